This is an optimization exercise on Yosys and OpenROAD, whose aim is small area, a short achievable clock period and few clock cycles, not a production implementation. At most, simulation tests tie the RTL to the original design; equivalence was not proved. The runs stand in the order in which they began. Some may have run side by side, so a run need not build on the results above it, and the first need not be the original design. The series may have gaps, and a smaller design here may also do less where the tests do not look. Only the layout flow was run in runs 2 and 4; the RTL was not checked for function there.

==> flow/design.v <==
module stripe_engine (
  input  wire        clk,
  input  wire        rst,           
  input  wire        cmd_valid,
  output wire        cmd_ready,
  input  wire [5:0]  cmd_k,         
  input  wire [1:0]  cmd_m,         
  input  wire [34:0] cmd_lost,      
  input  wire [9:0]  cmd_cols,      
  input  wire        in_valid,
  output wire        in_ready,
  input  wire [31:0] in_data,
  output wire        out_valid,
  input  wire        out_ready,
  output wire [31:0] out_data,
  output wire [5:0]  out_member,
  output wire        out_last
);
  function automatic [7:0] gf_mul(input [7:0] a, input [7:0] b);
    reg [7:0] p, t;
    integer i;
    begin
      p = 8'h00;
      t = a;
      for (i = 0; i < 8; i = i + 1) begin
        if (b[i]) p = p ^ t;
        t = t[7] ? ((t << 1) ^ 8'h1D) : (t << 1);
      end
      gf_mul = p;
    end
  endfunction
  function automatic [31:0] gf_mul4(input [31:0] d, input [7:0] c);
    begin
      gf_mul4 = {gf_mul(d[31:24], c), gf_mul(d[23:16], c),
                 gf_mul(d[15:8], c),  gf_mul(d[7:0], c)};
    end
  endfunction
  function automatic [7:0] gf_exp(input [5:0] n);
    case (n)
      6'd0: gf_exp = 8'h01;
      6'd1: gf_exp = 8'h02;
      6'd2: gf_exp = 8'h04;
      6'd3: gf_exp = 8'h08;
      6'd4: gf_exp = 8'h10;
      6'd5: gf_exp = 8'h20;
      6'd6: gf_exp = 8'h40;
      6'd7: gf_exp = 8'h80;
      6'd8: gf_exp = 8'h1D;
      6'd9: gf_exp = 8'h3A;
      6'd10: gf_exp = 8'h74;
      6'd11: gf_exp = 8'hE8;
      6'd12: gf_exp = 8'hCD;
      6'd13: gf_exp = 8'h87;
      6'd14: gf_exp = 8'h13;
      6'd15: gf_exp = 8'h26;
      6'd16: gf_exp = 8'h4C;
      6'd17: gf_exp = 8'h98;
      6'd18: gf_exp = 8'h2D;
      6'd19: gf_exp = 8'h5A;
      6'd20: gf_exp = 8'hB4;
      6'd21: gf_exp = 8'h75;
      6'd22: gf_exp = 8'hEA;
      6'd23: gf_exp = 8'hC9;
      6'd24: gf_exp = 8'h8F;
      6'd25: gf_exp = 8'h03;
      6'd26: gf_exp = 8'h06;
      6'd27: gf_exp = 8'h0C;
      6'd28: gf_exp = 8'h18;
      6'd29: gf_exp = 8'h30;
      6'd30: gf_exp = 8'h60;
      6'd31: gf_exp = 8'hC0;
      6'd32: gf_exp = 8'h9D;
      6'd33: gf_exp = 8'h27;
      6'd34: gf_exp = 8'h4E;
      6'd35: gf_exp = 8'h9C;
      6'd36: gf_exp = 8'h25;
      6'd37: gf_exp = 8'h4A;
      6'd38: gf_exp = 8'h94;
      6'd39: gf_exp = 8'h35;
      6'd40: gf_exp = 8'h6A;
      6'd41: gf_exp = 8'hD4;
      6'd42: gf_exp = 8'hB5;
      6'd43: gf_exp = 8'h77;
      6'd44: gf_exp = 8'hEE;
      6'd45: gf_exp = 8'hC1;
      6'd46: gf_exp = 8'h9F;
      6'd47: gf_exp = 8'h23;
      6'd48: gf_exp = 8'h46;
      6'd49: gf_exp = 8'h8C;
      6'd50: gf_exp = 8'h05;
      6'd51: gf_exp = 8'h0A;
      6'd52: gf_exp = 8'h14;
      6'd53: gf_exp = 8'h28;
      6'd54: gf_exp = 8'h50;
      6'd55: gf_exp = 8'hA0;
      6'd56: gf_exp = 8'h5D;
      6'd57: gf_exp = 8'hBA;
      6'd58: gf_exp = 8'h69;
      6'd59: gf_exp = 8'hD2;
      6'd60: gf_exp = 8'hB9;
      6'd61: gf_exp = 8'h6F;
      6'd62: gf_exp = 8'hDE;
      6'd63: gf_exp = 8'hA1;
      default: gf_exp = 8'h00;
    endcase
  endfunction
  function automatic [7:0] gf_inv(input [7:0] a);
    case (a)
      8'h00: gf_inv = 8'h00;
      8'h01: gf_inv = 8'h01;
      8'h02: gf_inv = 8'h8E;
      8'h03: gf_inv = 8'hF4;
      8'h04: gf_inv = 8'h47;
      8'h05: gf_inv = 8'hA7;
      8'h06: gf_inv = 8'h7A;
      8'h07: gf_inv = 8'hBA;
      8'h08: gf_inv = 8'hAD;
      8'h09: gf_inv = 8'h9D;
      8'h0A: gf_inv = 8'hDD;
      8'h0B: gf_inv = 8'h98;
      8'h0C: gf_inv = 8'h3D;
      8'h0D: gf_inv = 8'hAA;
      8'h0E: gf_inv = 8'h5D;
      8'h0F: gf_inv = 8'h96;
      8'h10: gf_inv = 8'hD8;
      8'h11: gf_inv = 8'h72;
      8'h12: gf_inv = 8'hC0;
      8'h13: gf_inv = 8'h58;
      8'h14: gf_inv = 8'hE0;
      8'h15: gf_inv = 8'h3E;
      8'h16: gf_inv = 8'h4C;
      8'h17: gf_inv = 8'h66;
      8'h18: gf_inv = 8'h90;
      8'h19: gf_inv = 8'hDE;
      8'h1A: gf_inv = 8'h55;
      8'h1B: gf_inv = 8'h80;
      8'h1C: gf_inv = 8'hA0;
      8'h1D: gf_inv = 8'h83;
      8'h1E: gf_inv = 8'h4B;
      8'h1F: gf_inv = 8'h2A;
      8'h20: gf_inv = 8'h6C;
      8'h21: gf_inv = 8'hED;
      8'h22: gf_inv = 8'h39;
      8'h23: gf_inv = 8'h51;
      8'h24: gf_inv = 8'h60;
      8'h25: gf_inv = 8'h56;
      8'h26: gf_inv = 8'h2C;
      8'h27: gf_inv = 8'h8A;
      8'h28: gf_inv = 8'h70;
      8'h29: gf_inv = 8'hD0;
      8'h2A: gf_inv = 8'h1F;
      8'h2B: gf_inv = 8'h4A;
      8'h2C: gf_inv = 8'h26;
      8'h2D: gf_inv = 8'h8B;
      8'h2E: gf_inv = 8'h33;
      8'h2F: gf_inv = 8'h6E;
      8'h30: gf_inv = 8'h48;
      8'h31: gf_inv = 8'h89;
      8'h32: gf_inv = 8'h6F;
      8'h33: gf_inv = 8'h2E;
      8'h34: gf_inv = 8'hA4;
      8'h35: gf_inv = 8'hC3;
      8'h36: gf_inv = 8'h40;
      8'h37: gf_inv = 8'h5E;
      8'h38: gf_inv = 8'h50;
      8'h39: gf_inv = 8'h22;
      8'h3A: gf_inv = 8'hCF;
      8'h3B: gf_inv = 8'hA9;
      8'h3C: gf_inv = 8'hAB;
      8'h3D: gf_inv = 8'h0C;
      8'h3E: gf_inv = 8'h15;
      8'h3F: gf_inv = 8'hE1;
      8'h40: gf_inv = 8'h36;
      8'h41: gf_inv = 8'h5F;
      8'h42: gf_inv = 8'hF8;
      8'h43: gf_inv = 8'hD5;
      8'h44: gf_inv = 8'h92;
      8'h45: gf_inv = 8'h4E;
      8'h46: gf_inv = 8'hA6;
      8'h47: gf_inv = 8'h04;
      8'h48: gf_inv = 8'h30;
      8'h49: gf_inv = 8'h88;
      8'h4A: gf_inv = 8'h2B;
      8'h4B: gf_inv = 8'h1E;
      8'h4C: gf_inv = 8'h16;
      8'h4D: gf_inv = 8'h67;
      8'h4E: gf_inv = 8'h45;
      8'h4F: gf_inv = 8'h93;
      8'h50: gf_inv = 8'h38;
      8'h51: gf_inv = 8'h23;
      8'h52: gf_inv = 8'h68;
      8'h53: gf_inv = 8'h8C;
      8'h54: gf_inv = 8'h81;
      8'h55: gf_inv = 8'h1A;
      8'h56: gf_inv = 8'h25;
      8'h57: gf_inv = 8'h61;
      8'h58: gf_inv = 8'h13;
      8'h59: gf_inv = 8'hC1;
      8'h5A: gf_inv = 8'hCB;
      8'h5B: gf_inv = 8'h63;
      8'h5C: gf_inv = 8'h97;
      8'h5D: gf_inv = 8'h0E;
      8'h5E: gf_inv = 8'h37;
      8'h5F: gf_inv = 8'h41;
      8'h60: gf_inv = 8'h24;
      8'h61: gf_inv = 8'h57;
      8'h62: gf_inv = 8'hCA;
      8'h63: gf_inv = 8'h5B;
      8'h64: gf_inv = 8'hB9;
      8'h65: gf_inv = 8'hC4;
      8'h66: gf_inv = 8'h17;
      8'h67: gf_inv = 8'h4D;
      8'h68: gf_inv = 8'h52;
      8'h69: gf_inv = 8'h8D;
      8'h6A: gf_inv = 8'hEF;
      8'h6B: gf_inv = 8'hB3;
      8'h6C: gf_inv = 8'h20;
      8'h6D: gf_inv = 8'hEC;
      8'h6E: gf_inv = 8'h2F;
      8'h6F: gf_inv = 8'h32;
      8'h70: gf_inv = 8'h28;
      8'h71: gf_inv = 8'hD1;
      8'h72: gf_inv = 8'h11;
      8'h73: gf_inv = 8'hD9;
      8'h74: gf_inv = 8'hE9;
      8'h75: gf_inv = 8'hFB;
      8'h76: gf_inv = 8'hDA;
      8'h77: gf_inv = 8'h79;
      8'h78: gf_inv = 8'hDB;
      8'h79: gf_inv = 8'h77;
      8'h7A: gf_inv = 8'h06;
      8'h7B: gf_inv = 8'hBB;
      8'h7C: gf_inv = 8'h84;
      8'h7D: gf_inv = 8'hCD;
      8'h7E: gf_inv = 8'hFE;
      8'h7F: gf_inv = 8'hFC;
      8'h80: gf_inv = 8'h1B;
      8'h81: gf_inv = 8'h54;
      8'h82: gf_inv = 8'hA1;
      8'h83: gf_inv = 8'h1D;
      8'h84: gf_inv = 8'h7C;
      8'h85: gf_inv = 8'hCC;
      8'h86: gf_inv = 8'hE4;
      8'h87: gf_inv = 8'hB0;
      8'h88: gf_inv = 8'h49;
      8'h89: gf_inv = 8'h31;
      8'h8A: gf_inv = 8'h27;
      8'h8B: gf_inv = 8'h2D;
      8'h8C: gf_inv = 8'h53;
      8'h8D: gf_inv = 8'h69;
      8'h8E: gf_inv = 8'h02;
      8'h8F: gf_inv = 8'hF5;
      8'h90: gf_inv = 8'h18;
      8'h91: gf_inv = 8'hDF;
      8'h92: gf_inv = 8'h44;
      8'h93: gf_inv = 8'h4F;
      8'h94: gf_inv = 8'h9B;
      8'h95: gf_inv = 8'hBC;
      8'h96: gf_inv = 8'h0F;
      8'h97: gf_inv = 8'h5C;
      8'h98: gf_inv = 8'h0B;
      8'h99: gf_inv = 8'hDC;
      8'h9A: gf_inv = 8'hBD;
      8'h9B: gf_inv = 8'h94;
      8'h9C: gf_inv = 8'hAC;
      8'h9D: gf_inv = 8'h09;
      8'h9E: gf_inv = 8'hC7;
      8'h9F: gf_inv = 8'hA2;
      8'hA0: gf_inv = 8'h1C;
      8'hA1: gf_inv = 8'h82;
      8'hA2: gf_inv = 8'h9F;
      8'hA3: gf_inv = 8'hC6;
      8'hA4: gf_inv = 8'h34;
      8'hA5: gf_inv = 8'hC2;
      8'hA6: gf_inv = 8'h46;
      8'hA7: gf_inv = 8'h05;
      8'hA8: gf_inv = 8'hCE;
      8'hA9: gf_inv = 8'h3B;
      8'hAA: gf_inv = 8'h0D;
      8'hAB: gf_inv = 8'h3C;
      8'hAC: gf_inv = 8'h9C;
      8'hAD: gf_inv = 8'h08;
      8'hAE: gf_inv = 8'hBE;
      8'hAF: gf_inv = 8'hB7;
      8'hB0: gf_inv = 8'h87;
      8'hB1: gf_inv = 8'hE5;
      8'hB2: gf_inv = 8'hEE;
      8'hB3: gf_inv = 8'h6B;
      8'hB4: gf_inv = 8'hEB;
      8'hB5: gf_inv = 8'hF2;
      8'hB6: gf_inv = 8'hBF;
      8'hB7: gf_inv = 8'hAF;
      8'hB8: gf_inv = 8'hC5;
      8'hB9: gf_inv = 8'h64;
      8'hBA: gf_inv = 8'h07;
      8'hBB: gf_inv = 8'h7B;
      8'hBC: gf_inv = 8'h95;
      8'hBD: gf_inv = 8'h9A;
      8'hBE: gf_inv = 8'hAE;
      8'hBF: gf_inv = 8'hB6;
      8'hC0: gf_inv = 8'h12;
      8'hC1: gf_inv = 8'h59;
      8'hC2: gf_inv = 8'hA5;
      8'hC3: gf_inv = 8'h35;
      8'hC4: gf_inv = 8'h65;
      8'hC5: gf_inv = 8'hB8;
      8'hC6: gf_inv = 8'hA3;
      8'hC7: gf_inv = 8'h9E;
      8'hC8: gf_inv = 8'hD2;
      8'hC9: gf_inv = 8'hF7;
      8'hCA: gf_inv = 8'h62;
      8'hCB: gf_inv = 8'h5A;
      8'hCC: gf_inv = 8'h85;
      8'hCD: gf_inv = 8'h7D;
      8'hCE: gf_inv = 8'hA8;
      8'hCF: gf_inv = 8'h3A;
      8'hD0: gf_inv = 8'h29;
      8'hD1: gf_inv = 8'h71;
      8'hD2: gf_inv = 8'hC8;
      8'hD3: gf_inv = 8'hF6;
      8'hD4: gf_inv = 8'hF9;
      8'hD5: gf_inv = 8'h43;
      8'hD6: gf_inv = 8'hD7;
      8'hD7: gf_inv = 8'hD6;
      8'hD8: gf_inv = 8'h10;
      8'hD9: gf_inv = 8'h73;
      8'hDA: gf_inv = 8'h76;
      8'hDB: gf_inv = 8'h78;
      8'hDC: gf_inv = 8'h99;
      8'hDD: gf_inv = 8'h0A;
      8'hDE: gf_inv = 8'h19;
      8'hDF: gf_inv = 8'h91;
      8'hE0: gf_inv = 8'h14;
      8'hE1: gf_inv = 8'h3F;
      8'hE2: gf_inv = 8'hE6;
      8'hE3: gf_inv = 8'hF0;
      8'hE4: gf_inv = 8'h86;
      8'hE5: gf_inv = 8'hB1;
      8'hE6: gf_inv = 8'hE2;
      8'hE7: gf_inv = 8'hF1;
      8'hE8: gf_inv = 8'hFA;
      8'hE9: gf_inv = 8'h74;
      8'hEA: gf_inv = 8'hF3;
      8'hEB: gf_inv = 8'hB4;
      8'hEC: gf_inv = 8'h6D;
      8'hED: gf_inv = 8'h21;
      8'hEE: gf_inv = 8'hB2;
      8'hEF: gf_inv = 8'h6A;
      8'hF0: gf_inv = 8'hE3;
      8'hF1: gf_inv = 8'hE7;
      8'hF2: gf_inv = 8'hB5;
      8'hF3: gf_inv = 8'hEA;
      8'hF4: gf_inv = 8'h03;
      8'hF5: gf_inv = 8'h8F;
      8'hF6: gf_inv = 8'hD3;
      8'hF7: gf_inv = 8'hC9;
      8'hF8: gf_inv = 8'h42;
      8'hF9: gf_inv = 8'hD4;
      8'hFA: gf_inv = 8'hE8;
      8'hFB: gf_inv = 8'h75;
      8'hFC: gf_inv = 8'h7F;
      8'hFD: gf_inv = 8'hFF;
      8'hFE: gf_inv = 8'h7E;
      8'hFF: gf_inv = 8'hFD;
      default: gf_inv = 8'h00;
    endcase
  endfunction
  localparam [2:0] S_IDLE   = 3'd0,
                   S_MASK   = 3'd1,    
                   S_SETUP  = 3'd2,    
                   S_ADJ    = 3'd3,    
                   S_INV    = 3'd4,    
                   S_RUN    = 3'd5;
  reg  [2:0]  state;
  reg  [5:0]  k_r;
  reg  [1:0]  m_r;
  reg  [34:0] lost_r;
  reg  [9:0]  cols_left;
  reg  [34:0] avail_r;
  reg  [31:0] ldmask_r;          
  reg  [2:0]  lpar_r;            
  reg  [2:0]  apar_r;            
  reg  [7:0]  adj_r [0:2][0:2];
  reg  [7:0]  det_r;
  reg  [1:0]  nld_r;             
  reg  [4:0]  ld_r   [0:2];      
  reg  [1:0]  srow_r [0:2];      
  reg  [1:0]  nout_r;            
  reg  [5:0]  slot_mem [0:2];    
  reg         slot_par [0:2];    
  reg  [1:0]  slot_sel [0:2];    
  reg  [5:0]  first_r;           
  reg  [7:0]  inv_r [0:2][0:2];  
  reg  [7:0]  pc_r  [0:2][0:2];  
  reg  [5:0]  cur;
  reg  [31:0] acc_r [0:2];       
  reg  [31:0] par_r [0:2];       
  reg         sn_v;
  reg         sn_last;
  reg  [31:0] sn_syn [0:2];
  reg  [31:0] sn_acc [0:2];
  reg  [31:0] ob_data [0:2];
  reg  [1:0]  ob_cnt;
  reg  [1:0]  ob_ptr;
  reg         ob_last;
  integer i, j, c, s;
  reg  [5:0] nxt;
  reg        has_nxt;
  always @* begin
    nxt     = 6'd0;
    has_nxt = 1'b0;
    for (i = 34; i >= 0; i = i - 1)
      if (avail_r[i] && i > cur) begin
        nxt     = i[5:0];
        has_nxt = 1'b1;
      end
  end
  wire is_last  = !has_nxt;
  wire run      = (state == S_RUN);
  wire sn_move  = sn_v && (ob_cnt == 2'd0);
  assign in_ready  = run && !(is_last && sn_v);
  assign cmd_ready = (state == S_IDLE) && !sn_v && (ob_cnt == 2'd0);
  wire in_fire  = in_valid && in_ready;
  wire cmd_fire = cmd_valid && cmd_ready;
  wire out_fire = out_valid && out_ready;
  reg [31:0] accn [0:2];
  reg [31:0] parn [0:2];
  always @* begin
    for (s = 0; s < 3; s = s + 1) begin
      accn[s] = acc_r[s];
      parn[s] = par_r[s];
    end
    if (cur < {1'b0, k_r}) begin
      accn[0] = acc_r[0] ^ in_data;
      accn[1] = acc_r[1] ^ gf_mul4(in_data, gf_exp(cur));
      accn[2] = acc_r[2] ^ gf_mul4(in_data, gf_exp({cur[4:0], 1'b0}));
    end else begin
      for (s = 0; s < 3; s = s + 1)
        if (cur - k_r == s) parn[s] = in_data;
    end
  end
  reg [31:0] syn [0:2];
  reg [31:0] xd  [0:2];    
  reg [31:0] pv  [0:2];    
  reg [31:0] slot_val [0:2];
  always @* begin
    for (i = 0; i < 3; i = i + 1)
      syn[i] = (i < nld_r) ? (accn[srow_r[i]] ^ parn[srow_r[i]]) : 32'h0;
    for (c = 0; c < 3; c = c + 1) begin
      xd[c] = 32'h0;
      for (i = 0; i < 3; i = i + 1)
        xd[c] = xd[c] ^ gf_mul4(sn_syn[i], inv_r[c][i]);
    end
    for (s = 0; s < 3; s = s + 1) begin
      pv[s] = sn_acc[s];
      for (c = 0; c < 3; c = c + 1)
        pv[s] = pv[s] ^ gf_mul4(xd[c], pc_r[s][c]);
    end
    for (i = 0; i < 3; i = i + 1)
      slot_val[i] = slot_par[i] ? pv[slot_sel[i]] : xd[slot_sel[i]];
  end
  function automatic [5:0] first_one(input [31:0] v);    
    integer n;
    begin
      first_one = 6'd0;
      for (n = 31; n >= 0; n = n - 1)
        if (v[n]) first_one = {1'b1, n[4:0]};
    end
  endfunction
  wire [34:0] kmask    = (35'h1 << k_r) - 35'h1;
  wire [34:0] kmmask   = (35'h1 << (k_r + {4'd0, m_r})) - 35'h1;
  wire [34:0] avail_c  = ~lost_r & kmmask;
  wire [31:0] ldmask0  = lost_r[31:0] & kmask[31:0];
  wire [34:0] lost_sh  = lost_r >> k_r;
  wire [2:0]  mmask    = (m_r == 2'd1) ? 3'b001 : (m_r == 2'd2) ? 3'b011 : 3'b111;
  wire [2:0]  lpar     = lost_sh[2:0] & mmask;    
  wire [2:0]  apar     = ~lost_sh[2:0] & mmask;   
  wire [5:0]  ld0      = first_one(ldmask_r);
  wire [31:0] ldmask1  = ldmask_r & ~(32'h1 << ld0[4:0]);
  wire [5:0]  ld1      = first_one(ldmask1);
  wire [31:0] ldmask2  = ldmask1 & ~(32'h1 << ld1[4:0]);
  wire [5:0]  ld2      = first_one(ldmask2);
  wire [1:0]  nld_c    = ld2[5] ? 2'd3 : ld1[5] ? 2'd2 : ld0[5] ? 2'd1 : 2'd0;
  reg  [5:0]  first_c;
  always @* begin
    first_c = 6'd0;
    for (j = 34; j >= 0; j = j - 1)
      if (avail_c[j]) first_c = j[5:0];
  end
  reg  [1:0]  srow_c [0:2];
  always @* begin
    srow_c[0] = apar_r[0] ? 2'd0 : apar_r[1] ? 2'd1 : 2'd2;
    srow_c[1] = (apar_r[0] && apar_r[1]) ? 2'd1 : 2'd2;
    srow_c[2] = 2'd2;
  end
  reg  [1:0]  nout_c;
  reg  [5:0]  smem_c [0:2];
  reg         spar_c [0:2];
  reg  [1:0]  ssel_c [0:2];
  reg  [1:0]  n;
  always @* begin
    for (c = 0; c < 3; c = c + 1) begin
      smem_c[c] = 6'd0;
      spar_c[c] = 1'b0;
      ssel_c[c] = 2'd0;
    end
    smem_c[0] = {1'b0, ld0[4:0]};
    smem_c[1] = {1'b0, ld1[4:0]};
    smem_c[2] = {1'b0, ld2[4:0]};
    ssel_c[0] = 2'd0;
    ssel_c[1] = 2'd1;
    ssel_c[2] = 2'd2;
    n = nld_c;
    for (s = 0; s < 3; s = s + 1)
      if (lpar_r[s] && n != 2'd3) begin
        smem_c[n] = k_r + s[5:0];
        spar_c[n] = 1'b1;
        ssel_c[n] = s[1:0];
        n = n + 2'd1;
      end
    nout_c = n;
  end
  reg [7:0] mx [0:2][0:2];
  reg [7:0] adj [0:2][0:2];
  reg [7:0] det, det_inv;
  reg [7:0] pc_c [0:2][0:2];
  always @* begin
    for (i = 0; i < 3; i = i + 1)
      for (c = 0; c < 3; c = c + 1)
        if (i < nld_r && c < nld_r)
          mx[i][c] = gf_exp(srow_r[i] * ld_r[c]);
        else
          mx[i][c] = (i == c) ? 8'h01 : 8'h00;
    adj[0][0] = gf_mul(mx[1][1], mx[2][2]) ^ gf_mul(mx[1][2], mx[2][1]);
    adj[0][1] = gf_mul(mx[0][1], mx[2][2]) ^ gf_mul(mx[0][2], mx[2][1]);
    adj[0][2] = gf_mul(mx[0][1], mx[1][2]) ^ gf_mul(mx[0][2], mx[1][1]);
    adj[1][0] = gf_mul(mx[1][0], mx[2][2]) ^ gf_mul(mx[1][2], mx[2][0]);
    adj[1][1] = gf_mul(mx[0][0], mx[2][2]) ^ gf_mul(mx[0][2], mx[2][0]);
    adj[1][2] = gf_mul(mx[0][0], mx[1][2]) ^ gf_mul(mx[0][2], mx[1][0]);
    adj[2][0] = gf_mul(mx[1][0], mx[2][1]) ^ gf_mul(mx[1][1], mx[2][0]);
    adj[2][1] = gf_mul(mx[0][0], mx[2][1]) ^ gf_mul(mx[0][1], mx[2][0]);
    adj[2][2] = gf_mul(mx[0][0], mx[1][1]) ^ gf_mul(mx[0][1], mx[1][0]);
    det = gf_mul(mx[0][0], adj[0][0]) ^ gf_mul(mx[0][1], adj[1][0])
        ^ gf_mul(mx[0][2], adj[2][0]);
    det_inv = gf_inv(det_r);
    for (s = 0; s < 3; s = s + 1)
      for (c = 0; c < 3; c = c + 1)
        pc_c[s][c] = (c < nld_r) ? gf_exp(s[1:0] * ld_r[c]) : 8'h00;
  end
  always @(posedge clk) begin
    if (rst) begin
      state  <= S_IDLE;
      sn_v   <= 1'b0;
      ob_cnt <= 2'd0;
    end else begin
      case (state)
        S_IDLE:
          if (cmd_fire) begin
            k_r       <= cmd_k;
            m_r       <= cmd_m;
            lost_r    <= cmd_lost;
            cols_left <= cmd_cols;
            state     <= S_MASK;
          end
        S_MASK: begin
          avail_r  <= avail_c;
          first_r  <= first_c;
          ldmask_r <= ldmask0;
          lpar_r   <= lpar;
          apar_r   <= apar;
          state    <= S_SETUP;
        end
        S_SETUP: begin
          nld_r   <= nld_c;
          nout_r  <= nout_c;
          ld_r[0] <= ld0[4:0];
          ld_r[1] <= ld1[4:0];
          ld_r[2] <= ld2[4:0];
          for (c = 0; c < 3; c = c + 1) begin
            srow_r[c]   <= srow_c[c];
            slot_mem[c] <= smem_c[c];
            slot_par[c] <= spar_c[c];
            slot_sel[c] <= ssel_c[c];
          end
          state <= S_ADJ;
        end
        S_ADJ: begin
          for (i = 0; i < 3; i = i + 1)
            for (c = 0; c < 3; c = c + 1)
              adj_r[i][c] <= adj[i][c];
          det_r <= det;
          state <= S_INV;
        end
        S_INV: begin
          for (i = 0; i < 3; i = i + 1)
            for (c = 0; c < 3; c = c + 1) begin
              inv_r[i][c] <= gf_mul(adj_r[i][c], det_inv);
              pc_r[i][c]  <= pc_c[i][c];
            end
          for (s = 0; s < 3; s = s + 1)
            acc_r[s] <= 32'h0;
          cur   <= first_r;
          state <= S_RUN;
        end
        S_RUN:
          if (in_fire) begin
            if (is_last) begin
              for (s = 0; s < 3; s = s + 1)
                acc_r[s] <= 32'h0;
              cur       <= first_r;
              cols_left <= cols_left - 10'd1;
              if (cols_left == 10'd1)
                state <= S_IDLE;
            end else begin
              for (s = 0; s < 3; s = s + 1) begin
                acc_r[s] <= accn[s];
                par_r[s] <= parn[s];
              end
              cur <= nxt;
            end
          end
        default: state <= S_IDLE;
      endcase
      if (in_fire && is_last) begin
        for (i = 0; i < 3; i = i + 1) begin
          sn_syn[i] <= syn[i];
          sn_acc[i] <= accn[i];
        end
        sn_last <= (cols_left == 10'd1);
        sn_v    <= 1'b1;
      end else if (sn_move) begin
        sn_v    <= 1'b0;
      end
      if (sn_move) begin
        for (i = 0; i < 3; i = i + 1)
          ob_data[i] <= slot_val[i];
        ob_cnt  <= nout_r;
        ob_ptr  <= 2'd0;
        ob_last <= sn_last;
      end else if (out_fire) begin
        ob_cnt <= ob_cnt - 2'd1;
        ob_ptr <= ob_ptr + 2'd1;
      end
    end
  end
  assign out_valid  = (ob_cnt != 2'd0);
  assign out_data   = ob_data[ob_ptr];
  assign out_member = slot_mem[ob_ptr];
  assign out_last   = ob_last && (ob_cnt == 2'd1);
endmodule
==> flow/run.sh <==
#!/bin/bash
# synth_recipe.tcl (not shown) runs the flow's synth.tcl, then flattens the netlist and writes it again
# the make line also repeats each setting of config.mk as NAME=value (left out here)
make -C /OpenROAD-flow-scripts/flow DESIGN_CONFIG=/design/flow/config.mk WORK_HOME=/design/flow/orfs CLKGATE_MAP_FILE= SYNTH_SCRIPT=/design/flow/synth_recipe.tcl finish
==> flow/config.mk <==
export PLATFORM = sky130hd
export DESIGN_NAME = stripe_engine
export DESIGN_NICKNAME = stripe_engine
export VERILOG_FILES = /design/flow/design.v
export SDC_FILE = /design/flow/constraint.sdc
export NUM_CORES = 8
export LEC_CHECK = 0
export CAP_MARGIN = 20
export CORE_MARGIN = 2
export CORE_UTILIZATION = 40
export SLEW_MARGIN = 20
==> flow/constraint.sdc <==
create_clock -name core_clock -period 10.0 [get_ports {clk}]
set_input_delay 2.0000 -clock core_clock [delete_from_list [all_inputs] [get_ports {clk}]]
set_output_delay 2.0000 -clock core_clock [all_outputs]
set_load 0.01 [all_outputs]
==> impl_metrics.ini, run 1 <==
[clock_tree]
cts_tree = done
cts_sinks = 910
postCtsHoldBufs = 0
cts_buffers = 120
h-tree-depth = 3
cts_setup_buffers = 0
path_clk_slew_ns = 0.07
cts-root-buf = clkbuf_16
clock_path_buffers = 4
clk_latency_ns = 0.96

[die]
die_y_um = 633
start_util_pct = 40.1
fp.coreArea_mm2 = 0.395
dieArea_mm2 = 0.401
placementRows = 231
io_pins = 132
die_x_um = 633

[timing]
max-slew-margin-rel_pct = 11.9
min_period_ns = 9.55
rsz0062_at_grt = false
setup_viol = 0
fin_tns_setup_ns = 0
fmax_mhz = 105
period_share_pct = 95.5
hold-worst-slack_ns = 0.428
hold_viol = 0
skew_ns = 0.132
tightestPinTransition_ns = 1.31
maxSlewViolCount = 0

[route]
final_antenna_net_count = 0
first_iter_violations = 23400
route.vias.total = 162000
drcViolationCount = 0
dr.pass1.iters = 9
avgViaCountPerCell = 6.00
wl_mm = 742
post_drt_wl_per_cell_um = 27.5

[placed_design]
place_congestion = 1.05
io_buffers = 131
place.detailed.hpwl_mm = 503

[final_layout]
fillers = 40200
final_nets = 21900
area_growth_pct = 8.84
drive_above_1_share_pct = 7.46

[setup_path]
critical_path.slowest_cell = mux4_2
startpoint_type = flip-flop
critPathRequiredTime_ns = 10.85
rrSetupSlack_ns = 0.45
cp-end-kind = flip-flop
cp_num_buf_inv = 7
worst_ep_arrival_time_ns = 10.41
path_class = reg -> reg
cp_common_cell = buf_4
crit_path_max_incr_delay_ns = 0.60
crit_family = XOR/XNOR gates
path_max_fanout = 32

[synthesis]
yosys.area_share.simple_pct = 21.5
synth-seq-cells = 910
synthFlopType = edfxtp_1
muxShareOfSynthArea_pct = 3.17
synth_edf_count = 864
ys_warn_count = 27
synthCells = 22100
avgSynthCellArea_um2 = 7.18
synth-async-reset-ratio_pct = 0
synth_cell_types = 119
synth_fa_ha_area_share_pct = 1.63
synth_compound_area_share_pct = 12.6
synth_area_mm2 = 0.158
synth_fp_nets = 22400
synthXorXnorAreaFrac_pct = 39.1
ys_seq_area_share_pct = 17.0
synth_comb_area_leader = XOR/XNOR gates

[global_routing]
antenna_found_initial = 28
track_usage_pct = 35.4
first_global_vias = 149000
grt_pass1_wl_mm = 1060
grt-ovfl-total = 0
grt_max_degree = 117

[run]
cap_violations = 0

[worst_hold_path]
holdCritPathClass = reg -> reg

[outcome]
outcome = timing/DRC/antenna clean
==> per-stage QoR <==
stage	util [%]	setup slack, ns	cells	cell area [um2]
after floorplan	-	1.43	22100	158000
after global placement	42.6	0.423	26700	168000
after detailed placement	42.6	0.482	26700	168000
after CTS	43.6	0.409	27000	172000
after global routing	43.6	0.0124	27000	172000
final	43.7	0.446	27000	172000
==> sequential cells by signal, indices dropped and copies added (netlist names), 6 cells and up, named ones only <==
register and flops:
adj_r 72, slot_sel 6, k_r 6, cur 6, slot_mem 18, pc_r 42, par_r 96, acc_r 96
sn_acc 96, ld_r 15, avail_r 34, lost_r 35, inv_r 72, sn_syn 96, ldmask_r 32, det_r 8
first_r 6, det_inv 8, ob_data 96, cols_left 10
==> path summary, 6_finish.rpt <==
check,start,endpoint,depth (start not counted)
max,srow_r[1][1],det_inv[1],32
min,sn_last,ob_last,0
max reg2reg,srow_r[1][1],det_inv[1],32
min reg2reg,sn_last,ob_last,0
==> repair_timing <==
item / CTS / global route
endpoints found under the setup margin: 0 / 7
resized for setup: 0 / 8
hold endpoints to repair: 0 / 0
==> area by class of cell <==
class | count | area [um2] | share of cell area [%]
sequential | 910 | 26900 | 15.6
tap | 5242 | 6560 | 3.80
timing repair buffer | 1125 | 9000 | 5.22
clock inverter | 78 | 776 | 0.450
multi-input combinational | 19100 | 125000 | 72.2
clock buffer | 141 | 3200 | 1.85
inverter | 395 | 1490 | 0.864
antenna | 18 | 45.0 | 0.0261
==> synth_stat cells (94+ instances only) <==
library cell  instances  area (um2)
nor3_1              166         831
nor2_1             1616        6070
buf_1               245         920
o21ai_0             694        3470
xnor2_1            5154       45100
a211oi_1            272        2040
mux2_2               94        1060
a21oi_1             668        3340
o22ai_1             121         757
a22oi_1             290        2180
nand3_1             191         956
nand2b_1            102         638
edfxtp_1            864       25900
nor2b_1             102         638
ha_1                193        2410
a221oi_1            173        1520
mux2i_1             240        2400
xor2_1             1627       14200
o211ai_1            134        1010
clkbuf_1           1353        5080
inv_1               369        1390
nand2_1            6031       22600
==> layout by cell type (no fill, tap or decap), types with 32 or more instances in the layout <==
cell and n:
and2_1 70, o211ai_1 134, nand2b_1 99, a211oi_1 266, xnor2_1 5087, mux2_2 94
mux2i_1 238, and3_1 67, o221ai_1 50, ha_1 181, a22oi_1 290, a21o_1 57
a22o_1 32, o21ai_0 693, mux4_2 67, clkdlybuf4s50_1 130, dfxtp_1 38, nor2b_1 100
inv_1 367, o21a_1 32, o22ai_1 121, o31ai_1 49, xnor3_1 86, clkbuf_16 124
xnor2_2 75, xor2_1 1617, nand2_1 6028, edfxtp_1 864, a31oi_1 78, buf_4 975
nor3_1 164, a221oi_1 172, nor2_1 1602, nand3_1 191, or3_1 35, a21oi_1 664
clkinv_1 32
==> kinds of logic (layout without fill, tap and decap cells) <==
kind of cell,Yosys count,count (layout)
multiplexers,405,405
XOR/XNOR,6900,6900
AND/OR/NAND/NOR,8542,8542
adder cells (fa/ha/maj),202,202
AO/OA/AOI/OAI,3020,3020
flip-flops,910,910
buffers and inverters,2091,1739
other,0,18
==> layer usage <==
metal	track usage (%)	share of wire, %
met1	45.2	38
met2	52.3	41
met5	0	0.013
met3	9.05	13
met4	24.2	8.4
Testbench counts, summed over its fixed seeds: cycles 140,580.
Power of run 1 is not shown: default switching activity piles up to over one toggle a cycle in this logic, so the estimate is an artifact.
==> run 2, diff against run 1 <==
==> flow/design.v (replaced) <==
module stripe_engine (
  input  wire        clk,
  input  wire        rst,
  input  wire        cmd_valid,
  output wire        cmd_ready,
  input  wire [5:0]  cmd_k,
  input  wire [1:0]  cmd_m,
  input  wire [34:0] cmd_lost,
  input  wire [9:0]  cmd_cols,
  input  wire        in_valid,
  output wire        in_ready,
  input  wire [31:0] in_data,
  output wire        out_valid,
  input  wire        out_ready,
  output wire [31:0] out_data,
  output wire [5:0]  out_member,
  output wire        out_last
);
  function [7:0] gmul(input [7:0] a, input [7:0] b);
    reg [7:0] p, t;
    integer i;
    begin
      p = 8'h00;
      t = a;
      for (i = 0; i < 8; i = i + 1) begin
        if (b[i]) p = p ^ t;
        t = t[7] ? ((t << 1) ^ 8'h1D) : (t << 1);
      end
      gmul = p;
    end
  endfunction
  function [31:0] gmul4(input [31:0] a, input [7:0] b);
    gmul4 = {gmul(a[31:24], b), gmul(a[23:16], b), gmul(a[15:8], b), gmul(a[7:0], b)};
  endfunction
  function [7:0] dg(input [7:0] b);
    dg = {1'b0, b[7:1]} ^ (b[0] ? 8'h8E : 8'h00);
  endfunction
  function [31:0] h1(input [31:0] a);
    h1 = {dg(a[31:24]), dg(a[23:16]), dg(a[15:8]), dg(a[7:0])};
  endfunction
  function [31:0] h2(input [31:0] a);
    h2 = h1(h1(a));
  endfunction
  function [7:0] gpos(input [4:0] q);
    case (q)
      5'd0: gpos = 8'h01;
      5'd1: gpos = 8'h02;
      5'd2: gpos = 8'h04;
      5'd3: gpos = 8'h08;
      5'd4: gpos = 8'h10;
      5'd5: gpos = 8'h20;
      5'd6: gpos = 8'h40;
      5'd7: gpos = 8'h80;
      5'd8: gpos = 8'h1D;
      5'd9: gpos = 8'h3A;
      5'd10: gpos = 8'h74;
      5'd11: gpos = 8'hE8;
      5'd12: gpos = 8'hCD;
      5'd13: gpos = 8'h87;
      5'd14: gpos = 8'h13;
      5'd15: gpos = 8'h26;
      5'd16: gpos = 8'h4C;
      5'd17: gpos = 8'h98;
      5'd18: gpos = 8'h2D;
      5'd19: gpos = 8'h5A;
      5'd20: gpos = 8'hB4;
      5'd21: gpos = 8'h75;
      5'd22: gpos = 8'hEA;
      5'd23: gpos = 8'hC9;
      5'd24: gpos = 8'h8F;
      5'd25: gpos = 8'h03;
      5'd26: gpos = 8'h06;
      5'd27: gpos = 8'h0C;
      5'd28: gpos = 8'h18;
      5'd29: gpos = 8'h30;
      5'd30: gpos = 8'h60;
      5'd31: gpos = 8'hC0;
    endcase
  endfunction
  function [7:0] gneg(input [4:0] q);
    case (q)
      5'd0: gneg = 8'h01;
      5'd1: gneg = 8'h8E;
      5'd2: gneg = 8'h47;
      5'd3: gneg = 8'hAD;
      5'd4: gneg = 8'hD8;
      5'd5: gneg = 8'h6C;
      5'd6: gneg = 8'h36;
      5'd7: gneg = 8'h1B;
      5'd8: gneg = 8'h83;
      5'd9: gneg = 8'hCF;
      5'd10: gneg = 8'hE9;
      5'd11: gneg = 8'hFA;
      5'd12: gneg = 8'h7D;
      5'd13: gneg = 8'hB0;
      5'd14: gneg = 8'h58;
      5'd15: gneg = 8'h2C;
      5'd16: gneg = 8'h16;
      5'd17: gneg = 8'h0B;
      5'd18: gneg = 8'h8B;
      5'd19: gneg = 8'hCB;
      5'd20: gneg = 8'hEB;
      5'd21: gneg = 8'hFB;
      5'd22: gneg = 8'hF3;
      5'd23: gneg = 8'hF7;
      5'd24: gneg = 8'hF5;
      5'd25: gneg = 8'hF4;
      5'd26: gneg = 8'h7A;
      5'd27: gneg = 8'h3D;
      5'd28: gneg = 8'h90;
      5'd29: gneg = 8'h48;
      5'd30: gneg = 8'h24;
      5'd31: gneg = 8'h12;
    endcase
  endfunction
  function [7:0] zinv(input [4:0] d);
    case (d)
      5'd0: zinv = 8'h00;
      5'd1: zinv = 8'hF4;
      5'd2: zinv = 8'hA7;
      5'd3: zinv = 8'h9D;
      5'd4: zinv = 8'h72;
      5'd5: zinv = 8'hED;
      5'd6: zinv = 8'h5F;
      5'd7: zinv = 8'h54;
      5'd8: zinv = 8'hA0;
      5'd9: zinv = 8'hA9;
      5'd10: zinv = 8'hFB;
      5'd11: zinv = 8'h74;
      5'd12: zinv = 8'h85;
      5'd13: zinv = 8'hE4;
      5'd14: zinv = 8'hC0;
      5'd15: zinv = 8'h8A;
      5'd16: zinv = 8'h67;
      5'd17: zinv = 8'hDC;
      5'd18: zinv = 8'h26;
      5'd19: zinv = 8'h63;
      5'd20: zinv = 8'hF2;
      5'd21: zinv = 8'hE9;
      5'd22: zinv = 8'hB4;
      5'd23: zinv = 8'hD2;
      5'd24: zinv = 8'h02;
      5'd25: zinv = 8'h8E;
      5'd26: zinv = 8'hBA;
      5'd27: zinv = 8'hAA;
      5'd28: zinv = 8'hDE;
      5'd29: zinv = 8'h89;
      5'd30: zinv = 8'h57;
      5'd31: zinv = 8'h59;
    endcase
  endfunction
  function [7:0] gsq(input [7:0] a);
    begin
      gsq[0] = a[0] ^ a[4] ^ a[6] ^ a[7];
      gsq[1] = a[7];
      gsq[2] = a[1] ^ a[4] ^ a[5] ^ a[6];
      gsq[3] = a[4] ^ a[6];
      gsq[4] = a[2] ^ a[4] ^ a[5] ^ a[7];
      gsq[5] = a[5];
      gsq[6] = a[3] ^ a[5] ^ a[6];
      gsq[7] = a[6];
    end
  endfunction
  localparam [1:0] ST_IDLE = 2'd0, ST_SETUP = 2'd1, ST_RUN = 2'd2, ST_DRAIN = 2'd3;
  reg  [1:0]  st;
  reg         cmd_ready_r, in_ready_r, pok_r;
  reg  [5:0]  k_r;
  reg  [1:0]  m_r;
  reg  [34:0] lost_r;
  reg  [9:0]  cols_r;           
  reg  [1:0]  scnt;             
  reg  [2:0]  lpar;             
  reg  [4:0]  pos;              
  reg         inpar;            
  reg  [1:0]  ps;
  reg         plost;            
  reg         first;            
  reg  [4:0]  l0, l1, l2;       
  reg  [1:0]  ecnt;             
  reg  [31:0] A0, A1, A2;
  reg         op_v;
  reg         ed;               
  reg  [3:0]  ei;
  reg  [2:0]  ptodo;            
  reg  [1:0]  ej;
  reg  [1:0]  op_src, op_dst;
  reg         op_wr, op_acc, op_emit, op_one, op_plast;
  reg  [5:0]  op_mem;
  reg  [7:0]  mc_r;             
  reg         elast;            
  reg         pend0;
  reg  [5:0]  pm0;
  reg         pl0;
  reg         ov;
  reg  [31:0] od;
  reg  [5:0]  om;
  reg         ol;
  assign cmd_ready  = cmd_ready_r;
  assign in_ready   = in_ready_r;
  assign out_valid  = ov;
  assign out_data   = od;
  assign out_member = om;
  assign out_last   = ol;
  wire [2:0] mmask = (m_r == 2'd1) ? 3'b001 : (m_r == 2'd2) ? 3'b011 : 3'b111;
  wire [2:0] lp    = lpar & mmask;            
  wire [2:0] ap    = ~lpar & mmask;           
  wire [1:0] e     = ecnt;
  wire [4:0] klast = k_r[4:0] - 5'd1;
  wire [1:0] ra = ap[0] ? 2'd0 : ap[1] ? 2'd1 : 2'd2;
  wire [1:0] rb = (ap[0] && ap[1]) ? 2'd1 : 2'd2;
  wire [1:0] rank1 = {1'b0, ap[0]};
  wire [1:0] rank2 = {1'b0, ap[0]} + {1'b0, ap[1]};
  wire [2:0] used  = {ap[2] && (rank2 < e), ap[1] && (rank1 < e), ap[0] && (e != 2'd0)};
  wire       run   = (st == ST_RUN);
  wire       lastcol = (cols_r == 10'd1);
  wire [5:0] lidx  = (st == ST_SETUP) ? (k_r + {4'd0, scnt}) : {1'b0, pos} + 6'd1;
  wire       lbit  = lost_r[lidx];
  wire       out_free = !ov || out_ready;
  wire       bub    = run && !inpar && plost;
  wire       cons   = in_ready_r && in_valid;
  wire       adv    = cons || (bub && pok_r);
  wire       at_ld  = !inpar && (pos == klast);
  wire [2:0] cand   = ap & (!inpar ? 3'b111 : (ps == 2'd0) ? 3'b110 : (ps == 2'd1) ? 3'b100 : 3'b000);
  wire       has_np = |cand;
  wire [1:0] np     = cand[0] ? 2'd0 : cand[1] ? 2'd1 : 2'd2;
  wire       dadv   = adv && !inpar;                  
  wire       dend   = adv && at_ld;                   
  wire       cend   = adv && (at_ld || inpar) && !has_np;
  wire       sform  = cons && inpar && used[ps];      
  wire [31:0] hd    = cons ? in_data : 32'h0;
  wire       sc_p   = dend && !bub && (e == 2'd0) && lp[0];
  wire       sc_x   = cons && inpar && (ps == 2'd0) && (e == 2'd1) && ap[0];
  wire       sc     = sc_p || sc_x;
  wire [5:0] sc_mem = sc_p ? k_r : {1'b0, l0};
  wire       sc_last = lastcol && (sc_p ? (lp == 3'b001) : (lp == 3'b000));
  wire       dskip  = (e == 2'd1) && ap[0];           
  wire       start0 = dend && !bub && (e == 2'd0) && (lp[2:1] != 2'b00);
  wire       start1 = cend && (e != 2'd0) && (!dskip || (lp != 3'b000));
  wire       start  = start0 || start1;
  wire [3:0] dlen   = (e == 2'd1) ? 4'd1 : (e == 2'd2) ? ((ra == 2'd0) ? 4'd4 : 4'd5) : 4'd12;
  function [1:0] lowb(input [2:0] v);
    lowb = v[0] ? 2'd0 : v[1] ? 2'd1 : 2'd2;
  endfunction
  function [2:0] bitof(input [1:0] s);
    bitof = (s == 2'd0) ? 3'b001 : (s == 2'd1) ? 3'b010 : 3'b100;
  endfunction
  reg        n_ed;
  reg [3:0]  n_ei;
  reg [2:0]  n_ptodo;
  reg [1:0]  n_ej;
  reg        n_done;
  always @* begin
    n_ed = ed; n_ei = ei; n_ptodo = ptodo; n_ej = ej;
    if (!op_v) begin
      n_ed    = (e != 2'd0) && !dskip;
      n_ei    = 4'd0;
      n_ptodo = (e == 2'd0) ? (lp & 3'b110) : lp;
    end else if (ed) begin
      if (ei == dlen - 4'd1) n_ed = 1'b0;
      else n_ei = ei + 4'd1;
    end else begin
      if (ej == e) n_ptodo = ptodo & ~bitof(lowb(ptodo));
      else n_ej = ej + 2'd1;
    end
    if (!op_v || (ed && !n_ed) || (!ed && n_ptodo != ptodo))
      n_ej = {1'b0, (e != 2'd0) && n_ptodo[0]};
    n_done = !n_ed && (n_ptodo == 3'b000);
  end
  reg [1:0]  d_src, d_dst;
  reg        d_wr, d_acc, d_emit, d_one, d_plast;
  reg [5:0]  d_mem;
  reg [1:0]  d_f, d_q;
  reg        d_sq;
  reg [1:0]  d_s;
  reg [1:0]  xr;
  always @* begin
    d_src = 2'd0; d_dst = 2'd0; d_wr = 1'b0; d_acc = 1'b0; d_emit = 1'b0; d_one = 1'b0;
    d_mem = 6'd0; d_f = 2'd0; d_q = 2'd0; d_sq = 1'b0; d_plast = 1'b0;
    d_s = lowb(n_ptodo);
    xr = 2'd0;
    if (n_ed) begin
      d_plast = (n_ei == dlen - 4'd1) && (n_ptodo == 3'b000);
      d_wr = 1'b1;
      case (e)
        2'd1: begin     
          d_src = ra; d_dst = ra; d_f = 2'd1; d_q = 2'd0; d_sq = (ra == 2'd2);
          d_emit = 1'b1; d_mem = {1'b0, l0};
        end
        2'd2: begin
          case (n_ei)
            4'd0: begin d_src = ra; d_dst = rb; d_acc = 1'b1; d_f = 2'd0; d_q = 2'd1; d_sq = (rb - ra == 2'd2); end
            4'd1: begin d_src = rb; d_dst = rb; d_f = 2'd1; d_q = 2'd0; d_sq = (rb == 2'd2); end
            4'd2: begin d_src = rb; d_dst = rb; d_f = 2'd2; d_q = 2'd0; d_sq = (rb - ra == 2'd2);
                        d_emit = 1'b1; d_mem = {1'b0, l0}; end
            4'd3: begin d_src = rb; d_dst = ra; d_acc = 1'b1; d_one = (ra == 2'd0); d_f = 2'd0; d_q = 2'd0;
                        d_emit = (ra == 2'd0); d_mem = {1'b0, l1}; end
            default: begin d_src = ra; d_dst = ra; d_f = 2'd1; d_q = 2'd1;
                        d_emit = 1'b1; d_mem = {1'b0, l1}; end
          endcase
        end
        default: begin
          case (n_ei)
            4'd0:  begin d_src = 2'd1; d_dst = 2'd2; d_acc = 1'b1; d_f = 2'd0; d_q = 2'd2; end
            4'd1:  begin d_src = 2'd0; d_dst = 2'd1; d_acc = 1'b1; d_f = 2'd0; d_q = 2'd2; end
            4'd2:  begin d_src = 2'd1; d_dst = 2'd2; d_acc = 1'b1; d_f = 2'd0; d_q = 2'd1; end
            4'd3:  begin d_src = 2'd2; d_dst = 2'd2; d_f = 2'd1; d_q = 2'd0; d_sq = 1'b1; end
            4'd4:  begin d_src = 2'd2; d_dst = 2'd2; d_f = 2'd2; d_q = 2'd0; end
            4'd5:  begin d_src = 2'd2; d_dst = 2'd2; d_f = 2'd2; d_q = 2'd1;
                         d_emit = 1'b1; d_mem = {1'b0, l0}; end
            4'd6:  begin d_src = 2'd2; d_dst = 2'd1; d_acc = 1'b1; d_f = 2'd0; d_q = 2'd0; end
            4'd7:  begin d_src = 2'd2; d_dst = 2'd1; d_acc = 1'b1; d_f = 2'd0; d_q = 2'd2; end
            4'd8:  begin d_src = 2'd1; d_dst = 2'd1; d_f = 2'd1; d_q = 2'd1; end
            4'd9:  begin d_src = 2'd1; d_dst = 2'd1; d_f = 2'd2; d_q = 2'd2;
                         d_emit = 1'b1; d_mem = {1'b0, l1}; end
            4'd10: begin d_src = 2'd2; d_dst = 2'd0; d_acc = 1'b1; d_one = 1'b1; end
            default: begin d_src = 2'd1; d_dst = 2'd0; d_acc = 1'b1; d_one = 1'b1;
                         d_emit = 1'b1; d_mem = {1'b0, l2}; end
          endcase
        end
      endcase
    end else begin
      d_plast = (n_ej == e) && ((n_ptodo & ~bitof(d_s)) == 3'b000);
      d_mem = k_r + {4'd0, d_s};
      xr = (e == 2'd2 && n_ej == 2'd1) ? rb : ra;
      if (n_ej == 2'd0) begin
        d_src = d_s; d_dst = d_s; d_wr = (e != 2'd0); d_emit = (e == 2'd0);
        d_f = 2'd0; d_q = 2'd3; d_sq = (d_s == 2'd2); d_one = (d_s == 2'd0);
      end else begin
        d_src = xr; d_dst = d_s; d_wr = 1'b1; d_acc = 1'b1; d_emit = (n_ej == e);
        d_f = 2'd0; d_q = n_ej - 2'd1; d_sq = (d_s == 2'd2); d_one = (d_s == 2'd0);
      end
    end
  end
  wire       cf_op = start || (op_v && !n_done);
  reg  [1:0] c_f, c_q;
  reg        c_sq;
  reg  [4:0] cq, cda, cdb;
  reg  [7:0] cbase, cval;
  always @* begin
    if (cf_op) begin
      c_f = d_f; c_q = d_q; c_sq = d_sq;
    end else begin
      c_f = 2'd0; c_q = 2'd3; c_sq = (np == 2'd2);
    end
    case (c_q)
      2'd0: cq = l0;
      2'd1: cq = l1;
      2'd2: cq = l2;
      default: cq = klast;
    endcase
    cda = (c_q == 2'd2) ? l1 : l0;
    cdb = (c_q == 2'd0) ? l1 : l2;
    case (c_f)
      2'd0: cbase = gpos(cq);
      2'd1: cbase = gneg(cq);
      default: cbase = zinv(cdb - cda);
    endcase
    cval = c_sq ? gsq(cbase) : cbase;
  end
  wire        sf_sel = inpar && used[ps] && !op_v;    
  wire [1:0]  m_src  = sf_sel ? ps : op_src;
  wire [31:0] m_a    = (m_src == 2'd0) ? A0 : (m_src == 2'd1) ? A1 : A2;
  wire [7:0]  m_c    = (!sf_sel && op_one) ? 8'h01 : mc_r;
  wire [31:0] m_d    = (op_dst == 2'd0) ? A0 : (op_dst == 2'd1) ? A1 : A2;
  wire [31:0] m_p    = gmul4(m_a, m_c) ^ ((!sf_sel && op_acc) ? m_d : 32'h0);
  wire [31:0] m_sf   = m_p ^ (sf_sel ? in_data : 32'h0);
  wire        op_go  = op_v && !pend0 && (!op_emit || out_free);
  wire        op_w   = op_go && op_wr;
  wire        e0_go  = pend0 && out_free;             
  reg  [1:0]  st_n;
  reg  [4:0]  pos_n;
  reg         inpar_n, plost_n;
  reg         opv_n, pend0_n;
  always @* begin
    st_n = st; pos_n = pos; inpar_n = inpar; plost_n = plost;
    case (st)
      ST_IDLE:  if (cmd_valid && cmd_ready_r) st_n = ST_SETUP;
      ST_SETUP: if (scnt == m_r - 2'd1) begin
                  st_n = ST_RUN; pos_n = 5'd0; inpar_n = 1'b0; plost_n = lost_r[0];
                end
      ST_RUN:   if (adv) begin
                  if (!inpar && !at_ld) begin
                    pos_n = pos + 5'd1; plost_n = lbit;
                  end else if (has_np) begin
                    inpar_n = 1'b1;
                  end else if (lastcol) begin
                    st_n = ST_DRAIN;
                  end else begin
                    pos_n = 5'd0; inpar_n = 1'b0; plost_n = lost_r[0];
                  end
                end
      default:  ;
    endcase
    opv_n   = start || (op_v && !(op_go && n_done));
    pend0_n = (pend0 && !out_free) || (sc && !out_free);
    if (st_n == ST_DRAIN && !opv_n && !pend0_n) st_n = ST_IDLE;
  end
  wire pok_n = !pend0_n && (((!inpar_n && pos_n == 5'd0) && e == 2'd0) || !opv_n);
  always @(posedge clk) begin
    if (cmd_ready_r) begin
      k_r    <= cmd_k;
      m_r    <= cmd_m;
      lost_r <= cmd_lost;
      cols_r <= cmd_cols;
    end
    if (rst) begin
      st          <= ST_IDLE;
      cmd_ready_r <= 1'b1;
      in_ready_r  <= 1'b0;
      pok_r       <= 1'b0;
      op_v        <= 1'b0;
      pend0       <= 1'b0;
      ov          <= 1'b0;
    end else begin
      st          <= st_n;
      cmd_ready_r <= (st_n == ST_IDLE);
      pok_r       <= pok_n;
      in_ready_r  <= (st_n == ST_RUN) && pok_n && !(!inpar_n && plost_n);
      op_v        <= opv_n;
      pend0       <= pend0_n;
      if (op_go && op_emit) ov <= 1'b1;
      else if (e0_go || (sc && out_free)) ov <= 1'b1;
      else if (out_ready) ov <= 1'b0;
    end
    pos   <= pos_n;
    inpar <= inpar_n;
    plost <= plost_n;
    if (st == ST_IDLE) begin
      scnt <= 2'd0;
      lpar <= 3'b111;
    end else if (st == ST_SETUP) begin
      scnt <= scnt + 2'd1;
      lpar[scnt] <= lbit;
      first <= 1'b1;
      ecnt  <= 2'd0;
    end
    if (run && adv) begin
      if (!inpar && at_ld) ps <= np;
      else if (inpar) ps <= np;
      if (cend && !lastcol) begin
        cols_r <= cols_r - 10'd1;
        first  <= 1'b0;
      end
    end
    if (bub && pok_r && first) begin
      case (ecnt)
        2'd0: l0 <= pos;
        2'd1: l1 <= pos;
        default: l2 <= pos;
      endcase
      ecnt <= ecnt + 2'd1;
    end
    if (start || (op_v && op_go)) begin
      ed <= n_ed; ei <= n_ei; ptodo <= n_ptodo; ej <= n_ej;
      op_src <= d_src; op_dst <= d_dst; op_wr <= d_wr; op_acc <= d_acc;
      op_emit <= d_emit; op_one <= d_one; op_mem <= d_mem; op_plast <= d_plast;
    end
    if (start) elast <= lastcol;
    if (start || (op_v && op_go) || (run && adv && !op_v && has_np && (at_ld || inpar)))
      mc_r <= cval;
    if (sc) begin
      pm0 <= sc_mem;
      pl0 <= sc_last;
    end
    if (op_w && op_dst == 2'd0)
      A0 <= m_p;
    else if (run && dadv)
      A0 <= (pos == 5'd0) ? hd : A0 ^ hd;
    else if (sform && ps == 2'd0)
      A0 <= A0 ^ in_data;
    if (op_w && op_dst == 2'd1)
      A1 <= m_p;
    else if (run && dadv && pos != 5'd0)
      A1 <= h1((pos == 5'd1) ? A0 : A1) ^ hd;
    else if (sform && ps == 2'd1)
      A1 <= m_sf;
    if (op_w && op_dst == 2'd2)
      A2 <= m_p;
    else if (run && dadv && pos != 5'd0)
      A2 <= h2((pos == 5'd1) ? A0 : A2) ^ hd;
    else if (sform && ps == 2'd2)
      A2 <= m_sf;
    if (op_go && op_emit) begin
      od <= m_p;
      om <= op_mem;
      ol <= op_plast && elast;
    end else if (e0_go) begin
      od <= A0;
      om <= pm0;
      ol <= pl0;
    end else if (sc && out_free) begin
      od <= A0 ^ in_data;
      om <= sc_mem;
      ol <= sc_last;
    end
  end
endmodule
==> run 2 against run 1 <==
Against the previous run:
- global-route usage shrank 9.9 points
- critical endpoint is now mc_r[2]
- worst hold slack better by 0.022 ns
- wire length is 88% lower
- cell area decreased by 83%
- clock-buffer cell count shrank 99
==> impl_metrics.ini, run 2 <==
[global_routing]
grt_pass1_wl_mm = 135
track_usage_pct = 25.6
grt_max_degree = 81
grt-ovfl-total = 0
antenna_found_initial = 0
first_global_vias = 23500

[timing]
setup_viol = 0
hold_viol = 0
period_share_pct = 83.6
fin_tns_setup_ns = 0
tightestPinTransition_ns = 1.14
skew_ns = 0.0279
min_period_ns = 8.36
rsz0062_at_grt = false
fmax_mhz = 120
maxSlewViolCount = 0
max-slew-margin-rel_pct = 23.9

[route]
route.vias.total = 24200
dr.pass1.iters = 7
route.met2.wl_mm = 42.7
drcViolationCount = 0
avgViaCountPerCell = 6.04
post_drt_wl_per_cell_um = 21.9
wl_mm = 87.9
first_iter_violations = 2575
met3_length_mm = 5.10
dr.max_layer_used = met4
final_antenna_net_count = 0
wl_met1_mm = 34.9

[synthesis]
synthFlopType = edfxtp_1
synth_compound_area_share_pct = 19.9
synthXorXnorAreaFrac_pct = 19.4
synth_fa_ha_area_share_pct = 2.27
synth_area_leaders = edfxtp_1 28%, xnor2_1 12%, nand2_1 6.2%, xor2_1 5.9%, nor2_1 5.0%
synth_commonest_cells = 425 x nand2_1, 344 x nor2_1, 339 x xnor2_1, 245 x a21oi_1, 238 x edfxtp_1
synth.largest_area_cell = edfxtp_1
synth_area_mm2 = 0.0257
synth-seq-cells = 269
muxShareOfSynthArea_pct = 5.59
synth_edf_count = 238
ys_seq_area_share_pct = 30.2
synth_fp_nets = 3296
synth_comb_area_leader = compound AO/OA/AOI/OAI gates
yosys.area.top_type_share_pct = 27.8
avgSynthCellArea_um2 = 8.13
ys_warn_count = 1
synth_cell_types = 98
synthCells = 3162
synth-async-reset-ratio_pct = 0
yosys.area_share.simple_pct = 18.1
yosysMostFrequentCell = nand2_1

[clock_tree]
cts_tree = done
cts_sinks = 269
cts_setup_buffers = 0
h-tree-depth = 2
path_clk_slew_ns = 0.06
clk_latency_ns = 0.57
cts-root-buf = clkbuf_16
clock_path_buffers = 3
postCtsHoldBufs = 0
cts_buffers = 34
cts_resized = 0

[setup_path]
critPathRequiredTime_ns = 10.31
worst_ep_arrival_time_ns = 8.67
path_class = in -> reg
startpoint_type = input port
path_max_fanout = 16
cp-end-kind = flip-flop

[final_layout]
diodes = 0
mostFrequentLayoutCells = 422 x nand2_1, 341 x nor2_1, 338 x xnor2_1
largest_register_ffs = 35
regMostFlops = lost_r
final_nets = 3278
area_growth_pct = 11.9
mostFrequentLayoutCell = nand2_1
drive_above_1_share_pct = 6.03
postLayoutCoreUtil_pct = 45.4

[worst_hold_path]
holdCritPathClass = reg -> reg

[die]
io_pins = 132
die_x_um = 258
die_y_um = 258
start_util_pct = 40.6
fp.coreArea_mm2 = 0.0633
placementRows = 92
dieArea_mm2 = 0.0663

[outcome]
outcome = timing/DRC/antenna clean

[run]
cap_violations = 0

[placed_design]
place.detailed.hpwl_mm = 62.7
place_congestion = 0.934
io_buffers = 131
-- run 2: kinds of logic (layout without fill, tap and decap cells) --
group	Yosys count	in the layout
AND/OR/NAND/NOR	1070	1070
AO/OA/AOI/OAI	811	811
XOR/XNOR	534	534
buffers and inverters	303	308
flip-flops	269	269
multiplexers	130	130
adder cells (fa/ha/maj)	45	45
-- run 2: metrics by stage --
stage	hold WS, ns	cells	cell area (um2)	setup WS, ns
after floorplan	0.427	3162	25700	2.67
after global placement	0.444	3954	27700	1.25
after detailed placement	0.446	3954	27700	1.17
after CTS	0.454	4013	28800	1.75
after global routing	0.486	4013	28800	1.15
final	0.451	4013	28800	1.64
-- run 2: path summary, 6_finish.rpt --
check	cells after the start	endpoint	slack, ns	start
worst max-delay path	21	mc_r[2]	1.64	in_valid
worst max register to register	22	mc_r[2]	1.66	ecnt[0]
worst min-delay path	2	cols_r[6]	0.45	cols_r[6]
worst min register to register	2	cols_r[6]	0.45	cols_r[6]
-- run 2: layout make-up --
cell class,count,area [um2]
Clock buffer,42,901
Clock inverter,17,191
Fill cell,6151,34500
Inverter,53,199
Multi-Input combinational cell,2590,16900
Sequential cell,269,7770
Tap cell,846,1060
Timing Repair Buffer,196,1800
-- run 2: routing by layer --
layer	track usage, %	vias up
met2	43.8	1062
met5	0	-
met1	31.2	11700
met3	2.78	242
li1	-	11200
met4	14.6	0
-- run 2: critical path, stage by stage --
cell	delay (ns)
clkdlybuf4s50_1	0.50
nand4b_1	0.14
nor4b_1	0.26
and4_1	0.29
o2bb2ai_1	0.28
o32ai_2	0.25
or3_1	0.60
nor2_1	0.37
mux2_2	0.39
ha_1	0.23
fa_1	0.93
inv_1	0.21
nor2_1	0.36
o21ai_0	0.15
nand2_1	0.10
a311oi_1	0.04
a21boi_1	0.18
a311oi_2	0.57
xor2_4	0.21
xnor3_1	0.32
mux2_2	0.27
Power of run 2 is not shown: the default activity estimate is doubtful for this run.
==> run 3, diff against run 2 <==
==> flow/design.v (replaced) <==
module stripe_engine (
  input  wire        clk,
  input  wire        rst,
  input  wire        cmd_valid,
  output wire        cmd_ready,
  input  wire [5:0]  cmd_k,
  input  wire [1:0]  cmd_m,
  input  wire [34:0] cmd_lost,
  input  wire [9:0]  cmd_cols,
  input  wire        in_valid,
  output wire        in_ready,
  input  wire [31:0] in_data,
  output wire        out_valid,
  input  wire        out_ready,
  output wire [31:0] out_data,
  output wire [5:0]  out_member,
  output wire        out_last
);
  function [7:0] gmul(input [7:0] a, input [7:0] b);
    reg [7:0] p, t;
    integer i;
    begin
      p = 8'h00;
      t = a;
      for (i = 0; i < 8; i = i + 1) begin
        if (b[i]) p = p ^ t;
        t = t[7] ? ((t << 1) ^ 8'h1D) : (t << 1);
      end
      gmul = p;
    end
  endfunction
  function [31:0] gmul4(input [31:0] a, input [7:0] b);
    gmul4 = {gmul(a[31:24], b), gmul(a[23:16], b), gmul(a[15:8], b), gmul(a[7:0], b)};
  endfunction
  function [7:0] dg(input [7:0] b);
    dg = {1'b0, b[7:1]} ^ (b[0] ? 8'h8E : 8'h00);
  endfunction
  function [31:0] h1(input [31:0] a);
    h1 = {dg(a[31:24]), dg(a[23:16]), dg(a[15:8]), dg(a[7:0])};
  endfunction
  function [31:0] h2(input [31:0] a);
    h2 = h1(h1(a));
  endfunction
  function [7:0] gpos(input [4:0] q);
    case (q)
      5'd0: gpos = 8'h01;
      5'd1: gpos = 8'h02;
      5'd2: gpos = 8'h04;
      5'd3: gpos = 8'h08;
      5'd4: gpos = 8'h10;
      5'd5: gpos = 8'h20;
      5'd6: gpos = 8'h40;
      5'd7: gpos = 8'h80;
      5'd8: gpos = 8'h1D;
      5'd9: gpos = 8'h3A;
      5'd10: gpos = 8'h74;
      5'd11: gpos = 8'hE8;
      5'd12: gpos = 8'hCD;
      5'd13: gpos = 8'h87;
      5'd14: gpos = 8'h13;
      5'd15: gpos = 8'h26;
      5'd16: gpos = 8'h4C;
      5'd17: gpos = 8'h98;
      5'd18: gpos = 8'h2D;
      5'd19: gpos = 8'h5A;
      5'd20: gpos = 8'hB4;
      5'd21: gpos = 8'h75;
      5'd22: gpos = 8'hEA;
      5'd23: gpos = 8'hC9;
      5'd24: gpos = 8'h8F;
      5'd25: gpos = 8'h03;
      5'd26: gpos = 8'h06;
      5'd27: gpos = 8'h0C;
      5'd28: gpos = 8'h18;
      5'd29: gpos = 8'h30;
      5'd30: gpos = 8'h60;
      5'd31: gpos = 8'hC0;
    endcase
  endfunction
  function [7:0] gneg(input [4:0] q);
    case (q)
      5'd0: gneg = 8'h01;
      5'd1: gneg = 8'h8E;
      5'd2: gneg = 8'h47;
      5'd3: gneg = 8'hAD;
      5'd4: gneg = 8'hD8;
      5'd5: gneg = 8'h6C;
      5'd6: gneg = 8'h36;
      5'd7: gneg = 8'h1B;
      5'd8: gneg = 8'h83;
      5'd9: gneg = 8'hCF;
      5'd10: gneg = 8'hE9;
      5'd11: gneg = 8'hFA;
      5'd12: gneg = 8'h7D;
      5'd13: gneg = 8'hB0;
      5'd14: gneg = 8'h58;
      5'd15: gneg = 8'h2C;
      5'd16: gneg = 8'h16;
      5'd17: gneg = 8'h0B;
      5'd18: gneg = 8'h8B;
      5'd19: gneg = 8'hCB;
      5'd20: gneg = 8'hEB;
      5'd21: gneg = 8'hFB;
      5'd22: gneg = 8'hF3;
      5'd23: gneg = 8'hF7;
      5'd24: gneg = 8'hF5;
      5'd25: gneg = 8'hF4;
      5'd26: gneg = 8'h7A;
      5'd27: gneg = 8'h3D;
      5'd28: gneg = 8'h90;
      5'd29: gneg = 8'h48;
      5'd30: gneg = 8'h24;
      5'd31: gneg = 8'h12;
    endcase
  endfunction
  function [7:0] zinv(input [4:0] d);
    case (d)
      5'd0: zinv = 8'h00;
      5'd1: zinv = 8'hF4;
      5'd2: zinv = 8'hA7;
      5'd3: zinv = 8'h9D;
      5'd4: zinv = 8'h72;
      5'd5: zinv = 8'hED;
      5'd6: zinv = 8'h5F;
      5'd7: zinv = 8'h54;
      5'd8: zinv = 8'hA0;
      5'd9: zinv = 8'hA9;
      5'd10: zinv = 8'hFB;
      5'd11: zinv = 8'h74;
      5'd12: zinv = 8'h85;
      5'd13: zinv = 8'hE4;
      5'd14: zinv = 8'hC0;
      5'd15: zinv = 8'h8A;
      5'd16: zinv = 8'h67;
      5'd17: zinv = 8'hDC;
      5'd18: zinv = 8'h26;
      5'd19: zinv = 8'h63;
      5'd20: zinv = 8'hF2;
      5'd21: zinv = 8'hE9;
      5'd22: zinv = 8'hB4;
      5'd23: zinv = 8'hD2;
      5'd24: zinv = 8'h02;
      5'd25: zinv = 8'h8E;
      5'd26: zinv = 8'hBA;
      5'd27: zinv = 8'hAA;
      5'd28: zinv = 8'hDE;
      5'd29: zinv = 8'h89;
      5'd30: zinv = 8'h57;
      5'd31: zinv = 8'h59;
    endcase
  endfunction
  function [7:0] gsq(input [7:0] a);
    begin
      gsq[0] = a[0] ^ a[4] ^ a[6] ^ a[7];
      gsq[1] = a[7];
      gsq[2] = a[1] ^ a[4] ^ a[5] ^ a[6];
      gsq[3] = a[4] ^ a[6];
      gsq[4] = a[2] ^ a[4] ^ a[5] ^ a[7];
      gsq[5] = a[5];
      gsq[6] = a[3] ^ a[5] ^ a[6];
      gsq[7] = a[6];
    end
  endfunction
  localparam [1:0] ST_IDLE = 2'd0, ST_SETUP = 2'd1, ST_RUN = 2'd2, ST_DRAIN = 2'd3;
  reg  [1:0]  st;
  reg         cmd_ready_r, in_ready_r, pok_r;
  reg  [5:0]  k_r;
  reg  [1:0]  m_r;
  reg  [34:0] lost_r;
  reg  [9:0]  cols_r;           
  reg         lastcol;          
  reg  [4:0]  klast;            
  reg  [1:0]  scnt;             
  reg  [2:0]  lp, ap;           
  reg  [5:0]  lix;              
  reg  [4:0]  pos;              
  reg         inpar;            
  reg  [1:0]  ps;
  reg         plost;            
  reg         p0, p1;           
  reg         ald;              
  reg         sfu;              
  reg  [2:0]  used;             
  reg         first;            
  reg  [4:0]  l0, l1, l2;       
  reg  [1:0]  ecnt;             
  reg  [31:0] A0, A1, A2;
  reg         op_v;
  reg  [1:0]  op_dst;
  reg         op_wr, op_emit, op_last;
  reg  [5:0]  op_mem;
  reg  [7:0]  mc_r;             
  reg  [2:0]  ms_r;             
  reg         mone_r, macc_r;   
  reg         elast;            
  reg         pe0;              
  reg         ed;
  reg  [3:0]  ei;
  reg  [2:0]  ptodo;
  reg  [1:0]  ej;
  reg  [1:0]  sp_f, sp_q;
  reg         sp_sq;
  reg         pend0;
  reg  [5:0]  pm0;
  reg         pl0;
  reg         ov;
  reg  [31:0] od;
  reg  [5:0]  om;
  reg         ol;
  assign cmd_ready  = cmd_ready_r;
  assign in_ready   = in_ready_r;
  assign out_valid  = ov;
  assign out_data   = od;
  assign out_member = om;
  assign out_last   = ol;
  wire [1:0] e     = ecnt;
  wire [1:0] ra = ap[0] ? 2'd0 : ap[1] ? 2'd1 : 2'd2;
  wire [1:0] rb = (ap[0] && ap[1]) ? 2'd1 : 2'd2;
  wire       run   = (st == ST_RUN);
  wire       out_free = !ov || out_ready;
  wire       bub    = run && plost && !inpar;
  wire       cons   = in_ready_r && in_valid;
  wire       adv    = cons || (bub && pok_r);
  wire [2:0] cand   = ap & (!inpar ? 3'b111 : (ps == 2'd0) ? 3'b110 : (ps == 2'd1) ? 3'b100 : 3'b000);
  wire       has_np = |cand;
  wire [1:0] np     = cand[0] ? 2'd0 : cand[1] ? 2'd1 : 2'd2;
  wire       lastpos = (ald || inpar) && !has_np;
  wire       capt   = bub && pok_r && first;          
  wire [1:0] e_n    = capt ? ecnt + 2'd1 : ecnt;
  wire [2:0] used_n = {ap[2] && (({1'b0, ap[0]} + {1'b0, ap[1]}) < e_n),
                       ap[1] && ({1'b0, ap[0]} < e_n), ap[0] && (e_n != 2'd0)};
  wire [31:0] hd    = bub ? 32'h0 : in_data;         
  wire       lbit  = lost_r[lix];
  reg  [4:0] a_pos;
  reg        a_inpar, a_plost, a_p0, a_p1, a_ald, a_colend;
  always @* begin
    a_pos = pos; a_inpar = inpar; a_plost = plost; a_p0 = 1'b0; a_p1 = 1'b0;
    a_ald = 1'b0; a_colend = 1'b0;
    if (!inpar && !ald) begin
      a_pos = pos + 5'd1; a_plost = lbit; a_p1 = p0; a_ald = (pos + 5'd1 == klast);
    end else if (has_np) begin
      a_inpar = 1'b1;
    end else begin
      a_colend = 1'b1;
      a_pos = 5'd0; a_inpar = 1'b0; a_plost = lost_r[0]; a_p0 = 1'b1;
    end
  end
  wire       scp_c  = ald && !plost && (e == 2'd0) && lp[0];
  wire       scx_c  = inpar && (ps == 2'd0) && (e == 2'd1) && ap[0];
  wire       sc     = cons && (scp_c || scx_c);
  wire [5:0] sc_mem = scp_c ? k_r : {1'b0, l0};
  wire       sc_last = lastcol && (scp_c ? (lp == 3'b001) : (lp == 3'b000));
  wire       dskip  = (e == 2'd1) && ap[0];
  wire       st_c   = (ald && !plost && (e == 2'd0) && (lp[2:1] != 2'b00)) ||
                      (lastpos && (e != 2'd0) && (!dskip || (lp != 3'b000)));
  wire       start  = adv && st_c;
  function [1:0] lowb(input [2:0] v);
    lowb = v[0] ? 2'd0 : v[1] ? 2'd1 : 2'd2;
  endfunction
  function [2:0] bitof(input [1:0] s);
    bitof = (s == 2'd0) ? 3'b001 : (s == 2'd1) ? 3'b010 : 3'b100;
  endfunction
  wire [3:0] dlen = (e == 2'd1) ? 4'd1 : (e == 2'd2) ? ((ra == 2'd0 && rb == 2'd1) ? 4'd4 : 4'd5) : 4'd12;
  localparam OPW = 20;
  function [OPW-1:0] dec(input ded, input [3:0] dei, input [2:0] dpt, input [1:0] dej,
                         input [1:0] de, input [1:0] dra, input [1:0] drb, input [3:0] ddl,
                         input [5:0] dk, input [4:0] dl0, input [4:0] dl1, input [4:0] dl2);
    reg [1:0] src, dst, f, q, s, xr;
    reg       wr, acc, emit, one, last, sq;
    reg [5:0] mem;
    begin
      src = 2'd0; dst = 2'd0; wr = 1'b0; acc = 1'b0; emit = 1'b0; one = 1'b0;
      mem = 6'd0; f = 2'd0; q = 2'd0; sq = 1'b0; last = 1'b0;
      s = lowb(dpt);
      xr = (de == 2'd2 && dej == 2'd1) ? drb : dra;
      if (ded) begin
        last = (dei == ddl - 4'd1) && (dpt == 3'b000);
        wr = 1'b1;
        if (de == 2'd1) begin
          src = dra; dst = dra; f = 2'd1; q = 2'd0; sq = (dra == 2'd2);
          emit = 1'b1; mem = {1'b0, dl0};
        end else if (de == 2'd2) begin
          if (dra == 2'd0 && drb == 2'd1) begin
            case (dei)
              4'd0: begin src = 2'd0; dst = 2'd1; acc = 1'b1; f = 2'd0; q = 2'd1; end
              4'd1: begin src = 2'd1; dst = 2'd1; f = 2'd1; q = 2'd0; end
              4'd2: begin src = 2'd1; dst = 2'd1; f = 2'd2; q = 2'd0; emit = 1'b1; mem = {1'b0, dl0}; end
              default: begin src = 2'd1; dst = 2'd0; acc = 1'b1; one = 1'b1; emit = 1'b1; mem = {1'b0, dl1}; end
            endcase
          end else if (dra == 2'd0) begin
            case (dei)
              4'd0: begin src = 2'd0; dst = 2'd2; acc = 1'b1; f = 2'd0; q = 2'd1; sq = 1'b1; end
              4'd1: begin src = 2'd2; dst = 2'd2; f = 2'd1; q = 2'd0; sq = 1'b1; end
              4'd2: begin src = 2'd2; dst = 2'd2; f = 2'd2; q = 2'd0; end
              4'd3: begin src = 2'd2; dst = 2'd2; f = 2'd2; q = 2'd0; emit = 1'b1; mem = {1'b0, dl0}; end
              default: begin src = 2'd2; dst = 2'd0; acc = 1'b1; one = 1'b1; emit = 1'b1; mem = {1'b0, dl1}; end
            endcase
          end else begin
            case (dei)
              4'd0: begin src = 2'd1; dst = 2'd2; acc = 1'b1; f = 2'd0; q = 2'd1; end
              4'd1: begin src = 2'd2; dst = 2'd2; f = 2'd1; q = 2'd0; sq = 1'b1; end
              4'd2: begin src = 2'd2; dst = 2'd2; f = 2'd2; q = 2'd0; emit = 1'b1; mem = {1'b0, dl0}; end
              4'd3: begin src = 2'd2; dst = 2'd1; acc = 1'b1; f = 2'd0; q = 2'd0; end
              default: begin src = 2'd1; dst = 2'd1; f = 2'd1; q = 2'd1; emit = 1'b1; mem = {1'b0, dl1}; end
            endcase
          end
        end else begin
          case (dei)
            4'd0:  begin src = 2'd1; dst = 2'd2; acc = 1'b1; f = 2'd0; q = 2'd2; end
            4'd1:  begin src = 2'd0; dst = 2'd1; acc = 1'b1; f = 2'd0; q = 2'd2; end
            4'd2:  begin src = 2'd1; dst = 2'd2; acc = 1'b1; f = 2'd0; q = 2'd1; end
            4'd3:  begin src = 2'd2; dst = 2'd2; f = 2'd1; q = 2'd0; sq = 1'b1; end
            4'd4:  begin src = 2'd2; dst = 2'd2; f = 2'd2; q = 2'd0; end
            4'd5:  begin src = 2'd2; dst = 2'd2; f = 2'd2; q = 2'd1; emit = 1'b1; mem = {1'b0, dl0}; end
            4'd6:  begin src = 2'd2; dst = 2'd1; acc = 1'b1; f = 2'd0; q = 2'd0; end
            4'd7:  begin src = 2'd2; dst = 2'd1; acc = 1'b1; f = 2'd0; q = 2'd2; end
            4'd8:  begin src = 2'd1; dst = 2'd1; f = 2'd1; q = 2'd1; end
            4'd9:  begin src = 2'd1; dst = 2'd1; f = 2'd2; q = 2'd2; emit = 1'b1; mem = {1'b0, dl1}; end
            4'd10: begin src = 2'd2; dst = 2'd0; acc = 1'b1; one = 1'b1; end
            default: begin src = 2'd1; dst = 2'd0; acc = 1'b1; one = 1'b1; emit = 1'b1; mem = {1'b0, dl2}; end
          endcase
        end
      end else begin
        last = (dej == de) && ((dpt & ~bitof(s)) == 3'b000);
        mem = dk + {4'd0, s};
        sq = (s == 2'd2);
        one = (s == 2'd0);
        if (dej == 2'd0) begin
          src = s; dst = s; wr = (de != 2'd0); emit = (de == 2'd0);
          f = 2'd0; q = 2'd3;
        end else begin
          src = xr; dst = s; wr = 1'b1; acc = 1'b1; emit = (dej == de);
          f = 2'd0; q = dej - 2'd1;
        end
      end
      dec = {src, dst, wr, acc, emit, one, mem, last, f, q, sq};
    end
  endfunction
  reg        s_ed;
  reg [3:0]  s_ei;
  reg [2:0]  s_pt;
  reg [1:0]  s_ej;
  always @* begin
    s_ed = ed; s_ei = ei; s_pt = ptodo; s_ej = ej;
    if (ed) begin
      if (ei == dlen - 4'd1) s_ed = 1'b0;
      else s_ei = ei + 4'd1;
    end else begin
      if (ej == e) s_pt = ptodo & ~bitof(lowb(ptodo));
      else s_ej = ej + 2'd1;
    end
    if ((ed && !s_ed) || (!ed && s_pt != ptodo))
      s_ej = {1'b0, (e != 2'd0) && s_pt[0]};
  end
  wire       dskip_n = (e_n == 2'd1) && ap[0];
  wire       z_ed    = (e_n != 2'd0) && !dskip_n;
  wire [2:0] z_pt    = (e_n == 2'd0) ? (lp & 3'b110) : lp;
  wire [1:0] z_ej    = {1'b0, (e_n != 2'd0) && z_pt[0]};
  wire [OPW-1:0] dcur = dec(ed, ei, ptodo, ej, e, ra, rb, dlen, k_r, l0, l1, l2);
  wire [OPW-1:0] dnxt = dec(s_ed, s_ei, s_pt, s_ej, e, ra, rb, dlen, k_r, l0, l1, l2);
  wire [3:0] dlen_n = (e_n == 2'd1) ? 4'd1 : (e_n == 2'd2) ? ((ra == 2'd0 && rb == 2'd1) ? 4'd4 : 4'd5) : 4'd12;
  wire [OPW-1:0] dst0 = dec(z_ed, 4'd0, z_pt, z_ej, e_n, ra, rb, dlen_n, k_r, l0, l1, l2);
  wire [4:0] cq   = (sp_q == 2'd0) ? l0 : (sp_q == 2'd1) ? l1 : (sp_q == 2'd2) ? l2 : klast;
  wire [4:0] cda  = (sp_q == 2'd2) ? l1 : l0;
  wire [4:0] cdb  = (sp_q == 2'd0) ? l1 : l2;
  wire [7:0] cpn  = (sp_f == 2'd0) ? gpos(cq) : gneg(cq);
  wire [7:0] cval = (sp_f == 2'd2) ? zinv(cdb - cda) : sp_sq ? gsq(cpn) : cpn;
  wire [7:0] yk   = gpos(klast);
  wire [7:0] ycoef = (np == 2'd2) ? gsq(yk) : yk;
  wire [31:0] m_a    = ({32{ms_r[0]}} & A0) | ({32{ms_r[1]}} & A1) | ({32{ms_r[2]}} & A2);
  wire [7:0]  m_c    = mone_r ? 8'h01 : mc_r;
  wire [31:0] m_d    = (op_dst == 2'd0) ? A0 : (op_dst == 2'd1) ? A1 : A2;
  wire [31:0] m_p    = gmul4(m_a, m_c) ^ (macc_r ? m_d : 32'h0);
  wire [31:0] m_sf   = m_p ^ in_data;
  wire        op_go  = op_v && !pend0 && (!op_emit || out_free);
  wire        op_w   = op_go && op_wr;
  wire        e0_go  = pend0 && out_free;             
  wire        load   = start || (op_go && !op_last);
  wire        wload  = adv && !op_v && !lastpos && has_np && (ald || inpar);   
  wire        opv_n   = load || (op_v && !op_go);
  wire        pend0_n = (pend0 || sc) && !out_free;
  wire        pe0_n   = start ? (e == 2'd0) : pe0;
  reg  [1:0]  st_n;
  reg  [4:0]  pos_n;
  reg         inpar_n, plost_n, p0_n;
  reg  [1:0]  ps_n;
  always @* begin
    st_n = st; pos_n = pos; inpar_n = inpar; plost_n = plost; p0_n = p0; ps_n = ps;
    case (st)
      ST_IDLE:  if (cmd_valid && cmd_ready_r) st_n = ST_SETUP;
      ST_SETUP: if (scnt == m_r - 2'd1) begin
                  st_n = ST_RUN; pos_n = 5'd0; inpar_n = 1'b0; plost_n = lost_r[0]; p0_n = 1'b1;
                end
      ST_RUN:   if (adv) begin
                  pos_n = a_pos; inpar_n = a_inpar; plost_n = a_plost; p0_n = a_p0; ps_n = np;
                  if (a_colend && lastcol) st_n = ST_DRAIN;
                end
      default:  ;
    endcase
    if (st_n == ST_DRAIN && !opv_n && !pend0_n) st_n = ST_IDLE;
  end
  wire pok_n = !pend0_n && ((p0_n && pe0_n) || !opv_n);
  always @(posedge clk) begin
    if (cmd_ready_r) begin
      k_r    <= cmd_k;
      m_r    <= cmd_m;
      lost_r <= cmd_lost;
      cols_r <= cmd_cols;
    end
    if (rst) begin
      st          <= ST_IDLE;
      cmd_ready_r <= 1'b1;
      in_ready_r  <= 1'b0;
      pok_r       <= 1'b0;
      op_v        <= 1'b0;
      pend0       <= 1'b0;
      ov          <= 1'b0;
    end else begin
      st          <= st_n;
      cmd_ready_r <= (st_n == ST_IDLE);
      pok_r       <= pok_n;
      in_ready_r  <= (st_n == ST_RUN) && pok_n && !(!inpar_n && plost_n);
      op_v        <= opv_n;
      pend0       <= pend0_n;
      if ((op_go && op_emit) || e0_go || sc) ov <= 1'b1;
      else if (out_ready) ov <= 1'b0;
    end
    pos   <= pos_n;
    inpar <= inpar_n;
    plost <= plost_n;
    p0    <= p0_n;
    ps    <= ps_n;
    used  <= used_n;
    if (st == ST_SETUP || (run && adv)) begin
      p1  <= run && a_p1;
      ald <= run && a_ald;
      sfu <= run && a_inpar && used_n[np];
    end
    if (st == ST_IDLE) begin
      scnt <= 2'd0;
      lp   <= 3'b000;
      ap   <= 3'b000;
      lix  <= cmd_k;
    end else if (st == ST_SETUP) begin
      scnt  <= scnt + 2'd1;
      lp[scnt] <= lbit;
      ap[scnt] <= !lbit;
      lix   <= (scnt == m_r - 2'd1) ? 6'd1 : lix + 6'd1;
      klast <= k_r[4:0] - 5'd1;
      lastcol <= (cols_r == 10'd1);
      first <= 1'b1;
      ecnt  <= 2'd0;
    end
    if (run && adv && !inpar && !ald)
      lix <= lix + 6'd1;
    if (run && adv && a_colend)
      lix <= 6'd1;
    if (run && adv && a_colend && !lastcol) begin
      cols_r  <= cols_r - 10'd1;
      lastcol <= (cols_r == 10'd2);
      first   <= 1'b0;
    end
    if (capt) begin
      case (ecnt)
        2'd0: l0 <= pos;
        2'd1: l1 <= pos;
        default: l2 <= pos;
      endcase
      ecnt <= e_n;
    end
    if (load) begin
      {op_dst, op_wr, macc_r, op_emit, mone_r, op_mem, op_last} <= dcur[OPW-3:5];
      ms_r <= bitof(dcur[OPW-1:OPW-2]);
      if (dcur[5]) begin
        ed <= z_ed; ei <= 4'd0; ptodo <= z_pt; ej <= z_ej;
        {sp_f, sp_q, sp_sq} <= dst0[4:0];
      end else begin
        ed <= s_ed; ei <= s_ei; ptodo <= s_pt; ej <= s_ej;
        {sp_f, sp_q, sp_sq} <= dnxt[4:0];
      end
    end else begin
      if (!op_v || (op_go && op_last)) begin
        ed <= z_ed; ei <= 4'd0; ptodo <= z_pt; ej <= z_ej;
        {sp_f, sp_q, sp_sq} <= dst0[4:0];
      end
      if (wload) begin
        ms_r <= bitof(np); mone_r <= 1'b0; macc_r <= 1'b0;
      end
    end
    if (start) begin
      elast <= lastcol;
      pe0   <= (e == 2'd0);
    end
    if (load)
      mc_r <= cval;
    else if (wload)
      mc_r <= ycoef;
    if (sc) begin
      pm0 <= sc_mem;
      pl0 <= sc_last;
    end
    if (op_w && op_dst == 2'd0)
      A0 <= m_p;
    else if (cons || bub && pok_r) begin
      if (!inpar)
        A0 <= p0 ? hd : A0 ^ hd;
      else if (sfu && ps == 2'd0)
        A0 <= A0 ^ in_data;
    end
    if (op_w && op_dst == 2'd1)
      A1 <= m_p;
    else if ((cons || bub && pok_r) && !p0) begin
      if (!inpar)
        A1 <= h1(p1 ? A0 : A1) ^ hd;
      else if (sfu && ps == 2'd1)
        A1 <= m_sf;
    end
    if (op_w && op_dst == 2'd2)
      A2 <= m_p;
    else if ((cons || bub && pok_r) && !p0) begin
      if (!inpar)
        A2 <= h2(p1 ? A0 : A2) ^ hd;
      else if (sfu && ps == 2'd2)
        A2 <= m_sf;
    end
    if (op_go && op_emit) begin
      od <= m_p;
      om <= op_mem;
      ol <= op_last && elast;
    end else if (e0_go) begin
      od <= A0;
      om <= pm0;
      ol <= pl0;
    end else if (sc && out_free) begin
      od <= A0 ^ in_data;
      om <= sc_mem;
      ol <= sc_last;
    end
  end
endmodule
--- a/flow/config.mk
+++ b/flow/config.mk
@@ -5,7 +5,9 @@
 export SDC_FILE = /design/flow/constraint.sdc
 export NUM_CORES = 8
 export LEC_CHECK = 0
+export ABC_CLOCK_PERIOD_IN_PS = 3000
 export CAP_MARGIN = 20
 export CORE_MARGIN = 2
-export CORE_UTILIZATION = 40
+export CORE_UTILIZATION = 55
+export SETUP_SLACK_MARGIN = 5
 export SLEW_MARGIN = 20
==> run 3 against run 2 <==
Against the previous run:
- fmax grew 80%
- still clean
- cell area up 5.8%
- sequential cell count is 34 higher
- critical path type unchanged
- via count grew 1.1%
- clock-buffer cell count rose by 1
- synthesized cell count grew 2.8%
==> impl_metrics.ini, run 3 <==
[timing]
maxSlewViolCount = 0
min_period_ns = 4.64
tightestPinTransition_ns = 1.16
rsz0062_at_grt = false
skew_ns = 0.0247
max-slew-margin-rel_pct = 22.2
setup_viol = 0
fmax_mhz = 216
period_share_pct = 46.4
hold_viol = 0
fin_tns_setup_ns = 0

[synthesis]
avgSynthCellArea_um2 = 8.47
ys_seq_area_share_pct = 31.8
yosysMostFrequentCell = nor2_1
muxShareOfSynthArea_pct = 8.89
synth_area_leaders = edfxtp_1 29%, xnor2_1 10%, mux2i_1 6.4%, nor2_1 5.7%, nand2_1 5.2%
synth.largest_area_cell = edfxtp_1
synth_comb_area_leader = compound AO/OA/AOI/OAI gates
synth-seq-cells = 303
synth_commonest_cells = 415 x nor2_1, 381 x nand2_1, 324 x xnor2_1, 268 x edfxtp_1, 239 x clkbuf_1
synthFlopType = edfxtp_1
synthCells = 3250
yosys.area_share.simple_pct = 16.3
synth_fa_ha_area_share_pct = 2.68
yosys.area.top_type_share_pct = 29.2
synth_area_mm2 = 0.0275
synth_edf_count = 268
ys_warn_count = 1
synth_compound_area_share_pct = 17.7
synth_fp_nets = 3397
synth-async-reset-ratio_pct = 0
synthXorXnorAreaFrac_pct = 17.7
synth_cell_types = 90

[global_routing]
grt-ovfl-total = 0
grt_max_degree = 69
grt_pass1_wl_mm = 136
antenna_found_initial = 0
track_usage_pct = 33.1
first_global_vias = 23900

[route]
post_drt_wl_per_cell_um = 22.6
route.vias.total = 24500
final_antenna_net_count = 0
drcViolationCount = 0
avgViaCountPerCell = 6.28
dr.pass1.iters = 7
first_iter_violations = 2698
wl_mm = 88.1

[die]
start_util_pct = 56.0
die_y_um = 228
dieArea_mm2 = 0.0519
fp.coreArea_mm2 = 0.0492
io_pins = 132
placementRows = 81
die_x_um = 228

[final_layout]
mostFrequentLayoutCell = nor2_1
drive_above_1_share_pct = 7.41
regMostFlops = lost_r
fin_area_mm2 = 0.0304
largest_register_ffs = 35
mostFrequentLayoutCells = 414 x nor2_1, 379 x nand2_1, 323 x xnor2_1
area_growth_pct = 10.5
final_nets = 3355
diodes = 0

[placed_design]
place.detailed.hpwl_mm = 62.4
io_buffers = 131
place_area_mm2 = 0.0292
place_congestion = 0.910

[worst_hold_path]
holdCritPathClass = reg -> reg
hold_path_depth = 1

[setup_path]
critical_path.slowest_cell = nand2b_2
worst_ep_arrival_time_ns = 4.94
path_class = in -> reg
startpoint_type = input port
crit_path_max_incr_delay_ns = 0.66
critPathRequiredTime_ns = 10.30
cp_common_cell = a21oi_1
cp_cell_sequence = clkdlybuf4s50_1 -> nor2b_1 -> a21oi_1 -> nand2_1 -> nor2_1 -> nand2_2 -> buf_4 -> nand2b_2 -> o22ai_1 -> a21oi_1
path_max_fanout = 55
cp-end-kind = flip-flop
r2r_cells = 12

[clock_tree]
cts_buffers = 38
path_clk_slew_ns = 0.06
postCtsHoldBufs = 0
cts_resized = 0
cts_setup_buffers = 0
h-tree-depth = 2
cts-root-buf = clkbuf_16
clk_latency_ns = 0.58
clock_path_buffers = 3
cts_sinks = 303
cts_tree = done

[outcome]
outcome = timing/DRC/antenna clean

[run]
cap_violations = 0
-- run 3: changes by cell type in the layout (fill, tap and decap cells not counted), sizes merged, moves of 24 or more --
| cell | delta |
|---|---|
| a21oi | -31 |
| mux2i | +73 |
| a31oi | -24 |
| nor2 | +73 |
| nand2 | -44 |
| nand3 | -43 |
| a222oi | +26 |
| edfxtp | +30 |
| a32oi | -28 |
| o221ai | +34 |
-- run 3: final timing paths --
check | startpoint | to | slack (ns)
hold reg to reg | pe0 | pe0 | 0.49
setup reg to reg | sp_q[1] | mc_r[2] | 5.44
hold / removal | pe0 | pe0 | 0.49
setup / recovery | out_ready | A1[0] | 5.36
-- run 3: metal layers --
layer	GRT usage (%)	part of all wire, %	up-vias
met5	0	0	-
met4	21.3	6.6	0
met3	3.36	5.4	263
met2	57.1	49	1036
met1	39.5	39	11800
li1	-	-	11400
-- run 3: worst max-delay path: cells and delay by family --
kind | cells | cell delay, ns
AOI/OAI and AO/OA | 3 | 0.59
and+or+nand+nor | 5 | 1.33
buffers and inverters | 2 | 0.98
-- run 3: kinds of logic (layout without fill, tap and decap cells) --
kind of cell | after synthesis | after routing
buffers and inverters | 346 | 334
multiplexers | 220 | 220
AND/OR/NAND/NOR | 1044 | 1044
AO/OA/AOI/OAI | 763 | 763
adder cells (fa/ha/maj) | 58 | 58
XOR/XNOR | 516 | 516
flip-flops | 303 | 303
-- run 3: final cells by class --
class,count,area [um2]
Multi-Input combinational cell,2601,17500
Inverter,57,214
Sequential cell,303,8750
Clock buffer,43,991
Fill cell,4311,18700
Clock inverter,27,279
Timing Repair Buffer,207,1880
Tap cell,664,831
-- run 3: per-stage QoR --
step | std cells | hold WS (ns) | utilization [%] | setup slack, ns
after floorplan | 3250 | 0.449 | - | 5.14
after global placement | 3831 | 0.465 | 59.3 | 4.96
after detailed placement | 3831 | 0.476 | 59.3 | 4.90
after CTS | 3901 | 0.486 | 61.9 | 5.45
after global routing | 3902 | 0.504 | 61.9 | 5.16
final | 3902 | 0.485 | 61.9 | 5.36
Testbench counts for the RTL of run 3, summed over its fixed seeds: cycles 148,604.
Power of run 3 is not shown: the default activity estimate is doubtful for this run.
==> run 4, diff against run 3 <==
--- a/flow/design.v
+++ b/flow/design.v
@@ -30,7 +30,20 @@
     end
   endfunction
   function [31:0] gmul4(input [31:0] a, input [7:0] b);
-    gmul4 = {gmul(a[31:24], b), gmul(a[23:16], b), gmul(a[15:8], b), gmul(a[7:0], b)};
+    reg [63:0] cx;
+    reg [7:0]  t;
+    integer i, l;
+    begin
+      t = b;
+      for (i = 0; i < 8; i = i + 1) begin
+        cx[8*i +: 8] = t;
+        t = t[7] ? ((t << 1) ^ 8'h1D) : (t << 1);
+      end
+      gmul4 = 32'h0;
+      for (l = 0; l < 4; l = l + 1)
+        for (i = 0; i < 8; i = i + 1)
+          if (a[8*l + i]) gmul4[8*l +: 8] = gmul4[8*l +: 8] ^ cx[8*i +: 8];
+    end
   endfunction
   function [7:0] dg(input [7:0] b);
     dg = {1'b0, b[7:1]} ^ (b[0] ? 8'h8E : 8'h00);
@@ -184,14 +197,18 @@
   reg         first;            
   reg  [4:0]  l0, l1, l2;       
   reg  [1:0]  ecnt;             
+  reg  [4:0]  zd01, zd02, zd12;  
+  reg         scf, scpf;        
   reg  [31:0] A0, A1, A2;
   reg         op_v;
   reg  [1:0]  op_dst;
   reg         op_wr, op_emit, op_last;
   reg  [5:0]  op_mem;
   reg  [7:0]  mc_r;             
-  reg  [2:0]  ms_r;             
-  reg         mone_r, macc_r;   
+  reg  [2:0]  op_src;           
+  reg         op_one, op_acc;
+  reg  [2:0]  ms_r;
+  reg         mone_r, macc_r, mxin_r;
   reg         elast;            
   reg         pe0;              
   reg         ed;
@@ -245,11 +262,9 @@
       a_pos = 5'd0; a_inpar = 1'b0; a_plost = lost_r[0]; a_p0 = 1'b1;
     end
   end
-  wire       scp_c  = ald && !plost && (e == 2'd0) && lp[0];
-  wire       scx_c  = inpar && (ps == 2'd0) && (e == 2'd1) && ap[0];
-  wire       sc     = cons && (scp_c || scx_c);
-  wire [5:0] sc_mem = scp_c ? k_r : {1'b0, l0};
-  wire       sc_last = lastcol && (scp_c ? (lp == 3'b001) : (lp == 3'b000));
+  wire       sc     = cons && scf;
+  wire [5:0] sc_mem = scpf ? k_r : {1'b0, l0};
+  wire       sc_last = lastcol && (scpf ? (lp == 3'b001) : (lp == 3'b000));
   wire       dskip  = (e == 2'd1) && ap[0];
   wire       st_c   = (ald && !plost && (e == 2'd0) && (lp[2:1] != 2'b00)) ||
                       (lastpos && (e != 2'd0) && (!dskip || (lp != 3'b000)));
@@ -361,17 +376,15 @@
   wire [3:0] dlen_n = (e_n == 2'd1) ? 4'd1 : (e_n == 2'd2) ? ((ra == 2'd0 && rb == 2'd1) ? 4'd4 : 4'd5) : 4'd12;
   wire [OPW-1:0] dst0 = dec(z_ed, 4'd0, z_pt, z_ej, e_n, ra, rb, dlen_n, k_r, l0, l1, l2);
   wire [4:0] cq   = (sp_q == 2'd0) ? l0 : (sp_q == 2'd1) ? l1 : (sp_q == 2'd2) ? l2 : klast;
-  wire [4:0] cda  = (sp_q == 2'd2) ? l1 : l0;
-  wire [4:0] cdb  = (sp_q == 2'd0) ? l1 : l2;
+  wire [4:0] czd  = (sp_q == 2'd0) ? zd01 : (sp_q == 2'd1) ? zd02 : zd12;
   wire [7:0] cpn  = (sp_f == 2'd0) ? gpos(cq) : gneg(cq);
-  wire [7:0] cval = (sp_f == 2'd2) ? zinv(cdb - cda) : sp_sq ? gsq(cpn) : cpn;
+  wire [7:0] cval = (sp_f == 2'd2) ? zinv(czd) : sp_sq ? gsq(cpn) : cpn;
   wire [7:0] yk   = gpos(klast);
   wire [7:0] ycoef = (np == 2'd2) ? gsq(yk) : yk;
   wire [31:0] m_a    = ({32{ms_r[0]}} & A0) | ({32{ms_r[1]}} & A1) | ({32{ms_r[2]}} & A2);
   wire [7:0]  m_c    = mone_r ? 8'h01 : mc_r;
   wire [31:0] m_d    = (op_dst == 2'd0) ? A0 : (op_dst == 2'd1) ? A1 : A2;
-  wire [31:0] m_p    = gmul4(m_a, m_c) ^ (macc_r ? m_d : 32'h0);
-  wire [31:0] m_sf   = m_p ^ in_data;
+  wire [31:0] m_x    = gmul4(m_a, m_c) ^ (macc_r ? m_d : 32'h0) ^ (mxin_r ? in_data : 32'h0);
   wire        op_go  = op_v && !pend0 && (!op_emit || out_free);
   wire        op_w   = op_go && op_wr;
   wire        e0_go  = pend0 && out_free;             
@@ -400,6 +413,28 @@
     if (st_n == ST_DRAIN && !opv_n && !pend0_n) st_n = ST_IDLE;
   end
   wire pok_n = !pend0_n && ((p0_n && pe0_n) || !opv_n);
+  wire       wscp_c = ald && !plost && (e == 2'd0) && lp[0];
+  wire       wscp_a = a_ald && !a_plost && (e_n == 2'd0) && lp[0];
+  wire       wsc_c = wscp_c || (inpar && ps == 2'd0 && (e == 2'd1) && ap[0]);
+  wire       wsc_a = wscp_a || (a_inpar && np == 2'd0 && (e_n == 2'd1) && ap[0]);
+  wire [1:0] wps_a = a_inpar ? np : ps;
+  wire       wsc   = adv ? wsc_a : wsc_c;
+  wire [1:0] wps   = adv ? wps_a : ps;
+  reg  [2:0] ms_n;
+  reg        mone_n, macc_n, mxin_n;
+  always @* begin
+    if (pend0_n) begin
+      ms_n = 3'b001; mone_n = 1'b1; macc_n = 1'b0; mxin_n = 1'b0;
+    end else if (load) begin
+      ms_n = bitof(dcur[OPW-1:OPW-2]); mone_n = dcur[OPW-8]; macc_n = dcur[OPW-6]; mxin_n = 1'b0;
+    end else if (op_v && !op_go) begin
+      ms_n = op_src; mone_n = op_one; macc_n = op_acc; mxin_n = 1'b0;
+    end else if (wsc) begin
+      ms_n = 3'b001; mone_n = 1'b1; macc_n = 1'b0; mxin_n = 1'b1;
+    end else begin
+      ms_n = bitof(wps); mone_n = 1'b0; macc_n = 1'b0; mxin_n = 1'b1;
+    end
+  end
   always @(posedge clk) begin
     if (cmd_ready_r) begin
       k_r    <= cmd_k;
@@ -469,8 +504,8 @@
       ecnt <= e_n;
     end
     if (load) begin
-      {op_dst, op_wr, macc_r, op_emit, mone_r, op_mem, op_last} <= dcur[OPW-3:5];
-      ms_r <= bitof(dcur[OPW-1:OPW-2]);
+      {op_dst, op_wr, op_acc, op_emit, op_one, op_mem, op_last} <= dcur[OPW-3:5];
+      op_src <= bitof(dcur[OPW-1:OPW-2]);
       if (dcur[5]) begin
         ed <= z_ed; ei <= 4'd0; ptodo <= z_pt; ej <= z_ej;
         {sp_f, sp_q, sp_sq} <= dst0[4:0];
@@ -483,14 +518,20 @@
         ed <= z_ed; ei <= 4'd0; ptodo <= z_pt; ej <= z_ej;
         {sp_f, sp_q, sp_sq} <= dst0[4:0];
       end
-      if (wload) begin
-        ms_r <= bitof(np); mone_r <= 1'b0; macc_r <= 1'b0;
-      end
     end
     if (start) begin
       elast <= lastcol;
       pe0   <= (e == 2'd0);
     end
+    scf    <= wsc;
+    scpf   <= adv ? wscp_a : wscp_c;
+    zd01   <= l1 - l0;
+    zd02   <= l2 - l0;
+    zd12   <= l2 - l1;
+    ms_r   <= ms_n;
+    mone_r <= mone_n;
+    macc_r <= macc_n;
+    mxin_r <= mxin_n;
     if (load)
       mc_r <= cval;
     else if (wload)
@@ -500,7 +541,7 @@
       pl0 <= sc_last;
     end
     if (op_w && op_dst == 2'd0)
-      A0 <= m_p;
+      A0 <= m_x;
     else if (cons || bub && pok_r) begin
       if (!inpar)
         A0 <= p0 ? hd : A0 ^ hd;
@@ -508,31 +549,30 @@
         A0 <= A0 ^ in_data;
     end
     if (op_w && op_dst == 2'd1)
-      A1 <= m_p;
+      A1 <= m_x;
     else if ((cons || bub && pok_r) && !p0) begin
       if (!inpar)
         A1 <= h1(p1 ? A0 : A1) ^ hd;
       else if (sfu && ps == 2'd1)
-        A1 <= m_sf;
+        A1 <= m_x;
     end
     if (op_w && op_dst == 2'd2)
-      A2 <= m_p;
+      A2 <= m_x;
     else if ((cons || bub && pok_r) && !p0) begin
       if (!inpar)
         A2 <= h2(p1 ? A0 : A2) ^ hd;
       else if (sfu && ps == 2'd2)
-        A2 <= m_sf;
+        A2 <= m_x;
     end
+    if ((op_go && op_emit) || e0_go || (sc && out_free))
+      od <= m_x;
     if (op_go && op_emit) begin
-      od <= m_p;
       om <= op_mem;
       ol <= op_last && elast;
     end else if (e0_go) begin
-      od <= A0;
       om <= pm0;
       ol <= pl0;
     end else if (sc && out_free) begin
-      od <= A0 ^ in_data;
       om <= sc_mem;
       ol <= sc_last;
     end
==> flow/flow/run.sh (new file) <==
#!/bin/bash
set -euo pipefail
bash standard.sh "BUFFER_PORTS_ARGS=-buffer_cell sky130_fd_sc_hd__buf_4" finish > orfs_make.log 2>&1
==> flow/standard.sh (new file) <==
#!/bin/bash
# synth_recipe.tcl (not shown) runs the flow's synth.tcl, then flattens the netlist and writes it again
# the make line also repeats each setting of config.mk as NAME=value (left out here)
make -C /OpenROAD-flow-scripts/flow DESIGN_CONFIG=/design/flow/config.mk WORK_HOME=/design/flow/orfs CLKGATE_MAP_FILE= SYNTH_SCRIPT=/design/flow/synth_recipe.tcl "${@:-finish}"
--- a/flow/config.mk
+++ b/flow/config.mk
@@ -5,9 +5,10 @@
 export SDC_FILE = /design/flow/constraint.sdc
 export NUM_CORES = 8
 export LEC_CHECK = 0
-export ABC_CLOCK_PERIOD_IN_PS = 3000
+export ABC_CLOCK_PERIOD_IN_PS = 2000
 export CAP_MARGIN = 20
 export CORE_MARGIN = 2
-export CORE_UTILIZATION = 55
+export CORE_UTILIZATION = 70
+export CTS_BUF_LIST = sky130_fd_sc_hd__clkbuf_4 sky130_fd_sc_hd__clkbuf_8
 export SETUP_SLACK_MARGIN = 5
 export SLEW_MARGIN = 20
removed: flow/run.sh
==> run 4 against run 3 <==
Against the previous run:
- non-clock buffer count is 9 lower
- sequential share of layout area increased by 3.6 points
- register-to-register slack improved by 0.11 ns
- synthesized cell count down 8.7%
- global-route usage grew 6.2 points
- critical path depth grew 2
- cell area shrank 6.6%
- fmax is 4.2% higher
- setup slack improved by 0.19 ns
- critical path type is now reg -> reg
==> impl_metrics.ini, run 4 <==
[outcome]
outcome = timing/DRC/antenna clean

[synthesis]
synth_fp_nets = 3130
avgSynthCellArea_um2 = 8.72
synth_area_mm2 = 0.0259
synth_cell_types = 93
synth-seq-cells = 326
synth_commonest_cells = 390 x nor2_1, 348 x xnor2_1, 327 x nand2_1, 268 x edfxtp_1, 261 x a21oi_1
synth.largest_area_cell = edfxtp_1
synth_edf_count = 268
synth_area_leaders = edfxtp_1 31%, xnor2_1 12%, nor2_1 5.7%, mux2i_1 5.1%, a21oi_1 5.1%
yosysMostFrequentCell = nor2_1
ys_seq_area_share_pct = 35.6
synthCells = 2966
yosys.area.top_type_share_pct = 31.1
synth-async-reset-ratio_pct = 0
ys_warn_count = 1
synthFlopType = edfxtp_1

[setup_path]
cp-end-kind = flip-flop
startpoint_type = flip-flop
critPathRequiredTime_ns = 10.41
crit_family = multiplexers
crit_path_max_incr_delay_ns = 0.90
cp_num_buf_inv = 2
path_max_fanout = 12
worst_ep_arrival_time_ns = 4.86
path_class = reg -> reg
critical_path.slowest_cell = mux4_1
cp_cell_sequence = mux4_1 -> inv_1 -> ha_1 -> inv_1 -> ha_1 -> o2111ai_1 -> o31a_1 -> o211ai_2 -> xor2_1 -> xnor2_1 -> a21oi_1 -> or3_1

[final_layout]
mostFrequentLayoutCell = nor2_1
largest_register_ffs = 35
diodes = 0
mostFrequentLayoutCells = 389 x nor2_1, 347 x xnor2_1, 327 x nand2_1
final_nets = 3184
regMostFlops = lost_r
drive_above_1_share_pct = 11.7
postLayoutCoreUtil_pct = 77.8
area_growth_pct = 9.94

[route]
post_drt_wl_per_cell_um = 21.7
avgViaCountPerCell = 6.62
drcViolationCount = 0
wl_mm = 76.6
route.vias.total = 23400
dr.pass1.iters = 9
first_iter_violations = 3108
final_antenna_net_count = 0

[clock_tree]
clock_path_buffers = 3
cts-root-buf = clkbuf_8
clk_latency_ns = 0.67
cts_sinks = 326
cts_resized = 0
postCtsHoldBufs = 0
path_clk_slew_ns = 0.06
cts_setup_buffers = 0
cts_tree = done
h-tree-depth = 2
cts_buffers = 55

[worst_hold_path]
holdCritPathClass = reg -> reg

[timing]
max-slew-margin-rel_pct = 30.2
setup_viol = 0
fin_tns_setup_ns = 0
rsz0062_at_grt = false
skew_ns = 0.0558
fmax_mhz = 225
period_share_pct = 44.5
maxSlewViolCount = 0
hold_viol = 0
min_period_ns = 4.45
tightestPinTransition_ns = 1.05

[global_routing]
first_global_vias = 22400
track_usage_pct = 39.3
grt_max_degree = 69
antenna_found_initial = 0
grt-ovfl-total = 0
grt_pass1_wl_mm = 120

[die]
die_x_um = 196
start_util_pct = 70.8
die_y_um = 196
dieArea_mm2 = 0.0385
placementRows = 70
io_pins = 132
fp.coreArea_mm2 = 0.0365

[placed_design]
place_congestion = 0.961
io_buffers = 131
place.detailed.hpwl_mm = 51.9

[run]
cap_violations = 0
==> run 4: logic make-up after synthesis <==
| kind of cell | synth area share (%) |
|---|---|
| AOI/OAI and AO/OA | 16.7 |
| adders and majority gates | 3.74 |
| DFF | 35.6 |
| xor gates and xnor gates | 16.3 |
| and+or+nand+nor | 15.8 |
| buffers and inverters | 4.53 |
| muxes | 7.31 |
==> run 4: metal layers <==
layer,up-vias,global-route usage [%],share of wire [%]
met2,1567,61.5,44
met5,-,0,0
met1,11000,52.7,39
met3,305,7.75,12
li1,10600,-,-
met4,0,18.9,5.0
==> run 4: worst register-to-register path, stage by stage (launching register included) <==
cell	delay, ns
edfxtp_1	0.86
mux4_1	0.91
inv_1	0.27
ha_1	0.34
inv_1	0.13
ha_1	0.21
o2111ai_1	0.19
o31a_1	0.18
o211ai_2	0.17
xor2_1	0.22
xnor2_1	0.22
a21oi_1	0.10
or3_1	0.39
==> run 4: stage by stage <==
step / instance area (um2) / hold slack, ns / instances / worst slack (ns)
final: 28400 / 0.517 / 3534 / 5.55
after global routing: 28400 / 0.543 / 3534 / 5.30
after CTS: 28400 / 0.510 / 3534 / 5.58
after detailed placement: 27200 / 0.493 / 3431 / 5.39
after global placement: 27100 / 0.491 / 3430 / 5.46
after floorplan: 25900 / 0.418 / 2966 / 5.37
==> run 4: cell type report <==
class,instances,area (um2)
clock inverter,41,445
timing repair buffer,198,1480
tap,468,586
inverter,91,342
clock buffer,62,816
multi-input combinational,2348,15500
sequential,326,9210
fill,2513,8100
==> run 4: worst paths after layout <==
kind,to,start,slack (ns),depth (start not counted)
setup reg to reg,mc_r[4],sp_q[0],5.55,12
hold / removal,scnt[1],scnt[1],0.52,2
setup / recovery,mc_r[4],sp_q[0],5.55,12
hold reg to reg,scnt[1],scnt[1],0.52,2
Power of run 4 is not shown: the default activity estimate is doubtful for this run.
==> run 5, diff against run 4 <==
--- a/flow/design.v
+++ b/flow/design.v
@@ -177,7 +177,6 @@
   localparam [1:0] ST_IDLE = 2'd0, ST_SETUP = 2'd1, ST_RUN = 2'd2, ST_DRAIN = 2'd3;
   reg  [1:0]  st;
   reg         cmd_ready_r, in_ready_r, pok_r;
-  reg  [5:0]  k_r;
   reg  [1:0]  m_r;
   reg  [34:0] lost_r;
   reg  [9:0]  cols_r;           
@@ -263,7 +262,7 @@
     end
   end
   wire       sc     = cons && scf;
-  wire [5:0] sc_mem = scpf ? k_r : {1'b0, l0};
+  wire [5:0] sc_mem = scpf ? {1'b0, klast} + 6'd1 : {1'b0, l0};
   wire       sc_last = lastcol && (scpf ? (lp == 3'b001) : (lp == 3'b000));
   wire       dskip  = (e == 2'd1) && ap[0];
   wire       st_c   = (ald && !plost && (e == 2'd0) && (lp[2:1] != 2'b00)) ||
@@ -371,10 +370,10 @@
   wire       z_ed    = (e_n != 2'd0) && !dskip_n;
   wire [2:0] z_pt    = (e_n == 2'd0) ? (lp & 3'b110) : lp;
   wire [1:0] z_ej    = {1'b0, (e_n != 2'd0) && z_pt[0]};
-  wire [OPW-1:0] dcur = dec(ed, ei, ptodo, ej, e, ra, rb, dlen, k_r, l0, l1, l2);
-  wire [OPW-1:0] dnxt = dec(s_ed, s_ei, s_pt, s_ej, e, ra, rb, dlen, k_r, l0, l1, l2);
+  wire [OPW-1:0] dcur = dec(ed, ei, ptodo, ej, e, ra, rb, dlen, {1'b0, klast} + 6'd1, l0, l1, l2);
+  wire [OPW-1:0] dnxt = dec(s_ed, s_ei, s_pt, s_ej, e, ra, rb, dlen, {1'b0, klast} + 6'd1, l0, l1, l2);
   wire [3:0] dlen_n = (e_n == 2'd1) ? 4'd1 : (e_n == 2'd2) ? ((ra == 2'd0 && rb == 2'd1) ? 4'd4 : 4'd5) : 4'd12;
-  wire [OPW-1:0] dst0 = dec(z_ed, 4'd0, z_pt, z_ej, e_n, ra, rb, dlen_n, k_r, l0, l1, l2);
+  wire [OPW-1:0] dst0 = dec(z_ed, 4'd0, z_pt, z_ej, e_n, ra, rb, dlen_n, {1'b0, klast} + 6'd1, l0, l1, l2);
   wire [4:0] cq   = (sp_q == 2'd0) ? l0 : (sp_q == 2'd1) ? l1 : (sp_q == 2'd2) ? l2 : klast;
   wire [4:0] czd  = (sp_q == 2'd0) ? zd01 : (sp_q == 2'd1) ? zd02 : zd12;
   wire [7:0] cpn  = (sp_f == 2'd0) ? gpos(cq) : gneg(cq);
@@ -408,7 +407,7 @@
                   pos_n = a_pos; inpar_n = a_inpar; plost_n = a_plost; p0_n = a_p0; ps_n = np;
                   if (a_colend && lastcol) st_n = ST_DRAIN;
                 end
-      default:  ;
+      default:  if (cmd_valid && cmd_ready_r) st_n = ST_SETUP;
     endcase
     if (st_n == ST_DRAIN && !opv_n && !pend0_n) st_n = ST_IDLE;
   end
@@ -437,7 +436,7 @@
   end
   always @(posedge clk) begin
     if (cmd_ready_r) begin
-      k_r    <= cmd_k;
+      klast  <= cmd_k[4:0] - 5'd1;
       m_r    <= cmd_m;
       lost_r <= cmd_lost;
       cols_r <= cmd_cols;
@@ -452,7 +451,8 @@
       ov          <= 1'b0;
     end else begin
       st          <= st_n;
-      cmd_ready_r <= (st_n == ST_IDLE);
+      cmd_ready_r <= (st_n == ST_IDLE) ||
+                     (st_n == ST_DRAIN && (!opv_n || (load ? dcur[5] : op_last)));
       pok_r       <= pok_n;
       in_ready_r  <= (st_n == ST_RUN) && pok_n && !(!inpar_n && plost_n);
       op_v        <= opv_n;
@@ -471,7 +471,7 @@
       ald <= run && a_ald;
       sfu <= run && a_inpar && used_n[np];
     end
-    if (st == ST_IDLE) begin
+    if (cmd_ready_r) begin
       scnt <= 2'd0;
       lp   <= 3'b000;
       ap   <= 3'b000;
@@ -481,7 +481,6 @@
       lp[scnt] <= lbit;
       ap[scnt] <= !lbit;
       lix   <= (scnt == m_r - 2'd1) ? 6'd1 : lix + 6'd1;
-      klast <= k_r[4:0] - 5'd1;
       lastcol <= (cols_r == 10'd1);
       first <= 1'b1;
       ecnt  <= 2'd0;
==> run 5 against run 4 <==
Against the previous run:
- still clean on timing, DRC and antenna
- final cell count grew 1.2%
- setup slack worse by 0.16 ns
- fmax shrank 3.4%
- global-route usage up 1.3 points
- sequential cell count shrank 6
- synthesized cell count grew 2.1%
- area after synthesis is 1.2% higher
- die area is 1.2% higher
- sequential share of layout area decreased by 0.82 points
- wire length increased by 3.6%
==> impl_metrics.ini, run 5 <==
[setup_path]
critPathRequiredTime_ns = 10.38
cp-startpoint = ap[0]
r2r-end = sp_q[0]
worst_ep_arrival_time_ns = 4.99
startpoint_type = flip-flop
cp_cell_sequence = ha_1 -> nand2b_1 -> a22oi_1 -> o21a_1 -> o21ai_1 -> mux2_2 -> nor3_1 -> a21oi_1 -> a2111o_1 -> o21ai_0
r2r_cells = 10
path_depth = 10
critical_path.slowest_cell = o21ai_1
crit_path_max_incr_delay_ns = 0.79
rrSetupSlack_ns = 5.39
path_class = reg -> reg
path_max_fanout = 20
cp_num_buf_inv = 0
reg2reg_from = ap[0]
crit_family = compound AO/OA/AOI/OAI gates
cp-end-kind = flip-flop

[die]
die_y_um = 197
die_x_um = 197
fp.coreArea_mm2 = 0.0367
io_pins = 132
dieArea_mm2 = 0.0389
start_util_pct = 71.3
placementRows = 70

[clock_tree]
path_clk_slew_ns = 0.07
cts_setup_buffers = 0
clk_latency_ns = 0.70
h-tree-depth = 2
cts-root-buf = clkbuf_8
cts_resized = 0
cts_buffers = 54
postCtsHoldBufs = 0
cts_sinks = 320
clock_path_buffers = 3
cts_tree = done

[synthesis]
synth_commonest_cells = 445 x nor2_1, 339 x xnor2_1, 337 x nand2_1, 261 x edfxtp_1, 197 x a21oi_1
synth.largest_area_cell = edfxtp_1
synth-seq-cells = 320
synth_area_leaders = edfxtp_1 30%, xnor2_1 11%, nor2_1 6.4%, mux2i_1 5.0%, nand2_1 4.8%
yosys.area.top_type_share_pct = 29.9
avgSynthCellArea_um2 = 8.64
synth-async-reset-ratio_pct = 0
synth_area_mm2 = 0.0262
synth_cell_types = 86
synth_fp_nets = 3192
ys_seq_area_share_pct = 34.5
synthCells = 3029
synth_edf_count = 261
ys_warn_count = 1
synthFlopType = edfxtp_1
yosysMostFrequentCell = nor2_1

[global_routing]
grt_max_degree = 72
grt-ovfl-total = 0
first_global_vias = 23000
antenna_found_initial = 0
grt_pass1_wl_mm = 124
track_usage_pct = 40.6

[timing]
maxSlewViolCount = 0
rsz0062_at_grt = false
fmax_mhz = 217
fin_tns_setup_ns = 0
period_share_pct = 46.1
max-slew-margin-rel_pct = 21.4
hold_viol = 0
setup_viol = 0
skew_ns = 0.0522
tightestPinTransition_ns = 1.18
min_period_ns = 4.61

[final_layout]
drive_above_1_share_pct = 12.4
area_growth_pct = 9.13
diodes = 0
mostFrequentLayoutCell = nor2_1
final_nets = 3226
largest_register_ffs = 35
mostFrequentLayoutCells = 444 x nor2_1, 338 x xnor2_1, 337 x nand2_1
regMostFlops = lost_r

[route]
post_drt_wl_per_cell_um = 22.2
avgViaCountPerCell = 6.70
dr.pass1.iters = 8
final_antenna_net_count = 0
drcViolationCount = 0
wl_mm = 79.4
route.vias.total = 24000
first_iter_violations = 3015

[placed_design]
io_buffers = 131
place_congestion = 0.950
place.detailed.hpwl_mm = 54.0

[worst_hold_path]
min_from = pe0
hold_path_depth = 2
hold_end = pe0
holdCritPathClass = reg -> reg

[run]
cap_violations = 0

[outcome]
outcome = timing/DRC/antenna clean
run 5: cell types whose count changed after synthesis, sizes merged, moves of 11 or more:
| cell | before | now |
|---|---|---|
| nor2 | 390 | 445 |
| a22oi | 18 | 48 |
| a21oi | 262 | 197 |
| buf | 35 | 50 |
| o21ai | 200 | 155 |
| o221ai | 6 | 36 |
| a31oi | 16 | 27 |
| mux2 | 12 | 41 |
run 5: area by class of cell:
type | instances | area [um2]
clock buffer | 79 | 956
fill | 2533 | 8140
sequential | 320 | 9020
timing repair buffer | 195 | 1460
multi-input combinational | 2407 | 16000
inverter | 85 | 319
clock inverter | 23 | 214
tap | 468 | 586
run 5: worst max-delay path by stage:
stage / to / slack (ns)
4_1_cts: sp_q[0] / 5.53
2_1_floorplan: od[0] / 5.37
3_5_place_dp: mc_r[2] / 5.28
5_1_grt: sp_q[0] / 5.08
6_report: sp_q[0] / 5.39
3_3_place_gp: mc_r[0] / 5.38
run 5: routing by layer:
layer	GRT usage [%]	share of wire (%)	vias up
met5	0	0	-
met4	19.5	4.5	0
met3	9.48	12	289
met2	62.0	45	1568
met1	54.7	39	11300
li1	-	-	10800
run 5: per-stage QoR:
| stage | hold WS [ns] | instance area (um2) | instances | util (%) | setup slack (ns) |
|---|---|---|---|---|---|
| floorplan | 0.429 | 26200 | 3029 | - | 5.37 |
| global placement | 0.443 | 27400 | 3472 | 74.6 | 5.38 |
| detailed placement | 0.456 | 27400 | 3475 | 74.6 | 5.28 |
| CTS | 0.472 | 28600 | 3577 | 77.8 | 5.53 |
| global route | 0.508 | 28600 | 3577 | 77.8 | 5.08 |
| finish | 0.477 | 28600 | 3577 | 77.8 | 5.39 |
run 5: worst min-delay path, delay by kind of cell (launching register included):
family,cells,cell delay (ns)
flip-flops,1,0.31
buffers and inverters,1,0.06
multiplexers,1,0.08
run 5: cell families after synthesis:
family	after synthesis	share of synthesized area (%)
AOI/OAI and AO/OA	669	16.6
and+or+nand+nor	1014	16.6
adders and majority gates	74	3.64
xor gates and xnor gates	461	15.9
muxes	189	8.19
buffers and inverters	302	4.62
DFF	320	34.5
Testbench counts for the RTL of run 5, summed over its fixed seeds: cycles 148,422.
Power of run 5 is not shown: the default activity estimate is doubtful for this run.
==> run 6, diff against run 5 <==
--- a/flow/design.v
+++ b/flow/design.v
@@ -54,113 +54,17 @@
   function [31:0] h2(input [31:0] a);
     h2 = h1(h1(a));
   endfunction
+  localparam [255:0] T_GPOS = 256'hC06030180C06038FC9EA75B45A2D984C261387CDE8743A1D8040201008040201;
   function [7:0] gpos(input [4:0] q);
-    case (q)
-      5'd0: gpos = 8'h01;
-      5'd1: gpos = 8'h02;
-      5'd2: gpos = 8'h04;
-      5'd3: gpos = 8'h08;
-      5'd4: gpos = 8'h10;
-      5'd5: gpos = 8'h20;
-      5'd6: gpos = 8'h40;
-      5'd7: gpos = 8'h80;
-      5'd8: gpos = 8'h1D;
-      5'd9: gpos = 8'h3A;
-      5'd10: gpos = 8'h74;
-      5'd11: gpos = 8'hE8;
-      5'd12: gpos = 8'hCD;
-      5'd13: gpos = 8'h87;
-      5'd14: gpos = 8'h13;
-      5'd15: gpos = 8'h26;
-      5'd16: gpos = 8'h4C;
-      5'd17: gpos = 8'h98;
-      5'd18: gpos = 8'h2D;
-      5'd19: gpos = 8'h5A;
-      5'd20: gpos = 8'hB4;
-      5'd21: gpos = 8'h75;
-      5'd22: gpos = 8'hEA;
-      5'd23: gpos = 8'hC9;
-      5'd24: gpos = 8'h8F;
-      5'd25: gpos = 8'h03;
-      5'd26: gpos = 8'h06;
-      5'd27: gpos = 8'h0C;
-      5'd28: gpos = 8'h18;
-      5'd29: gpos = 8'h30;
-      5'd30: gpos = 8'h60;
-      5'd31: gpos = 8'hC0;
-    endcase
+    gpos = T_GPOS >> {q, 3'b000};
   endfunction
+  localparam [255:0] T_GNEG = 256'h122448903D7AF4F5F7F3FBEBCB8B0B162C58B07DFAE9CF831B366CD8AD478E01;
   function [7:0] gneg(input [4:0] q);
-    case (q)
-      5'd0: gneg = 8'h01;
-      5'd1: gneg = 8'h8E;
-      5'd2: gneg = 8'h47;
-      5'd3: gneg = 8'hAD;
-      5'd4: gneg = 8'hD8;
-      5'd5: gneg = 8'h6C;
-      5'd6: gneg = 8'h36;
-      5'd7: gneg = 8'h1B;
-      5'd8: gneg = 8'h83;
-      5'd9: gneg = 8'hCF;
-      5'd10: gneg = 8'hE9;
-      5'd11: gneg = 8'hFA;
-      5'd12: gneg = 8'h7D;
-      5'd13: gneg = 8'hB0;
-      5'd14: gneg = 8'h58;
-      5'd15: gneg = 8'h2C;
-      5'd16: gneg = 8'h16;
-      5'd17: gneg = 8'h0B;
-      5'd18: gneg = 8'h8B;
-      5'd19: gneg = 8'hCB;
-      5'd20: gneg = 8'hEB;
-      5'd21: gneg = 8'hFB;
-      5'd22: gneg = 8'hF3;
-      5'd23: gneg = 8'hF7;
-      5'd24: gneg = 8'hF5;
-      5'd25: gneg = 8'hF4;
-      5'd26: gneg = 8'h7A;
-      5'd27: gneg = 8'h3D;
-      5'd28: gneg = 8'h90;
-      5'd29: gneg = 8'h48;
-      5'd30: gneg = 8'h24;
-      5'd31: gneg = 8'h12;
-    endcase
+    gneg = T_GNEG >> {q, 3'b000};
   endfunction
+  localparam [255:0] T_ZINV = 256'h595789DEAABA8E02D2B4E9F26326DC678AC0E48574FBA9A0545FED729DA7F400;
   function [7:0] zinv(input [4:0] d);
-    case (d)
-      5'd0: zinv = 8'h00;
-      5'd1: zinv = 8'hF4;
-      5'd2: zinv = 8'hA7;
-      5'd3: zinv = 8'h9D;
-      5'd4: zinv = 8'h72;
-      5'd5: zinv = 8'hED;
-      5'd6: zinv = 8'h5F;
-      5'd7: zinv = 8'h54;
-      5'd8: zinv = 8'hA0;
-      5'd9: zinv = 8'hA9;
-      5'd10: zinv = 8'hFB;
-      5'd11: zinv = 8'h74;
-      5'd12: zinv = 8'h85;
-      5'd13: zinv = 8'hE4;
-      5'd14: zinv = 8'hC0;
-      5'd15: zinv = 8'h8A;
-      5'd16: zinv = 8'h67;
-      5'd17: zinv = 8'hDC;
-      5'd18: zinv = 8'h26;
-      5'd19: zinv = 8'h63;
-      5'd20: zinv = 8'hF2;
-      5'd21: zinv = 8'hE9;
-      5'd22: zinv = 8'hB4;
-      5'd23: zinv = 8'hD2;
-      5'd24: zinv = 8'h02;
-      5'd25: zinv = 8'h8E;
-      5'd26: zinv = 8'hBA;
-      5'd27: zinv = 8'hAA;
-      5'd28: zinv = 8'hDE;
-      5'd29: zinv = 8'h89;
-      5'd30: zinv = 8'h57;
-      5'd31: zinv = 8'h59;
-    endcase
+    zinv = T_ZINV >> {d, 3'b000};
   endfunction
   function [7:0] gsq(input [7:0] a);
     begin
@@ -207,7 +111,7 @@
   reg  [2:0]  op_src;           
   reg         op_one, op_acc;
   reg  [2:0]  ms_r;
-  reg         mone_r, macc_r, mxin_r;
+  reg         macc_r, mxin_r;
   reg         elast;            
   reg         pe0;              
   reg         ed;
@@ -216,9 +120,6 @@
   reg  [1:0]  ej;
   reg  [1:0]  sp_f, sp_q;
   reg         sp_sq;
-  reg         pend0;
-  reg  [5:0]  pm0;
-  reg         pl0;
   reg         ov;
   reg  [31:0] od;
   reg  [5:0]  om;
@@ -347,6 +248,7 @@
           f = 2'd0; q = dej - 2'd1;
         end
       end
+      if (one) f = 2'd3;
       dec = {src, dst, wr, acc, emit, one, mem, last, f, q, sq};
     end
   endfunction
@@ -377,20 +279,19 @@
   wire [4:0] cq   = (sp_q == 2'd0) ? l0 : (sp_q == 2'd1) ? l1 : (sp_q == 2'd2) ? l2 : klast;
   wire [4:0] czd  = (sp_q == 2'd0) ? zd01 : (sp_q == 2'd1) ? zd02 : zd12;
   wire [7:0] cpn  = (sp_f == 2'd0) ? gpos(cq) : gneg(cq);
-  wire [7:0] cval = (sp_f == 2'd2) ? zinv(czd) : sp_sq ? gsq(cpn) : cpn;
+  wire [7:0] cval = (sp_f == 2'd3) ? 8'h01 : (sp_f == 2'd2) ? zinv(czd) : sp_sq ? gsq(cpn) : cpn;
   wire [7:0] yk   = gpos(klast);
   wire [7:0] ycoef = (np == 2'd2) ? gsq(yk) : yk;
   wire [31:0] m_a    = ({32{ms_r[0]}} & A0) | ({32{ms_r[1]}} & A1) | ({32{ms_r[2]}} & A2);
-  wire [7:0]  m_c    = mone_r ? 8'h01 : mc_r;
+  wire [7:0]  m_c    = mc_r;
   wire [31:0] m_d    = (op_dst == 2'd0) ? A0 : (op_dst == 2'd1) ? A1 : A2;
   wire [31:0] m_x    = gmul4(m_a, m_c) ^ (macc_r ? m_d : 32'h0) ^ (mxin_r ? in_data : 32'h0);
-  wire        op_go  = op_v && !pend0 && (!op_emit || out_free);
+  wire        op_go  = op_v && (!op_emit || out_free);
   wire        op_w   = op_go && op_wr;
-  wire        e0_go  = pend0 && out_free;             
   wire        load   = start || (op_go && !op_last);
   wire        wload  = adv && !op_v && !lastpos && has_np && (ald || inpar);   
   wire        opv_n   = load || (op_v && !op_go);
-  wire        pend0_n = (pend0 || sc) && !out_free;
+  wire        ov_n    = (op_go && op_emit) || sc || (ov && !out_ready);
   wire        pe0_n   = start ? (e == 2'd0) : pe0;
   reg  [1:0]  st_n;
   reg  [4:0]  pos_n;
@@ -409,9 +310,9 @@
                 end
       default:  if (cmd_valid && cmd_ready_r) st_n = ST_SETUP;
     endcase
-    if (st_n == ST_DRAIN && !opv_n && !pend0_n) st_n = ST_IDLE;
+    if (st_n == ST_DRAIN && !opv_n) st_n = ST_IDLE;
   end
-  wire pok_n = !pend0_n && ((p0_n && pe0_n) || !opv_n);
+  wire pok_n = (p0_n && pe0_n) || !opv_n;
   wire       wscp_c = ald && !plost && (e == 2'd0) && lp[0];
   wire       wscp_a = a_ald && !a_plost && (e_n == 2'd0) && lp[0];
   wire       wsc_c = wscp_c || (inpar && ps == 2'd0 && (e == 2'd1) && ap[0]);
@@ -420,18 +321,14 @@
   wire       wsc   = adv ? wsc_a : wsc_c;
   wire [1:0] wps   = adv ? wps_a : ps;
   reg  [2:0] ms_n;
-  reg        mone_n, macc_n, mxin_n;
+  reg        macc_n, mxin_n;
   always @* begin
-    if (pend0_n) begin
-      ms_n = 3'b001; mone_n = 1'b1; macc_n = 1'b0; mxin_n = 1'b0;
-    end else if (load) begin
-      ms_n = bitof(dcur[OPW-1:OPW-2]); mone_n = dcur[OPW-8]; macc_n = dcur[OPW-6]; mxin_n = 1'b0;
+    if (load) begin
+      ms_n = bitof(dcur[OPW-1:OPW-2]); macc_n = dcur[OPW-6]; mxin_n = 1'b0;
     end else if (op_v && !op_go) begin
-      ms_n = op_src; mone_n = op_one; macc_n = op_acc; mxin_n = 1'b0;
-    end else if (wsc) begin
-      ms_n = 3'b001; mone_n = 1'b1; macc_n = 1'b0; mxin_n = 1'b1;
+      ms_n = op_src; macc_n = op_acc; mxin_n = 1'b0;
     end else begin
-      ms_n = bitof(wps); mone_n = 1'b0; macc_n = 1'b0; mxin_n = 1'b1;
+      ms_n = bitof(wps); macc_n = 1'b0; mxin_n = 1'b1;
     end
   end
   always @(posedge clk) begin
@@ -447,18 +344,15 @@
       in_ready_r  <= 1'b0;
       pok_r       <= 1'b0;
       op_v        <= 1'b0;
-      pend0       <= 1'b0;
       ov          <= 1'b0;
     end else begin
       st          <= st_n;
       cmd_ready_r <= (st_n == ST_IDLE) ||
                      (st_n == ST_DRAIN && (!opv_n || (load ? dcur[5] : op_last)));
       pok_r       <= pok_n;
-      in_ready_r  <= (st_n == ST_RUN) && pok_n && !(!inpar_n && plost_n);
+      in_ready_r  <= (st_n == ST_RUN) && pok_n && !(!inpar_n && plost_n) && !(wsc && ov_n);
       op_v        <= opv_n;
-      pend0       <= pend0_n;
-      if ((op_go && op_emit) || e0_go || sc) ov <= 1'b1;
-      else if (out_ready) ov <= 1'b0;
+      ov          <= ov_n;
     end
     pos   <= pos_n;
     inpar <= inpar_n;
@@ -528,17 +422,12 @@
     zd02   <= l2 - l0;
     zd12   <= l2 - l1;
     ms_r   <= ms_n;
-    mone_r <= mone_n;
     macc_r <= macc_n;
     mxin_r <= mxin_n;
     if (load)
       mc_r <= cval;
     else if (wload)
       mc_r <= ycoef;
-    if (sc) begin
-      pm0 <= sc_mem;
-      pl0 <= sc_last;
-    end
     if (op_w && op_dst == 2'd0)
       A0 <= m_x;
     else if (cons || bub && pok_r) begin
@@ -563,15 +452,12 @@
       else if (sfu && ps == 2'd2)
         A2 <= m_x;
     end
-    if ((op_go && op_emit) || e0_go || (sc && out_free))
-      od <= m_x;
     if (op_go && op_emit) begin
+      od <= m_x;
       om <= op_mem;
       ol <= op_last && elast;
-    end else if (e0_go) begin
-      om <= pm0;
-      ol <= pl0;
-    end else if (sc && out_free) begin
+    end else if (sc) begin
+      od <= A0 ^ in_data;
       om <= sc_mem;
       ol <= sc_last;
     end
--- a/flow/config.mk
+++ b/flow/config.mk
@@ -6,9 +6,9 @@
 export NUM_CORES = 8
 export LEC_CHECK = 0
 export ABC_CLOCK_PERIOD_IN_PS = 2000
-export CAP_MARGIN = 20
+export CAP_MARGIN = 50
 export CORE_MARGIN = 2
-export CORE_UTILIZATION = 70
+export CORE_UTILIZATION = 75
 export CTS_BUF_LIST = sky130_fd_sc_hd__clkbuf_4 sky130_fd_sc_hd__clkbuf_8
 export SETUP_SLACK_MARGIN = 5
-export SLEW_MARGIN = 20
+export SLEW_MARGIN = 50
==> run 6 against run 5 <==
Against the previous run:
- setup slack improved by 0.44 ns
- still clean on timing, DRC and antenna
- clock skew fell by 0.023 ns
- critical path type unchanged
- utilization rose by 5.0 points
- global-route usage rose by 4.6 points
- sequential share of layout area fell by 1.6 points
- die area fell by 6.1%
- cell area rose by 0.16%
- non-clock buffer count rose by 2
==> impl_metrics.ini, run 6 <==
[synthesis]
synth_fp_nets = 3375
synthFlopType = edfxtp_1
synth-async-reset-ratio_pct = 0
synth_area_mm2 = 0.0263
synth_area_leaders = edfxtp_1 29%, xnor2_1 12%, nand2_1 7.0%, nor2_1 5.8%, mux2i_1 4.8%
avgSynthCellArea_um2 = 8.19
synth-seq-cells = 302
ys_warn_count = 1
synth.largest_area_cell = edfxtp_1
synthCells = 3210
yosysMostFrequentCell = nand2_1
yosys.area.top_type_share_pct = 28.9
synth_cell_types = 90
synth_edf_count = 253
synth_commonest_cells = 488 x nand2_1, 404 x nor2_1, 362 x xnor2_1, 253 x edfxtp_1, 233 x o21ai_0
ys_seq_area_share_pct = 32.6

[global_routing]
track_usage_pct = 45.2
first_global_vias = 24300
grt-ovfl-total = 0
grt_pass1_wl_mm = 130
grt_max_degree = 69
antenna_found_initial = 4

[die]
placementRows = 68
fp.coreArea_mm2 = 0.0345
die_x_um = 191
start_util_pct = 76.1
die_y_um = 191
dieArea_mm2 = 0.0366
io_pins = 132

[final_layout]
mostFrequentLayoutCell = nand2_1
mostFrequentLayoutCells = 487 x nand2_1, 401 x nor2_1, 355 x xnor2_1
multi_input_area_mm2 = 0.0166
fillers = 2200
area_growth_pct = 8.82
largest_register_ffs = 35
seq_area_mm2 = 0.00858
drive_above_1_share_pct = 11.3
regMostFlops = lost_r
final_nets = 3377

[setup_path]
cp_common_cell = inv_1
rrSetupSlack_ns = 5.83
path_max_fanout = 13
crit_path_max_incr_delay_ns = 0.77
r2r-end = mc_r[4]
reg2reg_from = sp_q[0]
cp-startpoint = sp_q[0]
crit_family = compound AO/OA/AOI/OAI gates
path_class = reg -> reg
critical_path.slowest_cell = mux4_2
cp-end-kind = flip-flop
critPathRequiredTime_ns = 10.38
cp_num_buf_inv = 2
worst_ep_arrival_time_ns = 4.54
startpoint_type = flip-flop
r2r_cells = 12
cp_cell_sequence = mux4_2 -> inv_1 -> ha_1 -> inv_1 -> o21a_1 -> a21oi_1 -> o32ai_1 -> a311oi_1 -> xor2_1 -> xnor2_1 -> mux2i_1 -> a211oi_1

[route]
dr.pass1.iters = 7
avgViaCountPerCell = 6.91
post_drt_wl_per_cell_um = 22.7
drcViolationCount = 0
final_antenna_net_count = 0
route.vias.total = 25600
first_iter_violations = 4326
wl_mm = 84.2

[placed_design]
io_buffers = 131
place.detailed.hpwl_mm = 55.5
place_congestion = 0.991

[clock_tree]
cts_buffers = 50
cts_resized = 0
cts-root-buf = clkbuf_8
cts_setup_buffers = 0
cts_sinks = 302
postCtsHoldBufs = 0
h-tree-depth = 2
clock_path_buffers = 3
clk_latency_ns = 0.67
cts_tree = done
path_clk_slew_ns = 0.06

[timing]
skew_ns = 0.0295
min_period_ns = 4.17
period_share_pct = 41.7
maxSlewViolCount = 0
max-slew-margin-rel_pct = 47.0
rsz0062_at_grt = false
setup_viol = 0
tightestPinTransition_ns = 0.780
fmax_mhz = 240
fin_tns_setup_ns = 0
hold_viol = 0

[worst_hold_path]
hold_end = macc_r
hold_path_depth = 2
min_from = op_acc
holdCritPathClass = reg -> reg

[run]
cap_violations = 0

[outcome]
outcome = timing/DRC/antenna clean
==> run 6: cell count changes in the layout (fill, tap and decap cells not counted), moves of 12 or more <==
cell and change:
nand3_1 +12, a31oi_1 -15, nor2_1 -43, xnor2_1 +17
a22oi_1 +24, mux2i_1 -13, mux2_2 -35, nand2b_1 -18
o21ai_0 +82, nand2_1 +150
==> run 6: worst register-to-register path, stage by stage (launching register included) <==
cell and delay, ns:
edfxtp_1 0.73, mux4_2 0.78, inv_1 0.17, ha_1 0.34
inv_1 0.16, o21a_1 0.20, a21oi_1 0.16, o32ai_1 0.11
a311oi_1 0.48, xor2_1 0.22, xnor2_1 0.17, mux2i_1 0.26
a211oi_1 0.10
==> run 6: cell type report <==
cell class                 count  area share (%)
antenna                        3          0.0262
clock buffer                  82            3.42
clock inverter                11           0.258
inverter                      87            1.15
multi-input combinational   2574            57.9
sequential                   302            30.0
tap                          455            1.99
timing repair buffer         197            5.26
==> run 6: routing by layer <==
layer	global-route usage (%)	wire (um)	vias to the layer above	part of all wire (%)
li1	-	-	11200	-
met1	58.9	29800	11800	35
met2	69.8	37100	2181	44
met3	12.2	12700	434	15
met4	21.7	4580	2	5.4
met5	0	13	-	0.015
==> run 6: worst max path at each step <==
stage,to,cells after the start
CTS,mc_r[4],12
floorplan,A0[0],3
finish,mc_r[4],12
detailed placement,sp_f[1],9
global route,mc_r[4],12
global placement,sp_f[1],9
==> run 6: logic make-up after synthesis <==
family	synth area share, %
flip-flops	32.6
XOR/XNOR	16.1
adder cells (fa/ha/maj)	3.68
AO/OA/AOI/OAI	18.1
buffers and inverters	5.11
AND/OR/NAND/NOR	17.9
multiplexers	6.46
==> run 6: per-stage QoR <==
stage	area, um2	cells	hold slack [ns]	util (%)	setup slack [ns]
finish	28600	3711	0.478	82.8	5.83
global route	28600	3710	0.507	82.8	5.59
CTS	28500	3703	0.470	82.4	5.89
detailed placement	27400	3610	0.452	79.4	5.52
global placement	27300	3604	0.453	79.0	5.61
floorplan	26300	3210	0.434	-	5.01
Testbench counts for the RTL of run 6, summed over its fixed seeds: cycles 148,484.
Power of run 6 is not shown: the default activity estimate is doubtful for this run.
==> run 7, diff against run 6 <==
==> flow/flow/run.sh (replaced) <==
#!/bin/bash
set -euo pipefail
bash standard.sh "BUFFER_PORTS_ARGS=-buffer_cell sky130_fd_sc_hd__buf_2" finish > orfs_make.log 2>&1
--- a/flow/config.mk
+++ b/flow/config.mk
@@ -8,7 +8,9 @@
 export ABC_CLOCK_PERIOD_IN_PS = 2000
 export CAP_MARGIN = 50
 export CORE_MARGIN = 2
-export CORE_UTILIZATION = 75
-export CTS_BUF_LIST = sky130_fd_sc_hd__clkbuf_4 sky130_fd_sc_hd__clkbuf_8
+export CORE_UTILIZATION = 70
+export CTS_BUF_LIST = sky130_fd_sc_hd__clkbuf_8 sky130_fd_sc_hd__clkbuf_16
+export CTS_CLUSTER_DIAMETER = 80
+export CTS_CLUSTER_SIZE = 30
 export SETUP_SLACK_MARGIN = 5
 export SLEW_MARGIN = 50
==> run 7 against run 6 <==
Against the previous run:
- first-iteration DRC count shrank 17%
- still clean on timing, DRC and antenna
- utilization shrank 6.5 points
- critical endpoint unchanged
- critical path type unchanged
- critical path depth is the same
- final cell count shrank 1.1%
==> impl_metrics.ini, run 7 <==
[outcome]
outcome = timing/DRC/antenna clean

[die]
fp.coreArea_mm2 = 0.0368
dieArea_mm2 = 0.0391
io_pins = 132
die_y_um = 198
start_util_pct = 71.5
die_x_um = 198
placementRows = 70

[synthesis]
synthFlopType = edfxtp_1
ys_seq_area_share_pct = 32.6
synth_comb_area_leader = compound AO/OA/AOI/OAI gates
avgSynthCellArea_um2 = 8.19
yosysMostFrequentCell = nand2_1
synth_fa_ha_area_share_pct = 3.68
synth_commonest_cells = 488 x nand2_1, 404 x nor2_1, 362 x xnor2_1, 253 x edfxtp_1, 233 x o21ai_0
synth_area_mm2 = 0.0263
synth_area_leaders = edfxtp_1 29%, xnor2_1 12%, nand2_1 7.0%, nor2_1 5.8%, mux2i_1 4.8%
yosys.area_share.simple_pct = 17.9
synthXorXnorAreaFrac_pct = 16.1
yosys.area.top_type_share_pct = 28.9
synth-seq-cells = 302
synth_fp_nets = 3375
synth.largest_area_cell = edfxtp_1
synth_edf_count = 253
ys_warn_count = 1
synth_cell_types = 90
synthCells = 3210
muxShareOfSynthArea_pct = 6.46
synth-async-reset-ratio_pct = 0
synth_compound_area_share_pct = 18.1

[timing]
fin_tns_setup_ns = 0
min_period_ns = 4.23
skew_ns = 0.0513
hold_viol = 0
rsz0062_at_grt = false
tightestPinTransition_ns = 0.733
setup_viol = 0
maxSlewViolCount = 0
fmax_mhz = 236
max-slew-margin-rel_pct = 49.7
period_share_pct = 42.3

[clock_tree]
clk_latency_ns = 0.59
postCtsHoldBufs = 0
clock_path_buffers = 3
cts_buffers = 20
cts-root-buf = clkbuf_16
cts_sinks = 302
h-tree-depth = 1
cts_setup_buffers = 0
path_clk_slew_ns = 0.12
cts_tree = done
cts_resized = 0

[final_layout]
fillers = 2701
mostFrequentLayoutCells = 485 x nand2_1, 401 x nor2_1, 355 x xnor2_1
drive_above_1_share_pct = 9.95
largest_register_ffs = 35
mostFrequentLayoutCell = nand2_1
final_nets = 3347
regMostFlops = lost_r
area_growth_pct = 6.76

[run]
cap_violations = 0

[setup_path]
startpoint_type = flip-flop
worst_ep_arrival_time_ns = 4.53
critPathRequiredTime_ns = 10.30
path_max_fanout = 13
path_class = reg -> reg
cp-end-kind = flip-flop

[route]
post_drt_wl_per_cell_um = 22.1
avgViaCountPerCell = 6.67
first_iter_violations = 3587
wl_mm = 81.2
route.vias.total = 24500
drcViolationCount = 0
dr.pass1.iters = 9
final_antenna_net_count = 0

[global_routing]
first_global_vias = 23200
antenna_found_initial = 12
track_usage_pct = 41.1
grt-ovfl-total = 0
grt_pass1_wl_mm = 126
grt_max_degree = 69

[worst_hold_path]
holdCritPathClass = reg -> reg

[placed_design]
place.detailed.hpwl_mm = 55.6
place_congestion = 0.998
io_buffers = 131
run 7: cell counts after synthesis:
Identical to the previous run, type by type.
run 7: per-layer routing:
metal  up-vias  track usage [%]  routed length [um]
met1     11400             55.4               31400
met2      1668             63.4               36300
li1      11100                -                   -
met4        14             17.0                2880
met5         -                0                  77
met3       264             10.1               10600
run 7: cell families (layout without fill, tap and decap cells):
family                     after synthesis  in the layout
AOI/OAI and AO/OA                      751            751
DFF                                    302            302
muxes                                  149            149
and+or+nand+nor                       1119           1119
buffers and inverters                  334            320
xor gates and xnor gates               480            480
other                                    0              5
adders and majority gates               75             75
run 7: per-stage QoR:
step	hold slack [ns]	instance area [um2]	worst slack (ns)	std cells	util (%)
6_report	0.494	28100	5.77	3669	76.3
5_1_grt	0.524	28100	5.47	3667	76.3
4_1_cts	0.492	27900	5.77	3657	75.8
3_5_place_dp	0.466	27100	5.36	3621	73.8
3_3_place_gp	0.451	27000	5.46	3615	73.4
2_1_floorplan	0.434	26300	5.01	3210	-
run 7: layout make-up:
type	count	area [um2]	area share (%)
Antenna cell	5	12.5	0.0446
Clock buffer	21	526	1.87
Clock inverter	15	221	0.789
Inverter	87	329	1.17
Multi-Input combinational cell	2574	16600	59.2
Sequential cell	302	8580	30.6
Tap cell	468	586	2.09
Timing Repair Buffer	197	1190	4.25
run 7: final timing paths:
| kind | slack, ns | end | startpoint | cells after the start |
|---|---|---|---|---|
| setup / recovery | 5.77 | mc_r[4] | sp_q[0] | 12 |
| hold / removal | 0.49 | first | first | 2 |
| setup reg to reg | 5.77 | mc_r[4] | sp_q[0] | 12 |
| hold reg to reg | 0.49 | first | first | 2 |
run 7: critical path, cell delays in order, from the launching register on:
cell	delay [ns]
edfxtp_1	0.76
mux4_2	0.78
inv_1	0.17
ha_1	0.37
inv_1	0.16
o21a_1	0.21
a21oi_1	0.14
o32ai_1	0.10
a311oi_1	0.47
xor2_1	0.27
xnor2_1	0.18
mux2i_1	0.23
a211oi_1	0.10
Power of run 7 is not shown: the default activity estimate is doubtful for this run.
==> run 8, diff against run 7 <==
--- a/flow/design.v
+++ b/flow/design.v
@@ -109,6 +109,7 @@
   reg  [5:0]  op_mem;
   reg  [7:0]  mc_r;             
   reg  [2:0]  op_src;           
+  reg  [2:0]  op_wd;            
   reg         op_one, op_acc;
   reg  [2:0]  ms_r;
   reg         macc_r, mxin_r;
@@ -286,8 +287,9 @@
   wire [7:0]  m_c    = mc_r;
   wire [31:0] m_d    = (op_dst == 2'd0) ? A0 : (op_dst == 2'd1) ? A1 : A2;
   wire [31:0] m_x    = gmul4(m_a, m_c) ^ (macc_r ? m_d : 32'h0) ^ (mxin_r ? in_data : 32'h0);
-  wire        op_go  = op_v && (!op_emit || out_free);
-  wire        op_w   = op_go && op_wr;
+  wire        op_hold = op_emit && ov;
+  wire        op_go  = op_v && (!op_hold || out_ready);
+  wire [2:0]  op_wgo = {3{op_v}} & op_wd & {3{!op_hold || out_ready}};
   wire        load   = start || (op_go && !op_last);
   wire        wload  = adv && !op_v && !lastpos && has_np && (ald || inpar);   
   wire        opv_n   = load || (op_v && !op_go);
@@ -399,6 +401,7 @@
     if (load) begin
       {op_dst, op_wr, op_acc, op_emit, op_one, op_mem, op_last} <= dcur[OPW-3:5];
       op_src <= bitof(dcur[OPW-1:OPW-2]);
+      op_wd  <= dcur[OPW-5] ? bitof(dcur[OPW-3:OPW-4]) : 3'b000;
       if (dcur[5]) begin
         ed <= z_ed; ei <= 4'd0; ptodo <= z_pt; ej <= z_ej;
         {sp_f, sp_q, sp_sq} <= dst0[4:0];
@@ -428,7 +431,7 @@
       mc_r <= cval;
     else if (wload)
       mc_r <= ycoef;
-    if (op_w && op_dst == 2'd0)
+    if (op_wgo[0])
       A0 <= m_x;
     else if (cons || bub && pok_r) begin
       if (!inpar)
@@ -436,7 +439,7 @@
       else if (sfu && ps == 2'd0)
         A0 <= A0 ^ in_data;
     end
-    if (op_w && op_dst == 2'd1)
+    if (op_wgo[1])
       A1 <= m_x;
     else if ((cons || bub && pok_r) && !p0) begin
       if (!inpar)
@@ -444,7 +447,7 @@
       else if (sfu && ps == 2'd1)
         A1 <= m_x;
     end
-    if (op_w && op_dst == 2'd2)
+    if (op_wgo[2])
       A2 <= m_x;
     else if ((cons || bub && pok_r) && !p0) begin
       if (!inpar)
--- a/flow/config.mk
+++ b/flow/config.mk
@@ -5,12 +5,13 @@
 export SDC_FILE = /design/flow/constraint.sdc
 export NUM_CORES = 8
 export LEC_CHECK = 0
+export ABC_AREA = 1
 export ABC_CLOCK_PERIOD_IN_PS = 2000
 export CAP_MARGIN = 50
 export CORE_MARGIN = 2
 export CORE_UTILIZATION = 70
 export CTS_BUF_LIST = sky130_fd_sc_hd__clkbuf_8 sky130_fd_sc_hd__clkbuf_16
-export CTS_CLUSTER_DIAMETER = 80
-export CTS_CLUSTER_SIZE = 30
+export CTS_CLUSTER_DIAMETER = 60
+export CTS_CLUSTER_SIZE = 20
 export SETUP_SLACK_MARGIN = 5
 export SLEW_MARGIN = 50
==> run 8 against run 7 <==
Against the previous run:
- global-route usage grew 4.0 points
- fmax grew 5.4%
- die area down 2.5%
- non-clock buffer count down 32
- clock skew decreased by 0.010 ns
- synthesized cell count is 10% higher
- cell area fell by 1.2%
- final cell count up 12%
- sequential share of layout area up 0.62 points
- clock-buffer cell count rose by 10
- wire length is 7.3% higher
- still clean
- via count up 5.9%
==> impl_metrics.ini, run 8 <==
[global_routing]
grt-ovfl-total = 0
grt_pass1_wl_mm = 134
track_usage_pct = 45.0
grt_max_degree = 61
antenna_found_initial = 1
first_global_vias = 24900

[route]
first_iter_violations = 3312
dr.pass1.iters = 16
drcViolationCount = 0
final_antenna_net_count = 0
wl_mm = 87.1
post_drt_wl_per_cell_um = 21.3
avgViaCountPerCell = 6.33
route.vias.total = 25900

[synthesis]
synth_edf_count = 255
synth_area_leaders = edfxtp_1 30%, nand2_1 17%, xor2_1 8.6%, xnor2_1 7.0%, o21ai_0 4.9%
ys_seq_area_share_pct = 33.7
yosysMostFrequentCell = nand2_1
avgSynthCellArea_um2 = 7.25
synth_commonest_cells = 1152 x nand2_1, 307 x inv_1, 255 x edfxtp_1, 252 x xor2_1, 250 x o21ai_0
synth_cell_types = 64
yosys.area.top_type_share_pct = 29.9
synth-async-reset-ratio_pct = 0
ys_warn_count = 1
synthCells = 3532
synthFlopType = edfxtp_1
synth-seq-cells = 304
synth_area_mm2 = 0.0256
synth.largest_area_cell = edfxtp_1
synth_fp_nets = 3697

[setup_path]
reg2reg_from = mc_r[4]
path_class = reg -> reg
cp-end-kind = flip-flop
path_max_fanout = 12
worst_ep_arrival_time_ns = 4.41
cp-startpoint = mc_r[4]
crit_path_max_incr_delay_ns = 0.67
critPathRequiredTime_ns = 10.40
startpoint_type = flip-flop
cp_common_cell = nand2_1
crit_family = simple AND/OR/NAND/NOR gates
cp_cell_sequence = buf_4 -> buf_4 -> xor2_1 -> nand2_1 -> nand2_2 -> xnor2_4 -> nand2_1 -> xor2_1 -> xnor2_1 -> or2_1 -> nand3b_1 -> nand2_1 -> nand2_1 -> nand2_1
cp_num_buf_inv = 2
critical_path.slowest_cell = edfxtp_1

[die]
die_y_um = 195
fp.coreArea_mm2 = 0.0363
placementRows = 70
dieArea_mm2 = 0.0381
die_x_um = 195
io_pins = 132
start_util_pct = 70.5

[timing]
fin_tns_setup_ns = 0
fmax_mhz = 249
min_period_ns = 4.02
setup_viol = 0
hold_viol = 0
period_share_pct = 40.2
maxSlewViolCount = 0
max-slew-margin-rel_pct = 50.3
tightestPinTransition_ns = 0.746
skew_ns = 0.0411
rsz0062_at_grt = false

[run]
cap_violations = 0

[clock_tree]
cts_tree = done
cts_buffers = 31
postCtsHoldBufs = 0
path_clk_slew_ns = 0.08
clk_latency_ns = 0.65
clock_path_buffers = 3
h-tree-depth = 1
cts-root-buf = clkbuf_16
cts_setup_buffers = 0
cts_resized = 0
cts_sinks = 304

[final_layout]
area_growth_pct = 8.27
regMostFlops = lost_r
seq_area_mm2 = 0.00866
drive_above_1_share_pct = 8.31
mostFrequentLayoutCell = nand2_1
largest_register_ffs = 35
multi_input_area_mm2 = 0.0153
mostFrequentLayoutCells = 1147 x nand2_1, 308 x inv_1, 255 x edfxtp_1
fillers = 2709
final_nets = 3764

[worst_hold_path]
holdCritPathClass = reg -> reg
min_from = op_acc

[outcome]
outcome = timing/DRC/antenna clean

[placed_design]
place.detailed.hpwl_mm = 60.3
io_buffers = 131
place_congestion = 1.02
==> run 8: cells by family after synthesis <==
group,after synthesis,share of synthesized area (%)
adder cells (fa/ha/maj),75,3.78
AO/OA/AOI/OAI,564,12.8
flip-flops,304,33.7
buffers and inverters,454,6.93
AND/OR/NAND/NOR,1664,26.1
multiplexers,3,0.117
XOR/XNOR,468,16.6
==> run 8: path summary, 6_finish.rpt <==
path	endpoint	slack, ns	depth (start not counted)
max	od[20]	5.98	14
min	macc_r	0.51	2
max reg2reg	od[20]	5.98	14
min reg2reg	macc_r	0.51	2
==> run 8: per-layer routing <==
metal  up-vias  global-route usage [%]  wire length (um)
li1      11700                       -                 -
met1     11700                    53.6             29200
met2      1975                    71.0             39100
met3       561                    10.4             11100
met4         0                    34.6              7680
met5         -                       0                 0
==> run 8: layout make-up <==
class	instances	share of cell area, %
clock inverters	27	1.03
clock buffers	31	2.80
multi-input cells	2774	55.1
well taps	468	2.11
repair buffers	165	3.34
flip-flops and latches	304	31.2
diodes	1	0.00902
inverters	323	4.39
==> run 8: per-stage QoR <==
| stage | std cells | hold slack (ns) | utilization [%] | worst slack, ns | cell area [um2] |
|---|---|---|---|---|---|
| after floorplan | 3532 | 0.441 | - | 5.70 | 25600 |
| after CTS | 4092 | 0.511 | 76.2 | 6.11 | 27700 |
| after detailed placement | 4034 | 0.492 | 73.2 | 5.50 | 26600 |
| final | 4093 | 0.514 | 76.3 | 5.98 | 27700 |
| after global routing | 4092 | 0.546 | 76.3 | 5.75 | 27700 |
| after global placement | 4029 | 0.464 | 73.0 | 5.48 | 26500 |
==> run 8: worst reg2reg max path: cells and delay by family (launching register included) <==
| family | cells | cell delay (ns) |
|---|---|---|
| and+or+nand+nor | 8 | 1.52 |
| xor gates and xnor gates | 4 | 1.13 |
| DFF | 1 | 0.67 |
| buffers and inverters | 2 | 0.48 |
Testbench counts for the RTL of run 8, summed over its fixed seeds: cycles 148,484.
Power of run 8 is not shown: the default activity estimate is doubtful for this run.
==> run 9, diff against run 8 <==
--- a/flow/design.v
+++ b/flow/design.v
@@ -100,7 +100,6 @@
   reg         first;            
   reg  [4:0]  l0, l1, l2;       
   reg  [1:0]  ecnt;             
-  reg  [4:0]  zd01, zd02, zd12;  
   reg         scf, scpf;        
   reg  [31:0] A0, A1, A2;
   reg         op_v;
@@ -278,7 +277,9 @@
   wire [3:0] dlen_n = (e_n == 2'd1) ? 4'd1 : (e_n == 2'd2) ? ((ra == 2'd0 && rb == 2'd1) ? 4'd4 : 4'd5) : 4'd12;
   wire [OPW-1:0] dst0 = dec(z_ed, 4'd0, z_pt, z_ej, e_n, ra, rb, dlen_n, {1'b0, klast} + 6'd1, l0, l1, l2);
   wire [4:0] cq   = (sp_q == 2'd0) ? l0 : (sp_q == 2'd1) ? l1 : (sp_q == 2'd2) ? l2 : klast;
-  wire [4:0] czd  = (sp_q == 2'd0) ? zd01 : (sp_q == 2'd1) ? zd02 : zd12;
+  wire [4:0] cda  = (sp_q == 2'd2) ? l1 : l0;
+  wire [4:0] cdb  = (sp_q == 2'd0) ? l1 : l2;
+  wire [4:0] czd  = cdb - cda;
   wire [7:0] cpn  = (sp_f == 2'd0) ? gpos(cq) : gneg(cq);
   wire [7:0] cval = (sp_f == 2'd3) ? 8'h01 : (sp_f == 2'd2) ? zinv(czd) : sp_sq ? gsq(cpn) : cpn;
   wire [7:0] yk   = gpos(klast);
@@ -421,9 +422,6 @@
     end
     scf    <= wsc;
     scpf   <= adv ? wscp_a : wscp_c;
-    zd01   <= l1 - l0;
-    zd02   <= l2 - l0;
-    zd12   <= l2 - l1;
     ms_r   <= ms_n;
     macc_r <= macc_n;
     mxin_r <= mxin_n;
==> run 9 against run 8 <==
Against the previous run:
- via count shrank 1.1%
- non-clock buffer count shrank 2
- final cell count shrank 2.1%
- synthesized cell count shrank 1.7%
- fmax shrank 1.1%
- register-to-register slack gained 0.05 ns
- setup slack lost 0.046 ns
- clock skew grew 0.0031 ns
- critical endpoint is now A1[29]
==> impl_metrics.ini, run 9 <==
[outcome]
outcome = timing/DRC/antenna clean

[setup_path]
path_class = in -> reg
cp-end-kind = flip-flop
startpoint_type = input port
worst_ep_arrival_time_ns = 4.43
reg2reg_from = sp_q[0]
critPathRequiredTime_ns = 10.36
path_max_fanout = 30
cp-startpoint = out_ready

[final_layout]
final_nets = 3681
regMostFlops = lost_r
multi_input_area_mm2 = 0.0148
drive_above_1_share_pct = 7.38
fillers = 2600
mostFrequentLayoutCells = 1082 x nand2_1, 312 x inv_1, 299 x nor2_1
seq_area_mm2 = 0.00834
area_growth_pct = 7.98
mostFrequentLayoutCell = nand2_1
largest_register_ffs = 35

[global_routing]
track_usage_pct = 44.2
grt_max_degree = 63
grt-ovfl-total = 0
grt_pass1_wl_mm = 127
antenna_found_initial = 6
first_global_vias = 24200

[timing]
fmax_mhz = 246
fin_tns_setup_ns = 0
hold_viol = 0
period_share_pct = 40.6
min_period_ns = 4.06
tightestPinTransition_ns = 0.780
setup_viol = 0
maxSlewViolCount = 0
fin_ws_ns = 5.94
rsz0062_at_grt = false
skew_ns = 0.0441
max-slew-margin-rel_pct = 47.4

[synthesis]
yosys.area.top_type_share_pct = 30.9
synth_cell_types = 63
muxShareOfSynthArea_pct = 0.121
synth_comb_area_leader = simple AND/OR/NAND/NOR gates
synth_area_mm2 = 0.0248
synthFlopType = edfxtp_1
synth_edf_count = 255
synth_fp_nets = 3624
yosys.area_share.simple_pct = 26.2
avgSynthCellArea_um2 = 7.15
synth_commonest_cells = 1087 x nand2_1, 313 x inv_1, 301 x nor2_1, 286 x o21ai_0, 255 x edfxtp_1
synth_fa_ha_area_share_pct = 3.19
synth-async-reset-ratio_pct = 0
synth.largest_area_cell = edfxtp_1
synth_area_leaders = edfxtp_1 31%, nand2_1 16%, xor2_1 9.0%, xnor2_1 6.8%, o21ai_0 5.8%
synth_compound_area_share_pct = 13.4
synthCells = 3472
synthXorXnorAreaFrac_pct = 16.3
ys_seq_area_share_pct = 33.6
ys_warn_count = 1
yosysMostFrequentCell = nand2_1
synth-seq-cells = 289

[clock_tree]
cts_setup_buffers = 0
clock_path_buffers = 3
h-tree-depth = 1
cts_buffers = 27
cts_resized = 0
path_clk_slew_ns = 0.08
postCtsHoldBufs = 0
cts_tree = done
cts-root-buf = clkbuf_16
clk_latency_ns = 0.62
cts_sinks = 289

[worst_hold_path]
holdCritPathClass = reg -> reg
min_from = op_acc

[placed_design]
place_congestion = 1.04
io_buffers = 131
pre_cts_ws_ns = 5.43
place.detailed.hpwl_mm = 57.4

[die]
io_pins = 132
fp.coreArea_mm2 = 0.0347
die_y_um = 192
die_x_um = 192
dieArea_mm2 = 0.0370
start_util_pct = 71.5
placementRows = 68

[route]
drcViolationCount = 0
first_iter_violations = 3628
dr.pass1.iters = 9
wl_mm = 82.4
post_drt_wl_per_cell_um = 20.6
avgViaCountPerCell = 6.39
final_antenna_net_count = 0
route.vias.total = 25600

[run]
cap_violations = 0
[run 9: changes by cell type in the layout (fill, tap and decap cells not counted), sizes merged, moves of 14 or more]
| cell | previous run | this run |
|---|---|---|
| dfxtp | 49 | 34 |
| xnor2 | 208 | 194 |
| o221ai | 29 | 45 |
| nand2 | 1164 | 1093 |
| a21oi | 117 | 89 |
| nor2 | 244 | 304 |
| o21ai | 283 | 313 |
[run 9: layout make-up]
| class | count | area share, % |
|---|---|---|
| repair buffers | 163 | 3.39 |
| inverters | 325 | 4.57 |
| clock inverters | 21 | 0.957 |
| flip-flops and latches | 289 | 31.1 |
| well taps | 455 | 2.13 |
| multi-input cells | 2723 | 55.1 |
| diodes | 2 | 0.0187 |
| clock buffers | 29 | 2.67 |
[run 9: kinds of logic after synthesis]
group,count (synthesis)
AO/OA/AOI/OAI,573
buffers and inverters,460
flip-flops,289
AND/OR/NAND/NOR,1632
adder cells (fa/ha/maj),62
multiplexers,3
XOR/XNOR,453
[run 9: worst paths after layout]
kind | to | slack, ns | cells past startpoint
worst max-delay path | A1[29] | 5.94 | 10
worst min-delay path | macc_r | 0.49 | 2
worst max register to register | mc_r[2] | 6.03 | 18
worst min register to register | macc_r | 0.49 | 2
[run 9: critical path, stage by stage]
cell     delay [ns]
buf_2          0.10
inv_1          0.06
a31oi_1        0.42
nand2_1        0.18
nand2_1        0.10
buf_4          0.44
inv_1          0.39
buf_4          0.37
o21ai_0        0.28
inv_1          0.06
[run 9: metrics by stage]
stage	cells	utilization, %	instance area, um2	hold WS (ns)
after floorplan	3472	-	24800	0.437
after global placement	3950	74.0	25700	0.461
after detailed placement	3954	74.2	25800	0.465
after CTS	4004	77.0	26700	0.484
after global routing	4005	77.2	26800	0.531
final	4007	77.2	26800	0.488
[run 9: per-layer routing]
metal	up-vias	share of wire, %	global-route usage [%]
met5	-	0.062	0
met4	8	5.8	23.5
met3	476	15	12.6
met2	2064	44	68.2
met1	11600	35	56.5
li1	11500	-	-
Testbench counts for the RTL of run 9, summed over its fixed seeds: cycles 148,484.
Power of run 9 is not shown: the default activity estimate is doubtful for this run.
==> run 10, diff against run 9 <==
--- a/flow/design.v
+++ b/flow/design.v
@@ -288,9 +288,10 @@
   wire [7:0]  m_c    = mc_r;
   wire [31:0] m_d    = (op_dst == 2'd0) ? A0 : (op_dst == 2'd1) ? A1 : A2;
   wire [31:0] m_x    = gmul4(m_a, m_c) ^ (macc_r ? m_d : 32'h0) ^ (mxin_r ? in_data : 32'h0);
+  wire        op_ewr  = op_emit && (op_wd != 3'b000);
   wire        op_hold = op_emit && ov;
-  wire        op_go  = op_v && (!op_hold || out_ready);
-  wire [2:0]  op_wgo = {3{op_v}} & op_wd & {3{!op_hold || out_ready}};
+  wire        op_go  = op_v && (op_ewr ? !ov : (!op_hold || out_ready));
+  wire [2:0]  op_wgo = {3{op_v && !(op_ewr && ov)}} & op_wd;
   wire        load   = start || (op_go && !op_last);
   wire        wload  = adv && !op_v && !lastpos && has_np && (ald || inpar);   
   wire        opv_n   = load || (op_v && !op_go);
==> run 10 against run 9 <==
Against the previous run:
- sequential share of layout area fell by 0.10 points
- worst hold slack gained 0.014 ns
- final cell count decreased by 1.2%
- setup slack better by 0.070 ns
- clock-buffer cell count unchanged
- register-to-register slack worse by 0.02 ns
- via count fell by 1.4%
- synthesized cell count shrank 1.7%
- fmax up 1.8%
- cell area is 0.38% higher
- utilization is 1.0 points lower
- clock skew down 0.0053 ns
- critical path type is now reg -> reg
- critical endpoint is now A2[12]
- largest cell class unchanged
- highest routed layer unchanged
==> impl_metrics.ini, run 10 <==
[global_routing]
first_global_vias = 24200
grt_pass1_wl_mm = 130
grt-ovfl-total = 0
track_usage_pct = 45.3
antenna_found_initial = 13
grt_max_degree = 64

[synthesis]
synth_cell_types = 63
synth_fp_nets = 3565
synth_edf_count = 255
yosysMostFrequentCell = nand2_1
synth_fa_ha_area_share_pct = 3.17
yosys.area.top_type_share_pct = 30.7
synth_commonest_cells = 1028 x nand2_1, 306 x inv_1, 287 x o21ai_0, 263 x xor2_1, 260 x nor2_1
synth-async-reset-ratio_pct = 0
synth_area_leaders = edfxtp_1 31%, nand2_1 15%, xor2_1 9.2%, xnor2_1 7.4%, o21ai_0 5.8%
synth.largest_area_cell = edfxtp_1
synthFlopType = edfxtp_1
synth_area_mm2 = 0.0249
synthCells = 3413
avgSynthCellArea_um2 = 7.30
ys_warn_count = 1
yosys.area_share.simple_pct = 24.5
muxShareOfSynthArea_pct = 0
synth_compound_area_share_pct = 13.8
synth_comb_area_leader = simple AND/OR/NAND/NOR gates
synthXorXnorAreaFrac_pct = 17.6
ys_seq_area_share_pct = 33.5
synth-seq-cells = 289

[timing]
rsz0062_at_grt = false
fmax_mhz = 251
hold-worst-slack_ns = 0.502
fin_tns_setup_ns = 0
hold_viol = 0
maxSlewViolCount = 0
max-slew-margin-rel_pct = 44.1
skew_ns = 0.0389
setup_viol = 0
fin_ws_ns = 6.01
period_share_pct = 39.9
tightestPinTransition_ns = 0.833
min_period_ns = 3.99

[route]
wl_mm = 84.0
first_iter_violations = 3595
avgViaCountPerCell = 6.38
drcViolationCount = 0
route.vias.total = 25300
post_drt_wl_per_cell_um = 21.2
final_antenna_net_count = 0
dr.pass1.iters = 7

[clock_tree]
cts_setup_buffers = 0
cts_buffers = 29
h-tree-depth = 1
cts_tree = done
cts_sinks = 289
postCtsHoldBufs = 0
cts-root-buf = clkbuf_16
cts_resized = 0
clk_latency_ns = 0.62
clock_path_buffers = 3
path_clk_slew_ns = 0.08

[final_layout]
mostFrequentLayoutCell = nand2_1
drive_above_1_share_pct = 8.50
area_growth_pct = 7.89
postLayoutCoreUtil_pct = 76.2
largest_register_ffs = 35
regMostFlops = lost_r
fillers = 2617
final_nets = 3624
mostFrequentLayoutCells = 1024 x nand2_1, 307 x inv_1, 282 x o21ai_0

[die]
dieArea_mm2 = 0.0371
fp.coreArea_mm2 = 0.0353
die_y_um = 193
placementRows = 69
die_x_um = 193
io_pins = 132
start_util_pct = 70.6

[placed_design]
place.detailed.hpwl_mm = 57.9
io_buffers = 131
pre_cts_ws_ns = 5.70
place_congestion = 0.990

[outcome]
outcome = timing/DRC/antenna clean

[worst_hold_path]
min_from = ap[2]
hold_path_depth = 2
holdCritPathClass = reg -> reg

[setup_path]
r2r_cells = 17
r2r-end = A2[12]
startpoint_type = flip-flop
path_max_fanout = 21
path_class = reg -> reg
critPathRequiredTime_ns = 10.38
reg2reg_from = mc_r[6]
rrSetupSlack_ns = 6.01
critPathCapture = A2[12]
cp-startpoint = mc_r[6]
cp-end-kind = flip-flop
worst_ep_arrival_time_ns = 4.37

[run]
cap_violations = 0
==> run 10: cell count changes after synthesis, moves of 11 or more <==
| cell | delta |
|---|---|
| o211ai_1 | +18 |
| xnor2_1 | +20 |
| nor2_1 | -41 |
| nand3_1 | -25 |
| inv_2 | +11 |
| nand2_1 | -59 |
==> run 10: metrics by stage <==
stage,cell area [um2],std cells
final,26900,3960
after global routing,26900,3958
after CTS,26800,3955
after detailed placement,25900,3902
after global placement,25800,3899
after floorplan,24900,3413
==> run 10: worst min-delay path by stage <==
stage                   to  slack [ns]
finish               ap[2]        0.50
global route         ap[2]        0.52
CTS                  ap[2]        0.50
detailed placement  macc_r        0.47
global placement     ap[2]        0.47
floorplan              pe0        0.44
==> run 10: worst max-delay path: stages, from the launching register on <==
cell      delay [ns]
edfxtp_1        0.39
buf_4           0.25
inv_1           0.17
nand2_1         0.08
nand2_2         0.21
xor2_1          0.53
nand2_1         0.12
nand2_1         0.50
inv_1           0.34
nand2_1         0.17
xnor2_1         0.15
xnor2_1         0.18
xor2_1          0.30
inv_1           0.07
nand2_1         0.09
nand2_2         0.08
nand2_1         0.06
nand2_1         0.07
==> run 10: final cells by class <==
class,count,area (um2),area share (%)
Clock buffer,29,726,2.70
Clock inverter,24,265,0.986
Timing Repair Buffer,165,930,3.46
Antenna cell,5,12.5,0.0465
Inverter,328,1230,4.58
Sequential cell,289,8340,31.0
Multi-Input combinational cell,2659,14800,55.1
Tap cell,461,577,2.14
==> run 10: kinds of logic (layout without fill, tap and decap cells) <==
kind of cell               after synthesis  after routing
AOI/OAI and AO/OA                      594            594
xor gates and xnor gates               486            486
adders and majority gates               62             62
buffers and inverters                  465            546
DFF                                    289            289
other                                    0              5
and+or+nand+nor                       1517           1517
==> run 10: layer usage <==
metal	vias up	global-route usage (%)	part of all wire, %
met5	-	0	0.074
met4	10	29.1	7.2
met3	506	14.9	15
met2	2000	67.3	43
met1	11400	56.5	35
li1	11300	-	-
Testbench counts for the RTL of run 10, summed over its fixed seeds: cycles 149,204.
Power of run 10 is not shown: the default activity estimate is doubtful for this run.
==> run 11, diff against run 10 <==
--- a/flow/design.v
+++ b/flow/design.v
@@ -288,10 +288,9 @@
   wire [7:0]  m_c    = mc_r;
   wire [31:0] m_d    = (op_dst == 2'd0) ? A0 : (op_dst == 2'd1) ? A1 : A2;
   wire [31:0] m_x    = gmul4(m_a, m_c) ^ (macc_r ? m_d : 32'h0) ^ (mxin_r ? in_data : 32'h0);
-  wire        op_ewr  = op_emit && (op_wd != 3'b000);
   wire        op_hold = op_emit && ov;
-  wire        op_go  = op_v && (op_ewr ? !ov : (!op_hold || out_ready));
-  wire [2:0]  op_wgo = {3{op_v && !(op_ewr && ov)}} & op_wd;
+  wire        op_go  = op_v && (!op_hold || out_ready);
+  wire [2:0]  op_wgo = {3{op_v}} & op_wd & {3{!op_hold || out_ready}};
   wire        load   = start || (op_go && !op_last);
   wire        wload  = adv && !op_v && !lastpos && has_np && (ald || inpar);   
   wire        opv_n   = load || (op_v && !op_go);
--- a/flow/config.mk
+++ b/flow/config.mk
@@ -9,7 +9,7 @@
 export ABC_CLOCK_PERIOD_IN_PS = 2000
 export CAP_MARGIN = 50
 export CORE_MARGIN = 2
-export CORE_UTILIZATION = 70
+export CORE_UTILIZATION = 60
 export CTS_BUF_LIST = sky130_fd_sc_hd__clkbuf_8 sky130_fd_sc_hd__clkbuf_16
 export CTS_CLUSTER_DIAMETER = 60
 export CTS_CLUSTER_SIZE = 20
==> run 11 against run 10 <==
Against the previous run:
- register-to-register slack worse by 0.25 ns
- sequential cell count stayed put
- clock skew is 0.0050 ns lower
- first-iteration DRC count is 26% lower
- non-clock buffer count is 1 lower
- highest routed layer is now met4
==> impl_metrics.ini, run 11 <==
[timing]
tightestPinTransition_ns = 0.765
fmax_mhz = 236
min_period_ns = 4.25
hold_viol = 0
hold-worst-slack_ns = 0.485
rsz0062_at_grt = false
skew_ns = 0.0339
maxSlewViolCount = 0
period_share_pct = 42.5
max-slew-margin-rel_pct = 48.4
setup_viol = 0
fin_tns_setup_ns = 0

[synthesis]
yosys.area.top_type_share_pct = 30.9
synth_cell_types = 63
synth-async-reset-ratio_pct = 0
synth_area_mm2 = 0.0248
ys_warn_count = 1
avgSynthCellArea_um2 = 7.15
yosysMostFrequentCell = nand2_1
synth_area_leaders = edfxtp_1 31%, nand2_1 16%, xor2_1 9.0%, xnor2_1 6.8%, o21ai_0 5.8%
synth_fp_nets = 3624
synth-seq-cells = 289
ys_seq_area_share_pct = 33.6
synthFlopType = edfxtp_1
synth_commonest_cells = 1087 x nand2_1, 313 x inv_1, 301 x nor2_1, 286 x o21ai_0, 255 x edfxtp_1
synthCells = 3472
synth.largest_area_cell = edfxtp_1
synth_edf_count = 255

[final_layout]
final_nets = 3686
area_growth_pct = 8.77
mostFrequentLayoutCells = 1083 x nand2_1, 312 x inv_1, 300 x nor2_1
largest_register_ffs = 35
stdcell_count = 4090
postLayoutCoreUtil_pct = 66.1
diodes = 0
regMostFlops = lost_r
mostFrequentLayoutCell = nand2_1
drive_above_1_share_pct = 7.39

[route]
route.vias.total = 24700
drcViolationCount = 0
dr.pass1.iters = 9
met3_length_mm = 7.83
dr.max_layer_used = met4
wl_mm = 83.7
first_iter_violations = 2643
route.met2.wl_mm = 38.6
avgViaCountPerCell = 6.03
wl_met1_mm = 31.5
post_drt_wl_per_cell_um = 20.5
final_antenna_net_count = 0

[placed_design]
place.detailed.hpwl_mm = 59.0
io_buffers = 131
place_congestion = 1.00
placed_cells = 4033

[global_routing]
grt-ovfl-total = 0
grt_max_degree = 61
grt_pass1_wl_mm = 129
antenna_found_initial = 0
track_usage_pct = 37.7
first_global_vias = 23600

[clock_tree]
cts_buffers = 31
postCtsHoldBufs = 0
path_clk_slew_ns = 0.07
cts_tree = done
cts-root-buf = clkbuf_16
cts_resized = 0
cts_sinks = 289
h-tree-depth = 1
clk_latency_ns = 0.61
cts_setup_buffers = 0
clock_path_buffers = 3

[die]
die_y_um = 207
dieArea_mm2 = 0.0430
placementRows = 74
fp.coreArea_mm2 = 0.0408
io_pins = 132
die_x_um = 207
start_util_pct = 60.8

[setup_path]
critPathRequiredTime_ns = 10.34
startpoint_type = flip-flop
cp-startpoint = sp_q[1]
reg2reg_from = sp_q[1]
cp-end-kind = flip-flop
crit_path_max_incr_delay_ns = 0.59
worst_ep_arrival_time_ns = 4.59
path_class = reg -> reg
cp_cell_sequence = nor2_1 -> o21ai_0 -> fa_1 -> nand2_1 -> inv_1 -> nor2_1 -> clkinv_1 -> nor2_1 -> o21ai_0 -> o21ai_0 -> a21oi_1 -> o21ai_0 -> nand2_1 -> nand2_1 -> nand2_1
critical_path.slowest_cell = nor2_1
path_max_fanout = 13

[worst_hold_path]
min_from = ap[2]
holdCritPathClass = reg -> reg

[outcome]
outcome = timing/DRC/antenna clean

[run]
cap_violations = 0
==> run 11: changes by cell type in the layout (fill, tap and decap cells not counted), sizes merged, moves of 9 or more <==
cell and change:
a21oi -10, nand2 +49, nand3 +25, nor2 +40, o211ai -18, o221ai +10
xnor2 -24, xor2 -9
==> run 11: area by class of cell <==
cell class                 count  area, um2
inverter                     325       1220
sequential                   289       8350
tap                          532        666
clock inverter                26        319
clock buffer                  31        776
timing repair buffer         164        918
multi-input combinational   2723      14700
fill                        3606      13800
==> run 11: logic make-up after synthesis <==
family	Yosys count	synth area share, %
AO/OA/AOI/OAI	573	13.4
flip-flops	289	33.6
buffers and inverters	460	7.20
XOR/XNOR	453	16.3
multiplexers	3	0.121
adder cells (fa/ha/maj)	62	3.19
AND/OR/NAND/NOR	1632	26.2
==> run 11: worst max-delay path: cells and delay by family (launching register included) <==
kind / cells / cell delay [ns]
AOI/OAI and AO/OA: 5 / 0.79
adders and majority gates: 1 / 0.51
buffers and inverters: 2 / 0.47
DFF: 1 / 0.56
and+or+nand+nor: 7 / 1.68
==> run 11: path summary, 6_finish.rpt <==
check / endpoint / slack, ns / cells past startpoint
min: ap[2] / 0.49 / 2
max reg2reg: mc_r[2] / 5.75 / 15
max: mc_r[2] / 5.75 / 15
min reg2reg: ap[2] / 0.49 / 2
==> run 11: per-layer routing <==
layer,global-route usage (%),vias up
li1,-,11500
met1,47.3,11300
met2,62.2,1490
met3,5.22,361
met4,22.2,0
met5,0,-
==> run 11: stage by stage <==
step | instance area, um2 | setup WS, ns
3_5_place_dp | 25900 | 5.21
2_1_floorplan | 24800 | 6.00
3_3_place_gp | 25800 | 5.38
6_report | 27000 | 5.75
5_1_grt | 27000 | 5.50
4_1_cts | 27000 | 5.84
Testbench counts for the RTL of run 11, summed over its fixed seeds: cycles 148,484.
Power of run 11 is not shown: the default activity estimate is doubtful for this run.
==> run 12, diff against run 11 <==
--- a/flow/config.mk
+++ b/flow/config.mk
@@ -7,11 +7,11 @@
 export LEC_CHECK = 0
 export ABC_AREA = 1
 export ABC_CLOCK_PERIOD_IN_PS = 2000
-export CAP_MARGIN = 50
+export CAP_MARGIN = 35
 export CORE_MARGIN = 2
-export CORE_UTILIZATION = 60
+export CORE_UTILIZATION = 70
 export CTS_BUF_LIST = sky130_fd_sc_hd__clkbuf_8 sky130_fd_sc_hd__clkbuf_16
 export CTS_CLUSTER_DIAMETER = 60
 export CTS_CLUSTER_SIZE = 20
 export SETUP_SLACK_MARGIN = 5
-export SLEW_MARGIN = 50
+export SLEW_MARGIN = 35
==> run 12 against run 11 <==
Against the previous run:
- still clean
- register-to-register slack worse by 0.08 ns
- non-clock buffer count down 4
- clock-buffer cell count down 2
- area after synthesis unchanged
- synthesized cell count unchanged
- fmax down 4.9%
- via count up 3.7%
- critical endpoint is now ol
- largest cell class unchanged
- highest routed layer is now met5
==> impl_metrics.ini, run 12 <==
[synthesis]
yosys.area.top_type_share_pct = 30.9
synth_cell_types = 63
avgSynthCellArea_um2 = 7.15
ys_seq_area_share_pct = 33.6
synth_edf_count = 255
synth.largest_area_cell = edfxtp_1
synth-seq-cells = 289
ys_warn_count = 1
yosysMostFrequentCell = nand2_1
synth_commonest_cells = 1087 x nand2_1, 313 x inv_1, 301 x nor2_1, 286 x o21ai_0, 255 x edfxtp_1
synth_area_leaders = edfxtp_1 31%, nand2_1 16%, xor2_1 9.0%, xnor2_1 6.8%, o21ai_0 5.8%
synth-async-reset-ratio_pct = 0
synth_fp_nets = 3624
synthFlopType = edfxtp_1
synthCells = 3472
synth_area_mm2 = 0.0248

[timing]
skew_ns = 0.0364
tightestPinTransition_ns = 0.979
fin_tns_setup_ns = 0
setup_viol = 0
maxSlewViolCount = 0
hold_viol = 0
max-slew-margin-rel_pct = 34.3
min_period_ns = 4.47
rsz0062_at_grt = false
fmax_mhz = 224
period_share_pct = 44.7

[global_routing]
grt-ovfl-total = 0
antenna_found_initial = 6
track_usage_pct = 44.0
grt_max_degree = 63
grt_pass1_wl_mm = 127
first_global_vias = 24300

[route]
route.vias.total = 25600
post_drt_wl_per_cell_um = 20.5
wl_mm = 82.0
dr.pass1.iters = 9
avgViaCountPerCell = 6.39
first_iter_violations = 3660
final_antenna_net_count = 0
drcViolationCount = 0

[setup_path]
critPathRequiredTime_ns = 10.38
startpoint_type = input port
crit_family = buffers and inverters
path_class = in -> reg
cp_num_buf_inv = 4
cp_cell_sequence = buf_2 -> inv_1 -> a31oi_1 -> nand2_2 -> buf_4 -> clkinv_1 -> o41ai_1
cp-end-kind = flip-flop
crit_path_max_incr_delay_ns = 1.04
critical_path.slowest_cell = clkinv_1
path_max_fanout = 62
worst_ep_arrival_time_ns = 4.85

[final_layout]
multi_input_area_mm2 = 0.0147
mostFrequentLayoutCell = nand2_1
fillers = 2572
regMostFlops = lost_r
postLayoutCoreUtil_pct = 76.8
fin_area_mm2 = 0.0267
final_nets = 3678
mostFrequentLayoutCells = 1083 x nand2_1, 315 x inv_1, 300 x nor2_1
area_growth_pct = 7.53
seq_area_mm2 = 0.00834
drive_above_1_share_pct = 6.94
largest_register_ffs = 35

[die]
die_y_um = 192
start_util_pct = 71.5
io_pins = 132
dieArea_mm2 = 0.0370
fp.coreArea_mm2 = 0.0347
placementRows = 68
die_x_um = 192

[placed_design]
place.detailed.hpwl_mm = 57.3
place_area_mm2 = 0.0257
place_congestion = 1.04
io_buffers = 131

[clock_tree]
h-tree-depth = 1
postCtsHoldBufs = 0
clock_path_buffers = 3
cts_buffers = 27
cts_sinks = 289
cts_setup_buffers = 0
cts-root-buf = clkbuf_16
cts_resized = 0
cts_tree = done
clk_latency_ns = 0.61
path_clk_slew_ns = 0.08

[worst_hold_path]
holdCritPathClass = reg -> reg

[run]
cap_violations = 0

[outcome]
outcome = timing/DRC/antenna clean
-- run 12: cell counts after synthesis --
Identical to the previous run, type by type.
-- run 12: tightest hold or removal path: stages (launching register included) --
cell      delay [ns]
edfxtp_1        0.33
nand3_1         0.07
nand2_1         0.06
-- run 12: kinds of logic after synthesis --
logic type	share of synthesized area, %
compound gates	13.4
flops	33.6
mux	0.121
xor+xnor	16.3
fa+ha+maj	3.19
buf+inv	7.20
simple gates	26.2
-- run 12: through the flow --
step	hold WS, ns	instances	setup slack [ns]
2_1_floorplan	0.437	3472	6.00
3_3_place_gp	0.461	3950	5.43
3_5_place_dp	0.468	3951	5.32
4_1_cts	0.487	4000	5.86
5_1_grt	0.519	4003	5.31
6_report	0.489	4005	5.53
-- run 12: path summary, 6_finish.rpt --
kind	startpoint	endpoint	slack [ns]	cells past startpoint
max	out_ready	ol	5.53	7
min	op_acc	macc_r	0.49	2
max reg2reg	inpar	sp_q[1]	5.67	14
min reg2reg	op_acc	macc_r	0.49	2
-- run 12: area by class of cell --
type	instances	share of cell area, %
multi-input cells	2723	55.1
flip-flops and latches	289	31.3
inverters	325	4.57
repair buffers	160	3.33
clock buffers	29	2.64
well taps	455	2.13
clock inverters	20	0.901
diodes	4	0.0375
-- run 12: per-layer routing --
| layer | up-vias | GRT usage (%) | routed length, um |
|---|---|---|---|
| li1 | 11500 | - | - |
| met4 | 4 | 22.9 | 4960 |
| met3 | 475 | 11.4 | 12500 |
| met1 | 11600 | 57.3 | 29100 |
| met5 | - | 0 | 26 |
| met2 | 1974 | 67.5 | 35500 |
Power of run 12 is not shown: the default activity estimate is doubtful for this run.
==> run 13, diff against run 12 <==
--- a/flow/config.mk
+++ b/flow/config.mk
@@ -7,11 +7,11 @@
 export LEC_CHECK = 0
 export ABC_AREA = 1
 export ABC_CLOCK_PERIOD_IN_PS = 2000
-export CAP_MARGIN = 35
+export CAP_MARGIN = 65
 export CORE_MARGIN = 2
 export CORE_UTILIZATION = 70
 export CTS_BUF_LIST = sky130_fd_sc_hd__clkbuf_8 sky130_fd_sc_hd__clkbuf_16
 export CTS_CLUSTER_DIAMETER = 60
 export CTS_CLUSTER_SIZE = 20
 export SETUP_SLACK_MARGIN = 5
-export SLEW_MARGIN = 35
+export SLEW_MARGIN = 65
==> run 13 against run 12 <==
Against the previous run:
- global-route usage decreased by 0.23 points
- cell area increased by 1.6%
- final cell count rose by 0.50%
- critical path depth rose by 4
- clock-buffer cell count shrank 1
- synthesized cell count unchanged
- first-iteration DRC count fell by 3.8%
- critical endpoint is now A1[27]
- largest cell class unchanged
==> impl_metrics.ini, run 13 <==
[timing]
fin_ws_ns = 6.03
max-slew-margin-rel_pct = 62.6
tightestPinTransition_ns = 0.561
setup_viol = 0
fin_tns_setup_ns = 0
period_share_pct = 39.7
maxSlewViolCount = 0
fmax_mhz = 252
skew_ns = 0.0250
min_period_ns = 3.97
rsz0062_at_grt = false
hold_viol = 0

[synthesis]
synth_area_leaders = edfxtp_1 31%, nand2_1 16%, xor2_1 9.0%, xnor2_1 6.8%, o21ai_0 5.8%
synth_fp_nets = 3624
synthFlopType = edfxtp_1
synth.largest_area_cell = edfxtp_1
avgSynthCellArea_um2 = 7.15
synth_cell_types = 63
synth_compound_area_share_pct = 13.4
synth_edf_count = 255
synth-seq-cells = 289
synth_fa_ha_area_share_pct = 3.19
muxShareOfSynthArea_pct = 0.121
synth_area_mm2 = 0.0248
synthCells = 3472
synth_comb_area_leader = simple AND/OR/NAND/NOR gates
synth_commonest_cells = 1087 x nand2_1, 313 x inv_1, 301 x nor2_1, 286 x o21ai_0, 255 x edfxtp_1
ys_seq_area_share_pct = 33.6
yosys.area_share.simple_pct = 26.2
yosys.area.top_type_share_pct = 30.9
synth-async-reset-ratio_pct = 0
synthXorXnorAreaFrac_pct = 16.3
ys_warn_count = 1
yosysMostFrequentCell = nand2_1

[clock_tree]
postCtsHoldBufs = 0
cts-root-buf = clkbuf_16
cts_tree = done
cts_resized = 0
cts_setup_buffers = 0
clk_latency_ns = 0.60
cts_sinks = 289
cts_buffers = 27
path_clk_slew_ns = 0.08
h-tree-depth = 1
clock_path_buffers = 3

[route]
post_drt_wl_per_cell_um = 20.4
final_antenna_net_count = 0
avgViaCountPerCell = 6.34
first_iter_violations = 3522
dr.pass1.iters = 9
wl_mm = 82.2
drcViolationCount = 0
route.vias.total = 25500

[setup_path]
startpoint_type = input port
path_class = in -> reg
reg2reg_from = sp_q[0]
critPathRequiredTime_ns = 10.32
r2r-end = mc_r[2]
rrSetupSlack_ns = 6.15
r2r_cells = 18
worst_ep_arrival_time_ns = 4.29
path_max_fanout = 30
cp-end-kind = flip-flop

[final_layout]
regMostFlops = lost_r
final_nets = 3696
area_growth_pct = 9.21
mostFrequentLayoutCells = 1076 x nand2_1, 310 x inv_1, 294 x nor2_1
drive_above_1_share_pct = 8.72
largest_register_ffs = 35
fillers = 2483
mostFrequentLayoutCell = nand2_1

[global_routing]
track_usage_pct = 43.8
grt_pass1_wl_mm = 126
grt-ovfl-total = 0
antenna_found_initial = 6
grt_max_degree = 63
first_global_vias = 24300

[placed_design]
place_congestion = 1.04
pre_cts_ws_ns = 5.64
io_buffers = 131
place.detailed.hpwl_mm = 57.4

[die]
start_util_pct = 71.5
die_x_um = 192
placementRows = 68
io_pins = 132
die_y_um = 192
fp.coreArea_mm2 = 0.0347
dieArea_mm2 = 0.0370

[run]
cap_violations = 0

[worst_hold_path]
min_from = op_acc
holdCritPathClass = reg -> reg
hold_end = macc_r
hold_path_depth = 2

[outcome]
outcome = timing/DRC/antenna clean
-- run 13: cell counts after synthesis --
No cell type changed its count.
-- run 13: metrics by stage --
stage	util [%]	instance area (um2)	hold slack, ns	instances
after floorplan	-	24800	0.437	3472
after global routing	78.0	27100	0.535	4021
final	78.1	27100	0.483	4025
after global placement	74.0	25700	0.461	3950
after detailed placement	74.9	26000	0.465	3964
after CTS	77.6	26900	0.483	4014
-- run 13: area by class of cell --
cell class	count	area, um2	area share, %
Clock inverter	22	231	0.854
Sequential cell	289	8340	30.8
Clock buffer	28	689	2.54
Timing Repair Buffer	178	1060	3.93
Multi-Input combinational cell	2723	15000	55.2
Antenna cell	5	12.5	0.0462
Inverter	325	1230	4.54
Tap cell	455	569	2.10
-- run 13: worst max-delay path, stage by stage --
cell and delay (ns):
buf_2 0.10, inv_1 0.07, a31oi_2 0.33, nand2_1 0.14
nand2_1 0.10, buf_4 0.42, inv_1 0.38, buf_4 0.37
o21ai_0 0.12, a21oi_1 0.06, o21bai_1 0.17
-- run 13: per-layer routing --
metal  track usage, %  wire [um]
met1             55.5      28800
met2             67.1      35600
met3             13.9      12800
met4             22.6       4890
met5                0         39
-- run 13: how the worst max path moves through the flow --
stage / startpoint / endpoint / slack (ns) / cells past startpoint
2_1_floorplan: out_ready / od[0] / 6.00 / 5
3_3_place_gp: out_ready / om[5] / 5.43 / 7
3_5_place_dp: in_valid / cols_r[4] / 5.64 / 9
4_1_cts: out_ready / A1[27] / 6.20 / 11
5_1_grt: sp_q[0] / mc_r[2] / 5.77 / 18
6_report: out_ready / A1[27] / 6.03 / 11
-- run 13: cell families (layout without fill, tap and decap cells) --
| logic type | count (synthesis) | count (layout) |
|---|---|---|
| buffers and inverters | 460 | 553 |
| and+or+nand+nor | 1632 | 1632 |
| other | 0 | 5 |
| xor gates and xnor gates | 453 | 453 |
| AOI/OAI and AO/OA | 573 | 573 |
| DFF | 289 | 289 |
| adders and majority gates | 62 | 62 |
| muxes | 3 | 3 |
Power of run 13 is not shown: the default activity estimate is doubtful for this run.
==> run 14, diff against run 13 <==
==> flow/flow/run.sh (replaced) <==
#!/bin/bash
set -euo pipefail
bash standard.sh "BUFFER_PORTS_ARGS=-buffer_cell sky130_fd_sc_hd__buf_4" finish > orfs_make.log 2>&1
==> run 14 against run 13 <==
Against the previous run:
- still clean on timing, DRC and antenna
- via count is 1.5% higher
- wire length grew 3.3%
- area after synthesis stayed put
- worst hold slack improved by 0.0092 ns
- synthesized cell count stayed put
- sequential cell count did not move
- fmax rose by 2.0%
- setup slack improved by 0.079 ns
- final cell count barely moved
- cell area increased by 0.94%
- die area did not move
- highest routed layer is now met4
==> impl_metrics.ini, run 14 <==
[route]
post_drt_wl_per_cell_um = 21.1
dr.pass1.iters = 9
avgViaCountPerCell = 6.44
drcViolationCount = 0
route.vias.total = 25900
wl_mm = 84.8
first_iter_violations = 3683
final_antenna_net_count = 0

[die]
fp.coreArea_mm2 = 0.0347
die_x_um = 192
dieArea_mm2 = 0.0370
die_y_um = 192
start_util_pct = 71.5
placementRows = 68
io_pins = 132

[timing]
hold_viol = 0
setup_viol = 0
fin_tns_setup_ns = 0
fmax_mhz = 257
period_share_pct = 38.9
maxSlewViolCount = 0
skew_ns = 0.0190
min_period_ns = 3.89
tightestPinTransition_ns = 0.565
max-slew-margin-rel_pct = 62.2
rsz0062_at_grt = false
fin_ws_ns = 6.11

[synthesis]
synth_area_leaders = edfxtp_1 31%, nand2_1 16%, xor2_1 9.0%, xnor2_1 6.8%, o21ai_0 5.8%
synthFlopType = edfxtp_1
synth_commonest_cells = 1087 x nand2_1, 313 x inv_1, 301 x nor2_1, 286 x o21ai_0, 255 x edfxtp_1
avgSynthCellArea_um2 = 7.15
synth_comb_area_leader = simple AND/OR/NAND/NOR gates
synth_compound_area_share_pct = 13.4
yosysMostFrequentCell = nand2_1
synth_area_mm2 = 0.0248
synthCells = 3472
synthXorXnorAreaFrac_pct = 16.3
muxShareOfSynthArea_pct = 0.121
synth_cell_types = 63
synth_edf_count = 255
synth_fp_nets = 3624
synth.largest_area_cell = edfxtp_1
yosys.area.top_type_share_pct = 30.9
synth-seq-cells = 289
ys_warn_count = 1
synth_fa_ha_area_share_pct = 3.19
synth-async-reset-ratio_pct = 0
ys_seq_area_share_pct = 33.6
yosys.area_share.simple_pct = 26.2

[final_layout]
area_growth_pct = 10.2
drive_above_1_share_pct = 8.47
final_nets = 3697
regMostFlops = lost_r
largest_register_ffs = 35
mostFrequentLayoutCell = nand2_1
fin_area_mm2 = 0.0274
stdcell_count = 4021
mostFrequentLayoutCells = 1078 x nand2_1, 309 x inv_1, 295 x nor2_1

[worst_hold_path]
hold_end = ap[2]
hold_path_depth = 2
min_from = ap[2]
holdCritPathClass = reg -> reg

[setup_path]
worst_ep_arrival_time_ns = 4.32
cp_cell_sequence = buf_4 -> nor2_1 -> inv_1 -> nand2_1 -> nor2_1 -> nand2_1 -> o22ai_1 -> nand2_1 -> nand2_4 -> nand2_1 -> inv_1 -> nor2_1 -> inv_1 -> a22oi_1 -> a31oi_1
r2r_cells = 15
startpoint_type = flip-flop
r2r-end = sp_q[1]
path_class = reg -> reg
cp_common_cell = nand2_1
reg2reg_from = inpar
critPathRequiredTime_ns = 10.43
critical_path.slowest_cell = buf_4
cp_num_buf_inv = 4
rrSetupSlack_ns = 6.11
cp-end-kind = flip-flop
path_max_fanout = 33
crit_path_max_incr_delay_ns = 0.48
crit_family = simple AND/OR/NAND/NOR gates

[global_routing]
grt_pass1_wl_mm = 131
antenna_found_initial = 0
first_global_vias = 25100
grt-ovfl-total = 0
track_usage_pct = 45.4
grt_max_degree = 59

[placed_design]
placed_cells = 3968
place_area_mm2 = 0.0263
place.detailed.hpwl_mm = 58.9
pre_cts_ws_ns = 5.64
io_buffers = 131
place_congestion = 1.06

[run]
cap_violations = 0

[clock_tree]
cts_resized = 0
cts-root-buf = clkbuf_16
cts_buffers = 27
cts_sinks = 289
postCtsHoldBufs = 0
h-tree-depth = 1
clk_latency_ns = 0.59
clock_path_buffers = 3
path_clk_slew_ns = 0.08
cts_setup_buffers = 0
cts_tree = done

[outcome]
outcome = timing/DRC/antenna clean
-- run 14: cell families (layout without fill, tap and decap cells) --
kind of cell,after synthesis,after routing
buffers and inverters,460,552
muxes,3,3
adders and majority gates,62,62
AOI/OAI and AO/OA,573,573
other,0,2
and+or+nand+nor,1632,1632
DFF,289,289
xor gates and xnor gates,453,453
-- run 14: routing by layer --
metal	global-route usage, %	share of wire (%)	vias up	wire [um]
li1	-	-	11500	-
met1	57.5	34	11600	29100
met2	70.0	43	2230	36900
met3	12.5	16	526	13200
met4	26.3	6.6	0	5620
met5	0	0	-	0
-- run 14: final cells by class --
type                       instances  area, um2
clock inverter                    21        245
fill                            2447       7360
clock buffer                      27        676
multi-input combinational       2723      14900
sequential                       289       8340
timing repair buffer             179       1370
tap                              455        569
inverter                         325       1230
antenna                            2       5.00
-- run 14: worst max-delay path by stage --
stage / startpoint / end / slack [ns] / cells past startpoint
6_report: inpar / sp_q[1] / 6.11 / 15
5_1_grt: inpar / sp_q[1] / 5.91 / 15
4_1_cts: in_valid / cols_r[9] / 6.25 / 9
3_5_place_dp: in_valid / cols_r[7] / 5.64 / 9
3_3_place_gp: out_ready / om[5] / 5.21 / 7
2_1_floorplan: out_ready / od[0] / 6.00 / 5
-- run 14: metrics by stage --
stage               utilization (%)  hold slack (ns)
finish                         78.8            0.492
detailed placement             75.9            0.485
floorplan                         -            0.437
global placement               74.9            0.468
global route                   78.8            0.535
CTS                            78.5            0.497
-- run 14: tightest hold or removal path: stages (launching register included) --
cell     delay [ns]
dfxtp_1        0.32
o21ai_0        0.07
a21oi_1        0.06
Power of run 14 is not shown: the default activity estimate is doubtful for this run.
==> run 15, diff against run 14 <==
==> flow/flow/run.sh (replaced) <==
#!/bin/bash
set -euo pipefail
bash standard.sh "BUFFER_PORTS_ARGS=-buffer_cell sky130_fd_sc_hd__buf_2" finish > orfs_make.log 2>&1
--- a/flow/config.mk
+++ b/flow/config.mk
@@ -11,7 +11,7 @@
 export CORE_MARGIN = 2
 export CORE_UTILIZATION = 70
 export CTS_BUF_LIST = sky130_fd_sc_hd__clkbuf_8 sky130_fd_sc_hd__clkbuf_16
-export CTS_CLUSTER_DIAMETER = 60
-export CTS_CLUSTER_SIZE = 20
+export CTS_CLUSTER_DIAMETER = 40
+export CTS_CLUSTER_SIZE = 12
 export SETUP_SLACK_MARGIN = 5
 export SLEW_MARGIN = 65
==> run 15 against run 14 <==
Against the previous run:
- still clean
- clock skew up 0.029 ns
- die area unchanged
- cell area up 1.2%
- wire length up 0.25%
- global-route usage up 0.11 points
- critical path type is now in -> reg
- largest cell class unchanged
==> impl_metrics.ini, run 15 <==
[die]
start_util_pct = 71.5
die_y_um = 192
dieArea_mm2 = 0.0370
placementRows = 68
fp.coreArea_mm2 = 0.0347
die_x_um = 192
io_pins = 132

[synthesis]
synth_area_mm2 = 0.0248
yosysMostFrequentCell = nand2_1
synth.largest_area_cell = edfxtp_1
ys_seq_area_share_pct = 33.6
synth_edf_count = 255
synth_cell_types = 63
yosys.area.top_type_share_pct = 30.9
synth_area_leaders = edfxtp_1 31%, nand2_1 16%, xor2_1 9.0%, xnor2_1 6.8%, o21ai_0 5.8%
synthFlopType = edfxtp_1
synth_fp_nets = 3624
synthCells = 3472
synth_commonest_cells = 1087 x nand2_1, 313 x inv_1, 301 x nor2_1, 286 x o21ai_0, 255 x edfxtp_1
avgSynthCellArea_um2 = 7.15
ys_warn_count = 1
synth-seq-cells = 289
synth-async-reset-ratio_pct = 0

[setup_path]
rrSetupSlack_ns = 6.14
r2r-end = mc_r[2]
path_max_fanout = 30
critPathRequiredTime_ns = 10.33
startpoint_type = input port
cp-end-kind = flip-flop
critical_path.slowest_cell = clkinv_1
reg2reg_from = sp_q[0]
worst_ep_arrival_time_ns = 4.55
cp_cell_sequence = buf_2 -> inv_1 -> a31oi_2 -> nand2_1 -> nand2_1 -> buf_4 -> clkinv_1 -> buf_4 -> o21ai_0 -> a21oi_1 -> o21bai_1
path_class = in -> reg
crit_path_max_incr_delay_ns = 0.55
r2r_cells = 18

[placed_design]
place.detailed.hpwl_mm = 57.4
place_congestion = 1.04
io_buffers = 131

[timing]
fmax_mhz = 237
tightestPinTransition_ns = 0.569
rsz0062_at_grt = false
setup_viol = 0
hold_viol = 0
max-slew-margin-rel_pct = 62.1
maxSlewViolCount = 0
min_period_ns = 4.22
period_share_pct = 42.2
skew_ns = 0.0482
fin_tns_setup_ns = 0

[clock_tree]
postCtsHoldBufs = 0
cts_buffers = 44
path_clk_slew_ns = 0.06
cts_setup_buffers = 0
h-tree-depth = 2
cts_sinks = 289
cts_tree = done
cts_resized = 0
cts-root-buf = clkbuf_16
clk_latency_ns = 0.59
clock_path_buffers = 3

[final_layout]
drive_above_1_share_pct = 9.20
area_growth_pct = 11.6
mostFrequentLayoutCells = 1076 x nand2_1, 318 x inv_1, 294 x nor2_1
fillers = 2346
largest_register_ffs = 35
final_nets = 3713
mostFrequentLayoutCell = nand2_1
regMostFlops = lost_r

[route]
post_drt_wl_per_cell_um = 21.0
first_iter_violations = 4015
dr.pass1.iters = 10
route.vias.total = 26100
final_antenna_net_count = 0
wl_mm = 85.0
drcViolationCount = 0
avgViaCountPerCell = 6.44

[worst_hold_path]
holdCritPathClass = reg -> reg
hold_path_depth = 2
min_from = ap[2]
hold_end = ap[2]

[global_routing]
grt-ovfl-total = 0
antenna_found_initial = 5
first_global_vias = 25000
grt_pass1_wl_mm = 130
track_usage_pct = 45.5
grt_max_degree = 63

[outcome]
outcome = timing/DRC/antenna clean

[run]
cap_violations = 0
run 15: area by class of cell:
type	instances	area [um2]	share of cell area (%)
clock buffers	48	1190	4.30
multi-input cells	2723	15000	54.0
well taps	455	569	2.06
clock inverters	33	359	1.30
flip-flops and latches	289	8340	30.1
diodes	3	7.51	0.0271
inverters	325	1230	4.44
repair buffers	178	1040	3.76
run 15: per-stage QoR:
step / util [%] / hold WS [ns] / instance area (um2) / worst slack (ns) / instances
2_1_floorplan: - / 0.437 / 24800 / 6.00 / 3472
3_3_place_gp: 74.0 / 0.461 / 25700 / 5.43 / 3950
3_5_place_dp: 74.9 / 0.465 / 26000 / 5.64 / 3964
4_1_cts: 79.4 / 0.501 / 27600 / 6.16 / 4045
5_1_grt: 79.8 / 0.532 / 27700 / 5.75 / 4052
6_report: 79.8 / 0.507 / 27700 / 5.78 / 4054
run 15: critical path, delay by kind of cell:
| family | cells | cell delay [ns] |
|---|---|---|
| and+or+nand+nor | 2 | 0.24 |
| AOI/OAI and AO/OA | 4 | 0.70 |
| buffers and inverters | 5 | 1.59 |
run 15: per-layer routing:
metal  GRT usage [%]  vias to the layer above  wire [um]
met3            14.2                      545      13200
li1                -                    11600          -
met5               0                        -         24
met4            27.1                        4       5470
met1            57.2                    11700      29600
met2            69.0                     2252      36700
run 15: cells by family after synthesis:
group                    synth area share, %
adder cells (fa/ha/maj)                 3.19
flip-flops                              33.6
multiplexers                           0.121
AO/OA/AOI/OAI                           13.4
buffers and inverters                   7.20
XOR/XNOR                                16.3
AND/OR/NAND/NOR                         26.2
run 15: worst max path at each step:
stage                     cells after the start         to  startpoint  slack (ns)
after floorplan                               5      od[0]   out_ready        6.00
after global placement                        7      om[5]   out_ready        5.43
after detailed placement                      9  cols_r[4]    in_valid        5.64
after CTS                                    11     A1[27]   out_ready        6.16
after global routing                         10     A1[29]   out_ready        5.75
final                                        11     A1[27]   out_ready        5.78
Power of run 15 is not shown: the default activity estimate is doubtful for this run.
==> run 16, diff against run 15 <==
--- a/flow/config.mk
+++ b/flow/config.mk
@@ -7,11 +7,11 @@
 export LEC_CHECK = 0
 export ABC_AREA = 1
 export ABC_CLOCK_PERIOD_IN_PS = 2000
-export CAP_MARGIN = 65
+export CAP_MARGIN = 60
 export CORE_MARGIN = 2
 export CORE_UTILIZATION = 70
 export CTS_BUF_LIST = sky130_fd_sc_hd__clkbuf_8 sky130_fd_sc_hd__clkbuf_16
-export CTS_CLUSTER_DIAMETER = 40
-export CTS_CLUSTER_SIZE = 12
+export CTS_CLUSTER_DIAMETER = 50
+export CTS_CLUSTER_SIZE = 15
 export SETUP_SLACK_MARGIN = 5
-export SLEW_MARGIN = 65
+export SLEW_MARGIN = 60
==> run 16 against run 15 <==
Against the previous run:
- clock-buffer cell count decreased by 17
- first-iteration DRC count decreased by 14%
- worst hold slack got worse by 0.023 ns
- die area unchanged
- cell area decreased by 2.4%
- global-route usage decreased by 1.3 points
- register-to-register slack about the same
- critical endpoint unchanged
- largest cell class unchanged
==> impl_metrics.ini, run 16 <==
[timing]
tightestPinTransition_ns = 0.647
min_period_ns = 4.03
max-slew-margin-rel_pct = 56.6
setup_viol = 0
maxSlewViolCount = 0
period_share_pct = 40.3
fin_tns_setup_ns = 0
rsz0062_at_grt = false
skew_ns = 0.0210
hold-worst-slack_ns = 0.484
fmax_mhz = 248
hold_viol = 0

[synthesis]
synthCells = 3472
synth_commonest_cells = 1087 x nand2_1, 313 x inv_1, 301 x nor2_1, 286 x o21ai_0, 255 x edfxtp_1
muxShareOfSynthArea_pct = 0.121
synth_compound_area_share_pct = 13.4
synth-seq-cells = 289
avgSynthCellArea_um2 = 7.15
synth_area_mm2 = 0.0248
synth.largest_area_cell = edfxtp_1
synth_area_leaders = edfxtp_1 31%, nand2_1 16%, xor2_1 9.0%, xnor2_1 6.8%, o21ai_0 5.8%
synthFlopType = edfxtp_1
synth_edf_count = 255
synthXorXnorAreaFrac_pct = 16.3
synth_fa_ha_area_share_pct = 3.19
synth_cell_types = 63
synth_comb_area_leader = simple AND/OR/NAND/NOR gates
ys_seq_area_share_pct = 33.6
synth-async-reset-ratio_pct = 0
yosys.area.top_type_share_pct = 30.9
yosysMostFrequentCell = nand2_1
synth_fp_nets = 3624
ys_warn_count = 1
yosys.area_share.simple_pct = 26.2

[worst_hold_path]
holdCritPathClass = reg -> reg
min_from = op_acc
hold_end = macc_r
hold_path_depth = 2

[clock_tree]
cts-root-buf = clkbuf_16
path_clk_slew_ns = 0.07
cts_resized = 0
clk_latency_ns = 0.61
postCtsHoldBufs = 0
cts_buffers = 31
cts_sinks = 289
cts_tree = done
clock_path_buffers = 3
h-tree-depth = 1
cts_setup_buffers = 0

[route]
final_antenna_net_count = 0
dr.pass1.iters = 7
first_iter_violations = 3459
wl_mm = 83.3
avgViaCountPerCell = 6.42
route.vias.total = 25800
drcViolationCount = 0
post_drt_wl_per_cell_um = 20.7

[global_routing]
met3_usage_pct = 13.7
met2_usage_pct = 68.3
grt_pass1_wl_mm = 127
grt-ovfl-total = 0
grt_util_met1_pct = 56.1
grt_max_degree = 63
track_usage_pct = 44.2
busiest_layer = met2
first_global_vias = 24400
antenna_found_initial = 5

[setup_path]
path_max_fanout = 30
reg2reg_from = inpar
path_class = in -> reg
cp-startpoint = out_ready
critPathRequiredTime_ns = 10.35
worst_ep_arrival_time_ns = 4.38
rrSetupSlack_ns = 6.13
startpoint_type = input port
cp-end-kind = flip-flop
r2r-end = sp_q[1]
r2r_cells = 15

[outcome]
outcome = timing/DRC/antenna clean

[die]
fp.coreArea_mm2 = 0.0347
dieArea_mm2 = 0.0370
placementRows = 68
die_x_um = 192
io_pins = 132
die_y_um = 192
start_util_pct = 71.5

[final_layout]
mostFrequentLayoutCell = nand2_1
fillers = 2530
area_growth_pct = 8.92
drive_above_1_share_pct = 7.94
mostFrequentLayoutCells = 1080 x nand2_1, 314 x inv_1, 298 x nor2_1
multi_input_area_mm2 = 0.0149
seq_area_mm2 = 0.00834
regMostFlops = lost_r
largest_register_ffs = 35
final_nets = 3691
postLayoutCoreUtil_pct = 77.8

[placed_design]
place.detailed.hpwl_mm = 57.7
place_congestion = 1.04
io_buffers = 131

[run]
cap_violations = 0
run 16: cell counts after synthesis:
No cell type changed its count.
run 16: layout make-up:
class | instances | area share (%)
antenna | 5 | 0.0463
clock buffer | 31 | 2.87
clock inverter | 26 | 1.05
inverter | 325 | 4.54
multi-input combinational | 2723 | 55.0
sequential | 289 | 30.9
tap | 455 | 2.11
timing repair buffer | 169 | 3.54
run 16: critical path, cell delays in order:
cell and delay (ns):
buf_2 0.09, inv_1 0.09, a31oi_2 0.40, nand2_1 0.15, nand2_1 0.09, buf_4 0.44, inv_1 0.39, buf_4 0.36
o21ai_0 0.12, a21oi_1 0.06, o21bai_1 0.16
run 16: per-stage QoR:
step / area [um2] / setup WS, ns / std cells
3_3_place_gp: 25700 / 5.43 / 3950
2_1_floorplan: 24800 / 6.00 / 3472
3_5_place_dp: 25900 / 5.50 / 3958
5_1_grt: 27000 / 5.83 / 4020
6_report: 27000 / 5.97 / 4023
4_1_cts: 26900 / 6.03 / 4015
run 16: worst max path at each step:
stage          endpoint  slack (ns)  depth (start not counted)
4_1_cts         mc_r[2]        6.03                         18
3_5_place_dp     A1[27]        5.50                         11
5_1_grt         mc_r[6]        5.83                         17
3_3_place_gp      om[5]        5.43                          7
2_1_floorplan     od[0]        6.00                          5
6_report         A1[27]        5.97                         11
run 16: metal layers:
layer / wire length, um / part of all wire, %
met4: 4760 / 5.7
met3: 12800 / 15
met5: 23 / 0.028
met2: 36400 / 44
met1: 29400 / 35
run 16: cell families after synthesis:
family                     count (synthesis)
and+or+nand+nor                         1632
adders and majority gates                 62
buffers and inverters                    460
DFF                                      289
muxes                                      3
xor gates and xnor gates                 453
AOI/OAI and AO/OA                        573
Power of run 16 is not shown: the default activity estimate is doubtful for this run.
==> run 17, diff against run 16 <==
--- a/flow/config.mk
+++ b/flow/config.mk
@@ -7,11 +7,11 @@
 export LEC_CHECK = 0
 export ABC_AREA = 1
 export ABC_CLOCK_PERIOD_IN_PS = 2000
-export CAP_MARGIN = 60
+export CAP_MARGIN = 65
 export CORE_MARGIN = 2
 export CORE_UTILIZATION = 70
 export CTS_BUF_LIST = sky130_fd_sc_hd__clkbuf_8 sky130_fd_sc_hd__clkbuf_16
 export CTS_CLUSTER_DIAMETER = 50
 export CTS_CLUSTER_SIZE = 15
 export SETUP_SLACK_MARGIN = 5
-export SLEW_MARGIN = 60
+export SLEW_MARGIN = 65
==> run 17 against run 16 <==
Against the previous run:
- register-to-register slack better by 0.09 ns
- via count down 0.92%
- worst hold slack improved by 0.00073 ns
- global-route usage fell by 0.12 points
- wire length is 0.92% lower
- first-iteration DRC count grew 5.8%
- sequential share of layout area is 0.12 points lower
- sequential cell count is the same
- non-clock buffer count grew 9
==> impl_metrics.ini, run 17 <==
[timing]
maxSlewViolCount = 0
skew_ns = 0.0281
period_share_pct = 39.3
setup_viol = 0
max-slew-margin-rel_pct = 61.3
tightestPinTransition_ns = 0.580
hold_viol = 0
min_period_ns = 3.93
fmax_mhz = 255
fin_tns_setup_ns = 0
rsz0062_at_grt = false

[final_layout]
postLayoutCoreUtil_pct = 78.2
mostFrequentLayoutCells = 1076 x nand2_1, 315 x inv_1, 295 x nor2_1
mostFrequentLayoutCell = nand2_1
multi_input_area_mm2 = 0.0150
final_nets = 3700
fillers = 2476
regMostFlops = lost_r
seq_area_mm2 = 0.00834
area_growth_pct = 9.35
drive_above_1_share_pct = 8.65
largest_register_ffs = 35

[clock_tree]
clock_path_buffers = 3
cts_tree = done
cts_setup_buffers = 0
postCtsHoldBufs = 0
h-tree-depth = 1
cts-root-buf = clkbuf_16
cts_resized = 0
cts_sinks = 289
cts_buffers = 31
clk_latency_ns = 0.62
path_clk_slew_ns = 0.07

[die]
dieArea_mm2 = 0.0370
die_x_um = 192
start_util_pct = 71.5
io_pins = 132
die_y_um = 192
fp.coreArea_mm2 = 0.0347
placementRows = 68

[route]
route.vias.total = 25600
final_antenna_net_count = 0
dr.pass1.iters = 14
first_iter_violations = 3660
drcViolationCount = 0
post_drt_wl_per_cell_um = 20.5
avgViaCountPerCell = 6.35
wl_mm = 82.6

[placed_design]
io_buffers = 131
place_congestion = 1.04
place.detailed.hpwl_mm = 57.4

[synthesis]
synth_fp_nets = 3624
ys_warn_count = 1
synthCells = 3472
synth-async-reset-ratio_pct = 0
synthFlopType = edfxtp_1
synth_area_mm2 = 0.0248
synth_commonest_cells = 1087 x nand2_1, 313 x inv_1, 301 x nor2_1, 286 x o21ai_0, 255 x edfxtp_1
synth_edf_count = 255
synth.largest_area_cell = edfxtp_1
synth-seq-cells = 289
synth_area_leaders = edfxtp_1 31%, nand2_1 16%, xor2_1 9.0%, xnor2_1 6.8%, o21ai_0 5.8%
yosysMostFrequentCell = nand2_1
avgSynthCellArea_um2 = 7.15
yosys.area.top_type_share_pct = 30.9
synth_cell_types = 63
ys_seq_area_share_pct = 33.6

[global_routing]
track_usage_pct = 44.1
grt_max_degree = 63
grt-ovfl-total = 0
grt_pass1_wl_mm = 127
antenna_found_initial = 6
first_global_vias = 24200

[setup_path]
cp-end-kind = flip-flop
startpoint_type = input port
path_class = in -> reg
worst_ep_arrival_time_ns = 4.30
critPathRequiredTime_ns = 10.37
path_max_fanout = 30

[worst_hold_path]
holdCritPathClass = reg -> reg

[outcome]
outcome = timing/DRC/antenna clean

[run]
cap_violations = 0
## run 17: cell counts after synthesis
No cell type changed its count.
## run 17: per-layer routing
metal | wire length [um] | vias to the layer above | global-route usage (%)
met5 | 67 | - | 0
met4 | 4650 | 10 | 22.3
met3 | 12800 | 445 | 13.3
met2 | 36000 | 2072 | 67.6
met1 | 29100 | 11500 | 56.6
li1 | - | 11500 | -
## run 17: cell families (layout without fill, tap and decap cells)
logic type	Yosys count	after routing	synth area share, %
fa+ha+maj	62	62	3.19
compound gates	573	573	13.4
simple gates	1632	1632	26.2
buf+inv	460	560	7.20
mux	3	3	0.121
xor+xnor	453	453	16.3
flops	289	289	33.6
other cells	0	1	0
## run 17: worst max-delay path: stages
cell and delay [ns]:
buf_2 0.11, inv_1 0.07, a31oi_2 0.31, nand2_1 0.14
nand2_1 0.10, buf_4 0.44, inv_1 0.38, buf_4 0.37
o21ai_0 0.30, inv_1 0.06
## run 17: per-stage QoR
stage | cells | instance area (um2) | worst slack (ns) | hold WS (ns)
floorplan | 3472 | 24800 | 6.00 | 0.437
global placement | 3950 | 25700 | 5.43 | 0.461
detailed placement | 3964 | 26000 | 5.64 | 0.465
CTS | 4021 | 27000 | 6.23 | 0.481
global route | 4028 | 27100 | 5.83 | 0.534
finish | 4028 | 27100 | 6.07 | 0.485
## run 17: layout make-up
type / count / share of cell area (%)
antenna: 1 / 0.00922
clock inverter: 25 / 0.756
timing repair buffer: 178 / 3.83
inverter: 325 / 4.53
sequential: 289 / 30.7
tap: 455 / 2.10
clock buffer: 32 / 2.91
multi-input combinational: 2723 / 55.1
## run 17: path summary, 6_finish.rpt
check	start	depth (start not counted)	slack (ns)	endpoint
max	out_ready	10	6.07	A1[29]
min	op_acc	2	0.48	macc_r
max reg2reg	sp_q[0]	18	6.22	mc_r[2]
min reg2reg	op_acc	2	0.48	macc_r
Power of run 17 is not shown: the default activity estimate is doubtful for this run.
==> run 18, diff against run 17 <==
--- a/flow/config.mk
+++ b/flow/config.mk
@@ -9,7 +9,7 @@
 export ABC_CLOCK_PERIOD_IN_PS = 2000
 export CAP_MARGIN = 65
 export CORE_MARGIN = 2
-export CORE_UTILIZATION = 70
+export CORE_UTILIZATION = 75
 export CTS_BUF_LIST = sky130_fd_sc_hd__clkbuf_8 sky130_fd_sc_hd__clkbuf_16
 export CTS_CLUSTER_DIAMETER = 50
 export CTS_CLUSTER_SIZE = 15
==> run 18 against run 17 <==
Against the previous run:
- via count grew 4.3%
- non-clock buffer count decreased by 12
- first-iteration DRC count increased by 18%
- critical path depth grew 4
- clock skew rose by 0.0039 ns
- setup slack worse by 0.076 ns
- global-route usage increased by 5.5 points
- largest cell class unchanged
- sequential cell count unchanged
==> impl_metrics.ini, run 18 <==
[final_layout]
largest_register_ffs = 35
final_nets = 3688
drive_above_1_share_pct = 8.37
area_growth_pct = 8.95
stdcell_count = 4004
regMostFlops = lost_r
fillers = 2031
mostFrequentLayoutCell = nand2_1
mostFrequentLayoutCells = 1077 x nand2_1, 316 x inv_1, 293 x nor2_1

[route]
avgViaCountPerCell = 6.67
first_iter_violations = 4325
final_antenna_net_count = 0
wl_mm = 87.1
route.vias.total = 26700
dr.pass1.iters = 8
drcViolationCount = 0
post_drt_wl_per_cell_um = 21.8

[clock_tree]
clk_latency_ns = 0.62
clock_path_buffers = 3
postCtsHoldBufs = 0
cts_tree = done
path_clk_slew_ns = 0.07
cts_sinks = 289
cts_setup_buffers = 0
cts_resized = 0
h-tree-depth = 1
cts-root-buf = clkbuf_16
cts_buffers = 31

[timing]
fin_tns_setup_ns = 0
period_share_pct = 40.0
rsz0062_at_grt = false
hold_viol = 0
setup_viol = 0
max-slew-margin-rel_pct = 62.3
maxSlewViolCount = 0
min_period_ns = 4.00
fmax_mhz = 250
tightestPinTransition_ns = 0.565
skew_ns = 0.0319

[setup_path]
worst_ep_arrival_time_ns = 4.36
critPathRequiredTime_ns = 10.35
critPathCapture = sp_q[0]
cp-end-kind = flip-flop
path_class = reg -> reg
cp-startpoint = inpar
r2r-end = sp_q[0]
rrSetupSlack_ns = 6.00
startpoint_type = flip-flop
path_max_fanout = 33
r2r_cells = 14
reg2reg_from = inpar

[global_routing]
grt_max_degree = 76
antenna_found_initial = 3
first_global_vias = 25600
grt-ovfl-total = 0
grt_pass1_wl_mm = 133
track_usage_pct = 49.6

[synthesis]
synth_comb_area_leader = simple AND/OR/NAND/NOR gates
synth_compound_area_share_pct = 13.4
synth_area_leaders = edfxtp_1 31%, nand2_1 16%, xor2_1 9.0%, xnor2_1 6.8%, o21ai_0 5.8%
synth_cell_types = 63
synth_edf_count = 255
ys_seq_area_share_pct = 33.6
synthXorXnorAreaFrac_pct = 16.3
synth-seq-cells = 289
synth.largest_area_cell = edfxtp_1
synth_fp_nets = 3624
synth_area_mm2 = 0.0248
ys_warn_count = 1
synth_fa_ha_area_share_pct = 3.19
synth-async-reset-ratio_pct = 0
yosysMostFrequentCell = nand2_1
synth_commonest_cells = 1087 x nand2_1, 313 x inv_1, 301 x nor2_1, 286 x o21ai_0, 255 x edfxtp_1
synthCells = 3472
yosys.area_share.simple_pct = 26.2
yosys.area.top_type_share_pct = 30.9
muxShareOfSynthArea_pct = 0.121
synthFlopType = edfxtp_1
avgSynthCellArea_um2 = 7.15

[die]
io_pins = 132
fp.coreArea_mm2 = 0.0325
dieArea_mm2 = 0.0345
placementRows = 66
die_y_um = 186
start_util_pct = 76.2
die_x_um = 186

[worst_hold_path]
holdCritPathClass = reg -> reg

[outcome]
outcome = timing/DRC/antenna clean

[placed_design]
place_congestion = 1.03
io_buffers = 131
place.detailed.hpwl_mm = 57.4
placed_cells = 3938

[run]
cap_violations = 0
==> run 18: kinds of logic (layout without fill, tap and decap cells) <==
family,count (synthesis),in the layout
mux,3,3
buf+inv,460,549
xor+xnor,453,453
compound gates,573,573
other cells,0,1
flops,289,289
fa+ha+maj,62,62
simple gates,1632,1632
==> run 18: stage by stage <==
stage	area, um2	hold WS [ns]	worst slack, ns	utilization (%)
after floorplan	24800	0.437	6.00	-
after global placement	25600	0.460	5.19	78.8
after detailed placement	25900	0.480	5.65	79.6
after CTS	26900	0.498	6.15	82.6
after global routing	27000	0.519	5.78	83.1
final	27000	0.503	6.00	83.1
==> run 18: worst min path at each step <==
| stage | to | start | slack [ns] | cells after the start |
|---|---|---|---|---|
| after floorplan | pe0 | pe0 | 0.44 | 2 |
| after global placement | macc_r | op_acc | 0.46 | 2 |
| after detailed placement | ap[2] | ap[2] | 0.48 | 2 |
| after CTS | ap[2] | ap[2] | 0.50 | 2 |
| after global routing | ap[2] | ap[2] | 0.52 | 2 |
| final | ap[2] | ap[2] | 0.50 | 2 |
==> run 18: area by class of cell <==
type                       count  area (um2)  share of cell area [%]
tap                          442         553                    2.05
timing repair buffer         166         972                    3.60
antenna                        1        2.50                 0.00926
inverter                     325        1230                    4.57
clock inverter                25         173                   0.639
multi-input combinational   2723       14900                    55.3
sequential                   289        8350                    30.9
clock buffer                  33         803                    2.97
==> run 18: layer usage <==
metal  GRT usage [%]  vias to the layer above  routed length (um)
li1                -                    11500                   -
met1            59.2                    11900               28500
met2            75.1                     2598               37200
met3            17.6                      725               14400
met4            33.6                        4                7080
met5               0                        -                  22
==> run 18: critical path, cell delays in order (launching register included) <==
cell and delay [ns]:
dfxtp_1 0.42, buf_4 0.49, nor2_1 0.16, inv_1 0.08
nand2_1 0.30, nor2_1 0.29, nand2_1 0.16, o22ai_1 0.16
nand2_1 0.20, nand2_4 0.39, clkinv_1 0.54, nor2_1 0.32
inv_1 0.09, nand2_1 0.07, a21oi_1 0.06
Power of run 18 is not shown: the default activity estimate is doubtful for this run.
==> run 19, diff against run 18 <==
--- a/flow/config.mk
+++ b/flow/config.mk
@@ -11,7 +11,7 @@
 export CORE_MARGIN = 2
 export CORE_UTILIZATION = 75
 export CTS_BUF_LIST = sky130_fd_sc_hd__clkbuf_8 sky130_fd_sc_hd__clkbuf_16
-export CTS_CLUSTER_DIAMETER = 50
-export CTS_CLUSTER_SIZE = 15
+export CTS_CLUSTER_DIAMETER = 60
+export CTS_CLUSTER_SIZE = 20
 export SETUP_SLACK_MARGIN = 5
 export SLEW_MARGIN = 65
==> run 19 against run 18 <==
Against the previous run:
- critical path type is now in -> reg
- setup slack better by 0.048 ns
- non-clock buffer count is the same
- synthesized cell count stayed put
- worst hold slack got worse by 0.0046 ns
- still clean on timing, DRC and antenna
- final cell count decreased by 0.15%
- register-to-register slack improved by 0.14 ns
- area after synthesis did not move
==> impl_metrics.ini, run 19 <==
[outcome]
outcome = timing/DRC/antenna clean

[worst_hold_path]
holdCritPathClass = reg -> reg

[route]
wl_mm = 85.8
final_antenna_net_count = 0
post_drt_wl_per_cell_um = 21.5
drcViolationCount = 0
first_iter_violations = 4351
avgViaCountPerCell = 6.63
route.vias.total = 26500
dr.pass1.iters = 10

[die]
start_util_pct = 76.2
die_x_um = 186
io_pins = 132
placementRows = 66
fp.coreArea_mm2 = 0.0325
die_y_um = 186
dieArea_mm2 = 0.0345

[synthesis]
synth.largest_area_cell = edfxtp_1
synth_edf_count = 255
yosysMostFrequentCell = nand2_1
synth_fp_nets = 3624
synth_area_leaders = edfxtp_1 31%, nand2_1 16%, xor2_1 9.0%, xnor2_1 6.8%, o21ai_0 5.8%
synthFlopType = edfxtp_1
muxShareOfSynthArea_pct = 0.121
synth-async-reset-ratio_pct = 0
ys_seq_area_share_pct = 33.6
synth_compound_area_share_pct = 13.4
synthXorXnorAreaFrac_pct = 16.3
yosys.area.top_type_share_pct = 30.9
synth_area_mm2 = 0.0248
synth-seq-cells = 289
synth_fa_ha_area_share_pct = 3.19
ys_warn_count = 1
synthCells = 3472
synth_comb_area_leader = simple AND/OR/NAND/NOR gates
synth_commonest_cells = 1087 x nand2_1, 313 x inv_1, 301 x nor2_1, 286 x o21ai_0, 255 x edfxtp_1
synth_cell_types = 63
yosys.area_share.simple_pct = 26.2
avgSynthCellArea_um2 = 7.15

[clock_tree]
path_clk_slew_ns = 0.09
clock_path_buffers = 3
cts_tree = done
cts_sinks = 289
cts_buffers = 27
cts_setup_buffers = 0
h-tree-depth = 1
cts_resized = 0
cts-root-buf = clkbuf_16
clk_latency_ns = 0.59
postCtsHoldBufs = 0

[final_layout]
final_nets = 3684
area_growth_pct = 8.68
drive_above_1_share_pct = 8.19
stdcell_count = 3998
mostFrequentLayoutCells = 1077 x nand2_1, 317 x inv_1, 294 x nor2_1
mostFrequentLayoutCell = nand2_1
largest_register_ffs = 35
regMostFlops = lost_r

[global_routing]
antenna_found_initial = 2
grt_pass1_wl_mm = 131
first_global_vias = 25500
grt_max_degree = 76
track_usage_pct = 48.7
grt-ovfl-total = 0

[placed_design]
io_buffers = 131
placed_cells = 3938
place.detailed.hpwl_mm = 57.4
place_congestion = 1.03

[timing]
hold_viol = 0
hold-worst-slack_ns = 0.499
period_share_pct = 39.6
maxSlewViolCount = 0
fmax_mhz = 253
min_period_ns = 3.96
max-slew-margin-rel_pct = 59.2
tightestPinTransition_ns = 0.605
fin_tns_setup_ns = 0
rsz0062_at_grt = false
skew_ns = 0.0331
setup_viol = 0

[setup_path]
path_class = in -> reg
path_max_fanout = 32
critPathRequiredTime_ns = 10.33
startpoint_type = input port
cp-end-kind = flip-flop
worst_ep_arrival_time_ns = 4.29

[run]
cap_violations = 0
run 19: cell counts after synthesis:
No cell type changed its count.
run 19: final cells by class:
cell class	count	area, um2
Inverter	325	1230
Tap cell	442	553
Fill cell	2071	5570
Clock buffer	27	676
Clock inverter	23	244
Timing Repair Buffer	166	972
Sequential cell	289	8350
Antenna cell	3	7.51
Multi-Input combinational cell	2723	14900
run 19: worst max-delay path, cell delays in order:
cell      delay (ns)
buf_2           0.10
inv_1           0.08
a31oi_2         0.39
nand2_1         0.18
nand2_1         0.10
buf_4           0.47
inv_1           0.11
buf_4           0.32
o21ai_0         0.21
a21oi_1         0.13
o21bai_1        0.18
run 19: path summary, 6_finish.rpt:
| kind | slack (ns) | end | startpoint | cells past startpoint |
|---|---|---|---|---|
| setup reg to reg | 6.14 | mc_r[0] | sp_q[0] | 23 |
| setup / recovery | 6.04 | A1[1] | out_ready | 11 |
| hold reg to reg | 0.50 | ap[2] | ap[2] | 2 |
| hold / removal | 0.50 | ap[2] | ap[2] | 2 |
run 19: kinds of logic after synthesis:
family                     count (synthesis)
DFF                                      289
muxes                                      3
and+or+nand+nor                         1632
AOI/OAI and AO/OA                        573
adders and majority gates                 62
buffers and inverters                    460
xor gates and xnor gates                 453
run 19: stage by stage:
stage	utilization [%]	worst slack (ns)	cell area (um2)
CTS	82.4	6.20	26800
global placement	78.8	5.19	25600
global route	82.9	5.75	27000
floorplan	-	6.00	24800
finish	82.9	6.04	27000
detailed placement	79.6	5.65	25900
run 19: layer usage:
layer,share of wire [%],up-vias,global-route usage (%),wire (um)
li1,-,11500,-,-
met1,33,11800,58.7,28300
met2,43,2486,74.0,37100
met3,16,692,16.7,13900
met4,7.6,2,31.9,6550
met5,0.012,-,0.741,10
Power of run 19 is not shown: the default activity estimate is doubtful for this run.
==> run 20, diff against run 19 <==
--- a/flow/design.v
+++ b/flow/design.v
@@ -288,9 +288,10 @@
   wire [7:0]  m_c    = mc_r;
   wire [31:0] m_d    = (op_dst == 2'd0) ? A0 : (op_dst == 2'd1) ? A1 : A2;
   wire [31:0] m_x    = gmul4(m_a, m_c) ^ (macc_r ? m_d : 32'h0) ^ (mxin_r ? in_data : 32'h0);
+  wire        op_ewr  = op_emit && (op_wd != 3'b000);
   wire        op_hold = op_emit && ov;
-  wire        op_go  = op_v && (!op_hold || out_ready);
-  wire [2:0]  op_wgo = {3{op_v}} & op_wd & {3{!op_hold || out_ready}};
+  wire        op_go  = op_v && (op_ewr ? !ov : (!op_hold || out_ready));
+  wire [2:0]  op_wgo = {3{op_v && !(op_ewr && ov)}} & op_wd;
   wire        load   = start || (op_go && !op_last);
   wire        wload  = adv && !op_v && !lastpos && has_np && (ald || inpar);   
   wire        opv_n   = load || (op_v && !op_go);
--- a/flow/config.mk
+++ b/flow/config.mk
@@ -9,9 +9,9 @@
 export ABC_CLOCK_PERIOD_IN_PS = 2000
 export CAP_MARGIN = 65
 export CORE_MARGIN = 2
-export CORE_UTILIZATION = 75
+export CORE_UTILIZATION = 70
 export CTS_BUF_LIST = sky130_fd_sc_hd__clkbuf_8 sky130_fd_sc_hd__clkbuf_16
-export CTS_CLUSTER_DIAMETER = 60
-export CTS_CLUSTER_SIZE = 20
+export CTS_CLUSTER_DIAMETER = 50
+export CTS_CLUSTER_SIZE = 15
 export SETUP_SLACK_MARGIN = 5
 export SLEW_MARGIN = 65
==> run 20 against run 19 <==
Against the previous run:
- via count down 3.2%
- final cell count barely moved
- utilization decreased by 5.0 points
- still clean
- largest cell class unchanged
==> impl_metrics.ini, run 20 <==
[placed_design]
place_area_mm2 = 0.0260
place.detailed.hpwl_mm = 58.2
pre_cts_ws_ns = 5.69
io_buffers = 131
place_congestion = 0.990

[timing]
rsz0062_at_grt = false
setup_viol = 0
min_period_ns = 3.85
max-slew-margin-rel_pct = 61.4
fmax_mhz = 260
period_share_pct = 38.5
skew_ns = 0.0439
fin_tns_setup_ns = 0
hold_viol = 0
tightestPinTransition_ns = 0.579
maxSlewViolCount = 0
fin_ws_ns = 6.15

[outcome]
outcome = timing/DRC/antenna clean

[setup_path]
crit_family = compound AO/OA/AOI/OAI gates
rrSetupSlack_ns = 6.15
cp_cell_sequence = inv_2 -> nand2_1 -> o21ai_0 -> ha_1 -> a21o_1 -> a21oi_1 -> nand2_1 -> nand2_1 -> inv_1 -> nor2_1 -> nand2_1 -> o21ai_0 -> nor2_1 -> a211oi_1 -> o31ai_1
crit_path_max_incr_delay_ns = 0.57
worst_ep_arrival_time_ns = 4.17
cp_num_buf_inv = 2
cp_common_cell = nand2_1
critical_path.slowest_cell = edfxtp_1
path_class = reg -> reg
critPathRequiredTime_ns = 10.31
startpoint_type = flip-flop
cp-end-kind = flip-flop
path_max_fanout = 14

[final_layout]
mostFrequentLayoutCells = 1021 x nand2_1, 303 x inv_1, 275 x o21ai_0
regMostFlops = lost_r
final_nets = 3647
largest_register_ffs = 35
fillers = 2544
postLayoutCoreUtil_pct = 77.9
mostFrequentLayoutCell = nand2_1
area_growth_pct = 10.4
fin_area_mm2 = 0.0275
drive_above_1_share_pct = 9.87

[clock_tree]
h-tree-depth = 2
cts_setup_buffers = 0
cts_tree = done
cts_resized = 0
clk_latency_ns = 0.60
postCtsHoldBufs = 0
clock_path_buffers = 3
cts_buffers = 38
path_clk_slew_ns = 0.06
cts_sinks = 289
cts-root-buf = clkbuf_16

[worst_hold_path]
holdCritPathClass = reg -> reg

[die]
fp.coreArea_mm2 = 0.0353
placementRows = 69
io_pins = 132
start_util_pct = 70.6
dieArea_mm2 = 0.0371
die_x_um = 193
die_y_um = 193

[synthesis]
synth_commonest_cells = 1028 x nand2_1, 306 x inv_1, 287 x o21ai_0, 263 x xor2_1, 260 x nor2_1
synth.largest_area_cell = edfxtp_1
synth_area_leaders = edfxtp_1 31%, nand2_1 15%, xor2_1 9.2%, xnor2_1 7.4%, o21ai_0 5.8%
synth_area_mm2 = 0.0249
synth_fp_nets = 3565
synth-seq-cells = 289
synth_edf_count = 255
synthCells = 3413
synth-async-reset-ratio_pct = 0
yosys.area.top_type_share_pct = 30.7
ys_warn_count = 1
ys_seq_area_share_pct = 33.5
avgSynthCellArea_um2 = 7.30
yosysMostFrequentCell = nand2_1
synth_cell_types = 63
synthFlopType = edfxtp_1

[run]
cap_violations = 0

[global_routing]
track_usage_pct = 46.2
grt_pass1_wl_mm = 132
first_global_vias = 24500
grt_max_degree = 64
antenna_found_initial = 16
grt-ovfl-total = 0

[route]
post_drt_wl_per_cell_um = 21.4
route.vias.total = 25700
drcViolationCount = 0
dr.pass1.iters = 8
wl_mm = 85.5
first_iter_violations = 3792
final_antenna_net_count = 0
avgViaCountPerCell = 6.41
[run 20: final timing paths]
path	startpoint	to	cells past startpoint
worst min-delay path	ap[2]	ap[2]	2
worst max register to register	sp_q[0]	mc_r[1]	15
worst max-delay path	sp_q[0]	mc_r[1]	15
worst min register to register	ap[2]	ap[2]	2
[run 20: cells by family after synthesis]
group	count (synthesis)	share of synthesized area [%]
AO/OA/AOI/OAI	594	13.8
XOR/XNOR	486	17.6
adder cells (fa/ha/maj)	62	3.17
buffers and inverters	465	7.44
flip-flops	289	33.5
AND/OR/NAND/NOR	1517	24.5
[run 20: cell type report]
| cell class | instances | area [um2] | area share (%) |
|---|---|---|---|
| timing repair buffer | 179 | 1110 | 4.03 |
| tap | 461 | 577 | 2.10 |
| clock buffer | 40 | 990 | 3.60 |
| sequential | 289 | 8350 | 30.3 |
| multi-input combinational | 2659 | 14900 | 54.2 |
| inverter | 328 | 1240 | 4.49 |
| antenna | 14 | 35.0 | 0.127 |
| clock inverter | 30 | 315 | 1.15 |
[run 20: tightest hold or removal path, cell delays in order (launching register included)]
cell and delay [ns]:
dfxtp_1 0.31, o21ai_0 0.07, a21oi_1 0.06
[run 20: metrics by stage]
step / hold WS [ns] / instances
after floorplan: 0.437 / 3413
after global placement: 0.466 / 3899
after detailed placement: 0.470 / 3911
after CTS: 0.492 / 3981
after global routing: 0.512 / 3993
final: 0.493 / 4000
[run 20: metal layers]
| metal | GRT usage, % | vias up | wire length (um) |
|---|---|---|---|
| met5 | 1.10 | - | 51 |
| met4 | 29.7 | 8 | 5770 |
| met3 | 17.0 | 518 | 12900 |
| met2 | 67.9 | 2121 | 36900 |
| met1 | 57.0 | 11600 | 29800 |
| li1 | - | 11400 | - |
Testbench counts for the RTL of run 20, summed over its fixed seeds: cycles 149,204.
Power of run 20 is not shown: the default activity estimate is doubtful for this run.
==> run 21, diff against run 20 <==
--- a/flow/design.v
+++ b/flow/design.v
@@ -288,10 +288,9 @@
   wire [7:0]  m_c    = mc_r;
   wire [31:0] m_d    = (op_dst == 2'd0) ? A0 : (op_dst == 2'd1) ? A1 : A2;
   wire [31:0] m_x    = gmul4(m_a, m_c) ^ (macc_r ? m_d : 32'h0) ^ (mxin_r ? in_data : 32'h0);
-  wire        op_ewr  = op_emit && (op_wd != 3'b000);
   wire        op_hold = op_emit && ov;
-  wire        op_go  = op_v && (op_ewr ? !ov : (!op_hold || out_ready));
-  wire [2:0]  op_wgo = {3{op_v && !(op_ewr && ov)}} & op_wd;
+  wire        op_go  = op_v && (!op_hold || out_ready);
+  wire [2:0]  op_wgo = {3{op_v}} & op_wd & {3{!op_hold || out_ready}};
   wire        load   = start || (op_go && !op_last);
   wire        wload  = adv && !op_v && !lastpos && has_np && (ald || inpar);   
   wire        opv_n   = load || (op_v && !op_go);
==> flow/config.mk (replaced) <==
export PLATFORM = sky130hd
export DESIGN_NAME = stripe_engine
export DESIGN_NICKNAME = stripe_engine
export VERILOG_FILES = /design/flow/design.v
export SDC_FILE = /design/flow/constraint.sdc
export NUM_CORES = 8
export LEC_CHECK = 0
export ABC_AREA = 1
export ABC_CLOCK_PERIOD_IN_PS = 2000
export CAP_MARGIN = 70
export CORE_MARGIN = 2
export CORE_UTILIZATION = 72
export CTS_BUF_LIST = sky130_fd_sc_hd__clkbuf_8 sky130_fd_sc_hd__clkbuf_16
export CTS_CLUSTER_DIAMETER = 60
export CTS_CLUSTER_SIZE = 20
export SETUP_SLACK_MARGIN = 5
export SLEW_MARGIN = 70
==> run 21 against run 20 <==
Against the previous run:
- fmax down 3.1%
- sequential share of layout area up 0.25 points
- clock skew is 0.0055 ns lower
- sequential cell count stayed put
- setup slack worse by 0.12 ns
- register-to-register slack lost 0.12 ns
- worst hold slack worse by 0.014 ns
- cell area shrank 0.84%
- global-route usage is 0.45 points lower
- clock-buffer cell count fell by 11
- largest cell class unchanged
- highest routed layer unchanged
==> impl_metrics.ini, run 21 <==
[outcome]
outcome = timing/DRC/antenna clean

[synthesis]
synth-seq-cells = 289
synth_commonest_cells = 1087 x nand2_1, 313 x inv_1, 301 x nor2_1, 286 x o21ai_0, 255 x edfxtp_1
synthCells = 3472
synth_fp_nets = 3624
ys_seq_area_share_pct = 33.6
synth_area_mm2 = 0.0248
yosysMostFrequentCell = nand2_1
ys_warn_count = 1
synth_area_leaders = edfxtp_1 31%, nand2_1 16%, xor2_1 9.0%, xnor2_1 6.8%, o21ai_0 5.8%
synthFlopType = edfxtp_1
synth-async-reset-ratio_pct = 0
avgSynthCellArea_um2 = 7.15
yosys.area.top_type_share_pct = 30.9
synth_edf_count = 255
synth_cell_types = 63
synth.largest_area_cell = edfxtp_1

[route]
first_iter_violations = 4268
route.vias.total = 26300
post_drt_wl_per_cell_um = 21.0
final_antenna_net_count = 0
avgViaCountPerCell = 6.53
dr.pass1.iters = 10
drcViolationCount = 0
wl_mm = 84.5

[die]
start_util_pct = 73.6
dieArea_mm2 = 0.0360
placementRows = 67
die_y_um = 190
fp.coreArea_mm2 = 0.0337
io_pins = 132
die_x_um = 190

[placed_design]
io_buffers = 131
placed_cells = 3967
place_congestion = 1.00
place.detailed.hpwl_mm = 58.4

[final_layout]
mostFrequentLayoutCell = nand2_1
regMostFlops = lost_r
drive_above_1_share_pct = 9.43
stdcell_count = 4027
final_nets = 3705
mostFrequentLayoutCells = 1072 x nand2_1, 309 x inv_1, 293 x nor2_1
largest_register_ffs = 35
fillers = 2197
area_growth_pct = 9.96

[global_routing]
grt_pass1_wl_mm = 130
track_usage_pct = 45.8
grt-ovfl-total = 0
antenna_found_initial = 6
grt_max_degree = 59
first_global_vias = 25000

[clock_tree]
path_clk_slew_ns = 0.09
cts-root-buf = clkbuf_16
postCtsHoldBufs = 0
cts_resized = 0
cts_setup_buffers = 0
clock_path_buffers = 3
clk_latency_ns = 0.60
cts_buffers = 27
cts_tree = done
h-tree-depth = 1
cts_sinks = 289

[timing]
fmax_mhz = 252
fin_tns_setup_ns = 0
min_period_ns = 3.97
maxSlewViolCount = 0
skew_ns = 0.0384
setup_viol = 0
rsz0062_at_grt = false
tightestPinTransition_ns = 0.501
hold-worst-slack_ns = 0.479
max-slew-margin-rel_pct = 66.4
period_share_pct = 39.7
hold_viol = 0

[setup_path]
path_class = reg -> reg
startpoint_type = flip-flop
critPathRequiredTime_ns = 10.29
cp-end-kind = flip-flop
path_max_fanout = 46
worst_ep_arrival_time_ns = 4.27

[run]
cap_violations = 0

[worst_hold_path]
holdCritPathClass = reg -> reg
run 21: changes by cell type in the layout (fill, tap and decap cells not counted), sizes merged, moves of 9 or more:
cell    change
clkbuf     -13
o221ai     +10
a21oi      -10
buf        +10
xor2        -9
xnor2      -24
nor2       +40
o211ai     -18
diode       -9
nand2      +49
nand3      +25
run 21: layout make-up:
class / instances / area, um2 / share of cell area (%)
clock inverters: 21 / 214 / 0.784
diodes: 5 / 12.5 / 0.0459
well taps: 448 / 561 / 2.05
flip-flops and latches: 289 / 8350 / 30.6
multi-input cells: 2723 / 15100 / 55.2
inverters: 325 / 1240 / 4.53
repair buffers: 187 / 1140 / 4.19
clock buffers: 29 / 703 / 2.58
run 21: cells by family (layout without fill, tap and decap cells):
logic type                 count (synthesis)  count (layout)  share of synthesized area (%)
adders and majority gates                 62              62                           3.19
and+or+nand+nor                         1632            1632                           26.2
muxes                                      3               3                          0.121
xor gates and xnor gates                 453             453                           16.3
DFF                                      289             289                           33.6
other                                      0               5                              0
AOI/OAI and AO/OA                        573             573                           13.4
buffers and inverters                    460             562                           7.20
run 21: path summary, 6_finish.rpt:
kind	slack [ns]	from	cells after the start	to
max	6.03	op_dst[1]	14	A2[13]
max reg2reg	6.03	op_dst[1]	14	A2[13]
min reg2reg	0.48	ap[2]	2	ap[2]
min	0.48	ap[2]	2	ap[2]
run 21: worst max-delay path, stage by stage (launching register included):
cell      delay [ns]
edfxtp_1        0.41
inv_2           0.07
buf_6           0.35
nand2_2         0.40
inv_1           0.42
buf_4           0.42
nand2_1         0.11
o221ai_1        0.10
nand2_1         0.11
xnor2_1         0.31
xor2_1          0.21
xor2_1          0.31
nand2_1         0.19
nand3_1         0.12
o21ai_0         0.12
run 21: through the flow:
stage | util (%) | instance area, um2 | setup slack [ns]
after detailed placement | 77.6 | 26200 | 5.67
after global placement | 76.2 | 25700 | 5.22
after global routing | 80.9 | 27300 | 5.87
after CTS | 80.4 | 27100 | 6.21
after floorplan | - | 24800 | 6.00
final | 80.9 | 27300 | 6.03
run 21: metal layers:
metal | global-route usage (%) | part of all wire [%] | vias up
li1 | - | - | 11500
met1 | 58.3 | 34 | 11800
met2 | 70.3 | 43 | 2348
met3 | 12.7 | 16 | 566
met4 | 26.4 | 6.7 | 4
met5 | 0 | 0.039 | -
Testbench counts for the RTL of run 21, summed over its fixed seeds: cycles 148,484.
Power of run 21 is not shown: the default activity estimate is doubtful for this run.
==> run 22, diff against run 21 <==
--- a/flow/config.mk
+++ b/flow/config.mk
@@ -9,7 +9,7 @@
 export ABC_CLOCK_PERIOD_IN_PS = 2000
 export CAP_MARGIN = 70
 export CORE_MARGIN = 2
-export CORE_UTILIZATION = 72
+export CORE_UTILIZATION = 75
 export CTS_BUF_LIST = sky130_fd_sc_hd__clkbuf_8 sky130_fd_sc_hd__clkbuf_16
 export CTS_CLUSTER_DIAMETER = 60
 export CTS_CLUSTER_SIZE = 20
==> run 22 against run 21 <==
Against the previous run:
- still clean
- sequential cell count unchanged
- worst hold slack better by 0.031 ns
- clock-buffer cell count shrank 3
- sequential share of layout area is essentially flat
- die area fell by 3.9%
- via count grew 3.6%
- first-iteration DRC count is 21% higher
==> impl_metrics.ini, run 22 <==
[timing]
rsz0062_at_grt = false
setup_viol = 0
min_period_ns = 3.88
tightestPinTransition_ns = 0.610
fmax_mhz = 258
skew_ns = 0.0663
hold_viol = 0
maxSlewViolCount = 0
fin_tns_setup_ns = 0
max-slew-margin-rel_pct = 59.1
period_share_pct = 38.8

[final_layout]
seq_area_mm2 = 0.00835
mostFrequentLayoutCell = nand2_1
largest_register_ffs = 35
drive_above_1_share_pct = 9.22
final_nets = 3699
multi_input_area_mm2 = 0.0151
fillers = 1989
mostFrequentLayoutCells = 1072 x nand2_1, 308 x inv_1, 293 x nor2_1
area_growth_pct = 9.99
regMostFlops = lost_r

[setup_path]
worst_ep_arrival_time_ns = 4.20
crit_family = buffers and inverters
critical_path.slowest_cell = a31oi_4
path_depth = 12
r2r-end = mc_r[0]
crit_path_max_incr_delay_ns = 0.40
rrSetupSlack_ns = 6.22
path_class = in -> reg
critPathRequiredTime_ns = 10.32
cp-end-kind = flip-flop
cp_cell_sequence = buf_2 -> inv_1 -> a31oi_4 -> nand2_1 -> nand2_1 -> buf_6 -> inv_1 -> buf_4 -> buf_16 -> o21ai_0 -> a21oi_1 -> o21bai_1
cp_num_buf_inv = 6
path_max_fanout = 30
startpoint_type = input port
r2r_cells = 24
reg2reg_from = sp_q[1]

[die]
placementRows = 66
io_pins = 132
die_x_um = 186
fp.coreArea_mm2 = 0.0325
die_y_um = 186
dieArea_mm2 = 0.0345
start_util_pct = 76.2

[synthesis]
ys_warn_count = 1
synth_commonest_cells = 1087 x nand2_1, 313 x inv_1, 301 x nor2_1, 286 x o21ai_0, 255 x edfxtp_1
synth-async-reset-ratio_pct = 0
synth_area_leaders = edfxtp_1 31%, nand2_1 16%, xor2_1 9.0%, xnor2_1 6.8%, o21ai_0 5.8%
yosys.area.top_type_share_pct = 30.9
synth_area_mm2 = 0.0248
yosysMostFrequentCell = nand2_1
synth_fp_nets = 3624
synthFlopType = edfxtp_1
ys_seq_area_share_pct = 33.6
synth_edf_count = 255
synth.largest_area_cell = edfxtp_1
synth-seq-cells = 289
synthCells = 3472
synth_cell_types = 63
avgSynthCellArea_um2 = 7.15

[global_routing]
grt_pass1_wl_mm = 134
track_usage_pct = 49.9
grt_max_degree = 62
met2_usage_pct = 75.4
first_global_vias = 25500
met3_usage_pct = 17.6
antenna_found_initial = 4
grt-ovfl-total = 0
grt_util_met1_pct = 60.8
busiest_layer = met2

[route]
route.vias.total = 27200
wl_mm = 90.1
first_iter_violations = 5149
post_drt_wl_per_cell_um = 22.5
final_antenna_net_count = 0
dr.pass1.iters = 10
avgViaCountPerCell = 6.79
drcViolationCount = 0

[worst_hold_path]
holdCritPathClass = reg -> reg
hold_path_depth = 2
min_from = ap[2]
hold_end = ap[2]

[placed_design]
place_congestion = 1.03
place.detailed.hpwl_mm = 58.4
io_buffers = 131

[clock_tree]
clock_path_buffers = 3
cts_tree = done
postCtsHoldBufs = 0
h-tree-depth = 1
cts_resized = 0
path_clk_slew_ns = 0.08
cts_setup_buffers = 0
cts_sinks = 289
cts-root-buf = clkbuf_16
clk_latency_ns = 0.63
cts_buffers = 26

[outcome]
outcome = timing/DRC/antenna clean

[run]
cap_violations = 0
-- run 22: cell types whose count changed in the layout (fill, tap and decap cells not counted), sizes merged --
| cell | before | now |
|---|---|---|
| clkinv | 18 | 19 |
| diode | 5 | 3 |
| buf | 186 | 178 |
-- run 22: final cells by class --
class	count	area share (%)
Timing Repair Buffer	182	4.30
Tap cell	442	2.03
Inverter	325	4.54
Clock inverter	22	0.807
Multi-Input combinational cell	2723	55.3
Clock buffer	26	2.38
Antenna cell	3	0.0275
Sequential cell	289	30.6
-- run 22: per-layer routing --
layer,share of wire (%),vias up
met4,8.8,2
met5,0.014,-
met3,17,826
li1,-,11500
met2,42,2788
met1,32,12100
-- run 22: how the worst max path moves through the flow --
stage               slack [ns]   endpoint      start
floorplan                 6.00      od[0]  out_ready
global placement          5.19      A2[2]  out_ready
detailed placement        5.69  cols_r[6]   in_valid
CTS                       6.25  cols_r[4]   in_valid
global route              5.91    mc_r[6]    sp_q[0]
finish                    6.12     A1[27]  out_ready
-- run 22: metrics by stage --
step	std cells	area (um2)	util, %	hold WS (ns)	worst slack (ns)
after CTS	4003	27000	83.1	0.510	6.25
after global routing	4010	27300	83.8	0.536	5.91
after floorplan	3472	24800	-	0.437	6.00
after detailed placement	3955	26200	80.4	0.493	5.69
final	4012	27300	83.9	0.510	6.12
after global placement	3935	25600	78.8	0.460	5.19
-- run 22: worst reg2reg max path, delay by kind of cell (launching register included) --
family                   cells  cell delay (ns)
flip-flops                   1             0.52
AND/OR/NAND/NOR             16             1.77
buffers and inverters        6             0.69
adder cells (fa/ha/maj)      2             0.50
-- run 22: logic make-up (layout without fill, tap and decap cells) --
group	Yosys count	count (layout)	synth area share (%)
muxes	3	3	0.121
and+or+nand+nor	1632	1632	26.2
other	0	3	0
DFF	289	289	33.6
buffers and inverters	460	555	7.20
adders and majority gates	62	62	3.19
xor gates and xnor gates	453	453	16.3
AOI/OAI and AO/OA	573	573	13.4
Power of run 22 is not shown: the default activity estimate is doubtful for this run.

==> afterwards: timing with drivers on the ports <==
No port has a modelled driver above. Below, the same layouts with a new extraction and two added sets of constraints.
Step 1 (the two cells are an assumption about what drives the block):
set clk [get_ports {clk}]
set_driving_cell -lib_cell sky130_fd_sc_hd__clkbuf_16 $clk
set_driving_cell -lib_cell sky130_fd_sc_hd__buf_2 [delete_from_list [all_inputs] $clk]
Step 2, shift: input delay + t, output delay - t, t = (earliest + latest rising clock arrival at the registers) / 2. This alone moves slack from input paths to output paths.
a / b / c = ideal ports / drivers / drivers and shift; a / b = the first two.
run | t, ns | slack for setup (ns) | worst register clock-pin slew, ns
run 1 | 1.006 | 0.446 / 0.446 / 0.446 | 0.08 / 0.08
run 2 | 0.620 | 1.645 / 1.644 / 1.024 | 0.08 / 0.08
run 3 | 0.631 | 5.361 / 5.377 / 4.745 | 0.06 / 0.06
run 4 | 0.700 | 5.547 / 5.547 / 5.274 | 0.07 / 0.07
run 5 | 0.725 | 5.392 / 5.392 / 5.144 | 0.07 / 0.07
run 6 | 0.706 | 5.831 / 5.831 / 5.474 | 0.07 / 0.07
run 7 | 0.623 | 5.769 / 5.769 / 5.345 | 0.12 / 0.12
run 8 | 0.685 | 5.984 / 5.984 / 5.348 | 0.08 / 0.08
run 9 | 0.655 | 5.938 / 5.972 / 5.318 | 0.08 / 0.08
run 10 | 0.657 | 6.009 / 6.009 / 5.680 | 0.08 / 0.08
run 11 | 0.653 | 5.755 / 5.755 / 5.123 | 0.09 / 0.09
run 12 | 0.653 | 5.534 / 5.571 / 4.919 | 0.09 / 0.09
run 13 | 0.640 | 6.032 / 6.065 / 5.425 | 0.09 / 0.09
run 14 | 0.639 | 6.111 / 6.111 / 5.533 | 0.09 / 0.09
run 15 | 0.625 | 5.778 / 5.813 / 5.188 | 0.06 / 0.06
run 16 | 0.659 | 5.967 / 6.002 / 5.343 | 0.07 / 0.07
run 17 | 0.665 | 6.073 / 6.107 / 5.441 | 0.07 / 0.07
run 18 | 0.661 | 5.996 / 5.996 / 5.483 | 0.09 / 0.09
run 19 | 0.633 | 6.044 / 6.079 / 5.447 | 0.09 / 0.09
run 20 | 0.635 | 6.147 / 6.147 / 5.608 | 0.07 / 0.07
run 21 | 0.635 | 6.025 / 6.025 / 5.787 | 0.09 / 0.09
run 22 | 0.649 | 6.124 / 6.157 / 5.507 | 0.10 / 0.10
After both steps every run listed still meets setup and hold. The setup slack of run 8, which loses most, moves by 0.000 ns with the drivers and by -0.636 ns with both steps.
